Source: an optimization exercise on an open RTL-to-GDS flow (aim: small area, a short achievable clock period and few clock cycles). Production flows keep margins and buffers that such runs may drop. At most, simulation tests tie the RTL to the original design; equivalence was not proved. Order is by start time. A run may have started before the one above it ended, and the first run may already hold edits. Not every run is shown, and edits may drop behaviour that the tests do not exercise. Function not checked in runs 1 and 2: the RTL went through the layout flow alone. Power figures rest on the tool's default switching activity, not on a simulated workload.

==> flow/design.v <==
module r48_round (
    input  wire               sign,
    input  wire signed [13:0] exp,      
    input  wire        [36:0] mant,     
    input  wire               guard,
    input  wire               sticky,
    output reg         [47:0] result,
    output reg                ovf
);
    wire        round_up = guard & (sticky | mant[0]);
    wire [37:0] sum      = {1'b0, mant} + {37'd0, round_up};
    wire signed [13:0] exp_r = sum[37] ? exp + 14'sd1 : exp;
    wire [35:0] frac     = sum[37] ? 36'd0 : sum[35:0];
    wire signed [13:0] biased = exp_r + 14'sd1023;
    always @* begin
        ovf = 1'b0;
        if (exp_r < -14'sd1022) begin
            result = {sign, 47'd0};
        end else if (exp_r > 14'sd1023) begin
            result = {sign, 11'h7FF, 36'd0};
            ovf    = 1'b1;
        end else begin
            result = {sign, biased[10:0], frac};
        end
    end
endmodule
module r48_add (
    input  wire [47:0] a,
    input  wire [47:0] b,
    input  wire        sub,         
    output reg  [47:0] result,
    output reg         ovf,
    output reg         finv
);
    wire        sa = a[47];
    wire        sb = b[47] ^ sub;
    wire [10:0] ea = a[46:36];
    wire [10:0] eb = b[46:36];
    wire        a_nan  = (ea == 11'h7FF) && (a[35:0] != 36'd0);
    wire        b_nan  = (eb == 11'h7FF) && (b[35:0] != 36'd0);
    wire        a_inf  = (ea == 11'h7FF) && (a[35:0] == 36'd0);
    wire        b_inf  = (eb == 11'h7FF) && (b[35:0] == 36'd0);
    wire        a_zero = (ea == 11'd0);
    wire        b_zero = (eb == 11'd0);
    wire [36:0] ma = a_zero ? 37'd0 : {1'b1, a[35:0]};
    wire [36:0] mb = b_zero ? 37'd0 : {1'b1, b[35:0]};
    wire        swap = {eb, mb} > {ea, ma};
    wire        s_big   = swap ? sb : sa;
    wire [10:0] e_big   = swap ? eb : ea;
    wire [36:0] m_big   = swap ? mb : ma;
    wire [10:0] e_small = swap ? ea : eb;
    wire [36:0] m_small = swap ? ma : mb;
    wire        eff_sub = sa ^ sb;
    wire [10:0] shift = e_big - e_small;
    reg  [77:0] small_al;
    reg         small_st;
    always @* begin
        if (shift > 11'd78) begin
            small_al = 78'd0;
            small_st = (m_small != 37'd0);
        end else begin
            small_al = {m_small, 41'd0} >> shift;
            small_st = (({m_small, 41'd0} & ~({78{1'b1}} << shift)) != 78'd0);
        end
    end
    wire [78:0] x   = {1'b0, m_big, 41'd0};
    wire [78:0] y   = {1'b0, small_al[77:1], small_al[0] | small_st};
    wire [78:0] sum = eff_sub ? x - y : x + y;
    reg  [6:0] lead;
    integer i;
    always @* begin
        lead = 7'd0;
        for (i = 0; i < 79; i = i + 1)
            if (sum[i]) lead = i[6:0];
    end
    wire [78:0] norm = sum << (7'd78 - lead);
    wire signed [13:0] exp_n = $signed({3'b000, e_big}) - 14'sd1023
                             + $signed({7'd0, lead}) - 14'sd77;
    wire [47:0] r_res;
    wire        r_ovf;
    r48_round u_round (
        .sign   (s_big),
        .exp    (exp_n),
        .mant   (norm[78:42]),
        .guard  (norm[41]),
        .sticky (norm[40:0] != 41'd0),
        .result (r_res),
        .ovf    (r_ovf)
    );
    always @* begin
        result = r_res;
        ovf    = r_ovf;
        finv   = 1'b0;
        if (a_nan || b_nan || (a_inf && b_inf && (sa != sb))) begin
            result = 48'h7FF8_0000_0000;
            ovf    = 1'b0;
            finv   = 1'b1;
        end else if (a_inf || b_inf) begin
            result = {a_inf ? sa : sb, 11'h7FF, 36'd0};
            ovf    = 1'b0;
        end else if (a_zero && b_zero) begin
            result = {sa & sb, 47'd0};
            ovf    = 1'b0;
        end else if (sum == 79'd0) begin
            result = 48'd0;
            ovf    = 1'b0;
        end
    end
endmodule
module r48_mul (
    input  wire [47:0] a,
    input  wire [47:0] b,
    output reg  [47:0] result,
    output reg         ovf,
    output reg         finv
);
    wire        s  = a[47] ^ b[47];
    wire [10:0] ea = a[46:36];
    wire [10:0] eb = b[46:36];
    wire        a_nan  = (ea == 11'h7FF) && (a[35:0] != 36'd0);
    wire        b_nan  = (eb == 11'h7FF) && (b[35:0] != 36'd0);
    wire        a_inf  = (ea == 11'h7FF) && (a[35:0] == 36'd0);
    wire        b_inf  = (eb == 11'h7FF) && (b[35:0] == 36'd0);
    wire        a_zero = (ea == 11'd0);
    wire        b_zero = (eb == 11'd0);
    wire [73:0] prod = {1'b1, a[35:0]} * {1'b1, b[35:0]};
    wire        top  = prod[73];
    wire signed [13:0] exp_p = $signed({3'b000, ea}) + $signed({3'b000, eb})
                             - 14'sd2046 + (top ? 14'sd1 : 14'sd0);
    wire [36:0] mant   = top ? prod[73:37] : prod[72:36];
    wire        guard  = top ? prod[36]    : prod[35];
    wire        sticky = top ? (prod[35:0] != 36'd0) : (prod[34:0] != 35'd0);
    wire [47:0] r_res;
    wire        r_ovf;
    r48_round u_round (
        .sign   (s),
        .exp    (exp_p),
        .mant   (mant),
        .guard  (guard),
        .sticky (sticky),
        .result (r_res),
        .ovf    (r_ovf)
    );
    always @* begin
        result = r_res;
        ovf    = r_ovf;
        finv   = 1'b0;
        if (a_nan || b_nan || (a_inf && b_zero) || (a_zero && b_inf)) begin
            result = 48'h7FF8_0000_0000;
            ovf    = 1'b0;
            finv   = 1'b1;
        end else if (a_inf || b_inf) begin
            result = {s, 11'h7FF, 36'd0};
            ovf    = 1'b0;
        end else if (a_zero || b_zero) begin
            result = {s, 47'd0};
            ovf    = 1'b0;
        end
    end
endmodule
module r48_misc (
    input  wire [3:0]  op,
    input  wire [3:0]  cond,
    input  wire [47:0] a,
    input  wire [47:0] b,
    output reg  [47:0] result,
    output reg         finv
);
    localparam OP_MOV = 4'h0, OP_NEG = 4'h5, OP_ABS = 4'h6,
               OP_MIN = 4'h8, OP_MAX = 4'h9, OP_CMP = 4'hA;
    wire a_nan  = (a[46:36] == 11'h7FF) && (a[35:0] != 36'd0);
    wire b_nan  = (b[46:36] == 11'h7FF) && (b[35:0] != 36'd0);
    wire a_zero = (a[46:36] == 11'd0);
    wire b_zero = (b[46:36] == 11'd0);
    wire [47:0] a_rd = a_zero ? {a[47], 47'd0} : a;
    wire [47:0] b_rd = b_zero ? {b[47], 47'd0} : b;
    wire [46:0] a_mag = a_rd[46:0];
    wire [46:0] b_mag = b_rd[46:0];
    wire signed [47:0] a_key = a[47] ? -$signed({1'b0, a_mag}) : $signed({1'b0, a_mag});
    wire signed [47:0] b_key = b[47] ? -$signed({1'b0, b_mag}) : $signed({1'b0, b_mag});
    wire eq = (a_key == b_key);
    wire lt = (a_key <  b_key);
    wire a_below = lt || (eq && a_zero && b_zero && a[47] && !b[47]);
    wire b_below = !lt && !eq || (eq && a_zero && b_zero && b[47] && !a[47]);
    reg cmp;
    always @* begin
        case (cond)
            4'h0: cmp = eq;
            4'h1: cmp = !eq;
            4'h2: cmp = lt;
            4'h3: cmp = lt || eq;
            4'h4: cmp = !lt && !eq;
            4'h5: cmp = !lt;
            default: cmp = 1'b0;
        endcase
    end
    always @* begin
        result = 48'd0;
        finv   = 1'b0;
        case (op)
            OP_MOV, OP_NEG, OP_ABS: begin
                if (a_nan) begin
                    result = 48'h7FF8_0000_0000;
                    finv   = 1'b1;
                end else if (op == OP_MOV) result = a_rd;
                else if (op == OP_NEG)     result = {~a_rd[47], a_rd[46:0]};
                else                       result = {1'b0, a_rd[46:0]};
            end
            OP_MIN, OP_MAX: begin
                if (a_nan || b_nan) begin
                    result = 48'h7FF8_0000_0000;
                    finv   = 1'b1;
                end else if (op == OP_MIN) result = b_below ? b_rd : a_rd;
                else                       result = a_below ? b_rd : a_rd;
            end
            OP_CMP: begin
                if (a_nan || b_nan) begin
                    result = {47'd0, cond == 4'h1};
                    finv   = 1'b1;
                end else begin
                    result = {47'd0, cmp};
                end
            end
            default: ;
        endcase
    end
endmodule
module real48_fpu (
    input  wire        clk,
    input  wire        rst,
    input  wire        in_valid,
    output wire        in_ready,
    input  wire [3:0]  in_op,
    input  wire [3:0]  in_cond,
    input  wire [47:0] in_a,
    input  wire [47:0] in_b,
    output reg         out_valid,
    output reg  [47:0] out_result,
    output reg         out_ovf,
    output reg         out_finv
);
    localparam OP_ADD = 4'h1, OP_SUB = 4'h2, OP_MUL = 4'h3;
    assign in_ready = 1'b1;
    reg        s1_valid;
    reg [3:0]  s1_op;
    reg [3:0]  s1_cond;
    reg [47:0] s1_a;
    reg [47:0] s1_b;
    always @(posedge clk) begin
        if (rst) s1_valid <= 1'b0;
        else     s1_valid <= in_valid;
        if (in_valid) begin
            s1_op   <= in_op;
            s1_cond <= in_cond;
            s1_a    <= in_a;
            s1_b    <= in_b;
        end
    end
    wire [47:0] add_res, mul_res, misc_res;
    wire        add_ovf, add_finv, mul_ovf, mul_finv, misc_finv;
    r48_add u_add (
        .a(s1_a), .b(s1_b), .sub(s1_op == OP_SUB),
        .result(add_res), .ovf(add_ovf), .finv(add_finv)
    );
    r48_mul u_mul (
        .a(s1_a), .b(s1_b),
        .result(mul_res), .ovf(mul_ovf), .finv(mul_finv)
    );
    r48_misc u_misc (
        .op(s1_op), .cond(s1_cond), .a(s1_a), .b(s1_b),
        .result(misc_res), .finv(misc_finv)
    );
    always @(posedge clk) begin
        if (rst) out_valid <= 1'b0;
        else     out_valid <= s1_valid;
        if (s1_valid) begin
            case (s1_op)
                OP_ADD, OP_SUB: begin
                    out_result <= add_res;  out_ovf <= add_ovf;  out_finv <= add_finv;
                end
                OP_MUL: begin
                    out_result <= mul_res;  out_ovf <= mul_ovf;  out_finv <= mul_finv;
                end
                default: begin
                    out_result <= misc_res; out_ovf <= 1'b0;     out_finv <= misc_finv;
                end
            endcase
        end
    end
endmodule
==> flow/run.sh <==
#!/bin/bash
# synth_recipe.tcl (not shown) runs the flow's synth.tcl, then flattens the netlist and writes it again
# the make line also repeats each setting of config.mk as NAME=value (left out here)
make -C /OpenROAD-flow-scripts/flow DESIGN_CONFIG=/design/flow/config.mk WORK_HOME=/design/flow/orfs CLKGATE_MAP_FILE= SYNTH_SCRIPT=/design/flow/synth_recipe.tcl finish
==> flow/config.mk <==
export PLATFORM = sky130hd
export DESIGN_NAME = real48_fpu
export DESIGN_NICKNAME = real48_fpu
export VERILOG_FILES = /design/flow/design.v
export SDC_FILE = /design/flow/constraint.sdc
export NUM_CORES = 4
export LEC_CHECK = 0
export CAP_MARGIN = 20
export CORE_MARGIN = 2
export CORE_UTILIZATION = 40
export SLEW_MARGIN = 20
==> flow/constraint.sdc <==
create_clock -name core_clock -period 22.0 [get_ports {clk}]
set_input_delay 4.4000 -clock core_clock [delete_from_list [all_inputs] [get_ports {clk}]]
set_output_delay 4.4000 -clock core_clock [all_outputs]
set_load 0.01 [all_outputs]
==> impl_metrics.json, run 1 <==
{
  "reg2regPathDepth": 71,
  "cp_max_fo": 34,
  "fin_nets": 12400,
  "yosysUniqueCellTypes": 137,
  "path_clk_slew_ps": 110,
  "r2r-end": "out_result[12]",
  "dp_hpwl_um": 310000,
  "io_buffers": 157,
  "synth_largest_area_cell": "fa_1",
  "die_w_um": 464,
  "grt_pass1_wl_um": 571000,
  "io_pins": 159,
  "die_h_um": 464,
  "cp-end-kind": "register",
  "grt.overflow.total": 0,
  "finalMaxSlewViolations": 0,
  "vias": 84400,
  "regToRegSetupSlack_ps": 840,
  "synth_edf_count": 154,
  "design_area_um2": 90400,
  "cp.required_ps": 22340,
  "fill_cells": 21300,
  "finalCritPeriodShare_pct": 96.2,
  "synthArstFlopShare_pct": 0,
  "totalWireLength_um": 392000,
  "min_period_ps": 21160,
  "wire_per_inst_um": 29.3,
  "netlist_top_cells_area": "fa_1, ha_1, nand2_1",
  "die_area_um2": 215000,
  "drcViolationCount": 0,
  "ys_warn_count": 5,
  "grt_start_max_net_pins": 163,
  "maxCapViolCount": 0,
  "setup_viol": 0,
  "cts.path.max_buffers": 2,
  "track_usage_pct": 35.7,
  "syn_inst": 10700,
  "worstHoldEndpoint": "out_result[25]",
  "cts_tree": "done",
  "multiInputGateArea_um2": 71300,
  "routed_via_density": 6.32,
  "core_area_um2": 210000,
  "drtAntennaViolNets": 0,
  "clock_tree.root_cell": "clkbuf_16",
  "holdPathStages": 0,
  "finalHoldViolCount": 0,
  "ys_seq_elements": 156,
  "synth_seq_area_share_pct": 5.51,
  "dominantRegCellSynth": "edfxtp_1",
  "pre_cts_slack_ps": 1440,
  "fp-row-count": 168,
  "slowest_stage": "or4_1",
  "hp-class": "register to register",
  "drtPass1Iterations": 7,
  "slew_headroom_pct": 14.0,
  "setup_slack_ps": 842,
  "clock_latency_ps": 560,
  "cp_common_cell": "buf_4",
  "drive_above_1_share_pct": 7.27,
  "place.gp.congestion": 1.07,
  "syn_to_final_growth_pct": 6.81,
  "start_kind": "register",
  "tns_ps": 0,
  "critPathArrivalTime_ps": 21500,
  "cts_buffers": 17,
  "syn-cell-area_um2": 84600,
  "drt_iter0_drc": 11200,
  "start_util_pct": 40.3,
  "hold_start": "s1_valid",
  "h-tree-depth": 4,
  "ff_latch_area_um2": 4670,
  "slowest_delay_ps": 870,
  "first_global_vias": 83500,
  "place_area_um2": 89700,
  "fin_skew_ps": 41.4,
  "status": "complete, no violations",
  "antenna_found_initial": 26,
  "worstSetupPathType": "register to register",
  "fmax_mhz": 47.3,
  "synth_top_area_share_pct": 29.0,
  "worst_slew_pin_slew_ps": 1280,
  "cts.sinks": 156,
  "syn_avg_cell_area_um2": 7.91,
  "rsz0062_at_grt": "no",
  "r2r-start": "s1_a[36]"
}
## registers in the layout, summed over array words and instances, names as in the netlist
name	cells
s1_b	48
out_valid	1
out_result	48
s1_cond	4
s1_op	4
out_ovf	1
out_finv	1
s1_a	48
s1_valid	1
## metrics by stage
step / util, % / hold slack (ps) / std cells
after global placement: 42.7 / 906 / 13300
after CTS: 43.0 / 937 / 13300
final: 43.0 / 794 / 13400
after detailed placement: 42.7 / 907 / 13300
after global routing: 43.0 / 826 / 13300
after floorplan: - / 712 / 10700
## kinds of logic after synthesis
| group | Yosys count | synth area share (%) |
|---|---|---|
| flip-flops | 156 | 5.51 |
| AO/OA/AOI/OAI | 2152 | 17.9 |
| multiplexers | 318 | 4.69 |
| XOR/XNOR | 362 | 3.76 |
| AND/OR/NAND/NOR | 3707 | 21.0 |
| buffers and inverters | 2248 | 10.4 |
| adder cells (fa/ha/maj) | 1747 | 36.7 |
| other | 1 | 0.00443 |
## synthesized netlist by cell type (27+ instances only)
master,instances
and2_1,432
xnor2_1,235
edfxtp_1,154
o21bai_1,49
o22a_1,33
mux2i_1,188
o21ai_0,383
o21ai_1,42
a211oi_1,114
a211o_1,46
or4_1,37
a21oi_1,428
a31oi_1,75
mux4_2,55
nand4_1,81
o31ai_1,79
clkbuf_1,490
o211ai_1,123
a221oi_1,43
nand2_1,1590
fa_1,1226
buf_2,90
ha_1,521
nand3_1,204
a21o_1,109
nor3_1,241
and3_1,70
o21a_1,37
nor4_1,92
mux2_2,67
nand2b_1,84
nor2b_1,42
or3_1,79
xor2_1,126
o22ai_1,74
inv_1,1535
o2111ai_1,27
or2_2,43
nor2_1,571
buf_1,77
a22oi_1,49
## cell type report
class	count	share of cell area (%)
multi-input combinational	8288	78.9
sequential	156	5.17
antenna	13	0.0360
inverter	1545	6.42
tap	2805	3.88
clock buffer	17	0.471
timing repair buffer	524	4.91
clock inverter	14	0.174
## worst max-delay path, delay by kind of cell, from the launching register on
kind | cells | cell delay [ps]
AND/OR/NAND/NOR | 24 | 8240
AO/OA/AOI/OAI | 30 | 7250
buffers and inverters | 8 | 1670
multiplexers | 3 | 1490
adder cells (fa/ha/maj) | 4 | 1100
flip-flops | 1 | 540
XOR/XNOR | 2 | 490
## routing by layer
metal,GRT usage [%],wire (µm),vias up
li1,-,-,35600
met1,48.5,160000,42500
met2,51.9,162000,5246
met3,10.0,46700,1051
met4,17.5,23100,26
met5,0,218,-
## cells in the final DEF, fill, tap and decap left out, types with 36 or more instances in the layout
master           instances
mux4_2                  55
and3_1                  70
mux2i_1                188
nor2_1                 568
edfxtp_1               154
nand2b_1                84
ha_1                   517
o31ai_1                 79
nor3_1                 237
nor2b_1                 41
or3_1                   78
mux2_2                  67
clkdlybuf4s50_1        156
xor2_1                 126
a211o_1                 46
a211oi_1               114
buf_4                  358
fa_1                  1226
xnor2_1                231
o21ai_0                368
a221oi_1                43
a22oi_1                 49
or2_2                   43
nand3_1                204
o21a_1                  36
o22ai_1                 74
nor4_1                  89
o21ai_1                 51
a21oi_1                426
nand2_1               1590
o211ai_1               123
nand4_1                 81
o21bai_1                49
a21o_1                 109
a31oi_1                 75
inv_1                 1534
and2_1                 432
## what timing repair did
item | in CTS | in global routing
resized for setup | 0 | 5
setup buffers | 0 | 1
endpoints found under the setup margin | 0 | 47
hold endpoints to repair | 0 | 0
hold buffers | 0 | 0
## how the worst max path moves through the flow
| stage | startpoint | to | depth (start not counted) |
|---|---|---|---|
| detailed placement | s1_b[45] | out_result[0] | 69 |
| finish | s1_a[36] | out_result[12] | 71 |
| global route | s1_a[36] | out_result[9] | 72 |
| global placement | s1_b[37] | out_result[12] | 70 |
| floorplan | s1_a[36] | out_result[40] | 80 |
| CTS | s1_b[42] | out_result[12] | 69 |
Power of run 1 is left out: the tool's default activity adds up to more than one toggle a clock period on the data nets, which glitch-free logic cannot reach.
## Run 2: large edit since run 1, in outline
flow/design.v: 290 -> 3257 lines; modules unchanged: 0
  r48_round: edited, 26 -> 28 lines
  r48_lzc: new, 50 lines
  r48_multree: new, 2937 lines, shown in part
  r48_fa: new, 4 lines
  r48_bpp: new, 3 lines
  r48_ha: new, 4 lines
  real48_fpu: edited, 63 -> 231 lines
  removed: r48_add, r48_mul, r48_misc
==> module r48_round as of run 2 <==
module r48_round (
    input  wire               sign,
    input  wire signed [13:0] exp,      
    input  wire        [36:0] mant,     
    input  wire               guard,
    input  wire               sticky,
    output wire        [47:0] result,
    output wire               ovf
);
    wire        round_up = guard & (sticky | mant[0]);
    wire [35:0] frac_inc = mant[35:0] + 36'd1;
    wire        all_ones = &mant[35:0];
    wire        carry    = round_up & all_ones;    
    wire [35:0] frac     = round_up ? frac_inc : mant[35:0];
    wire uf0 = exp < -14'sd1022;
    wire uf1 = exp < -14'sd1023;
    wire of0 = exp > 14'sd1023;
    wire of1 = exp > 14'sd1022;
    wire [10:0] bexp0 = exp[10:0] + 11'd1023;
    wire [10:0] bexp1 = exp[10:0] + 11'd1024;
    wire        uf    = carry ? uf1 : uf0;
    wire        of    = carry ? of1 : of0;
    wire [10:0] bexp  = carry ? bexp1 : bexp0;
    assign ovf    = of & ~uf;
    assign result = uf ? {sign, 47'd0}
                  : of ? {sign, 11'h7FF, 36'd0}
                  : {sign, bexp, frac};
endmodule
==> module r48_lzc as of run 2 <==
module r48_lzc (
    input  wire [40:0] x,
    output wire [5:0]  lz,      
    output wire        nz       
);
    wire [63:0] p = {x, 23'd0};
    wire [31:0] v1;
    wire [31:0] c1;
    genvar i;
    generate
        for (i = 0; i < 32; i = i + 1) begin : l1
            assign v1[i] = p[2*i+1] | p[2*i];
            assign c1[i] = ~p[2*i+1];
        end
    endgenerate
    wire [15:0] v2;
    wire [31:0] c2;
    generate
        for (i = 0; i < 16; i = i + 1) begin : l2
            assign v2[i] = v1[2*i+1] | v1[2*i];
            assign c2[2*i+1:2*i] = v1[2*i+1] ? {1'b0, c1[2*i+1]} : {1'b1, c1[2*i]};
        end
    endgenerate
    wire [7:0]  v3;
    wire [23:0] c3;
    generate
        for (i = 0; i < 8; i = i + 1) begin : l3
            assign v3[i] = v2[2*i+1] | v2[2*i];
            assign c3[3*i+2:3*i] = v2[2*i+1] ? {1'b0, c2[4*i+3:4*i+2]} : {1'b1, c2[4*i+1:4*i]};
        end
    endgenerate
    wire [3:0]  v4;
    wire [15:0] c4;
    generate
        for (i = 0; i < 4; i = i + 1) begin : l4
            assign v4[i] = v3[2*i+1] | v3[2*i];
            assign c4[4*i+3:4*i] = v3[2*i+1] ? {1'b0, c3[6*i+5:6*i+3]} : {1'b1, c3[6*i+2:6*i]};
        end
    endgenerate
    wire [1:0]  v5;
    wire [9:0]  c5;
    generate
        for (i = 0; i < 2; i = i + 1) begin : l5
            assign v5[i] = v4[2*i+1] | v4[2*i];
            assign c5[5*i+4:5*i] = v4[2*i+1] ? {1'b0, c4[8*i+7:8*i+4]} : {1'b1, c4[8*i+3:8*i]};
        end
    endgenerate
    assign nz = v5[1] | v5[0];
    assign lz = v5[1] ? {1'b0, c5[9:5]} : {1'b1, c5[4:0]};
endmodule
==> module r48_multree as of run 2, first 42 of 2937 lines <==
module r48_multree (
    input  wire [35:0] fa,
    input  wire [35:0] fb,
    output wire [73:0] sn,
    output wire [73:0] cn
);
    wire t0 = fb[0];
    wire t1 = (fb[1] & ~fb[0]);
    wire t2 = ~(((t0 & fa[0]) ^ fb[1]));
    wire t3;
    r48_bpp ut3 (.s1(t0), .s2(t1), .ng(fb[1]), .a1(fa[1]), .a0(fa[0]), .ppn(t3));
    wire t4;
    r48_bpp ut4 (.s1(t0), .s2(t1), .ng(fb[1]), .a1(fa[2]), .a0(fa[1]), .ppn(t4));
    wire t5;
    r48_bpp ut5 (.s1(t0), .s2(t1), .ng(fb[1]), .a1(fa[3]), .a0(fa[2]), .ppn(t5));
    wire t6;
    r48_bpp ut6 (.s1(t0), .s2(t1), .ng(fb[1]), .a1(fa[4]), .a0(fa[3]), .ppn(t6));
    wire t7;
    r48_bpp ut7 (.s1(t0), .s2(t1), .ng(fb[1]), .a1(fa[5]), .a0(fa[4]), .ppn(t7));
    wire t8;
    r48_bpp ut8 (.s1(t0), .s2(t1), .ng(fb[1]), .a1(fa[6]), .a0(fa[5]), .ppn(t8));
    wire t9;
    r48_bpp ut9 (.s1(t0), .s2(t1), .ng(fb[1]), .a1(fa[7]), .a0(fa[6]), .ppn(t9));
    wire t10;
    r48_bpp ut10 (.s1(t0), .s2(t1), .ng(fb[1]), .a1(fa[8]), .a0(fa[7]), .ppn(t10));
    wire t11;
    r48_bpp ut11 (.s1(t0), .s2(t1), .ng(fb[1]), .a1(fa[9]), .a0(fa[8]), .ppn(t11));
    wire t12;
    r48_bpp ut12 (.s1(t0), .s2(t1), .ng(fb[1]), .a1(fa[10]), .a0(fa[9]), .ppn(t12));
    wire t13;
    r48_bpp ut13 (.s1(t0), .s2(t1), .ng(fb[1]), .a1(fa[11]), .a0(fa[10]), .ppn(t13));
    wire t14;
    r48_bpp ut14 (.s1(t0), .s2(t1), .ng(fb[1]), .a1(fa[12]), .a0(fa[11]), .ppn(t14));
    wire t15;
    r48_bpp ut15 (.s1(t0), .s2(t1), .ng(fb[1]), .a1(fa[13]), .a0(fa[12]), .ppn(t15));
    wire t16;
    r48_bpp ut16 (.s1(t0), .s2(t1), .ng(fb[1]), .a1(fa[14]), .a0(fa[13]), .ppn(t16));
    wire t17;
    r48_bpp ut17 (.s1(t0), .s2(t1), .ng(fb[1]), .a1(fa[15]), .a0(fa[14]), .ppn(t17));
    wire t18;
    r48_bpp ut18 (.s1(t0), .s2(t1), .ng(fb[1]), .a1(fa[16]), .a0(fa[15]), .ppn(t18));
    wire t19;
==> module r48_fa as of run 2 <==
module r48_fa (input wire a, input wire b, input wire ci, output wire s, output wire co);
    assign s  = a ^ b ^ ci;
    assign co = (a & b) | (ci & (a ^ b));
endmodule
==> module r48_bpp as of run 2 <==
module r48_bpp (input wire s1, input wire s2, input wire ng, input wire a1, input wire a0, output wire ppn);
    assign ppn = ~((s1 & a1) | (s2 & a0)) ^ ng;
endmodule
==> module r48_ha as of run 2 <==
module r48_ha (input wire a, input wire b, output wire s, output wire co);
    assign s  = a ^ b;
    assign co = a & b;
endmodule
==> module real48_fpu as of run 2 <==
module real48_fpu (
    input  wire        clk,
    input  wire        rst,
    input  wire        in_valid,
    output wire        in_ready,
    input  wire [3:0]  in_op,
    input  wire [3:0]  in_cond,
    input  wire [47:0] in_a,
    input  wire [47:0] in_b,
    output reg         out_valid,
    output reg  [47:0] out_result,
    output reg         out_ovf,
    output reg         out_finv
);
    localparam OP_MOV = 4'h0, OP_ADD = 4'h1, OP_SUB = 4'h2, OP_MUL = 4'h3,
               OP_NEG = 4'h5, OP_ABS = 4'h6, OP_MIN = 4'h8, OP_MAX = 4'h9,
               OP_CMP = 4'hA;
    assign in_ready = 1'b1;
    function [5:0] tzc;
        input [35:0] f;
        integer i;
        begin
            tzc = 6'd36;
            for (i = 35; i >= 0; i = i - 1)
                if (f[i]) tzc = i[5:0];
        end
    endfunction
    reg        v1;
    reg [3:0]  op1, cond1;
    reg [47:0] a1, b1;
    always @(posedge clk) begin
        v1    <= in_valid & ~rst;
        op1   <= in_op;
        cond1 <= in_cond;
        a1    <= in_a;
        b1    <= in_b;
    end
    wire        sa = a1[47];
    wire        sb = b1[47];
    wire [10:0] ea = a1[46:36];
    wire [10:0] eb = b1[46:36];
    wire [35:0] fa = a1[35:0];
    wire [35:0] fb = b1[35:0];
    wire a_zero = (ea == 11'd0);
    wire b_zero = (eb == 11'd0);
    wire a_e1   = (ea == 11'h7FF);
    wire b_e1   = (eb == 11'h7FF);
    wire a_f0   = (fa == 36'd0);
    wire b_f0   = (fb == 36'd0);
    wire a_nan  = a_e1 & ~a_f0;
    wire b_nan  = b_e1 & ~b_f0;
    wire a_inf  = a_e1 & a_f0;
    wire b_inf  = b_e1 & b_f0;
    wire is_add = (op1 == OP_ADD);
    wire is_sub = (op1 == OP_SUB);
    wire is_as  = is_add | is_sub;
    wire is_mul = (op1 == OP_MUL);
    wire is_mov = (op1 == OP_MOV);
    wire is_neg = (op1 == OP_NEG);
    wire is_abs = (op1 == OP_ABS);
    wire is_min = (op1 == OP_MIN);
    wire is_max = (op1 == OP_MAX);
    wire is_cmp = (op1 == OP_CMP);
    wire is_mna = is_mov | is_neg | is_abs;
    wire is_mm  = is_min | is_max;
    wire [46:0] ka = {ea, a_zero ? 36'd0 : fa};
    wire [46:0] kb = {eb, b_zero ? 36'd0 : fb};
    wire mag_gt = ka > kb;
    wire mag_eq = ka == kb;
    wire mag_lt = ~mag_gt & ~mag_eq;
    wire both_zero = a_zero & b_zero;
    wire eq  = mag_eq & ((sa == sb) | a_zero);
    wire lt  = (~sa & ~sb & mag_lt) | (sa & sb & mag_gt) | (sa & ~sb & ~both_zero);
    wire a_below = lt | (both_zero & sa & ~sb);
    wire b_below = (~lt & ~eq) | (both_zero & sb & ~sa);
    reg cmp;
    always @* begin
        case (cond1)
            4'h0: cmp = eq;
            4'h1: cmp = ~eq;
            4'h2: cmp = lt;
            4'h3: cmp = lt | eq;
            4'h4: cmp = ~lt & ~eq;
            4'h5: cmp = ~lt;
            default: cmp = 1'b0;
        endcase
    end
    wire sel_b = is_as ? mag_lt : ((is_min & b_below) | (is_max & a_below));
    wire        sb_eff  = sb ^ is_sub;
    wire        s_big   = sel_b ? sb_eff : sa;
    wire [10:0] e_big   = sel_b ? eb : ea;
    wire [35:0] f_big   = sel_b ? fb : fa;
    wire [10:0] e_small = sel_b ? ea : eb;
    wire [35:0] f_small = sel_b ? fa : fb;
    wire        small_zero = sel_b ? a_zero : b_zero;
    wire        big_zero   = sel_b ? b_zero : a_zero;
    wire        big_inf    = sel_b ? b_inf : a_inf;
    wire        eff_sub = is_as & (sa ^ sb_eff);
    wire [5:0] tza = tzc(fa);
    wire [5:0] tzb = tzc(fb);
    wire [5:0] tz_small = sel_b ? tza : tzb;
    wire        add_small = is_as & ~small_zero;
    wire [36:0] m_small = add_small ? {1'b1, f_small} : 37'd0;
    wire [10:0] shift   = e_big - e_small;
    wire [38:0] y_sh    = (shift[10:6] != 5'd0) ? 39'd0 : ({m_small, 2'b00} >> shift[5:0]);
    wire        sticky  = add_small & ({1'b0, shift} >= {6'd0, tz_small} + 12'd3);
    wire [40:0] x_op = {1'b0, 1'b1, f_big, 3'b000};
    wire [40:0] y_op = {1'b0, y_sh, sticky};
    wire [40:0] sum  = x_op + (y_op ^ {41{eff_sub}}) + {40'd0, eff_sub};
    wire [73:0] sn, cn;
    r48_multree u_tree (.fa(fa), .fb(fb), .sn(sn), .cn(cn));
    wire [34:0] lo_g = ~sn[34:0] & ~cn[34:0];
    wire [34:0] lo_p = ~sn[34:0] | ~cn[34:0];
    reg  [4:0]  grp_g, grp_p;
    integer gi, gj;
    always @* begin
        for (gi = 0; gi < 5; gi = gi + 1) begin
            grp_g[gi] = 1'b0;
            grp_p[gi] = 1'b1;
            for (gj = 0; gj < 7; gj = gj + 1) begin
                grp_g[gi] = lo_g[7*gi+gj] | (lo_p[7*gi+gj] & grp_g[gi]);
                grp_p[gi] = grp_p[gi] & lo_p[7*gi+gj];
            end
        end
    end
    wire lo_sticky = ({1'b0, tza} + {1'b0, tzb}) < 7'd35;
    wire [11:0] e_sum = {1'b0, ea} + {1'b0, eb};
    reg        sp, sp_sign, sp_e1, sp_nan, sp_lsb, finv;
    always @* begin
        sp = 1'b1; sp_sign = 1'b0; sp_e1 = 1'b0; sp_nan = 1'b0; sp_lsb = 1'b0; finv = 1'b0;
        if (is_as) begin
            if (a_nan | b_nan | (a_inf & b_inf & (sa ^ sb_eff))) begin
                sp_e1 = 1'b1; sp_nan = 1'b1; finv = 1'b1;
            end else if (a_inf | b_inf) begin
                sp_e1 = 1'b1; sp_sign = a_inf ? sa : sb_eff;
            end else if (both_zero) begin
                sp_sign = sa & sb_eff;
            end else begin
                sp = 1'b0;
            end
        end else if (is_mul) begin
            if (a_nan | b_nan | (a_inf & b_zero) | (a_zero & b_inf)) begin
                sp_e1 = 1'b1; sp_nan = 1'b1; finv = 1'b1;
            end else if (a_inf | b_inf) begin
                sp_e1 = 1'b1; sp_sign = sa ^ sb;
            end else if (a_zero | b_zero) begin
                sp_sign = sa ^ sb;
            end else begin
                sp = 1'b0;
            end
        end else if (is_mna | is_mm) begin
            if (a_nan | (is_mm & b_nan)) begin
                sp_e1 = 1'b1; sp_nan = 1'b1; finv = 1'b1;
            end else begin
                sp_sign = is_abs ? 1'b0 : (is_neg ? ~s_big : s_big);
                if (big_inf)       sp_e1 = 1'b1;
                else if (!big_zero) sp = 1'b0;
            end
        end else if (is_cmp) begin
            finv   = a_nan | b_nan;
            sp_lsb = (a_nan | b_nan) ? (cond1 == 4'h1) : cmp;
        end
    end
    wire sign1 = is_mul ? (sa ^ sb) : (is_abs ? 1'b0 : (is_neg ? ~s_big : s_big));
    reg        v2, mul2, sp2, sp_sign2, sp_e12, sp_nan2, sp_lsb2, finv2, sign2;
    reg [40:0] sum2;
    reg [10:0] e_big2;
    reg [38:0] sn2, cn2;
    reg [4:0]  grp_g2, grp_p2;
    reg        lo_sticky2;
    reg [11:0] e_sum2;
    always @(posedge clk) begin
        v2       <= v1 & ~rst;
        mul2     <= is_mul;
        sp2      <= sp;
        sp_sign2 <= sp_sign;
        sp_e12   <= sp_e1;
        sp_nan2  <= sp_nan;
        sp_lsb2  <= sp_lsb;
        finv2    <= finv;
        sign2    <= sign1;
        sum2     <= sum;
        e_big2   <= e_big;
        sn2      <= sn[73:35];
        cn2      <= cn[73:35];
        grp_g2   <= grp_g;
        grp_p2   <= grp_p;
        lo_sticky2 <= lo_sticky;
        e_sum2   <= e_sum;
    end
    wire [5:0] lz;
    wire       sum_nz;
    r48_lzc u_lzc (.x(sum2), .lz(lz), .nz(sum_nz));
    wire [40:0] norm = sum2 << lz;
    wire signed [13:0] add_exp = $signed({3'b000, e_big2}) - 14'sd1022 - $signed({8'd0, lz});
    reg c35;
    integer ci;
    always @* begin
        c35 = 1'b0;
        for (ci = 0; ci < 5; ci = ci + 1)
            c35 = grp_g2[ci] | (grp_p2[ci] & c35);
    end
    wire [39:0] hi_sum = {~sn2, 1'b1} + {~cn2, c35};
    wire [38:0] p_hi = hi_sum[39:1];           
    wire        top  = p_hi[38];
    wire signed [13:0] mul_exp = $signed({2'b00, e_sum2}) - 14'sd2046 + $signed({13'd0, top});
    wire [36:0] mant  = mul2 ? (top ? p_hi[38:2] : p_hi[37:1]) : norm[40:4];
    wire        guard = mul2 ? (top ? p_hi[1] : p_hi[0]) : norm[3];
    wire        stk   = mul2 ? ((top & p_hi[0]) | lo_sticky2) : (norm[2:0] != 3'd0);
    wire signed [13:0] exp = mul2 ? mul_exp : add_exp;
    wire [47:0] r_res;
    wire        r_ovf;
    r48_round u_round (
        .sign(sign2), .exp(exp), .mant(mant), .guard(guard), .sticky(stk),
        .result(r_res), .ovf(r_ovf)
    );
    always @(posedge clk) begin
        out_valid <= v2 & ~rst;
        if (sp2) begin
            out_result <= {sp_sign2, {11{sp_e12}}, sp_nan2, 34'd0, sp_lsb2};
            out_ovf    <= 1'b0;
        end else if (!mul2 && !sum_nz) begin
            out_result <= 48'd0;                  
            out_ovf    <= 1'b0;
        end else begin
            out_result <= r_res;
            out_ovf    <= r_ovf;
        end
        out_finv <= finv2;
    end
endmodule
--- a/flow/config.mk
+++ b/flow/config.mk
@@ -11 +11,2 @@
 export SLEW_MARGIN = 20
+export SYNTH_HIERARCHICAL = 1
==> run 2 against run 1 <==
Effect of this change: still clean on timing, DRC and antenna; routed wire length fell by 43%; utilization rose by 0.91 points; worst hold slack got worse by 460 ps; final cell count fell by 41%; synthesized area fell by 34%; fmax rose by 82%; clock skew fell by 2.8 ps; critical path type unchanged; critical endpoint is now sum2[40].
==> impl_metrics.json, run 2 <==
{
  "status": "complete, no violations",
  "cts_buffers": 43,
  "core_area_um2": 139000,
  "drtPass1Iterations": 8,
  "intPower_mw": 4.12,
  "worst_slew_pin_slew_ps": 1220,
  "critPathArrivalTime_ps": 12120,
  "slowest_delay_ps": 860,
  "reg.largest.list": "a1: 48 flops, b1: 48 flops, out_result: 48 flops",
  "clockPowerShare_pct": 8.9,
  "syn_avg_cell_area_um2": 9.41,
  "hold_slack_ps": 337,
  "endpoint": "sum2[40]",
  "final_cell_mix": "xor2_1, a22oi_2, fa_1",
  "clock_latency_ps": 660,
  "worst-path-stages": 37,
  "cp_common_cell": "a21oi_1",
  "ys_warn_count": 7,
  "hold_buffers": 0,
  "cp-end-kind": "register",
  "fp-row-count": 137,
  "setup_viol": 0,
  "drcViolationCount": 0,
  "syn-cell-area_um2": 55900,
  "drt_iter0_drc": 5254,
  "cp_top_family": "compound AO/OA/AOI/OAI gates",
  "track_usage_pct": 30.9,
  "cp_max_fo": 55,
  "hold_start": "finv2",
  "path_clk_slew_ps": 60,
  "wire_per_inst_um": 28.5,
  "cts_setup_buffers": 0,
  "drive_above_1_share_pct": 18.5,
  "cts_tree": "done",
  "worstSetupPathType": "register to register",
  "slowest_stage": "nand3_2",
  "die_w_um": 378,
  "rsz0062_at_grt": "no",
  "tns_ps": 0,
  "holdPathStages": 0,
  "power_leakage_nw": 23.6,
  "io_pins": 159,
  "finalMaxSlewViolations": 0,
  "dp_hpwl_um": 157000,
  "grt_start_max_net_pins": 74,
  "drtAntennaViolNets": 0,
  "fmax_mhz": 85.9,
  "clock_tree.root_cell": "clkbuf_16",
  "cts_resized": 0,
  "cts.sinks": 317,
  "regToRegSetupSlack_ps": 10360,
  "antenna_found_initial": 12,
  "die_area_um2": 143000,
  "start_util_pct": 40.2,
  "r2r-start": "b1[40]",
  "final_core_util_pct": 43.9,
  "seq_power_share_pct": 10.9,
  "min_period_ps": 11640,
  "cp.required_ps": 22480,
  "syn_inst": 5941,
  "cp-startpoint": "b1[40]",
  "reg2regPathDepth": 37,
  "cts.path.max_buffers": 3,
  "h-tree-depth": 2,
  "powerDensity_nw_per_um2": 137,
  "ir_drop_mv": 0.144,
  "first_global_vias": 48900,
  "slew_headroom_pct": 18.4,
  "totalWireLength_um": 224000,
  "start_kind": "register",
  "routed_via_density": 6.25,
  "layout_commonest_cell": "xor2_1",
  "fin_nets": 6903,
  "syn_to_final_growth_pct": 9.36,
  "grt_pass1_wl_um": 330000,
  "grt.overflow.total": 0,
  "hp-class": "register to register",
  "fin_skew_ps": 38.5,
  "finalHoldViolCount": 0,
  "vias": 49200,
  "maxCapViolCount": 0,
  "dp_cells": 7783,
  "cp.buffers_inverters": 4,
  "stdcell_count": 7865,
  "io_buffers": 157,
  "comb_power_share_pct": 80.1,
  "netSwitchingPower_mw": 4.24,
  "die_h_um": 378,
  "finalCritPeriodShare_pct": 52.9,
  "place.gp.congestion": 0.988,
  "r2r-end": "sum2[40]",
  "switching_share_pct": 50.7
}
run 2: cell count changes in the layout (fill, tap and decap cells not counted), moves of 242 or more:
cell	delta
xor2_1	+572
inv_1	-1156
a22oi_2	+630
dfxtp_1	+260
nand2_1	-1117
fa_1	-604
ha_1	-297
nor2_1	-242
and2_1	-356
run 2: power groups by stage:
stage / sequential, mW / clock, mW / combinational (mW)
6_report: 0.914 / 0.748 / 6.70
5_1_grt: 0.926 / 0.784 / 7.35
4_1_cts: 0.910 / 0.768 / 6.54
3_5_place_dp: 0.922 / 0 / 6.51
3_3_place_gp: 0.920 / 0 / 6.41
2_1_floorplan: 0.942 / 0 / 6.25
run 2: worst min-delay path by stage:
stage | end | slack (ps)
3_5_place_dp | out_finv | 330
4_1_cts | out_finv | 340
3_3_place_gp | out_finv | 320
6_report | out_finv | 340
2_1_floorplan | out_finv | 310
5_1_grt | out_finv | 340
run 2: stage by stage:
step                      setup slack (ps)  cell area, µm²  total power [mW]
final                                10360           61200              8.36
after global routing                  9750           61200              9.06
after CTS                            10620           61200              8.22
after detailed placement             10660           59700              7.43
after global placement               10790           59700              7.33
after floorplan                      12560           55900              7.19
run 2: area by class of cell:
class | count | area [µm²]
timing repair buffer | 310 | 2720
clock buffer | 55 | 1200
antenna | 4 | 10.0
multi-input combinational | 4876 | 46600
tap | 1876 | 2350
fill | 13700 | 78000
clock inverter | 23 | 280
sequential | 317 | 6460
inverter | 404 | 1520
run 2: worst register-to-register path, delay by kind of cell (launching register included):
kind	cells	cell delay [ps]
buffers and inverters	4	2010
AOI/OAI and AO/OA	20	5340
xor gates and xnor gates	2	290
and+or+nand+nor	8	2570
adders and majority gates	3	960
DFF	1	360
run 2: routing by layer:
metal	GRT usage [%]	vias to the layer above	share of wire, %
met5	0	-	0.029
met4	16.7	10	6.1
met3	8.51	760	11
met2	45.4	3084	42
met1	40.9	24400	41
li1	-	20900	-
==> inputs of run 3 (changes only) <==
--- a/flow/design.v
+++ b/flow/design.v
@@ -10,3 +10,5 @@
     wire        round_up = guard & (sticky | mant[0]);
-    wire [35:0] frac_inc = mant[35:0] + 36'd1;
+    reg  [35:0] frac_inc;
+    integer k;
+    always @* for (k = 0; k < 36; k = k + 1) frac_inc[k] = mant[k] ^ ((k == 0) ? 1'b1 : &(mant[35:0] & ((36'd1 << k) - 36'd1) | ~((36'd1 << k) - 36'd1)));
     wire        all_ones = &mant[35:0];
@@ -78,2 +80,77 @@
 endmodule
+module r48_fcmp (
+    input  wire [35:0] a,
+    input  wire [35:0] b,
+    output wire        lt,      
+    output wire        eq       
+);
+    wire [63:0] pa = {a, 28'd0};
+    wire [63:0] pb = {b, 28'd0};
+    wire [63:0] l0 = ~pa & pb;
+    wire [63:0] e0 = ~(pa ^ pb);
+    wire [31:0] l1, e1;
+    wire [15:0] l2, e2;
+    wire [7:0]  l3, e3;
+    wire [3:0]  l4, e4;
+    wire [1:0]  l5, e5;
+    genvar i;
+    generate
+        for (i = 0; i < 32; i = i + 1) begin : g1
+            assign l1[i] = l0[2*i+1] | (e0[2*i+1] & l0[2*i]);
+            assign e1[i] = e0[2*i+1] & e0[2*i];
+        end
+        for (i = 0; i < 16; i = i + 1) begin : g2
+            assign l2[i] = l1[2*i+1] | (e1[2*i+1] & l1[2*i]);
+            assign e2[i] = e1[2*i+1] & e1[2*i];
+        end
+        for (i = 0; i < 8; i = i + 1) begin : g3
+            assign l3[i] = l2[2*i+1] | (e2[2*i+1] & l2[2*i]);
+            assign e3[i] = e2[2*i+1] & e2[2*i];
+        end
+        for (i = 0; i < 4; i = i + 1) begin : g4
+            assign l4[i] = l3[2*i+1] | (e3[2*i+1] & l3[2*i]);
+            assign e4[i] = e3[2*i+1] & e3[2*i];
+        end
+        for (i = 0; i < 2; i = i + 1) begin : g5
+            assign l5[i] = l4[2*i+1] | (e4[2*i+1] & l4[2*i]);
+            assign e5[i] = e4[2*i+1] & e4[2*i];
+        end
+    endgenerate
+    assign lt = l5[1] | (e5[1] & l5[0]);
+    assign eq = e5[1] & e5[0];
+endmodule
+module r48_ksadd #(
+    parameter W = 41
+) (
+    input  wire [W-1:0] a,
+    input  wire [W-1:0] b,
+    input  wire         ci,
+    output wire [W-1:0] s,
+    output wire         co
+);
+    localparam N = W + 1;
+    localparam L = (N <= 2) ? 1 : (N <= 4) ? 2 : (N <= 8) ? 3 : (N <= 16) ? 4 : (N <= 32) ? 5 : (N <= 64) ? 6 : 7;
+    wire [N-1:0] x  = {a, ci};
+    wire [N-1:0] y  = {b, ci};
+    wire [N-1:0] p0 = x ^ y;
+    wire [N*(L+1)-1:0] G, P;
+    assign G[N-1:0] = x & y;
+    assign P[N-1:0] = p0;
+    genvar l, i;
+    generate
+        for (l = 0; l < L; l = l + 1) begin : lvl
+            for (i = 0; i < N; i = i + 1) begin : bt
+                if (i >= (1 << l)) begin : m
+                    assign G[(l+1)*N+i] = G[l*N+i] | (P[l*N+i] & G[l*N+i-(1<<l)]);
+                    assign P[(l+1)*N+i] = P[l*N+i] & P[l*N+i-(1<<l)];
+                end else begin : c
+                    assign G[(l+1)*N+i] = G[l*N+i];
+                    assign P[(l+1)*N+i] = P[l*N+i];
+                end
+            end
+        end
+    endgenerate
+    assign s  = p0[N-1:1] ^ G[L*N+N-2:L*N];
+    assign co = G[L*N+N-1];
+endmodule
 module r48_multree (
@@ -3091,7 +3168,13 @@
     wire is_mm  = is_min | is_max;
-    wire [46:0] ka = {ea, a_zero ? 36'd0 : fa};
-    wire [46:0] kb = {eb, b_zero ? 36'd0 : fb};
-    wire mag_gt = ka > kb;
-    wire mag_eq = ka == kb;
-    wire mag_lt = ~mag_gt & ~mag_eq;
+    wire [10:0] d_ab, d_ba;
+    wire        c_ab, c_ba;
+    r48_ksadd #(.W(11)) u_dab (.a(ea), .b(~eb), .ci(1'b1), .s(d_ab), .co(c_ab));
+    r48_ksadd #(.W(11)) u_dba (.a(eb), .b(~ea), .ci(1'b1), .s(d_ba), .co(c_ba));
+    wire e_lt = ~c_ab;                      
+    wire e_eq = (ea == eb);
+    wire f_lt, f_eq;
+    r48_fcmp u_fcmp (.a(fa), .b(fb), .lt(f_lt), .eq(f_eq));
+    wire mag_lt = e_lt | (e_eq & ~a_zero & f_lt);
+    wire mag_eq = e_eq & (a_zero | f_eq);
+    wire mag_gt = ~mag_lt & ~mag_eq;
     wire both_zero = a_zero & b_zero;
@@ -3118,5 +3201,2 @@
     wire [35:0] f_big   = sel_b ? fb : fa;
-    wire [10:0] e_small = sel_b ? ea : eb;
-    wire [35:0] f_small = sel_b ? fa : fb;
-    wire        small_zero = sel_b ? a_zero : b_zero;
     wire        big_zero   = sel_b ? b_zero : a_zero;
@@ -3126,11 +3206,14 @@
     wire [5:0] tzb = tzc(fb);
-    wire [5:0] tz_small = sel_b ? tza : tzb;
-    wire        add_small = is_as & ~small_zero;
-    wire [36:0] m_small = add_small ? {1'b1, f_small} : 37'd0;
-    wire [10:0] shift   = e_big - e_small;
+    wire [10:0] shift     = e_lt ? d_ba[10:0] : d_ab[10:0];
+    wire        add_small = is_as & ~(e_lt ? a_zero : b_zero);
+    wire [36:0] m_small   = add_small ? {1'b1, e_lt ? fa : fb} : 37'd0;
+    wire [5:0]  tz_small  = e_lt ? tza : tzb;
     wire [38:0] y_sh    = (shift[10:6] != 5'd0) ? 39'd0 : ({m_small, 2'b00} >> shift[5:0]);
     wire        sticky  = add_small & ({1'b0, shift} >= {6'd0, tz_small} + 12'd3);
+    wire        y_a     = is_as & e_eq & mag_lt;
     wire [40:0] x_op = {1'b0, 1'b1, f_big, 3'b000};
-    wire [40:0] y_op = {1'b0, y_sh, sticky};
-    wire [40:0] sum  = x_op + (y_op ^ {41{eff_sub}}) + {40'd0, eff_sub};
+    wire [40:0] y_op = y_a ? {1'b0, 1'b1, fa, 3'b000} : {1'b0, y_sh, sticky};
+    wire [40:0] sum;
+    wire        sum_co;
+    r48_ksadd #(.W(41)) u_sum (.a(x_op), .b(y_op ^ {41{eff_sub}}), .ci(eff_sub), .s(sum), .co(sum_co));
     wire [73:0] sn, cn;
@@ -3139,11 +3222,11 @@
     wire [34:0] lo_p = ~sn[34:0] | ~cn[34:0];
-    reg  [4:0]  grp_g, grp_p;
+    reg  [6:0]  grp_g, grp_p;
     integer gi, gj;
     always @* begin
-        for (gi = 0; gi < 5; gi = gi + 1) begin
+        for (gi = 0; gi < 7; gi = gi + 1) begin
             grp_g[gi] = 1'b0;
             grp_p[gi] = 1'b1;
-            for (gj = 0; gj < 7; gj = gj + 1) begin
-                grp_g[gi] = lo_g[7*gi+gj] | (lo_p[7*gi+gj] & grp_g[gi]);
-                grp_p[gi] = grp_p[gi] & lo_p[7*gi+gj];
+            for (gj = 0; gj < 5; gj = gj + 1) begin
+                grp_g[gi] = lo_g[5*gi+gj] | (lo_p[5*gi+gj] & grp_g[gi]);
+                grp_p[gi] = grp_p[gi] & lo_p[5*gi+gj];
             end
@@ -3194,3 +3277,3 @@
     reg [38:0] sn2, cn2;
-    reg [4:0]  grp_g2, grp_p2;
+    reg [6:0]  grp_g2, grp_p2;
     reg        lo_sticky2;
@@ -3225,7 +3308,8 @@
         c35 = 1'b0;
-        for (ci = 0; ci < 5; ci = ci + 1)
+        for (ci = 0; ci < 7; ci = ci + 1)
             c35 = grp_g2[ci] | (grp_p2[ci] & c35);
     end
-    wire [39:0] hi_sum = {~sn2, 1'b1} + {~cn2, c35};
-    wire [38:0] p_hi = hi_sum[39:1];           
+    wire [38:0] p_hi;                          
+    wire        p_co;
+    r48_ksadd #(.W(39)) u_hi (.a(~sn2), .b(~cn2), .ci(c35), .s(p_hi), .co(p_co));
     wire        top  = p_hi[38];
--- a/flow/config.mk
+++ b/flow/config.mk
@@ -9,3 +9,3 @@
 export CORE_MARGIN = 2
-export CORE_UTILIZATION = 40
+export CORE_UTILIZATION = 55
 export SLEW_MARGIN = 20
==> run 3 against run 2 <==
Effect of this change: critical endpoint is now sum2[39]; routed wire length decreased by 0.85%; critical path type unchanged; die area fell by 25%; sequential share of layout area about the same; clock-buffer cell count is 5 lower; combinational power increased by 13%.
==> impl_metrics.json, run 3 <==
{
  "rsz0062_at_grt": "no",
  "finalHoldViolCount": 0,
  "switching_share_pct": 52.7,
  "totalWireLength_um": 222000,
  "slowest_delay_ps": 570,
  "n_antenna_cell": 0,
  "power_leakage_nw": 24.1,
  "fill_cells": 9126,
  "powerDensity_nw_per_um2": 148,
  "holdPathStages": 0,
  "start_kind": "register",
  "wire_per_inst_um": 29.8,
  "clockPowerShare_pct": 7.5,
  "first_global_vias": 49800,
  "drtAntennaViolNets": 0,
  "p_total_mw": 9.20,
  "dp_hpwl_um": 155000,
  "cts.path.max_buffers": 3,
  "drcViolationCount": 0,
  "hp-class": "register to register",
  "reg.largest.list": "a1: 48 flops, b1: 48 flops, out_result: 48 flops",
  "track_usage_pct": 40.7,
  "cts_buffers": 40,
  "m1WireLength_um": 91400,
  "start_util_pct": 55.6,
  "syn_inst": 6037,
  "final_cell_mix": "xor2_1, a22oi_2, fa_1",
  "dp_cells": 7382,
  "fp-row-count": 118,
  "fin_nets": 7020,
  "slowest_stage": "inv_1",
  "layout_commonest_cell": "xor2_1",
  "fmax_mhz": 123,
  "seq_power_share_pct": 10.2,
  "worst_slew_pin_slew_ps": 1190,
  "grt_pass1_wl_um": 328000,
  "cp.required_ps": 22520,
  "setup_viol": 0,
  "ir_drop_mv": 0.198,
  "syn-cell-area_um2": 57700,
  "cp-end-kind": "register",
  "drtPass1Iterations": 6,
  "core_area_um2": 104000,
  "min_period_ps": 8110,
  "status": "complete, no violations",
  "h-tree-depth": 2,
  "die_h_um": 328,
  "clock_latency_ps": 650,
  "io_pins": 159,
  "worstSetupPathType": "register to register",
  "syn_avg_cell_area_um2": 9.56,
  "maxCapViolCount": 0,
  "hold_buffers": 0,
  "comb_power_share_pct": 82.3,
  "drt_iter0_drc": 5589,
  "grt_start_max_net_pins": 55,
  "dr_wl_met2_um": 90800,
  "vias": 50400,
  "slew_headroom_pct": 19.8,
  "cts_setup_buffers": 0,
  "die_area_um2": 107000,
  "finalMaxSlewViolations": 0,
  "cts.sinks": 321,
  "routed_via_density": 6.75,
  "syn_to_final_growth_pct": 7.70,
  "stdcell_count": 7458,
  "intPower_mw": 4.35,
  "cp_max_fo": 54,
  "die_w_um": 328,
  "tns_ps": 0,
  "reg2regPathDepth": 30,
  "cts_tree": "done",
  "path_clk_slew_ps": 70,
  "critPathArrivalTime_ps": 8630,
  "grt.overflow.total": 0,
  "place.gp.congestion": 1.03,
  "regToRegSetupSlack_ps": 13890,
  "clock_tree.root_cell": "clkbuf_16",
  "finalCritPeriodShare_pct": 36.9,
  "ys_warn_count": 8,
  "netSwitchingPower_mw": 4.85,
  "wl_met3_um": 28400,
  "io_buffers": 157,
  "fin_skew_ps": 32.5,
  "drive_above_1_share_pct": 19.3,
  "cts_resized": 0,
  "antenna_found_initial": 13,
  "highest_layer": "met5",
  "cp_common_cell": "a21o_1"
}
-- run 3: cell type report --
class                           count  area (µm²)  area share [%]
Tap cell                         1380        1730            2.78
Inverter                          439        1650            2.65
Clock inverter                     24         268           0.431
Sequential cell                   321        6540            10.5
Clock buffer                       50        1090            1.75
Timing Repair Buffer              314        2760            4.44
Multi-Input combinational cell   4930       48100            77.4
-- run 3: power by group through the flow --
stage | Sequential (mW) | Combinational (mW) | Clock [mW]
2_1_floorplan | 0.968 | 6.60 | 0
3_3_place_gp | 0.943 | 7.21 | 0
3_5_place_dp | 0.946 | 7.34 | 0
4_1_cts | 0.933 | 7.38 | 0.705
5_1_grt | 0.950 | 8.23 | 0.727
6_report | 0.937 | 7.58 | 0.689
-- run 3: worst paths after layout --
check,from,to
setup reg to reg,b1[36],sum2[39]
hold reg to reg,finv2,out_finv
setup / recovery,b1[36],sum2[39]
hold / removal,finv2,out_finv
-- run 3: layer usage --
layer / up-vias / global-route usage (%)
li1: 21400 / -
met1: 24900 / 56.6
met2: 3313 / 58.0
met3: 693 / 12.5
met4: 8 / 17.9
met5: - / 0
-- run 3: worst max-delay path, delay by kind of cell, from the launching register on --
kind            cells  cell delay [ps]
xor+xnor            2              380
mux                 1              240
flops               1              560
simple gates        4              500
compound gates     15             3290
buf+inv             5             1670
fa+ha+maj           3             1280
-- run 3: metrics by stage --
| step | setup WS, ps | hold slack (ps) | area (µm²) | util, % |
|---|---|---|---|---|
| after floorplan | 12780 | 310 | 57700 | - |
| after global placement | 14120 | 319 | 60700 | 58.5 |
| after detailed placement | 14070 | 322 | 60700 | 58.5 |
| after CTS | 14020 | 334 | 62100 | 59.8 |
| after global routing | 13320 | 344 | 62100 | 59.9 |
| final | 13890 | 330 | 62100 | 59.9 |
Testbench counts for the RTL of run 3, summed over its fixed seeds: cycles 32,024.
--- run 4: outline of the changes from run 3 ---
flow/design.v: 3341 -> 3361 lines; modules unchanged: 7
  r48_cmp6: new, 19 lines
  r48_multree: edited, 2937 -> 2901 lines, shown in part
  real48_fpu: edited, 238 -> 275 lines
==> module r48_cmp6 as of run 4 <==
module r48_cmp6 (
    input  wire [5:0] a,
    input  wire [5:0] b,
    output wire       lt,       
    output wire       eq        
);
    wire [5:0] l0 = ~a & b;
    wire [5:0] e0 = ~(a ^ b);
    wire [2:0] l1, e1;
    genvar i;
    generate
        for (i = 0; i < 3; i = i + 1) begin : g1
            assign l1[i] = l0[2*i+1] | (e0[2*i+1] & l0[2*i]);
            assign e1[i] = e0[2*i+1] & e0[2*i];
        end
    endgenerate
    assign lt = l1[2] | (e1[2] & (l1[1] | (e1[1] & l1[0])));
    assign eq = e1[2] & e1[1] & e1[0];
endmodule
==> module r48_multree, changes in run 4, first 37 of 4807 lines <==
@@ -2,3 +2,5 @@
     input  wire [35:0] fa,
-    input  wire [35:0] fb,
+    input  wire [18:0] s1,      
+    input  wire [18:0] s2,      
+    input  wire [17:0] ng,      
     output wire [73:0] sn,
@@ -6,2932 +8,2894 @@
 );
-    wire t0 = fb[0];
-    wire t1 = (fb[1] & ~fb[0]);
-    wire t2 = ~(((t0 & fa[0]) ^ fb[1]));
+    wire t0 = ~(((s1[0] & fa[0]) ^ ng[0]));
+    wire t1;
+    r48_bpp ut1 (.s1(s1[0]), .s2(s2[0]), .ng(ng[0]), .a1(fa[1]), .a0(fa[0]), .ppn(t1));
+    wire t2;
+    r48_bpp ut2 (.s1(s1[0]), .s2(s2[0]), .ng(ng[0]), .a1(fa[2]), .a0(fa[1]), .ppn(t2));
     wire t3;
-    r48_bpp ut3 (.s1(t0), .s2(t1), .ng(fb[1]), .a1(fa[1]), .a0(fa[0]), .ppn(t3));
+    r48_bpp ut3 (.s1(s1[0]), .s2(s2[0]), .ng(ng[0]), .a1(fa[3]), .a0(fa[2]), .ppn(t3));
     wire t4;
-    r48_bpp ut4 (.s1(t0), .s2(t1), .ng(fb[1]), .a1(fa[2]), .a0(fa[1]), .ppn(t4));
+    r48_bpp ut4 (.s1(s1[0]), .s2(s2[0]), .ng(ng[0]), .a1(fa[4]), .a0(fa[3]), .ppn(t4));
     wire t5;
-    r48_bpp ut5 (.s1(t0), .s2(t1), .ng(fb[1]), .a1(fa[3]), .a0(fa[2]), .ppn(t5));
+    r48_bpp ut5 (.s1(s1[0]), .s2(s2[0]), .ng(ng[0]), .a1(fa[5]), .a0(fa[4]), .ppn(t5));
     wire t6;
-    r48_bpp ut6 (.s1(t0), .s2(t1), .ng(fb[1]), .a1(fa[4]), .a0(fa[3]), .ppn(t6));
+    r48_bpp ut6 (.s1(s1[0]), .s2(s2[0]), .ng(ng[0]), .a1(fa[6]), .a0(fa[5]), .ppn(t6));
     wire t7;
-    r48_bpp ut7 (.s1(t0), .s2(t1), .ng(fb[1]), .a1(fa[5]), .a0(fa[4]), .ppn(t7));
+    r48_bpp ut7 (.s1(s1[0]), .s2(s2[0]), .ng(ng[0]), .a1(fa[7]), .a0(fa[6]), .ppn(t7));
     wire t8;
-    r48_bpp ut8 (.s1(t0), .s2(t1), .ng(fb[1]), .a1(fa[6]), .a0(fa[5]), .ppn(t8));
+    r48_bpp ut8 (.s1(s1[0]), .s2(s2[0]), .ng(ng[0]), .a1(fa[8]), .a0(fa[7]), .ppn(t8));
     wire t9;
-    r48_bpp ut9 (.s1(t0), .s2(t1), .ng(fb[1]), .a1(fa[7]), .a0(fa[6]), .ppn(t9));
==> module real48_fpu, changes in run 4 <==
@@ -30,2 +30,15 @@
     reg [47:0] a1, b1;
+    wire [38:0] bm = {2'b01, in_b[35:0], 1'b0};
+    reg  [18:0] bs1_d, bs2_d;
+    reg  [17:0] bng_d;
+    integer bi;
+    always @* begin
+        for (bi = 0; bi < 19; bi = bi + 1) begin
+            bs1_d[bi] = bm[2*bi+1] ^ bm[2*bi];
+            bs2_d[bi] = (bm[2*bi+2] & ~bm[2*bi+1] & ~bm[2*bi]) | (~bm[2*bi+2] & bm[2*bi+1] & bm[2*bi]);
+            if (bi < 18) bng_d[bi] = bm[2*bi+2] & ~(bm[2*bi+1] & bm[2*bi]);
+        end
+    end
+    reg [18:0] bs1, bs2;
+    reg [17:0] bng;
     always @(posedge clk) begin
@@ -36,2 +49,5 @@
         b1    <= in_b;
+        bs1   <= bs1_d;
+        bs2   <= bs2_d;
+        bng   <= bng_d;
     end
@@ -106,13 +122,15 @@
     wire [36:0] m_small   = add_small ? {1'b1, e_lt ? fa : fb} : 37'd0;
-    wire [5:0]  tz_small  = e_lt ? tza : tzb;
     wire [38:0] y_sh    = (shift[10:6] != 5'd0) ? 39'd0 : ({m_small, 2'b00} >> shift[5:0]);
-    wire        sticky  = add_small & ({1'b0, shift} >= {6'd0, tz_small} + 12'd3);
+    wire [6:0]  tz3a = {1'b0, tza} + 7'd3;
+    wire [6:0]  tz3b = {1'b0, tzb} + 7'd3;      
+    wire        st_lt_a, st_eq_a, st_lt_b, st_eq_b;
+    r48_cmp6 u_sta (.a(d_ba[5:0]), .b(tz3a[5:0]), .lt(st_lt_a), .eq(st_eq_a));
+    r48_cmp6 u_stb (.a(d_ab[5:0]), .b(tz3b[5:0]), .lt(st_lt_b), .eq(st_eq_b));
+    wire        st_ba = (d_ba[10:6] != 5'd0) | ~st_lt_a;      
+    wire        st_ab = (d_ab[10:6] != 5'd0) | ~st_lt_b;
+    wire        sticky  = add_small & (e_lt ? st_ba : st_ab);
     wire        y_a     = is_as & e_eq & mag_lt;
-    wire [40:0] x_op = {1'b0, 1'b1, f_big, 3'b000};
-    wire [40:0] y_op = y_a ? {1'b0, 1'b1, fa, 3'b000} : {1'b0, y_sh, sticky};
-    wire [40:0] sum;
-    wire        sum_co;
-    r48_ksadd #(.W(41)) u_sum (.a(x_op), .b(y_op ^ {41{eff_sub}}), .ci(eff_sub), .s(sum), .co(sum_co));
+    wire [39:0] y_op = y_a ? {1'b1, fa, 3'b000} : {y_sh, sticky};
     wire [73:0] sn, cn;
-    r48_multree u_tree (.fa(fa), .fb(fb), .sn(sn), .cn(cn));
+    r48_multree u_tree (.fa(fa), .s1(bs1), .s2(bs2), .ng(bng), .sn(sn), .cn(cn));
     wire [34:0] lo_g = ~sn[34:0] & ~cn[34:0];
@@ -132,3 +150,4 @@
     wire lo_sticky = ({1'b0, tza} + {1'b0, tzb}) < 7'd35;
-    wire [11:0] e_sum = {1'b0, ea} + {1'b0, eb};
+    wire [11:0] e_sum  = {1'b0, ea} + {1'b0, eb};
+    wire [11:0] e_x    = is_mul ? e_sum : {1'b0, e_big};
     reg        sp, sp_sign, sp_e1, sp_nan, sp_lsb, finv;
@@ -170,5 +189,5 @@
     wire sign1 = is_mul ? (sa ^ sb) : (is_abs ? 1'b0 : (is_neg ? ~s_big : s_big));
-    reg        v2, mul2, sp2, sp_sign2, sp_e12, sp_nan2, sp_lsb2, finv2, sign2;
-    reg [40:0] sum2;
-    reg [10:0] e_big2;
+    reg        v2, mul2, sp2, sp_sign2, sp_e12, sp_nan2, sp_lsb2, finv2, sign2, esub2;
+    reg [35:0] x2;
+    reg [39:0] y2;
     reg [38:0] sn2, cn2;
@@ -176,3 +195,3 @@
     reg        lo_sticky2;
-    reg [11:0] e_sum2;
+    reg [11:0] e_x2;
     always @(posedge clk) begin
@@ -187,4 +206,5 @@
         sign2    <= sign1;
-        sum2     <= sum;
-        e_big2   <= e_big;
+        esub2    <= eff_sub;
+        x2       <= f_big;
+        y2       <= y_op;
         sn2      <= sn[73:35];
@@ -194,9 +214,4 @@
         lo_sticky2 <= lo_sticky;
-        e_sum2   <= e_sum;
-    end
-    wire [5:0] lz;
-    wire       sum_nz;
-    r48_lzc u_lzc (.x(sum2), .lz(lz), .nz(sum_nz));
-    wire [40:0] norm = sum2 << lz;
-    wire signed [13:0] add_exp = $signed({3'b000, e_big2}) - 14'sd1022 - $signed({8'd0, lz});
+        e_x2     <= e_x;
+    end
     reg c35;
@@ -208,11 +223,33 @@
     end
-    wire [38:0] p_hi;                          
-    wire        p_co;
-    r48_ksadd #(.W(39)) u_hi (.a(~sn2), .b(~cn2), .ci(c35), .s(p_hi), .co(p_co));
-    wire        top  = p_hi[38];
-    wire signed [13:0] mul_exp = $signed({2'b00, e_sum2}) - 14'sd2046 + $signed({13'd0, top});
-    wire [36:0] mant  = mul2 ? (top ? p_hi[38:2] : p_hi[37:1]) : norm[40:4];
-    wire        guard = mul2 ? (top ? p_hi[1] : p_hi[0]) : norm[3];
-    wire        stk   = mul2 ? ((top & p_hi[0]) | lo_sticky2) : (norm[2:0] != 3'd0);
-    wire signed [13:0] exp = mul2 ? mul_exp : add_exp;
+    wire [40:0] add_a = mul2 ? {~sn2, 2'b11} : {2'b01, x2, 3'b000};
+    wire [40:0] add_b = mul2 ? {~cn2, 2'b00} : ({1'b0, y2} ^ {41{esub2}});
+    wire        add_c = mul2 ? c35 : esub2;
+    wire [40:0] sum;
+    wire        sum_co;
+    r48_ksadd #(.W(41)) u_sum (.a(add_a), .b(add_b), .ci(add_c), .s(sum), .co(sum_co));
+    wire [40:0] sum_f = mul2 ? {sum[40:2], 1'b0, lo_sticky2} : sum;
+    wire [5:0] lz;
+    wire       sum_nz;
+    r48_lzc u_lzc (.x(sum_f), .lz(lz), .nz(sum_nz));
+    wire signed [13:0] e_base2 = $signed({2'b00, e_x2}) - (mul2 ? 14'sd2045 : 14'sd1022);
+    reg        v3, sp3, sp_sign3, sp_e13, sp_nan3, sp_lsb3, finv3, sign3, nz3;
+    reg [40:0] sum3;
+    reg [5:0]  lz3;
+    reg signed [13:0] e_base3;
+    always @(posedge clk) begin
+        v3       <= v2 & ~rst;
+        sp3      <= sp2;
+        sp_sign3 <= sp_sign2;
+        sp_e13   <= sp_e12;
+        sp_nan3  <= sp_nan2;
+        sp_lsb3  <= sp_lsb2;
+        finv3    <= finv2;
+        sign3    <= sign2;
+        nz3      <= sum_nz;
+        sum3     <= sum_f;
+        lz3      <= lz;
+        e_base3  <= e_base2;
+    end
+    wire [40:0] norm = sum3 << lz3;
+    wire signed [13:0] exp = e_base3 - $signed({8'd0, lz3});
     wire [47:0] r_res;
@@ -220,3 +257,3 @@
     r48_round u_round (
-        .sign(sign2), .exp(exp), .mant(mant), .guard(guard), .sticky(stk),
+        .sign(sign3), .exp(exp), .mant(norm[40:4]), .guard(norm[3]), .sticky(norm[2:0] != 3'd0),
         .result(r_res), .ovf(r_ovf)
@@ -224,7 +261,7 @@
     always @(posedge clk) begin
-        out_valid <= v2 & ~rst;
-        if (sp2) begin
-            out_result <= {sp_sign2, {11{sp_e12}}, sp_nan2, 34'd0, sp_lsb2};
+        out_valid <= v3 & ~rst;
+        if (sp3) begin
+            out_result <= {sp_sign3, {11{sp_e13}}, sp_nan3, 34'd0, sp_lsb3};
             out_ovf    <= 1'b0;
-        end else if (!mul2 && !sum_nz) begin
+        end else if (!nz3) begin
             out_result <= 48'd0;                  
@@ -235,3 +272,3 @@
         end
-        out_finv <= finv2;
+        out_finv <= finv3;
     end
==> run 4 against run 3 <==
Effect of this change: power shrank 3.9%; fmax grew 34%; die area shrank 0.45%; sequential cell count grew 146; critical path depth shrank 14; global-route usage shrank 0.66 points; final cell count shrank 3.6%; clock skew grew 3.7 ps.
==> impl_metrics.json, run 4 <==
{
  "status": "complete, no violations",
  "design_area_um2": 62000,
  "final_cell_mix": "xor2_1, a22oi_2, fa_1",
  "core_area_um2": 103000,
  "finalCritPeriodShare_pct": 27.5,
  "powerDensity_nw_per_um2": 143,
  "grt.overflow.total": 0,
  "drt_iter0_drc": 5118,
  "syn_to_final_growth_pct": 8.02,
  "layout_commonest_cell": "xor2_1",
  "antenna_found_initial": 5,
  "cts_resized": 0,
  "reg.largest.list": "a1: 48 flops, out_result: 48 flops, b1: 46 flops",
  "pre_cts_slack_ps": 16180,
  "ff_latch_area_um2": 9490,
  "slowest_stage": "dfxtp_2",
  "cts_setup_buffers": 0,
  "cp-end-kind": "register",
  "clock_tree.root_cell": "clkbuf_16",
  "ir_drop_mv": 0.202,
  "slew_headroom_pct": 21.6,
  "maxCapViolCount": 0,
  "stdcell_count": 7190,
  "cp.required_ps": 22540,
  "first_global_vias": 48100,
  "drive_above_1_share_pct": 20.3,
  "track_usage_pct": 40.0,
  "totalWireLength_um": 217000,
  "critPathArrivalTime_ps": 6580,
  "cp_cell_sequence": "inv_1 -> ha_1 -> nand4_1 -> and4bb_1 -> a221o_1 -> a211oi_2 -> o21ai_1 -> nor3_1 -> o2bb2ai_1 -> o41ai_4 -> o311ai_4 -> o21ai_4 -> buf_4 -> mux2i_1 -> mux2_1 -> o221a_1",
  "hp-class": "register to register",
  "dp_cells": 7091,
  "syn_inst": 5720,
  "place.gp.congestion": 0.972,
  "finalHoldViolCount": 0,
  "finalMaxSlewViolations": 0,
  "grt_start_max_net_pins": 110,
  "cts.sinks": 467,
  "hold_slack_ps": 324,
  "wire_per_inst_um": 30.2,
  "start_util_pct": 55.5,
  "dp_hpwl_um": 148000,
  "start_kind": "register",
  "cp_max_fo": 46,
  "ys_warn_count": 8,
  "syn_avg_cell_area_um2": 10.0,
  "cts_tree": "done",
  "fin_nets": 6725,
  "tns_ps": 0,
  "drtPass1Iterations": 7,
  "clock_latency_ps": 670,
  "io_buffers": 157,
  "fin_skew_ps": 36.2,
  "drtAntennaViolNets": 0,
  "power_leakage_nw": 24.3,
  "min_period_ps": 6040,
  "syn-cell-area_um2": 57400,
  "worstSetupPathType": "register to register",
  "slowest_delay_ps": 1030,
  "grt_pass1_wl_um": 318000,
  "io_pins": 159,
  "fmax_mhz": 166,
  "setup_slack_ps": 15960,
  "hold_buffers": 0,
  "multiInputGateArea_um2": 44900,
  "fill_cells": 9072,
  "die_w_um": 327,
  "cts_buffers": 56,
  "rsz0062_at_grt": "no",
  "worst_slew_pin_slew_ps": 1170,
  "path_clk_slew_ps": 60,
  "die_h_um": 327,
  "setup_viol": 0,
  "place_area_um2": 60100,
  "drcViolationCount": 0,
  "die_area_um2": 107000,
  "cts.path.max_buffers": 3,
  "routed_via_density": 6.57,
  "h-tree-depth": 2,
  "fp-row-count": 118,
  "vias": 47300
}
## run 4: critical path: cells and delay by family (launching register included)
| family | cells | cell delay, ps |
|---|---|---|
| flops | 1 | 1030 |
| fa+ha+maj | 1 | 320 |
| simple gates | 3 | 590 |
| mux | 2 | 670 |
| buf+inv | 2 | 760 |
| compound gates | 8 | 2490 |
## run 4: per-layer routing
layer / wire length (µm) / part of all wire, % / vias to the layer above / global-route usage (%)
met5: 23 / 0.011 / - / 0.399
met4: 12200 / 5.6 / 4 / 19.2
met3: 26900 / 12 / 737 / 14.5
met2: 94300 / 43 / 2987 / 61.5
met1: 83400 / 38 / 23400 / 50.0
li1: - / - / 20200 / -
## run 4: final cells by class
class | count | share of cell area (%)
diodes | 1 | 0.00403
clock buffers | 72 | 2.52
clock inverters | 26 | 0.635
inverters | 348 | 2.11
multi-input cells | 4593 | 72.4
flip-flops and latches | 467 | 15.3
well taps | 1380 | 2.78
repair buffers | 303 | 4.30
## run 4: where the power goes
part | leakage [nW] | switching [mW] | internal (mW)
Clock | 0.944 | 0.398 | 0.594
Combinational | 19.4 | 3.69 | 2.86
Sequential | 3.91 | 0.176 | 1.13
## run 4: path summary, 6_finish.rpt
kind | endpoint | from | cells past startpoint | slack [ps]
max reg2reg | sign2 | a1[16] | 16 | 15960
min reg2reg | sp_nan3 | sp_nan2 | 0 | 320
min | sp_nan3 | sp_nan2 | 0 | 320
max | sign2 | a1[16] | 16 | 15960
## run 4: through the flow
| stage | utilization, % | power, mW |
|---|---|---|
| final | 59.9 | 8.84 |
| after global routing | 59.9 | 9.59 |
| after CTS | 59.9 | 8.71 |
| after detailed placement | 58.0 | 7.69 |
| after global placement | 58.0 | 7.54 |
| after floorplan | - | 7.63 |
Testbench counts for the RTL of run 4, summed over its fixed seeds: cycles 32,032.
==> inputs of run 5 (changes only) <==
--- a/flow/design.v
+++ b/flow/design.v
@@ -3275,6 +3275,6 @@
     wire sign1 = is_mul ? (sa ^ sb) : (is_abs ? 1'b0 : (is_neg ? ~s_big : s_big));
+    wire [40:0] opa = is_mul ? {~sn[73:35], 2'b11} : {2'b01, f_big, 3'b000};
+    wire [40:0] opb = is_mul ? {~cn[73:35], 2'b00} : ({1'b0, y_op} ^ {41{eff_sub}});
     reg        v2, mul2, sp2, sp_sign2, sp_e12, sp_nan2, sp_lsb2, finv2, sign2, esub2;
-    reg [35:0] x2;
-    reg [39:0] y2;
-    reg [38:0] sn2, cn2;
+    reg [40:0] opa2, opb2;
     reg [6:0]  grp_g2, grp_p2;
@@ -3293,6 +3293,4 @@
         esub2    <= eff_sub;
-        x2       <= f_big;
-        y2       <= y_op;
-        sn2      <= sn[73:35];
-        cn2      <= cn[73:35];
+        opa2     <= opa;
+        opb2     <= opb;
         grp_g2   <= grp_g;
@@ -3309,4 +3307,2 @@
     end
-    wire [40:0] add_a = mul2 ? {~sn2, 2'b11} : {2'b01, x2, 3'b000};
-    wire [40:0] add_b = mul2 ? {~cn2, 2'b00} : ({1'b0, y2} ^ {41{esub2}});
     wire        add_c = mul2 ? c35 : esub2;
@@ -3314,3 +3310,3 @@
     wire        sum_co;
-    r48_ksadd #(.W(41)) u_sum (.a(add_a), .b(add_b), .ci(add_c), .s(sum), .co(sum_co));
+    r48_ksadd #(.W(41)) u_sum (.a(opa2), .b(opb2), .ci(add_c), .s(sum), .co(sum_co));
     wire [40:0] sum_f = mul2 ? {sum[40:2], 1'b0, lo_sticky2} : sum;
--- a/flow/config.mk
+++ b/flow/config.mk
@@ -10,2 +10,3 @@
 export CORE_UTILIZATION = 55
+export GPL_TIMING_DRIVEN = 0
 export SLEW_MARGIN = 20
==> run 5 against run 4 <==
Effect of this change: global-route usage increased by 2.2 points; final cell count increased by 1.9%; still clean on timing, DRC and antenna; synthesized area is 2.2% lower; critical path depth is 5 lower; fmax down 2.9%; largest cell class unchanged; non-clock buffer count increased by 268; final area increased by 2.6%; routed wire length rose by 2.7%.
==> impl_metrics.json, run 5 <==
{
  "fin_nets": 6874,
  "drt_iter0_drc": 4967,
  "cts_setup_buffers": 0,
  "final_cell_mix": "xor2_1, a22oi_2, fa_1",
  "wire_per_inst_um": 30.4,
  "totalWireLength_um": 223000,
  "fmax_mhz": 161,
  "cp.buffers_inverters": 2,
  "cts_resized": 0,
  "start_util_pct": 55.3,
  "syn_to_final_growth_pct": 13.2,
  "worstSetupPathType": "register to register",
  "finalMaxSlewViolations": 0,
  "drcViolationCount": 0,
  "syn_avg_cell_area_um2": 10.0,
  "cp_top_family": "adder cells",
  "layout_commonest_cell": "xor2_1",
  "cts_buffers": 45,
  "cp-end-kind": "register",
  "critPathArrivalTime_ps": 6680,
  "status": "complete, no violations",
  "tns_ps": 0,
  "die_area_um2": 105000,
  "start_kind": "register",
  "hp-class": "register to register",
  "cts.path.max_buffers": 3,
  "clock_tree.root_cell": "clkbuf_16",
  "clock_latency_ps": 650,
  "dp_hpwl_um": 164000,
  "rsz0062_at_grt": "no",
  "reg.largest.list": "a1: 48 flops, out_result: 48 flops, b1: 46 flops",
  "track_usage_pct": 42.3,
  "grt_pass1_wl_um": 327000,
  "h-tree-depth": 2,
  "drive_above_1_share_pct": 22.6,
  "cp.required_ps": 22460,
  "finalCritPeriodShare_pct": 28.3,
  "slowest_delay_ps": 910,
  "ys_warn_count": 8,
  "core_area_um2": 102000,
  "finalHoldViolCount": 0,
  "cp_common_cell": "fa_1",
  "min_period_ps": 6220,
  "slowest_stage": "dfxtp_4",
  "io_pins": 159,
  "hold_slack_ps": 326,
  "vias": 48900,
  "fp-row-count": 117,
  "io_buffers": 157,
  "syn-cell-area_um2": 56200,
  "grt_start_max_net_pins": 38,
  "place.gp.congestion": 1.04,
  "antenna_found_initial": 4,
  "drtAntennaViolNets": 0,
  "cp_cell_sequence": "buf_6 -> a21oi_2 -> xnor2_1 -> fa_1 -> fa_1 -> fa_1 -> fa_1 -> fa_1 -> fa_1 -> buf_4 -> o21ai_0",
  "cp_max_fo": 28,
  "path_clk_slew_ps": 60,
  "maxCapViolCount": 0,
  "die_h_um": 324,
  "first_global_vias": 50000,
  "drtPass1Iterations": 7,
  "regToRegSetupSlack_ps": 15780,
  "hold_buffers": 0,
  "setup_viol": 0,
  "cts.sinks": 393,
  "grt.overflow.total": 0,
  "slew_headroom_pct": 19.6,
  "fin_skew_ps": 26.5,
  "fill_cells": 8643,
  "die_w_um": 324,
  "worst_slew_pin_slew_ps": 1200,
  "cts_tree": "done",
  "routed_via_density": 6.67,
  "syn_inst": 5618
}
[run 5: layout make-up]
type	count	area, µm²	share of cell area, %
clock inverter	25	347	0.545
tap	1368	1710	2.69
antenna	2	5.00	0.00787
sequential	393	8200	12.9
buffer	324	2020	3.18
timing repair buffer	247	3740	5.88
clock buffer	59	1250	1.96
multi-input combinational	4552	45000	70.7
inverter	355	1330	2.09
[run 5: stage by stage]
| step | area [µm²] | cells | util [%] | setup WS (ps) |
|---|---|---|---|---|
| after global placement | 59500 | 7149 | 58.6 | 14080 |
| after floorplan | 56200 | 5624 | - | 16500 |
| after global routing | 63600 | 7323 | 62.6 | 15770 |
| after detailed placement | 62000 | 7238 | 61.0 | 16070 |
| after CTS | 63600 | 7322 | 62.6 | 16020 |
| final | 63600 | 7325 | 62.6 | 15780 |
[run 5: metal layers]
metal | vias up | wire [µm] | GRT usage (%) | part of all wire [%]
met5 | - | 46 | 0 | 0.021
met2 | 3059 | 100000 | 67.0 | 45
met3 | 860 | 23600 | 11.6 | 11
met4 | 8 | 14200 | 23.4 | 6.4
li1 | 20500 | - | - | -
met1 | 24400 | 84700 | 52.2 | 38
[run 5: worst paths after layout]
| check | start | endpoint | cells after the start |
|---|---|---|---|
| hold reg to reg | sp_e12 | sp_e13 | 0 |
| setup reg to reg | a1[35] | opb2[15] | 11 |
| hold / removal | sp_e12 | sp_e13 | 0 |
| setup / recovery | a1[35] | opb2[15] | 11 |
Testbench counts for the RTL of run 5, summed over its fixed seeds: cycles 32,032.
Power of run 5 is not shown: the default activity estimate is doubtful for this run.
==> inputs of run 6 (changes only) <==
--- a/flow/design.v
+++ b/flow/design.v
@@ -130,20 +130,17 @@
 );
-    localparam N = W + 1;
-    localparam L = (N <= 2) ? 1 : (N <= 4) ? 2 : (N <= 8) ? 3 : (N <= 16) ? 4 : (N <= 32) ? 5 : (N <= 64) ? 6 : 7;
-    wire [N-1:0] x  = {a, ci};
-    wire [N-1:0] y  = {b, ci};
-    wire [N-1:0] p0 = x ^ y;
-    wire [N*(L+1)-1:0] G, P;
-    assign G[N-1:0] = x & y;
-    assign P[N-1:0] = p0;
+    localparam L = (W <= 2) ? 1 : (W <= 4) ? 2 : (W <= 8) ? 3 : (W <= 16) ? 4 : (W <= 32) ? 5 : (W <= 64) ? 6 : 7;
+    wire [W-1:0] p0 = a ^ b;
+    wire [W*(L+1)-1:0] G, P;
+    assign G[W-1:0] = a & b;
+    assign P[W-1:0] = p0;
     genvar l, i;
     generate
-        for (l = 0; l < L; l = l + 1) begin : lvl
-            for (i = 0; i < N; i = i + 1) begin : bt
+        for (l = 0; l < L; l = l + 1) begin : lv
+            for (i = 0; i < W; i = i + 1) begin : bt
                 if (i >= (1 << l)) begin : m
-                    assign G[(l+1)*N+i] = G[l*N+i] | (P[l*N+i] & G[l*N+i-(1<<l)]);
-                    assign P[(l+1)*N+i] = P[l*N+i] & P[l*N+i-(1<<l)];
+                    assign G[(l+1)*W+i] = G[l*W+i] | (P[l*W+i] & G[l*W+i-(1<<l)]);
+                    assign P[(l+1)*W+i] = P[l*W+i] & P[l*W+i-(1<<l)];
                 end else begin : c
-                    assign G[(l+1)*N+i] = G[l*N+i];
-                    assign P[(l+1)*N+i] = P[l*N+i];
+                    assign G[(l+1)*W+i] = G[l*W+i];
+                    assign P[(l+1)*W+i] = P[l*W+i];
                 end
@@ -152,4 +149,5 @@
     endgenerate
-    assign s  = p0[N-1:1] ^ G[L*N+N-2:L*N];
-    assign co = G[L*N+N-1];
+    wire [W-1:0] c = G[L*W+W-1:L*W] | (P[L*W+W-1:L*W] & {W{ci}});
+    assign s  = p0 ^ {c[W-2:0], ci};
+    assign co = c[W-1];
 endmodule
@@ -3300,9 +3298,11 @@
     end
-    reg c35;
-    integer ci;
-    always @* begin
-        c35 = 1'b0;
-        for (ci = 0; ci < 7; ci = ci + 1)
-            c35 = grp_g2[ci] | (grp_p2[ci] & c35);
-    end
+    wire g10 = grp_g2[1] | (grp_p2[1] & grp_g2[0]);
+    wire g32 = grp_g2[3] | (grp_p2[3] & grp_g2[2]);
+    wire p32 = grp_p2[3] & grp_p2[2];
+    wire g54 = grp_g2[5] | (grp_p2[5] & grp_g2[4]);
+    wire p54 = grp_p2[5] & grp_p2[4];
+    wire g30 = g32 | (p32 & g10);
+    wire g64 = grp_g2[6] | (grp_p2[6] & g54);
+    wire p64 = grp_p2[6] & p54;
+    wire c35 = g64 | (p64 & g30);
     wire        add_c = mul2 ? c35 : esub2;
--- a/flow/config.mk
+++ b/flow/config.mk
@@ -9,4 +9,3 @@
 export CORE_MARGIN = 2
-export CORE_UTILIZATION = 55
-export GPL_TIMING_DRIVEN = 0
+export CORE_UTILIZATION = 60
 export SLEW_MARGIN = 20
==> run 6 against run 5 <==
Effect of this change: synthesized cell count unchanged; still clean; non-clock buffer count decreased by 270; sequential share of layout area increased by 0.37 points; via count decreased by 2.5%; first-iteration DRC count increased by 9.5%; critical path depth increased by 5; synthesized area about the same; sequential cell count unchanged; clock-buffer cell count increased by 5; final area decreased by 5.2%; routed wire length decreased by 6.0%; register-to-register slack improved by 150 ps.
==> impl_metrics.json, run 6 <==
{
  "status": "complete, no violations",
  "r2r-start": "b1[36]",
  "die_w_um": 310,
  "hp-class": "register to register",
  "hold_start": "sp_e12",
  "clockPowerShare_pct": 8.1,
  "core_area_um2": 93000,
  "critPathArrivalTime_ps": 6580,
  "place.gp.congestion": 0.998,
  "cts_resized": 0,
  "syn_inst": 5618,
  "setup_slack_ps": 15930,
  "fin_skew_ps": 43.9,
  "met3_usage_pct": 11.3,
  "busiest_layer": "met2",
  "drtPass1Iterations": 8,
  "grtUsageMet2_pct": 68.0,
  "path_clk_slew_ps": 60,
  "cp_max_fo": 50,
  "antenna_found_initial": 9,
  "finalCritPeriodShare_pct": 27.6,
  "fmax_mhz": 165,
  "cp.required_ps": 22510,
  "start_kind": "register",
  "first_global_vias": 47700,
  "powerDensity_nw_per_um2": 166,
  "switching_share_pct": 53.4,
  "min_period_ps": 6070,
  "drive_above_1_share_pct": 20.4,
  "grt_pass1_wl_um": 308000,
  "drtAntennaViolNets": 0,
  "start_util_pct": 60.4,
  "fp-row-count": 112,
  "netSwitchingPower_mw": 5.35,
  "finalHoldViolCount": 0,
  "reg.largest.list": "a1: 48 flops, out_result: 48 flops, b1: 46 flops",
  "drcViolationCount": 0,
  "cts.path.max_buffers": 3,
  "layout_commonest_cell": "xor2_1",
  "syn_to_final_growth_pct": 7.26,
  "cts.sinks": 393,
  "power_leakage_nw": 23.5,
  "setup_viol": 0,
  "clock_latency_ps": 660,
  "io_pins": 159,
  "rsz0062_at_grt": "no",
  "intPower_mw": 4.67,
  "use_met1_pct": 53.1,
  "maxCapViolCount": 0,
  "syn_avg_cell_area_um2": 10.0,
  "final_core_util_pct": 64.8,
  "cts_buffers": 48,
  "pre_cts_slack_ps": 16040,
  "syn-cell-area_um2": 56200,
  "worstSetupPathType": "register to register",
  "slew_headroom_pct": 25.5,
  "comb_power_share_pct": 81.8,
  "ys_warn_count": 8,
  "routed_via_density": 6.85,
  "tns_ps": 0,
  "io_buffers": 157,
  "fin_nets": 6606,
  "grt.overflow.total": 0,
  "totalWireLength_um": 209000,
  "cts_tree": "done",
  "drt_iter0_drc": 5441,
  "h-tree-depth": 2,
  "die_area_um2": 96200,
  "ir_drop_mv": 0.293,
  "wire_per_inst_um": 30.1,
  "cp-startpoint": "b1[36]",
  "seq_power_share_pct": 10.1,
  "grt_start_max_net_pins": 70,
  "hold_buffers": 0,
  "cts_setup_buffers": 0,
  "dp_hpwl_um": 140000,
  "die_h_um": 310,
  "worst_slew_pin_slew_ps": 1120,
  "finalMaxSlewViolations": 0,
  "track_usage_pct": 43.2,
  "final_cell_mix": "xor2_1, a22oi_2, fa_1",
  "clock_tree.root_cell": "clkbuf_16",
  "hold_slack_ps": 325,
  "cp-end-kind": "register",
  "vias": 47600
}
run 6: power groups by stage:
stage | clock, mW | sequential [mW] | combinational (mW)
6_report | 0.813 | 1.01 | 8.19
5_1_grt | 0.853 | 1.02 | 8.69
4_1_cts | 0.824 | 1.00 | 7.81
3_5_place_dp | 0 | 1.02 | 7.76
3_3_place_gp | 0 | 1.02 | 7.63
2_1_floorplan | 0 | 1.08 | 6.62
run 6: critical path, stage by stage, from the launching register on:
cell and delay [ps]:
dfxtp_1 480, inv_1 100, ha_1 310, a211o_1 370, and4_1 210, o211a_1 230
or3_2 450, buf_4 370, mux2i_4 870, mux4_2 590, and2_1 190, a211oi_1 410
nor3_1 100, a21oi_1 190, o22ai_1 100, a32oi_1 540, mux2_1 390
run 6: final cells by class:
type / instances / area (µm²)
multi-input cells: 4535 / 45000
fillers: 7900 / 32800
flip-flops and latches: 393 / 8000
repair buffers: 301 / 2690
well taps: 1254 / 1570
inverters: 371 / 1390
clock buffers: 64 / 1350
clock inverters: 26 / 260
diodes: 8 / 20.0
run 6: final timing paths:
check                           depth (start not counted)  slack [ps]  endpoint
worst max-delay path                                   16       15930   opb2[6]
worst min-delay path                                    0         330    sp_e13
worst max register to register                         16       15930   opb2[6]
worst min register to register                          0         330    sp_e13
run 6: metrics by stage:
step	total power [mW]	instance area (µm²)	cells
6_report	10.0	60300	6952
5_1_grt	10.6	60300	6944
4_1_cts	9.63	60300	6944
3_5_place_dp	8.77	58700	6854
3_3_place_gp	8.64	58600	6853
2_1_floorplan	7.70	56200	5624
run 6: metal layers:
layer  vias up  wire length [µm]  part of all wire (%)
met5         -                42                 0.020
met2      3209             93400                    45
met1     23500             77600                    37
met3       906             23300                    11
met4         6             14900                   7.1
li1      20000                 -                     -
Testbench counts for the RTL of run 6, summed over its fixed seeds: cycles 32,032.
==> inputs of run 7 (changes only) <==
==> flow/flow/run.sh (new file) <==
#!/bin/bash
# The standard layout (standard.sh: standard synthesis, floorplan,
# placement, CTS, routing), except that buffer_ports buffers every input and
# output port with sky130_fd_sc_hd__buf_2 instead of the delay-buffer cell it
# picks by default. make's full output goes to standard_make.log here; each
# ORFS step keeps its own log under orfs/logs/.
set -euo pipefail
bash standard.sh "BUFFER_PORTS_ARGS=-buffer_cell sky130_fd_sc_hd__buf_2" finish > standard_make.log 2>&1
==> flow/standard.sh (new file) <==
#!/bin/bash
# synth_recipe.tcl (not shown) runs the flow's synth.tcl, then flattens the netlist and writes it again
# the make line also repeats each setting of config.mk as NAME=value (left out here)
make -C /OpenROAD-flow-scripts/flow DESIGN_CONFIG=/design/flow/config.mk WORK_HOME=/design/flow/orfs CLKGATE_MAP_FILE= SYNTH_SCRIPT=/design/flow/synth_recipe.tcl "${@:-finish}"
removed: flow/run.sh
==> run 7 against run 6 <==
Effect of this change: still clean; clock power increased by 2%; synthesized cell count is the same; synthesized area did not move; fmax fell by 0.97%.
==> impl_metrics.json, run 7 <==
{
  "syn_inst": 5618,
  "p_total_mw": 10.0,
  "worst_slew_pin_slew_ps": 1070,
  "slew_headroom_pct": 27.8,
  "finalHoldViolCount": 0,
  "cts_resized": 0,
  "worstSetupPathType": "register to register",
  "dp_hpwl_um": 146000,
  "vias": 47700,
  "grt_pass1_wl_um": 314000,
  "layout_commonest_cell": "xor2_1",
  "powerDensity_nw_per_um2": 168,
  "syn_avg_cell_area_um2": 10.0,
  "drcViolationCount": 0,
  "ir_drop_mv": 0.253,
  "drt_iter0_drc": 5583,
  "track_usage_pct": 44.2,
  "design_area_um2": 59500,
  "die_area_um2": 96200,
  "final_cell_mix": "xor2_1, a22oi_2, fa_1",
  "hold_slack_ps": 327,
  "wire_per_inst_um": 30.8,
  "regToRegSetupSlack_ps": 15870,
  "routed_via_density": 6.87,
  "drtPass1Iterations": 6,
  "totalWireLength_um": 214000,
  "cts_setup_buffers": 0,
  "place.gp.congestion": 1.04,
  "place_area_um2": 57900,
  "fin_skew_ps": 35.3,
  "fmax_mhz": 163,
  "slowest_delay_ps": 930,
  "grt_start_max_net_pins": 67,
  "slowest_stage": "mux2i_4",
  "cp_cell_sequence": "inv_1 -> ha_1 -> o21a_2 -> and4_1 -> o211a_1 -> or3_2 -> buf_4 -> mux2i_4 -> mux4_2 -> and2_1 -> a211oi_1 -> nor3_1 -> a21oi_1 -> o22ai_1 -> a32oi_1 -> mux2_1",
  "cp.buffers_inverters": 2,
  "io_buffers": 157,
  "clock_tree.root_cell": "clkbuf_16",
  "finalCritPeriodShare_pct": 27.9,
  "cp_max_fo": 50,
  "first_global_vias": 48000,
  "setup_viol": 0,
  "min_period_ps": 6130,
  "maxCapViolCount": 0,
  "path_clk_slew_ps": 60,
  "syn_to_final_growth_pct": 5.79,
  "clock_latency_ps": 660,
  "tns_ps": 0,
  "die_w_um": 310,
  "die_h_um": 310,
  "hold_buffers": 0,
  "antenna_found_initial": 9,
  "status": "complete, no violations",
  "hp-class": "register to register",
  "fp-row-count": 112,
  "cts.sinks": 393,
  "h-tree-depth": 2,
  "grt.overflow.total": 0,
  "ys_warn_count": 8,
  "io_pins": 159,
  "cts.path.max_buffers": 3,
  "critPathArrivalTime_ps": 6640,
  "cp.required_ps": 22520,
  "start_util_pct": 60.4,
  "rsz0062_at_grt": "no",
  "finalMaxSlewViolations": 0,
  "drive_above_1_share_pct": 23.1,
  "syn-cell-area_um2": 56200,
  "cts_tree": "done",
  "cts_buffers": 47,
  "power_leakage_nw": 23.6,
  "cp-end-kind": "register",
  "final_core_util_pct": 63.9,
  "start_kind": "register",
  "drtAntennaViolNets": 0,
  "reg.largest.list": "a1: 48 flops, out_result: 48 flops, b1: 46 flops",
  "fin_nets": 6606,
  "core_area_um2": 93000,
  "cp_top_family": "multiplexers"
}
run 7: changes by cell type in the layout (fill, tap and decap cells not counted), moves of 2 or more:
cell	change
buf_2	+158
bufinv_16	+2
clkdlybuf4s50_1	-157
clkinv_2	-4
clkinv_4	+4
clkinv_8	-2
clkinvlp_4	-2
diode_2	-5
inv_6	-3
run 7: metrics by stage:
stage,setup slack (ps),cells
floorplan,16490,5624
global placement,15970,6854
detailed placement,16030,6854
CTS,16000,6939
global route,15680,6940
finish,15870,6943
run 7: final timing paths:
path           from       to  cells past startpoint
max reg2reg  b1[37]  opb2[6]                     16
min           finv2    finv3                      0
max          b1[37]  opb2[6]                     16
min reg2reg   finv2    finv3                      0
run 7: layer usage:
| metal | vias to the layer above | track usage, % | wire length [µm] |
|---|---|---|---|
| met5 | - | 0 | 68 |
| met4 | 10 | 27.1 | 15300 |
| met3 | 883 | 13.3 | 25500 |
| met2 | 3241 | 68.2 | 93500 |
| met1 | 23600 | 54.2 | 79600 |
| li1 | 19900 | - | - |
run 7: final cells by class:
| cell class | instances | area, µm² |
|---|---|---|
| inverter | 371 | 1390 |
| fill | 7980 | 33600 |
| clock inverter | 20 | 255 |
| antenna | 3 | 7.51 |
| sequential | 393 | 8000 |
| multi-input combinational | 4535 | 45000 |
| tap | 1254 | 1570 |
| timing repair buffer | 302 | 1880 |
| clock buffer | 65 | 1350 |
run 7: power by group:
group,internal [mW],switching (mW),total [mW]
Clock,0.468,0.361,0.830
Combinational,3.33,4.83,8.15
Sequential,0.870,0.152,1.02
==> inputs of run 8 (changes only) <==
--- a/flow/design.v
+++ b/flow/design.v
@@ -30,2 +30,28 @@
 endmodule
+module r48_stage3 (
+    input  wire [40:0]        sum,
+    input  wire [5:0]         lz,
+    input  wire               nz,
+    input  wire signed [13:0] e_base,
+    input  wire               sign,
+    input  wire               sp,
+    input  wire               sp_sign,
+    input  wire               sp_e1,
+    input  wire               sp_nan,
+    input  wire               sp_lsb,
+    output wire [47:0]        result,
+    output wire               ovf
+);
+    wire [40:0] norm = sum << lz;
+    wire signed [13:0] exp = e_base - $signed({8'd0, lz});
+    wire [47:0] r_res;
+    wire        r_ovf;
+    r48_round u_round (
+        .sign(sign), .exp(exp), .mant(norm[40:4]), .guard(norm[3]), .sticky(norm[2:0] != 3'd0),
+        .result(r_res), .ovf(r_ovf)
+    );
+    assign result = sp ? {sp_sign, {11{sp_e1}}, sp_nan, 34'd0, sp_lsb}
+                  : nz ? r_res : 48'd0;
+    assign ovf    = ~sp & nz & r_ovf;
+endmodule
 module r48_lzc (
@@ -121,3 +147,3 @@
 endmodule
-module r48_ksadd #(
+module r48_ksprefix #(
     parameter W = 41
@@ -126,11 +152,9 @@
     input  wire [W-1:0] b,
-    input  wire         ci,
-    output wire [W-1:0] s,
-    output wire         co
+    output wire [W-1:0] g,
+    output wire [W-1:0] p
 );
     localparam L = (W <= 2) ? 1 : (W <= 4) ? 2 : (W <= 8) ? 3 : (W <= 16) ? 4 : (W <= 32) ? 5 : (W <= 64) ? 6 : 7;
-    wire [W-1:0] p0 = a ^ b;
     wire [W*(L+1)-1:0] G, P;
     assign G[W-1:0] = a & b;
-    assign P[W-1:0] = p0;
+    assign P[W-1:0] = a ^ b;
     genvar l, i;
@@ -149,5 +173,33 @@
     endgenerate
-    wire [W-1:0] c = G[L*W+W-1:L*W] | (P[L*W+W-1:L*W] & {W{ci}});
-    assign s  = p0 ^ {c[W-2:0], ci};
-    assign co = c[W-1];
+    assign g = G[L*W+W-1:L*W];
+    assign p = P[L*W+W-1:L*W];
+endmodule
+module r48_stage2 (
+    input  wire [40:0] opa,
+    input  wire [40:0] opb,
+    input  wire        mul,
+    input  wire        esub,
+    input  wire [6:0]  grp_g,
+    input  wire [6:0]  grp_p,
+    input  wire        lo_sticky,
+    output wire [40:0] sum_f,
+    output wire [5:0]  lz,
+    output wire        nz
+);
+    wire g10 = grp_g[1] | (grp_p[1] & grp_g[0]);
+    wire g32 = grp_g[3] | (grp_p[3] & grp_g[2]);
+    wire p32 = grp_p[3] & grp_p[2];
+    wire g54 = grp_g[5] | (grp_p[5] & grp_g[4]);
+    wire p54 = grp_p[5] & grp_p[4];
+    wire g30 = g32 | (p32 & g10);
+    wire g64 = grp_g[6] | (grp_p[6] & g54);
+    wire p64 = grp_p[6] & p54;
+    wire c35 = g64 | (p64 & g30);
+    wire ci  = mul ? c35 : esub;
+    wire [40:0] g, p;
+    r48_ksprefix #(.W(41)) u_pre (.a(opa), .b(opb), .g(g), .p(p));
+    wire [40:0] c   = g | (p & {41{ci}});
+    wire [40:0] sum = (opa ^ opb) ^ {c[39:0], ci};
+    assign sum_f = mul ? {sum[40:2], 1'b0, lo_sticky} : sum;
+    r48_lzc u_lzc (.x(sum_f), .lz(lz), .nz(nz));
 endmodule
@@ -3078,3 +3130,8 @@
 module r48_bpp (input wire s1, input wire s2, input wire ng, input wire a1, input wire a0, output wire ppn);
-    assign ppn = ~((s1 & a1) | (s2 & a0)) ^ ng;
+    wire m;
+    r48_ao22 u_m (.a(s1), .b(a1), .c(s2), .d(a0), .y(m));
+    assign ppn = ~(m ^ ng);
+endmodule
+module r48_ao22 (input wire a, input wire b, input wire c, input wire d, output wire y);
+    assign y = (a & b) | (c & d);
 endmodule
@@ -3167,4 +3224,11 @@
     wire        c_ab, c_ba;
-    r48_ksadd #(.W(11)) u_dab (.a(ea), .b(~eb), .ci(1'b1), .s(d_ab), .co(c_ab));
-    r48_ksadd #(.W(11)) u_dba (.a(eb), .b(~ea), .ci(1'b1), .s(d_ba), .co(c_ba));
+    wire [10:0] gab, pab, gba, pba;
+    r48_ksprefix #(.W(11)) u_dab (.a(ea), .b(~eb), .g(gab), .p(pab));
+    r48_ksprefix #(.W(11)) u_dba (.a(eb), .b(~ea), .g(gba), .p(pba));
+    wire [10:0] cab = gab | pab;
+    wire [10:0] cba = gba | pba;
+    assign d_ab = (ea ^ ~eb) ^ {cab[9:0], 1'b1};
+    assign d_ba = (eb ^ ~ea) ^ {cba[9:0], 1'b1};
+    assign c_ab = cab[10];
+    assign c_ba = cba[10];
     wire e_lt = ~c_ab;                      
@@ -3298,19 +3362,10 @@
     end
-    wire g10 = grp_g2[1] | (grp_p2[1] & grp_g2[0]);
-    wire g32 = grp_g2[3] | (grp_p2[3] & grp_g2[2]);
-    wire p32 = grp_p2[3] & grp_p2[2];
-    wire g54 = grp_g2[5] | (grp_p2[5] & grp_g2[4]);
-    wire p54 = grp_p2[5] & grp_p2[4];
-    wire g30 = g32 | (p32 & g10);
-    wire g64 = grp_g2[6] | (grp_p2[6] & g54);
-    wire p64 = grp_p2[6] & p54;
-    wire c35 = g64 | (p64 & g30);
-    wire        add_c = mul2 ? c35 : esub2;
-    wire [40:0] sum;
-    wire        sum_co;
-    r48_ksadd #(.W(41)) u_sum (.a(opa2), .b(opb2), .ci(add_c), .s(sum), .co(sum_co));
-    wire [40:0] sum_f = mul2 ? {sum[40:2], 1'b0, lo_sticky2} : sum;
-    wire [5:0] lz;
-    wire       sum_nz;
-    r48_lzc u_lzc (.x(sum_f), .lz(lz), .nz(sum_nz));
+    wire [40:0] sum_f;
+    wire [5:0]  lz;
+    wire        sum_nz;
+    r48_stage2 u_s2 (
+        .opa(opa2), .opb(opb2), .mul(mul2), .esub(esub2),
+        .grp_g(grp_g2), .grp_p(grp_p2), .lo_sticky(lo_sticky2),
+        .sum_f(sum_f), .lz(lz), .nz(sum_nz)
+    );
     wire signed [13:0] e_base2 = $signed({2'b00, e_x2}) - (mul2 ? 14'sd2045 : 14'sd1022);
@@ -3334,23 +3389,14 @@
     end
-    wire [40:0] norm = sum3 << lz3;
-    wire signed [13:0] exp = e_base3 - $signed({8'd0, lz3});
-    wire [47:0] r_res;
-    wire        r_ovf;
-    r48_round u_round (
-        .sign(sign3), .exp(exp), .mant(norm[40:4]), .guard(norm[3]), .sticky(norm[2:0] != 3'd0),
-        .result(r_res), .ovf(r_ovf)
+    wire [47:0] res;
+    wire        ovf;
+    r48_stage3 u_s3 (
+        .sum(sum3), .lz(lz3), .nz(nz3), .e_base(e_base3), .sign(sign3),
+        .sp(sp3), .sp_sign(sp_sign3), .sp_e1(sp_e13), .sp_nan(sp_nan3), .sp_lsb(sp_lsb3),
+        .result(res), .ovf(ovf)
     );
     always @(posedge clk) begin
-        out_valid <= v3 & ~rst;
-        if (sp3) begin
-            out_result <= {sp_sign3, {11{sp_e13}}, sp_nan3, 34'd0, sp_lsb3};
-            out_ovf    <= 1'b0;
-        end else if (!nz3) begin
-            out_result <= 48'd0;                  
-            out_ovf    <= 1'b0;
-        end else begin
-            out_result <= r_res;
-            out_ovf    <= r_ovf;
-        end
-        out_finv <= finv3;
+        out_valid  <= v3 & ~rst;
+        out_result <= res;
+        out_ovf    <= ovf;
+        out_finv   <= finv3;
     end
==> run 8 against run 7 <==
Effect of this change: clock skew up 11 ps; register-to-register slack improved by 190 ps; final area decreased by 3.0%; critical path depth did not move; critical endpoint is now opb2[20]; largest cell class unchanged.
==> impl_metrics.json, run 8 <==
{
  "status": "complete, no violations",
  "io_buffers": 157,
  "finalHoldViolCount": 0,
  "cp_max_fo": 39,
  "r2r-start": "b1[37]",
  "fill_cells": 7739,
  "fin_skew_ps": 46.0,
  "grt_pass1_wl_um": 314000,
  "h-tree-depth": 2,
  "rsz0062_at_grt": "no",
  "switching_share_pct": 51.7,
  "hold_start": "finv3",
  "slew_headroom_pct": 28.6,
  "seq_power_share_pct": 10.5,
  "routed_via_density": 7.01,
  "drive_above_1_share_pct": 11.4,
  "start_kind": "register",
  "cts.path.max_buffers": 3,
  "finalMaxSlewViolations": 0,
  "critPathArrivalTime_ps": 6460,
  "clockPowerShare_pct": 8.8,
  "cts_resized": 0,
  "drtPass1Iterations": 9,
  "maxCapViolCount": 0,
  "cp-startpoint": "b1[37]",
  "path_clk_slew_ps": 60,
  "drcViolationCount": 0,
  "design_area_um2": 57700,
  "final_cell_mix": "xnor2_1, a22o_1, fa_1",
  "grtUsageMet2_pct": 69.7,
  "grt_start_max_net_pins": 75,
  "met3_usage_pct": 13.4,
  "totalWireLength_um": 213000,
  "place.gp.congestion": 1.04,
  "cts_buffers": 49,
  "place_area_um2": 56000,
  "use_met1_pct": 53.5,
  "cts.sinks": 393,
  "ys_warn_count": 8,
  "antenna_found_initial": 12,
  "cp-end-kind": "register",
  "grt.overflow.total": 0,
  "syn_to_final_growth_pct": 5.43,
  "drtAntennaViolNets": 0,
  "wire_per_inst_um": 30.6,
  "fmax_mhz": 169,
  "syn_inst": 5708,
  "syn-cell-area_um2": 54700,
  "clock_tree.root_cell": "clkbuf_16",
  "worstSetupPathType": "register to register",
  "start_util_pct": 60.7,
  "dp_hpwl_um": 139000,
  "hp-class": "register to register",
  "first_global_vias": 48900,
  "syn_avg_cell_area_um2": 9.58,
  "track_usage_pct": 44.8,
  "intPower_mw": 4.65,
  "cp.required_ps": 22530,
  "hold_buffers": 0,
  "cts_tree": "done",
  "worst_slew_pin_slew_ps": 1070,
  "drt_iter0_drc": 6015,
  "setup_viol": 0,
  "die_w_um": 306,
  "vias": 48700,
  "power_leakage_nw": 23.2,
  "netSwitchingPower_mw": 4.99,
  "io_pins": 159,
  "layout_commonest_cell": "xnor2_1",
  "die_h_um": 306,
  "reg.largest.list": "a1: 48 flops, out_result: 48 flops, b1: 46 flops",
  "min_period_ps": 5930,
  "ir_drop_mv": 0.323,
  "core_area_um2": 90100,
  "tns_ps": 0,
  "die_area_um2": 93600,
  "cts_setup_buffers": 0,
  "clock_latency_ps": 670,
  "busiest_layer": "met2",
  "comb_power_share_pct": 80.7,
  "powerDensity_nw_per_um2": 167,
  "ff_latch_area_um2": 7940,
  "fp-row-count": 110,
  "finalCritPeriodShare_pct": 27.0,
  "fin_nets": 6680,
  "multiInputGateArea_um2": 43400
}
run 8: critical path, stage by stage (launching register included):
cell and delay [ps]:
dfxtp_1 430, inv_1 130, ha_1 320, and2_1 170, nor2b_1 370, and3_1 260, and2_1 230, or2_1 840
nand3_1 300, nand2_1 140, buf_4 440, mux2i_2 360, mux2i_1 220, mux2i_1 230, o32ai_1 160, a22oi_1 780
mux2_2 410
run 8: power groups by stage:
| stage | clock network (mW) | registers [mW] | logic, mW |
|---|---|---|---|
| 2_1_floorplan | 0 | 1.05 | 6.70 |
| 3_3_place_gp | 0 | 1.02 | 7.22 |
| 3_5_place_dp | 0 | 1.02 | 7.33 |
| 4_1_cts | 0.861 | 1.00 | 7.36 |
| 5_1_grt | 0.887 | 1.02 | 8.23 |
| 6_report | 0.852 | 1.01 | 7.78 |
run 8: worst paths after layout:
kind              endpoint  slack (ps)  cells past startpoint
setup / recovery  opb2[20]       16070                     16
hold / removal    out_finv         330                      0
setup reg to reg  opb2[20]       16070                     16
hold reg to reg   out_finv         330                      0
run 8: per-stage QoR:
step                      util, %  power (mW)  setup slack (ps)  instances  hold slack [ps]
after floorplan                 -        7.75             16520       5708              310
after global placement       62.0        8.23             16430       6852              313
after global routing         64.0        10.1             15900       6945              332
after detailed placement     62.1        8.35             16520       6853              312
after CTS                    63.9        9.23             16420       6943              327
final                        64.0        9.64             16070       6951              326
run 8: final cells by class:
type                            count  share of cell area, %
Clock buffer                       60                   2.32
Sequential cell                   393                   13.8
Multi-Input combinational cell   4638                   75.3
Timing Repair Buffer              283                   3.03
Inverter                          364                   2.37
Clock inverter                     30                  0.607
Tap cell                         1176                   2.55
Antenna cell                        7                 0.0304
run 8: per-layer routing:
layer,vias up,wire length (µm)
met4,10,16200
met3,1088,26600
met2,3664,94400
li1,20400,-
met1,23600,75400
met5,-,67
Testbench counts for the RTL of run 8, summed over its fixed seeds: cycles 32,032.
==> inputs of run 9 (changes only) <==
--- a/flow/config.mk
+++ b/flow/config.mk
@@ -9,3 +9,3 @@
 export CORE_MARGIN = 2
-export CORE_UTILIZATION = 60
+export CORE_UTILIZATION = 70
 export SLEW_MARGIN = 20
==> run 9 against run 8 <==
Effect of this change: clock-buffer cell count down 6; via count up 4.1%; critical path depth down 1.
==> impl_metrics.json, run 9 <==
{
  "status": "complete, no violations",
  "hold_start": "sp_sign2",
  "fp-row-count": 102,
  "h-tree-depth": 2,
  "clock_latency_ps": 690,
  "setup_viol": 0,
  "cts_setup_buffers": 0,
  "routed_via_density": 7.44,
  "reg.largest.list": "a1: 48 flops, out_result: 48 flops, b1: 46 flops",
  "drt_iter0_drc": 8061,
  "cts_tree": "done",
  "rsz0062_at_grt": "no",
  "die_area_um2": 80400,
  "tns_ps": 0,
  "finalCritPeriodShare_pct": 26.5,
  "hp-class": "register to register",
  "hold_buffers": 0,
  "start_util_pct": 70.6,
  "cts.path.max_buffers": 3,
  "path_clk_slew_ps": 60,
  "place.gp.congestion": 1.05,
  "syn-cell-area_um2": 54700,
  "drtAntennaViolNets": 0,
  "dp_hpwl_um": 135000,
  "worst_slew_pin_slew_ps": 1140,
  "wire_per_inst_um": 30.7,
  "slew_headroom_pct": 23.0,
  "totalWireLength_um": 209000,
  "antenna_found_initial": 22,
  "finalHoldViolCount": 0,
  "io_buffers": 157,
  "syn_inst": 5708,
  "syn_to_final_growth_pct": 5.04,
  "fin_skew_ps": 54.7,
  "syn_avg_cell_area_um2": 9.58,
  "die_h_um": 284,
  "start_kind": "register",
  "grt_start_max_net_pins": 100,
  "finalMaxSlewViolations": 0,
  "io_pins": 159,
  "cp-startpoint": "b1[37]",
  "grt.overflow.total": 0,
  "worstSetupPathType": "register to register",
  "layout_commonest_cell": "xnor2_1",
  "drtPass1Iterations": 13,
  "critPathArrivalTime_ps": 6390,
  "die_w_um": 284,
  "maxCapViolCount": 0,
  "r2r-start": "b1[37]",
  "cts_buffers": 47,
  "ff_latch_area_um2": 7950,
  "final_cell_mix": "xnor2_1, a22o_1, fa_1",
  "cts.sinks": 393,
  "clock_tree.root_cell": "clkbuf_16",
  "multiInputGateArea_um2": 43400,
  "core_area_um2": 77500,
  "fill_cells": 5792,
  "min_period_ps": 5830,
  "ys_warn_count": 8,
  "fin_nets": 6665,
  "cts_resized": 0,
  "grt_pass1_wl_um": 311000,
  "cp.required_ps": 22560,
  "drive_above_1_share_pct": 11.3,
  "cp_max_fo": 45,
  "first_global_vias": 50600,
  "track_usage_pct": 51.1,
  "fmax_mhz": 171,
  "drcViolationCount": 0,
  "cp-end-kind": "register",
  "vias": 50700
}
==> run 9: worst paths after layout <==
kind         endpoint  slack [ps]  cells after the start
max reg2reg  opb2[21]       16170                     15
min          sp_sign3         320                      0
min reg2reg  sp_sign3         320                      0
max          opb2[21]       16170                     15
==> run 9: layout make-up <==
class                      instances  area share [%]
antenna                           23           0.100
timing repair buffer             270            2.88
clock buffer                      54            2.18
multi-input combinational       4638            75.6
tap                             1040            2.26
clock inverter                    34           0.756
inverter                         364            2.38
sequential                       393            13.8
==> run 9: metrics by stage <==
stage / hold WS (ps) / cell area, µm² / setup slack, ps / util [%] / instances
3_3_place_gp: 310 / 55700 / 16510 / 71.9 / 6704
5_1_grt: 331 / 57400 / 15930 / 74.1 / 6798
4_1_cts: 327 / 57400 / 16370 / 74.1 / 6792
2_1_floorplan: 310 / 54700 / 16520 / - / 5708
3_5_place_dp: 312 / 55700 / 16400 / 71.9 / 6704
6_report: 324 / 57500 / 16170 / 74.2 / 6816
==> run 9: worst max-delay path, cell delays in order, from the launching register on <==
cell and delay, ps:
dfxtp_1 410, inv_1 120, ha_1 330, and2_1 170, nor2b_1 350, and3_1 250
and2_1 210, or2_1 760, nand3_2 210, nand2_4 540, mux4_2 610, nand2b_1 170
o311ai_2 150, mux2i_1 240, a22oi_1 790, mux2_1 380
==> run 9: layer usage <==
layer | track usage, % | share of wire (%) | vias to the layer above
met5 | 0.0595 | 0.032 | -
met4 | 40.2 | 10 | 8
met3 | 21.3 | 15 | 1623
met2 | 75.6 | 42 | 4737
met1 | 58.6 | 33 | 24000
li1 | - | - | 20400
Power of run 9 is not shown: the default activity estimate is doubtful for this run.
## Run 10: large edit since run 9, in outline
flow/design.v: 3403 -> 3439 lines; modules unchanged: 10
  r48_stage2: edited, 29 -> 35 lines
  r48_multree: edited, 2901 -> 2902 lines, shown in part
  r48_bppc: new, 5 lines
  r48_oai22: new, 3 lines
  real48_fpu: edited, 262 -> 283 lines
==> module r48_stage2, changes in run 10 <==
@@ -5,4 +5,6 @@
     input  wire        esub,
-    input  wire [6:0]  grp_g,
-    input  wire [6:0]  grp_p,
+    input  wire [5:0]  grp_g,       
+    input  wire [5:0]  grp_p,
+    input  wire [4:0]  sn_lo,       
+    input  wire [4:0]  cn_lo,
     input  wire        lo_sticky,
@@ -12,2 +14,6 @@
 );
+    wire [4:0] lg = ~sn_lo & ~cn_lo;
+    wire [4:0] lp = ~sn_lo | ~cn_lo;
+    wire g6 = lg[4] | (lp[4] & (lg[3] | (lp[3] & (lg[2] | (lp[2] & (lg[1] | (lp[1] & lg[0])))))));
+    wire p6 = &lp;
     wire g10 = grp_g[1] | (grp_p[1] & grp_g[0]);
@@ -18,4 +24,4 @@
     wire g30 = g32 | (p32 & g10);
-    wire g64 = grp_g[6] | (grp_p[6] & g54);
-    wire p64 = grp_p[6] & p54;
+    wire g64 = g6 | (p6 & g54);
+    wire p64 = p6 & p54;
     wire c35 = g64 | (p64 & g30);
==> module r48_multree, changes in run 10, first 58 of 1051 lines <==
@@ -2,2 +2,3 @@
     input  wire [35:0] fa,
+    input  wire [35:0] fan,     
     input  wire [18:0] s1,      
@@ -81,3 +82,3 @@
     wire t37 = ~((s2[0] ^ ng[0]));
-    wire t38 = ~(~ng[0]);
+    wire t38 = ~(~(ng[0]));
     wire t39 = ~(ng[0]);
@@ -156,3 +157,3 @@
     wire t77 = ~((s2[1] ^ ng[1]));
-    wire t78 = ~(~ng[1]);
+    wire t78 = ~(~(ng[1]));
     wire t79 = ~(ng[1]);
@@ -231,3 +232,3 @@
     wire t117 = ~((s2[2] ^ ng[2]));
-    wire t118 = ~(~ng[2]);
+    wire t118 = ~(~(ng[2]));
     wire t119 = ~(ng[2]);
@@ -306,3 +307,3 @@
     wire t157 = ~((s2[3] ^ ng[3]));
-    wire t158 = ~(~ng[3]);
+    wire t158 = ~(~(ng[3]));
     wire t159 = ~(ng[3]);
@@ -381,3 +382,3 @@
     wire t197 = ~((s2[4] ^ ng[4]));
-    wire t198 = ~(~ng[4]);
+    wire t198 = ~(~(ng[4]));
     wire t199 = ~(ng[4]);
@@ -456,3 +457,3 @@
     wire t237 = ~((s2[5] ^ ng[5]));
-    wire t238 = ~(~ng[5]);
+    wire t238 = ~(~(ng[5]));
     wire t239 = ~(ng[5]);
@@ -531,3 +532,3 @@
     wire t277 = ~((s2[6] ^ ng[6]));
-    wire t278 = ~(~ng[6]);
+    wire t278 = ~(~(ng[6]));
     wire t279 = ~(ng[6]);
@@ -606,3 +607,3 @@
     wire t317 = ~((s2[7] ^ ng[7]));
-    wire t318 = ~(~ng[7]);
+    wire t318 = ~(~(ng[7]));
     wire t319 = ~(ng[7]);
@@ -681,3 +682,3 @@
     wire t357 = ~((s2[8] ^ ng[8]));
-    wire t358 = ~(~ng[8]);
+    wire t358 = ~(~(ng[8]));
     wire t359 = ~(ng[8]);
@@ -756,642 +757,642 @@
     wire t397 = ~((s2[9] ^ ng[9]));
-    wire t398 = ~(~ng[9]);
+    wire t398 = ~(~(ng[9]));
     wire t399 = ~(ng[9]);
-    wire t400 = ~(((s1[10] & fa[0]) ^ ng[10]));
+    wire t400 = ~(((~s1[10] & fa[0]) ^ ~ng[10]));
     wire t401;
-    r48_bpp ut401 (.s1(s1[10]), .s2(s2[10]), .ng(ng[10]), .a1(fa[1]), .a0(fa[0]), .ppn(t401));
==> module r48_bppc as of run 10 <==
module r48_bppc (input wire s1n, input wire s2n, input wire ngn, input wire a1n, input wire a0n, output wire ppn);
    wire m;
    r48_oai22 u_m (.a(s1n), .b(a1n), .c(s2n), .d(a0n), .y(m));
    assign ppn = m ^ ngn;
endmodule
==> module r48_oai22 as of run 10 <==
module r48_oai22 (input wire a, input wire b, input wire c, input wire d, output wire y);
    assign y = ~((a | b) & (c | d));
endmodule
==> module real48_fpu, changes in run 10 <==
@@ -39,6 +39,26 @@
             if (bi < 18) bng_d[bi] = bm[2*bi+2] & ~(bm[2*bi+1] & bm[2*bi]);
-        end
-    end
+            if (bi >= 10) begin
+                bs1_d[bi] = ~bs1_d[bi];
+                bs2_d[bi] = ~bs2_d[bi];
+                if (bi < 18) bng_d[bi] = ~bng_d[bi];
+            end
+        end
+    end
+    wire [10:0] ea_in = in_a[46:36];
+    wire [10:0] eb_in = in_b[46:36];
+    wire [10:0] gab, pab, gba, pba;
+    r48_ksprefix #(.W(11)) u_dab (.a(ea_in), .b(~eb_in), .g(gab), .p(pab));
+    r48_ksprefix #(.W(11)) u_dba (.a(eb_in), .b(~ea_in), .g(gba), .p(pba));
+    wire [10:0] cab = gab | pab;
+    wire [10:0] cba = gba | pba;
+    wire [10:0] d_ab_d = (ea_in ^ ~eb_in) ^ {cab[9:0], 1'b1};
+    wire [10:0] d_ba_d = (eb_in ^ ~ea_in) ^ {cba[9:0], 1'b1};
     reg [18:0] bs1, bs2;
     reg [17:0] bng;
+    reg [35:0] fan1;
+    reg [10:0] d_ab1, d_ba1;
+    reg        e_lt1, e_eq1;
+    wire f_lt_d, f_eq_d;
+    r48_fcmp u_fcmp (.a(in_a[35:0]), .b(in_b[35:0]), .lt(f_lt_d), .eq(f_eq_d));
+    reg        f_lt1, f_eq1;
     always @(posedge clk) begin
@@ -52,2 +72,9 @@
         bng   <= bng_d;
+        fan1  <= ~in_a[35:0];
+        d_ab1 <= d_ab_d;
+        d_ba1 <= d_ba_d;
+        e_lt1 <= ~cab[10];
+        e_eq1 <= (ea_in == eb_in);
+        f_lt1 <= f_lt_d;
+        f_eq1 <= f_eq_d;
     end
@@ -81,17 +108,8 @@
     wire is_mm  = is_min | is_max;
-    wire [10:0] d_ab, d_ba;
-    wire        c_ab, c_ba;
-    wire [10:0] gab, pab, gba, pba;
-    r48_ksprefix #(.W(11)) u_dab (.a(ea), .b(~eb), .g(gab), .p(pab));
-    r48_ksprefix #(.W(11)) u_dba (.a(eb), .b(~ea), .g(gba), .p(pba));
-    wire [10:0] cab = gab | pab;
-    wire [10:0] cba = gba | pba;
-    assign d_ab = (ea ^ ~eb) ^ {cab[9:0], 1'b1};
-    assign d_ba = (eb ^ ~ea) ^ {cba[9:0], 1'b1};
-    assign c_ab = cab[10];
-    assign c_ba = cba[10];
-    wire e_lt = ~c_ab;                      
-    wire e_eq = (ea == eb);
-    wire f_lt, f_eq;
-    r48_fcmp u_fcmp (.a(fa), .b(fb), .lt(f_lt), .eq(f_eq));
+    wire [10:0] d_ab = d_ab1;
+    wire [10:0] d_ba = d_ba1;
+    wire e_lt = e_lt1;                      
+    wire e_eq = e_eq1;
+    wire f_lt = f_lt1;
+    wire f_eq = f_eq1;
     wire mag_lt = e_lt | (e_eq & ~a_zero & f_lt);
@@ -141,9 +159,9 @@
     wire [73:0] sn, cn;
-    r48_multree u_tree (.fa(fa), .s1(bs1), .s2(bs2), .ng(bng), .sn(sn), .cn(cn));
+    r48_multree u_tree (.fa(fa), .fan(fan1), .s1(bs1), .s2(bs2), .ng(bng), .sn(sn), .cn(cn));
     wire [34:0] lo_g = ~sn[34:0] & ~cn[34:0];
     wire [34:0] lo_p = ~sn[34:0] | ~cn[34:0];
-    reg  [6:0]  grp_g, grp_p;
+    reg  [5:0]  grp_g, grp_p;
     integer gi, gj;
     always @* begin
-        for (gi = 0; gi < 7; gi = gi + 1) begin
+        for (gi = 0; gi < 6; gi = gi + 1) begin
             grp_g[gi] = 1'b0;
@@ -200,3 +218,4 @@
     reg [40:0] opa2, opb2;
-    reg [6:0]  grp_g2, grp_p2;
+    reg [5:0]  grp_g2, grp_p2;
+    reg [4:0]  sn_lo2, cn_lo2;
     reg        lo_sticky2;
@@ -218,2 +237,4 @@
         grp_p2   <= grp_p;
+        sn_lo2   <= sn[34:30];
+        cn_lo2   <= cn[34:30];
         lo_sticky2 <= lo_sticky;
@@ -226,3 +247,3 @@
         .opa(opa2), .opb(opb2), .mul(mul2), .esub(esub2),
-        .grp_g(grp_g2), .grp_p(grp_p2), .lo_sticky(lo_sticky2),
+        .grp_g(grp_g2), .grp_p(grp_p2), .sn_lo(sn_lo2), .cn_lo(cn_lo2), .lo_sticky(lo_sticky2),
         .sum_f(sum_f), .lz(lz), .nz(sum_nz)
--- a/flow/config.mk
+++ b/flow/config.mk
@@ -9,3 +9,3 @@
 export CORE_MARGIN = 2
-export CORE_UTILIZATION = 70
+export CORE_UTILIZATION = 60
 export SLEW_MARGIN = 20
==> run 10 against run 9 <==
Effect of this change: still clean; critical path depth decreased by 4; utilization is 9.4 points lower; non-clock buffer count rose by 27; synthesized cell count grew 0.70%; critical endpoint is now opb2[17]; highest routed layer unchanged.
==> impl_metrics.json, run 10 <==
{
  "status": "complete, no violations",
  "cts.path.max_buffers": 3,
  "slew_headroom_pct": 18.7,
  "wire_per_inst_um": 30.4,
  "maxCapViolCount": 0,
  "fmax_mhz": 166,
  "io_pins": 159,
  "drt_iter0_drc": 7051,
  "die_area_um2": 93900,
  "stdcell_count": 7032,
  "worstSetupPathType": "register to register",
  "core_area_um2": 90300,
  "worst_slew_pin_slew_ps": 1220,
  "fin_nets": 6759,
  "cp_common_cell": "fa_1",
  "die_h_um": 306,
  "hold_start": "sp_sign2",
  "rsz0062_at_grt": "no",
  "reg.largest.list": "a1: 48 flops, out_result: 48 flops, b1: 46 flops",
  "r2r-end": "opb2[17]",
  "start_kind": "register",
  "finalCritPeriodShare_pct": 27.3,
  "cts_buffers": 54,
  "r2r-start": "bng[6]",
  "track_usage_pct": 44.6,
  "path_clk_slew_ps": 60,
  "fin_skew_ps": 44.7,
  "cp_max_fo": 18,
  "min_period_ps": 6010,
  "setup_viol": 0,
  "tns_ps": 0,
  "vias": 49300,
  "critPathArrivalTime_ps": 6550,
  "cp-end-kind": "register",
  "cts_setup_buffers": 0,
  "ys_warn_count": 8,
  "antenna_found_initial": 9,
  "slowest_delay_ps": 970,
  "regToRegSetupSlack_ps": 15990,
  "clock_tree.root_cell": "clkbuf_16",
  "cts_tree": "done",
  "syn_inst": 5748,
  "drcViolationCount": 0,
  "reg2regPathDepth": 11,
  "syn-cell-area_um2": 54900,
  "clock_latency_ps": 690,
  "h-tree-depth": 2,
  "cts.sinks": 462,
  "finalHoldViolCount": 0,
  "holdPathStages": 0,
  "grt_pass1_wl_um": 313000,
  "place.gp.congestion": 0.981,
  "cp_cell_sequence": "inv_1 -> xnor2_1 -> fa_1 -> fa_1 -> fa_1 -> fa_1 -> fa_1 -> fa_1 -> nor2_1 -> nor2_1 -> a2111oi_0",
  "slowest_stage": "dfxtp_2",
  "first_global_vias": 48600,
  "grt_start_max_net_pins": 70,
  "worstHoldEndpoint": "sp_sign3",
  "routed_via_density": 7.01,
  "totalWireLength_um": 214000,
  "dp_hpwl_um": 145000,
  "fill_cells": 7738,
  "drive_above_1_share_pct": 11.3,
  "dp_cells": 6926,
  "die_w_um": 306,
  "final_cell_mix": "fa_1, xnor2_1, dfxtp_1",
  "hp-class": "register to register",
  "io_buffers": 157,
  "syn_avg_cell_area_um2": 9.55,
  "drtPass1Iterations": 8,
  "start_util_pct": 60.8,
  "cp.required_ps": 22540,
  "fp-row-count": 110,
  "hold_buffers": 0,
  "finalMaxSlewViolations": 0,
  "syn_to_final_growth_pct": 6.52,
  "layout_commonest_cell": "fa_1",
  "drtAntennaViolNets": 0,
  "grt.overflow.total": 0,
  "cts_resized": 0
}
run 10: cell type report:
type	instances	area (µm²)	share of cell area [%]
multi-input combinational	4585	42400	72.5
clock buffer	68	1490	2.54
tap	1176	1470	2.52
sequential	462	9290	15.9
antenna	5	12.5	0.0214
clock inverter	31	462	0.790
timing repair buffer	297	1840	3.14
inverter	408	1530	2.62
run 10: routing by layer:
layer  wire [µm]  up-vias  global-route usage, %
met1       80300    23800                   58.2
met5         218        -                   1.40
li1            -    20400                      -
met4       12600        8                   22.6
met3       34200      941                   18.5
met2       86400     4142                   63.3
run 10: worst max path at each step:
stage	from	endpoint	slack (ps)
2_1_floorplan	in_b[40]	d_ab1[9]	16200
3_3_place_gp	in_b[15]	f_lt1	15530
3_5_place_dp	in_b[15]	f_lt1	15510
4_1_cts	in_b[15]	f_lt1	16190
5_1_grt	bng[6]	opb2[17]	15930
6_report	bng[6]	opb2[17]	15990
run 10: through the flow:
| step | util, % | cell area (µm²) | worst slack (ps) | hold slack, ps |
|---|---|---|---|---|
| 5_1_grt | 64.7 | 58400 | 15930 | 328 |
| 3_3_place_gp | 62.5 | 56500 | 15530 | 310 |
| 3_5_place_dp | 62.5 | 56500 | 15510 | 312 |
| 2_1_floorplan | - | 54900 | 16200 | 310 |
| 6_report | 64.7 | 58400 | 15990 | 326 |
| 4_1_cts | 64.7 | 58400 | 16190 | 325 |
run 10: critical path, delay by kind of cell (launching register included):
family / cells / cell delay [ps]
compound gates: 1 / 380
xor+xnor: 1 / 960
fa+ha+maj: 6 / 3000
buf+inv: 1 / 330
flops: 1 / 970
simple gates: 2 / 220
Testbench counts for the RTL of run 10, summed over its fixed seeds: cycles 32,032.
Power of run 10 is not shown: the default activity estimate is doubtful for this run.
==> inputs of run 11 (changes only) <==
--- a/flow/design.v
+++ b/flow/design.v
@@ -3156,2 +3156,10 @@
 endmodule
+module r48_muxi (
+    input  wire s,
+    input  wire a1,
+    input  wire a0,
+    output wire y
+);
+    assign y = ~(s ? a1 : a0);
+endmodule
 module real48_fpu (
@@ -3370,4 +3378,14 @@
     wire sign1 = is_mul ? (sa ^ sb) : (is_abs ? 1'b0 : (is_neg ? ~s_big : s_big));
-    wire [40:0] opa = is_mul ? {~sn[73:35], 2'b11} : {2'b01, f_big, 3'b000};
-    wire [40:0] opb = is_mul ? {~cn[73:35], 2'b00} : ({1'b0, y_op} ^ {41{eff_sub}});
+    wire [40:0] xa = {2'b01, f_big, 3'b000};
+    wire [40:0] xb = {1'b0, y_op} ^ {41{eff_sub}};
+    wire [40:0] opa, opb;
+    assign opa[1:0] = is_mul ? 2'b11 : xa[1:0];
+    assign opb[1:0] = is_mul ? 2'b00 : xb[1:0];
+    genvar mi;
+    generate
+        for (mi = 2; mi < 41; mi = mi + 1) begin : g_opmux
+            r48_muxi u_ma (.s(is_mul), .a1(sn[mi+33]), .a0(~xa[mi]), .y(opa[mi]));
+            r48_muxi u_mb (.s(is_mul), .a1(cn[mi+33]), .a0(~xb[mi]), .y(opb[mi]));
+        end
+    endgenerate
     reg        v2, mul2, sp2, sp_sign2, sp_e12, sp_nan2, sp_lsb2, finv2, sign2, esub2;
==> run 11 against run 10 <==
Effect of this change: worst hold slack worse by 0.95 ps; via count fell by 1.9%; utilization is 0.24 points lower; largest cell class unchanged; clock-buffer cell count decreased by 5; still clean; first-iteration DRC count fell by 0.58%; fmax is 6.2% higher; global-route usage decreased by 0.90 points; final cell count is 0.81% lower.
==> impl_metrics.json, run 11 <==
{
  "status": "complete, no violations",
  "start_kind": "register",
  "die_h_um": 306,
  "hold_buffers": 0,
  "fin_nets": 6708,
  "ys_warn_count": 8,
  "fmax_mhz": 177,
  "syn_inst": 5688,
  "final_cell_mix": "fa_1, xnor2_1, dfxtp_1",
  "track_usage_pct": 43.7,
  "dp_cells": 6880,
  "drcViolationCount": 0,
  "cts.path.max_buffers": 3,
  "path_clk_slew_ps": 60,
  "reg.largest.list": "a1: 48 flops, out_result: 48 flops, b1: 46 flops",
  "grt.overflow.total": 0,
  "reg2regPathDepth": 13,
  "rsz0062_at_grt": "no",
  "die_w_um": 306,
  "critPathArrivalTime_ps": 6190,
  "clock_tree.root_cell": "clkbuf_16",
  "grt_start_max_net_pins": 55,
  "totalWireLength_um": 209000,
  "drtAntennaViolNets": 0,
  "final_core_util_pct": 64.5,
  "layout_commonest_cell": "fa_1",
  "place.gp.congestion": 1.02,
  "wire_per_inst_um": 30.0,
  "regToRegSetupSlack_ps": 16340,
  "vias": 48300,
  "cp.required_ps": 22530,
  "clock_latency_ps": 670,
  "die_area_um2": 93800,
  "stdcell_count": 6975,
  "tns_ps": 0,
  "setup_viol": 0,
  "finalMaxSlewViolations": 0,
  "cts_resized": 0,
  "cp-end-kind": "register",
  "place_area_um2": 56400,
  "core_area_um2": 90300,
  "slew_headroom_pct": 14.2,
  "cp-startpoint": "bng[13]",
  "antenna_found_initial": 8,
  "cts.sinks": 462,
  "io_pins": 159,
  "design_area_um2": 58200,
  "worstSetupPathType": "register to register",
  "dp_hpwl_um": 142000,
  "drive_above_1_share_pct": 10.2,
  "maxCapViolCount": 0,
  "cts_buffers": 51,
  "first_global_vias": 48000,
  "worst_slew_pin_slew_ps": 1280,
  "grt_pass1_wl_um": 307000,
  "syn-cell-area_um2": 54800,
  "fin_skew_ps": 31.8,
  "h-tree-depth": 2,
  "r2r-start": "bng[13]",
  "r2r-end": "grp_g2[5]",
  "syn_to_final_growth_pct": 6.22,
  "drt_iter0_drc": 7010,
  "finalCritPeriodShare_pct": 25.7,
  "fp-row-count": 110,
  "hp-class": "register to register",
  "start_util_pct": 60.7,
  "io_buffers": 157,
  "finalHoldViolCount": 0,
  "hold_start": "finv2",
  "min_period_ps": 5660,
  "drtPass1Iterations": 10,
  "cts_setup_buffers": 0,
  "cts_tree": "done",
  "syn_avg_cell_area_um2": 9.64,
  "holdPathStages": 0,
  "cp_max_fo": 38,
  "endpoint": "grp_g2[5]",
  "routed_via_density": 6.93
}
[run 11: cell types whose count changed in the layout (fill, tap and decap cells not counted), sizes merged, moves of 8 or more]
cell	previous run	this run
buf	297	289
a22oi	63	53
mux2	74	33
o21ai	228	144
a21oi	216	229
and3	39	31
nand2	313	287
mux2i	88	185
[run 11: worst min path at each step]
stage | slack (ps) | end
final | 330 | finv3
after global routing | 330 | finv3
after CTS | 330 | finv3
after detailed placement | 310 | finv3
after global placement | 310 | out_finv
after floorplan | 310 | finv3
[run 11: through the flow]
| step | hold WS, ps | setup slack (ps) |
|---|---|---|
| after detailed placement | 313 | 15650 |
| after global routing | 334 | 16240 |
| after CTS | 328 | 16320 |
| after global placement | 312 | 15680 |
| final | 325 | 16340 |
| after floorplan | 310 | 16200 |
[run 11: critical path: stages, from the launching register on]
cell and delay, ps:
dfxtp_2 310, buf_4 720, inv_1 560, xnor2_1 720
fa_1 540, fa_1 410, fa_1 630, fa_1 470
fa_1 520, nand2_1 70, a31oi_1 220, a21oi_1 90
o21ai_0 140, o21ai_0 120
[run 11: final cells by class]
type | count | area, µm²
clock buffer | 63 | 1390
multi-input combinational | 4546 | 42400
tap | 1176 | 1470
inverter | 407 | 1530
sequential | 462 | 9280
clock inverter | 31 | 399
antenna | 1 | 2.50
fill | 7616 | 32100
timing repair buffer | 289 | 1780
[run 11: per-layer routing]
metal  track usage (%)  vias up  routed length, µm
li1                  -    20200                  -
met4              19.5       14              11400
met2              62.3     3900              85400
met5             0.775        -                205
met3              20.0      879              33700
met1              56.7    23300              78400
Testbench counts for the RTL of run 11, summed over its fixed seeds: cycles 32,032.
Power of run 11 is not shown: the default activity estimate is doubtful for this run.
==> inputs of run 12 (changes only) <==
--- a/flow/design.v
+++ b/flow/design.v
@@ -3224,5 +3224,11 @@
     reg        e_lt1, e_eq1;
-    wire f_lt_d, f_eq_d;
-    r48_fcmp u_fcmp (.a(in_a[35:0]), .b(in_b[35:0]), .lt(f_lt_d), .eq(f_eq_d));
-    reg        f_lt1, f_eq1;
+    wire [5:0] fc_lt_d, fc_eq_d;
+    genvar fci;
+    generate
+        for (fci = 0; fci < 6; fci = fci + 1) begin : g_fc
+            r48_cmp6 u_fc (.a(in_a[6*fci+5:6*fci]), .b(in_b[6*fci+5:6*fci]),
+                           .lt(fc_lt_d[fci]), .eq(fc_eq_d[fci]));
+        end
+    endgenerate
+    reg [5:0]  fc_lt1, fc_eq1;
     always @(posedge clk) begin
@@ -3241,4 +3247,4 @@
         e_eq1 <= (ea_in == eb_in);
-        f_lt1 <= f_lt_d;
-        f_eq1 <= f_eq_d;
+        fc_lt1 <= fc_lt_d;
+        fc_eq1 <= fc_eq_d;
     end
@@ -3276,4 +3282,5 @@
     wire e_eq = e_eq1;
-    wire f_lt = f_lt1;
-    wire f_eq = f_eq1;
+    wire f_lt = fc_lt1[5] | (fc_eq1[5] & (fc_lt1[4] | (fc_eq1[4] & (fc_lt1[3] | (fc_eq1[3] &
+                (fc_lt1[2] | (fc_eq1[2] & (fc_lt1[1] | (fc_eq1[1] & fc_lt1[0])))))))));
+    wire f_eq = &fc_eq1;
     wire mag_lt = e_lt | (e_eq & ~a_zero & f_lt);
--- a/flow/config.mk
+++ b/flow/config.mk
@@ -9,4 +9,4 @@
 export CORE_MARGIN = 2
-export CORE_UTILIZATION = 60
-export SLEW_MARGIN = 20
+export CORE_UTILIZATION = 65
+export SLEW_MARGIN = 50
 export SYNTH_HIERARCHICAL = 1
==> run 12 against run 11 <==
Effect of this change: synthesized area increased by 0.64%; final area grew 1.0%; routed wire length fell by 2.0%; die area fell by 7.0%; synthesized cell count rose by 0.55%; fmax is 1.7% higher; register-to-register slack gained 220 ps.
==> impl_metrics.json, run 12 <==
{
  "clockPowerShare_pct": 9.9,
  "seq_power_share_pct": 12.9,
  "syn-cell-area_um2": 55200,
  "switching_share_pct": 50.2,
  "intPower_mw": 4.76,
  "syn_avg_cell_area_um2": 9.65,
  "hold_buffers": 0,
  "reg.largest.list": "a1: 48 flops, out_result: 48 flops, b1: 46 flops",
  "comb_power_share_pct": 77.2,
  "finalHoldViolCount": 0,
  "netSwitchingPower_mw": 4.80,
  "drtAntennaViolNets": 0,
  "totalWireLength_um": 205000,
  "grt_start_max_net_pins": 62,
  "cts.sinks": 472,
  "drive_above_1_share_pct": 11.2,
  "die_area_um2": 87200,
  "grt_pass1_wl_um": 298000,
  "stdcell_count": 6963,
  "start_kind": "input port",
  "maxCapViolCount": 0,
  "fin_skew_ps": 41.1,
  "drtPass1Iterations": 13,
  "place.gp.congestion": 1.04,
  "die_w_um": 295,
  "clock_latency_ps": 660,
  "worst_slew_pin_slew_ps": 758,
  "fp-row-count": 106,
  "ir_drop_mv": 0.200,
  "cts_tree": "done",
  "first_global_vias": 47900,
  "routed_via_density": 7.10,
  "fill_cells": 6675,
  "p_total_mw": 9.56,
  "vias": 49400,
  "min_period_ps": 5560,
  "core_area_um2": 83800,
  "ys_warn_count": 8,
  "cp.required_ps": 22500,
  "drt_iter0_drc": 8033,
  "setup_viol": 0,
  "cp_max_fo": 7,
  "wire_per_inst_um": 29.4,
  "io_buffers": 157,
  "syn_to_final_growth_pct": 6.62,
  "dp_hpwl_um": 138000,
  "start_util_pct": 65.8,
  "worstSetupPathType": "input port to register",
  "dp_cells": 6862,
  "track_usage_pct": 45.9,
  "fmax_mhz": 180,
  "place_area_um2": 56900,
  "drcViolationCount": 0,
  "final_cell_mix": "fa_1, xnor2_1, dfxtp_1",
  "cts_resized": 0,
  "critPathArrivalTime_ps": 6060,
  "tns_ps": 0,
  "clock_tree.root_cell": "clkbuf_16",
  "cts.path.max_buffers": 3,
  "die_h_um": 295,
  "finalCritPeriodShare_pct": 25.3,
  "cp-end-kind": "register",
  "design_area_um2": 58800,
  "status": "complete, no violations",
  "cts_buffers": 52,
  "grt.overflow.total": 0,
  "cts_setup_buffers": 0,
  "hp-class": "register to register",
  "fin_nets": 6734,
  "syn_inst": 5719,
  "powerDensity_nw_per_um2": 162,
  "finalMaxSlewViolations": 0,
  "io_pins": 159,
  "power_leakage_nw": 23.7,
  "path_clk_slew_ps": 60,
  "layout_commonest_cell": "fa_1",
  "antenna_found_initial": 5,
  "final_core_util_pct": 70.2,
  "h-tree-depth": 2,
  "slew_headroom_pct": 49.4,
  "rsz0062_at_grt": "no"
}
[run 12: power by group through the flow]
stage | combinational (mW) | sequential, mW | clock [mW]
detailed placement | 7.03 | 1.24 | 0
CTS | 7.08 | 1.22 | 0.953
global route | 7.85 | 1.24 | 0.983
finish | 7.38 | 1.23 | 0.946
floorplan | 6.61 | 1.26 | 0
global placement | 6.88 | 1.23 | 0
[run 12: worst paths after layout]
| kind | slack, ps | endpoint | start | cells after the start |
|---|---|---|---|---|
| max | 16440 | d_ab1[9] | in_b[40] | 9 |
| min | 320 | finv3 | finv2 | 0 |
| max reg2reg | 16560 | opb2[13] | bs2[3] | 10 |
| min reg2reg | 320 | finv3 | finv2 | 0 |
[run 12: area by class of cell]
class                           instances  area, µm²  share of cell area (%)
Antenna cell                            3       7.51                  0.0128
Clock buffer                           66       1410                    2.40
Clock inverter                         31        418                   0.710
Inverter                              407       1530                    2.61
Multi-Input combinational cell       4558      42600                    72.4
Sequential cell                       472       9530                    16.2
Tap cell                             1134       1420                    2.41
Timing Repair Buffer                  292       1920                    3.27
[run 12: metrics by stage]
stage               setup WS, ps  hold slack, ps
finish                     16440             322
global route               16310             330
CTS                        16440             327
detailed placement         15840             313
global placement           15820             309
floorplan                  16200             310
[run 12: worst max-delay path, stage by stage]
cell     delay (ps)
buf_2           130
inv_1            50
ha_1            360
a21o_1          210
a21oi_1         200
o21ai_1         170
o41a_1          340
nor2_1          120
xnor2_1          70
[run 12: metal layers]
layer / vias to the layer above / routed length [µm] / track usage [%]
met4: 12 / 12600 / 21.7
met5: - / 208 / 1.27
met1: 23600 / 75600 / 59.1
met2: 4387 / 81400 / 63.7
li1: 20400 / - / -
met3: 1068 / 35300 / 23.2
Testbench counts for the RTL of run 12, summed over its fixed seeds: cycles 32,032.
==> inputs of run 13 (changes only) <==
--- a/flow/design.v
+++ b/flow/design.v
@@ -239,5 +239,4 @@
 );
-    wire t0 = ~(((s1[0] & fa[0]) ^ ng[0]));
-    wire t1;
-    r48_bpp ut1 (.s1(s1[0]), .s2(s2[0]), .ng(ng[0]), .a1(fa[1]), .a0(fa[0]), .ppn(t1));
+    assign sn[0] = ~(((s1[0] & fa[0]) ^ ng[0]));
+    r48_bpp ut1 (.s1(s1[0]), .s2(s2[0]), .ng(ng[0]), .a1(fa[1]), .a0(fa[0]), .ppn(sn[1]));
     wire t2;
@@ -313,3 +312,3 @@
     wire t38 = ~(~(ng[0]));
-    wire t39 = ~(ng[0]);
+    assign cn[0] = ~(ng[0]);
     wire t40 = ~(((s1[1] & fa[0]) ^ ng[1]));
@@ -388,3 +387,3 @@
     wire t78 = ~(~(ng[1]));
-    wire t79 = ~(ng[1]);
+    assign cn[2] = ~(ng[1]);
     wire t80 = ~(((s1[2] & fa[0]) ^ ng[2]));
@@ -2840,293 +2839,77 @@
     wire t1970 = ~t717;
-    wire t1971 = ~(t2 ^ t40);
-    wire t1972 = t2 | t40;
-    wire t1973 = ~(t3 ^ t41);
-    wire t1974 = t3 | t41;
-    wire t1975, t1976;
-    r48_fa u1977 (.a(t80), .b(t119), .ci(t1836), .s(t1975), .co(t1976));
-    wire t1977, t1978;
-    r48_fa u1979 (.a(t81), .b(t1837), .ci(t1838), .s(t1977), .co(t1978));
-    wire t1979, t1980;
-    r48_fa u1981 (.a(t1839), .b(t1589), .ci(t1840), .s(t1979), .co(t1980));
-    wire t1981, t1982;
-    r48_fa u1983 (.a(t1591), .b(t1841), .ci(t1842), .s(t1981), .co(t1982));
-    wire t1983, t1984;
-    r48_fa u1985 (.a(t1593), .b(t1843), .ci(t1844), .s(t1983), .co(t1984));
-    wire t1985, t1986;
-    r48_fa u1987 (.a(t1597), .b(t1845), .ci(t1846), .s(t1985), .co(t1986));
-    wire t1987, t1988;
-    r48_fa u1989 (.a(t1603), .b(t1847), .ci(t1848), .s(t1987), .co(t1988));
-    wire t1989, t1990;
-    r48_fa u1991 (.a(t1607), .b(t1849), .ci(t1850), .s(t1989), .co(t1990));
-    wire t1991, t1992;
-    r48_fa u1993 (.a(t1611), .b(t1851), .ci(t1852), .s(t1991), .co(t1992));
-    wire t1993, t1994;
-    r48_fa u1995 (.a(t1615), .b(t1853), .ci(t1854), .s(t1993), .co(t1994));
-    wire t1995, t1996;
-    r48_fa u1997 (.a(t1619), .b(t1855), .ci(t1856), .s(t1995), .co(t1996));
-    wire t1997, t1998;
-    r48_fa u1999 (.a(t1623), .b(t1857), .ci(t1858), .s(t1997), .co(t1998));
-    wire t1999, t2000;
-    r48_fa u2001 (.a(t1627), .b(t1859), .ci(t1860), .s(t1999), .co(t2000));
-    wire t2001, t2002;
-    r48_fa u2003 (.a(t1631), .b(t1861), .ci(t1862), .s(t2001), .co(t2002));
-    wire t2003, t2004;
-    r48_fa u2005 (.a(t1635), .b(t1863), .ci(t1864), .s(t2003), .co(t2004));
-    wire t2005, t2006;
-    r48_fa u2007 (.a(t1639), .b(t1865), .ci(t1866), .s(t2005), .co(t2006));
-    wire t2007, t2008;
-    r48_fa u2009 (.a(t1643), .b(t1867), .ci(t1868), .s(t2007), .co(t2008));
-    wire t2009, t2010;
-    r48_fa u2011 (.a(t1647), .b(t1869), .ci(t1870), .s(t2009), .co(t2010));
-    wire t2011, t2012;
-    r48_fa u2013 (.a(t1651), .b(t1871), .ci(t1872), .s(t2011), .co(t2012));
-    wire t2013, t2014;
-    r48_fa u2015 (.a(t1655), .b(t1873), .ci(t1874), .s(t2013), .co(t2014));
-    wire t2015, t2016;
-    r48_fa u2017 (.a(t1659), .b(t1875), .ci(t1876), .s(t2015), .co(t2016));
-    wire t2017, t2018;
-    r48_fa u2019 (.a(t1663), .b(t1877), .ci(t1878), .s(t2017), .co(t2018));
-    wire t2019, t2020;
-    r48_fa u2021 (.a(t1667), .b(t1879), .ci(t1880), .s(t2019), .co(t2020));
-    wire t2021, t2022;
-    r48_fa u2023 (.a(t1671), .b(t1881), .ci(t1882), .s(t2021), .co(t2022));
-    wire t2023, t2024;
-    r48_fa u2025 (.a(t1675), .b(t1883), .ci(t1884), .s(t2023), .co(t2024));
-    wire t2025, t2026;
-    r48_fa u2027 (.a(t1679), .b(t1885), .ci(t1886), .s(t2025), .co(t2026));
-    wire t2027, t2028;
-    r48_fa u2029 (.a(t1683), .b(t1887), .ci(t1888), .s(t2027), .co(t2028));
-    wire t2029, t2030;
-    r48_fa u2031 (.a(t1687), .b(t1889), .ci(t1890), .s(t2029), .co(t2030));
-    wire t2031, t2032;
-    r48_fa u2033 (.a(t1691), .b(t1891), .ci(t1892), .s(t2031), .co(t2032));
-    wire t2033, t2034;
-    r48_fa u2035 (.a(t1695), .b(t1893), .ci(t1894), .s(t2033), .co(t2034));
-    wire t2035, t2036;
-    r48_fa u2037 (.a(t1699), .b(t1895), .ci(t1896), .s(t2035), .co(t2036));
-    wire t2037, t2038;
-    r48_fa u2039 (.a(t1703), .b(t1897), .ci(t1898), .s(t2037), .co(t2038));
-    wire t2039, t2040;
-    r48_fa u2041 (.a(t1707), .b(t1899), .ci(t1900), .s(t2039), .co(t2040));
-    wire t2041, t2042;
-    r48_fa u2043 (.a(t1711), .b(t1901), .ci(t1902), .s(t2041), .co(t2042));
-    wire t2043, t2044;
-    r48_fa u2045 (.a(t1715), .b(t1903), .ci(t1904), .s(t2043), .co(t2044));
-    wire t2045, t2046;
-    r48_fa u2047 (.a(t1719), .b(t1905), .ci(t1906), .s(t2045), .co(t2046));
-    wire t2047, t2048;
-    r48_fa u2049 (.a(t1723), .b(t1907), .ci(t1908), .s(t2047), .co(t2048));
-    wire t2049, t2050;
-    r48_fa u2051 (.a(t1727), .b(t1909), .ci(t1910), .s(t2049), .co(t2050));
-    wire t2051, t2052;
-    r48_fa u2053 (.a(t1731), .b(t1911), .ci(t1912), .s(t2051), .co(t2052));
-    wire t2053, t2054;
-    r48_fa u2055 (.a(t1735), .b(t1913), .ci(t1914), .s(t2053), .co(t2054));
-    wire t2055, t2056;
-    r48_fa u2057 (.a(t1739), .b(t1915), .ci(t1916), .s(t2055), .co(t2056));
-    wire t2057, t2058;
-    r48_fa u2059 (.a(t1743), .b(t1917), .ci(t1918), .s(t2057), .co(t2058));
-    wire t2059, t2060;
-    r48_fa u2061 (.a(t1747), .b(t1919), .ci(t1920), .s(t2059), .co(t2060));
-    wire t2061, t2062;
-    r48_fa u2063 (.a(t1751), .b(t1921), .ci(t1922), .s(t2061), .co(t2062));
-    wire t2063, t2064;
-    r48_fa u2065 (.a(t1755), .b(t1923), .ci(t1924), .s(t2063), .co(t2064));
-    wire t2065, t2066;
-    r48_fa u2067 (.a(t1759), .b(t1925), .ci(t1926), .s(t2065), .co(t2066));
-    wire t2067, t2068;
-    r48_fa u2069 (.a(t1763), .b(t1927), .ci(t1928), .s(t2067), .co(t2068));
-    wire t2069, t2070;
-    r48_fa u2071 (.a(t1767), .b(t1929), .ci(t1930), .s(t2069), .co(t2070));
-    wire t2071, t2072;
-    r48_fa u2073 (.a(t1768), .b(t1932), .ci(t1931), .s(t2071), .co(t2072));
-    wire t2073, t2074;
-    r48_fa u2075 (.a(t1772), .b(t1934), .ci(t1933), .s(t2073), .co(t2074));
-    wire t2075, t2076;
-    r48_fa u2077 (.a(t1776), .b(t1936), .ci(t1935), .s(t2075), .co(t2076));
-    wire t2077, t2078;
-    r48_fa u2079 (.a(t1783), .b(t1937), .ci(t1938), .s(t2077), .co(t2078));
-    wire t2079, t2080;
-    r48_fa u2081 (.a(t1787), .b(t1939), .ci(t1940), .s(t2079), .co(t2080));
-    wire t2081, t2082;
-    r48_fa u2083 (.a(t1791), .b(t1941), .ci(t1942), .s(t2081), .co(t2082));
-    wire t2083, t2084;
-    r48_fa u2085 (.a(t1795), .b(t1943), .ci(t1944), .s(t2083), .co(t2084));
-    wire t2085, t2086;
-    r48_fa u2087 (.a(t1799), .b(t1945), .ci(t1946), .s(t2085), .co(t2086));
-    wire t2087, t2088;
-    r48_fa u2089 (.a(t1803), .b(t1947), .ci(t1948), .s(t2087), .co(t2088));
-    wire t2089, t2090;
-    r48_fa u2091 (.a(t1950), .b(t1804), .ci(t1949), .s(t2089), .co(t2090));
-    wire t2091, t2092;
-    r48_fa u2093 (.a(t1811), .b(t1951), .ci(t1952), .s(t2091), .co(t2092));
-    wire t2093, t2094;
-    r48_fa u2095 (.a(t1815), .b(t1953), .ci(t1954), .s(t2093), .co(t2094));
-    wire t2095, t2096;
-    r48_fa u2097 (.a(t1819), .b(t1955), .ci(t1956), .s(t2095), .co(t2096));
-    wire t2097, t2098;
-    r48_fa u2099 (.a(t1823), .b(t1957), .ci(t1958), .s(t2097), .co(t2098));
-    wire t2099, t2100;
-    r48_fa u2101 (.a(t1960), .b(t1824), .ci(t1959), .s(t2099), .co(t2100));
-    wire t2101, t2102;
-    r48_fa u2103 (.a(t1828), .b(t1961), .ci(t1962), .s(t2101), .co(t2102));
-    wire t2103, t2104;
-    r48_fa u2105 (.a(t1833), .b(t1964), .ci(t1963), .s(t2103), .co(t2104));
-    wire t2105, t2106;
-    r48_fa u2107 (.a(t1834), .b(t1966), .ci(t1965), .s(t2105), .co(t2106));
-    wire t2107, t2108;
-    r48_fa u2109 (.a(t754), .b(t1968), .ci(t1967), .s(t2107), .co(t2108));
-    wire t2109, t2110;
-    r48_fa u2111 (.a(t755), .b(t1970), .ci(t1969), .s(t2109), .co(t2110));
-    wire t2111, t2112;
-    r48_fa u2113 (.a(t717), .b(t718), .ci(t756), .s(t2111), .co(t2112));
-    wire t2113 = ~t757;
-    assign sn[0] = t0;
-    assign cn[0] = t39;
-    assign sn[1] = t1;
+    assign sn[2] = ~(t2 ^ t40);
+    assign sn[3] = t2 | t40;
+    assign cn[3] = ~(t3 ^ t41);
+    assign sn[4] = t3 | t41;
+    r48_fa u1977 (.a(t80), .b(t119), .ci(t1836), .s(cn[4]), .co(sn[5]));
+    r48_fa u1979 (.a(t81), .b(t1837), .ci(t1838), .s(cn[5]), .co(sn[6]));
+    r48_fa u1981 (.a(t1839), .b(t1589), .ci(t1840), .s(cn[6]), .co(sn[7]));
+    r48_fa u1983 (.a(t1591), .b(t1841), .ci(t1842), .s(cn[7]), .co(sn[8]));
+    r48_fa u1985 (.a(t1593), .b(t1843), .ci(t1844), .s(cn[8]), .co(sn[9]));
+    r48_fa u1987 (.a(t1597), .b(t1845), .ci(t1846), .s(cn[9]), .co(sn[10]));
+    r48_fa u1989 (.a(t1603), .b(t1847), .ci(t1848), .s(cn[10]), .co(sn[11]));
+    r48_fa u1991 (.a(t1607), .b(t1849), .ci(t1850), .s(cn[11]), .co(sn[12]));
+    r48_fa u1993 (.a(t1611), .b(t1851), .ci(t1852), .s(cn[12]), .co(sn[13]));
+    r48_fa u1995 (.a(t1615), .b(t1853), .ci(t1854), .s(cn[13]), .co(sn[14]));
+    r48_fa u1997 (.a(t1619), .b(t1855), .ci(t1856), .s(cn[14]), .co(sn[15]));
+    r48_fa u1999 (.a(t1623), .b(t1857), .ci(t1858), .s(cn[15]), .co(sn[16]));
+    r48_fa u2001 (.a(t1627), .b(t1859), .ci(t1860), .s(cn[16]), .co(sn[17]));
+    r48_fa u2003 (.a(t1631), .b(t1861), .ci(t1862), .s(cn[17]), .co(sn[18]));
+    r48_fa u2005 (.a(t1635), .b(t1863), .ci(t1864), .s(cn[18]), .co(sn[19]));
+    r48_fa u2007 (.a(t1639), .b(t1865), .ci(t1866), .s(cn[19]), .co(sn[20]));
+    r48_fa u2009 (.a(t1643), .b(t1867), .ci(t1868), .s(cn[20]), .co(sn[21]));
+    r48_fa u2011 (.a(t1647), .b(t1869), .ci(t1870), .s(cn[21]), .co(sn[22]));
+    r48_fa u2013 (.a(t1651), .b(t1871), .ci(t1872), .s(cn[22]), .co(sn[23]));
+    r48_fa u2015 (.a(t1655), .b(t1873), .ci(t1874), .s(cn[23]), .co(sn[24]));
+    r48_fa u2017 (.a(t1659), .b(t1875), .ci(t1876), .s(cn[24]), .co(sn[25]));
+    r48_fa u2019 (.a(t1663), .b(t1877), .ci(t1878), .s(cn[25]), .co(sn[26]));
+    r48_fa u2021 (.a(t1667), .b(t1879), .ci(t1880), .s(cn[26]), .co(sn[27]));
+    r48_fa u2023 (.a(t1671), .b(t1881), .ci(t1882), .s(cn[27]), .co(sn[28]));
+    r48_fa u2025 (.a(t1675), .b(t1883), .ci(t1884), .s(cn[28]), .co(sn[29]));
+    r48_fa u2027 (.a(t1679), .b(t1885), .ci(t1886), .s(cn[29]), .co(sn[30]));
+    r48_fa u2029 (.a(t1683), .b(t1887), .ci(t1888), .s(cn[30]), .co(sn[31]));
+    r48_fa u2031 (.a(t1687), .b(t1889), .ci(t1890), .s(cn[31]), .co(sn[32]));
+    r48_fa u2033 (.a(t1691), .b(t1891), .ci(t1892), .s(cn[32]), .co(sn[33]));
+    r48_fa u2035 (.a(t1695), .b(t1893), .ci(t1894), .s(cn[33]), .co(sn[34]));
+    r48_fa u2037 (.a(t1699), .b(t1895), .ci(t1896), .s(cn[34]), .co(sn[35]));
+    r48_fa u2039 (.a(t1703), .b(t1897), .ci(t1898), .s(cn[35]), .co(sn[36]));
+    r48_fa u2041 (.a(t1707), .b(t1899), .ci(t1900), .s(cn[36]), .co(sn[37]));
+    r48_fa u2043 (.a(t1711), .b(t1901), .ci(t1902), .s(cn[37]), .co(sn[38]));
+    r48_fa u2045 (.a(t1715), .b(t1903), .ci(t1904), .s(cn[38]), .co(sn[39]));
+    r48_fa u2047 (.a(t1719), .b(t1905), .ci(t1906), .s(cn[39]), .co(sn[40]));
+    r48_fa u2049 (.a(t1723), .b(t1907), .ci(t1908), .s(cn[40]), .co(sn[41]));
+    r48_fa u2051 (.a(t1727), .b(t1909), .ci(t1910), .s(cn[41]), .co(sn[42]));
+    r48_fa u2053 (.a(t1731), .b(t1911), .ci(t1912), .s(cn[42]), .co(sn[43]));
+    r48_fa u2055 (.a(t1735), .b(t1913), .ci(t1914), .s(cn[43]), .co(sn[44]));
+    r48_fa u2057 (.a(t1739), .b(t1915), .ci(t1916), .s(cn[44]), .co(sn[45]));
+    r48_fa u2059 (.a(t1743), .b(t1917), .ci(t1918), .s(cn[45]), .co(sn[46]));
+    r48_fa u2061 (.a(t1747), .b(t1919), .ci(t1920), .s(cn[46]), .co(sn[47]));
+    r48_fa u2063 (.a(t1751), .b(t1921), .ci(t1922), .s(cn[47]), .co(sn[48]));
+    r48_fa u2065 (.a(t1755), .b(t1923), .ci(t1924), .s(cn[48]), .co(sn[49]));
+    r48_fa u2067 (.a(t1759), .b(t1925), .ci(t1926), .s(cn[49]), .co(sn[50]));
+    r48_fa u2069 (.a(t1763), .b(t1927), .ci(t1928), .s(cn[50]), .co(sn[51]));
+    r48_fa u2071 (.a(t1767), .b(t1929), .ci(t1930), .s(cn[51]), .co(sn[52]));
+    r48_fa u2073 (.a(t1768), .b(t1932), .ci(t1931), .s(cn[52]), .co(sn[53]));
+    r48_fa u2075 (.a(t1772), .b(t1934), .ci(t1933), .s(cn[53]), .co(sn[54]));
+    r48_fa u2077 (.a(t1776), .b(t1936), .ci(t1935), .s(cn[54]), .co(sn[55]));
+    r48_fa u2079 (.a(t1783), .b(t1937), .ci(t1938), .s(cn[55]), .co(sn[56]));
+    r48_fa u2081 (.a(t1787), .b(t1939), .ci(t1940), .s(cn[56]), .co(sn[57]));
+    r48_fa u2083 (.a(t1791), .b(t1941), .ci(t1942), .s(cn[57]), .co(sn[58]));
+    r48_fa u2085 (.a(t1795), .b(t1943), .ci(t1944), .s(cn[58]), .co(sn[59]));
+    r48_fa u2087 (.a(t1799), .b(t1945), .ci(t1946), .s(cn[59]), .co(sn[60]));
+    r48_fa u2089 (.a(t1803), .b(t1947), .ci(t1948), .s(cn[60]), .co(sn[61]));
+    r48_fa u2091 (.a(t1950), .b(t1804), .ci(t1949), .s(cn[61]), .co(sn[62]));
+    r48_fa u2093 (.a(t1811), .b(t1951), .ci(t1952), .s(cn[62]), .co(sn[63]));
+    r48_fa u2095 (.a(t1815), .b(t1953), .ci(t1954), .s(cn[63]), .co(sn[64]));
+    r48_fa u2097 (.a(t1819), .b(t1955), .ci(t1956), .s(cn[64]), .co(sn[65]));
+    r48_fa u2099 (.a(t1823), .b(t1957), .ci(t1958), .s(cn[65]), .co(sn[66]));
+    r48_fa u2101 (.a(t1960), .b(t1824), .ci(t1959), .s(cn[66]), .co(sn[67]));
+    r48_fa u2103 (.a(t1828), .b(t1961), .ci(t1962), .s(cn[67]), .co(sn[68]));
+    r48_fa u2105 (.a(t1833), .b(t1964), .ci(t1963), .s(cn[68]), .co(sn[69]));
+    r48_fa u2107 (.a(t1834), .b(t1966), .ci(t1965), .s(cn[69]), .co(sn[70]));
+    r48_fa u2109 (.a(t754), .b(t1968), .ci(t1967), .s(cn[70]), .co(sn[71]));
+    r48_fa u2111 (.a(t755), .b(t1970), .ci(t1969), .s(cn[71]), .co(sn[72]));
+    r48_fa u2113 (.a(t717), .b(t718), .ci(t756), .s(cn[72]), .co(sn[73]));
+    assign cn[73] = ~t757;
     assign cn[1] = 1'b1;
-    assign sn[2] = t1971;
-    assign cn[2] = t79;
-    assign sn[3] = t1972;
-    assign cn[3] = t1973;
-    assign sn[4] = t1974;
-    assign cn[4] = t1975;
-    assign sn[5] = t1976;
-    assign cn[5] = t1977;
-    assign sn[6] = t1978;
-    assign cn[6] = t1979;
-    assign sn[7] = t1980;
-    assign cn[7] = t1981;
-    assign sn[8] = t1982;
-    assign cn[8] = t1983;
-    assign sn[9] = t1984;
-    assign cn[9] = t1985;
-    assign sn[10] = t1986;
-    assign cn[10] = t1987;
-    assign sn[11] = t1988;
-    assign cn[11] = t1989;
-    assign sn[12] = t1990;
-    assign cn[12] = t1991;
-    assign sn[13] = t1992;
-    assign cn[13] = t1993;
-    assign sn[14] = t1994;
-    assign cn[14] = t1995;
-    assign sn[15] = t1996;
-    assign cn[15] = t1997;
-    assign sn[16] = t1998;
-    assign cn[16] = t1999;
-    assign sn[17] = t2000;
-    assign cn[17] = t2001;
-    assign sn[18] = t2002;
-    assign cn[18] = t2003;
-    assign sn[19] = t2004;
-    assign cn[19] = t2005;
-    assign sn[20] = t2006;
-    assign cn[20] = t2007;
-    assign sn[21] = t2008;
-    assign cn[21] = t2009;
-    assign sn[22] = t2010;
-    assign cn[22] = t2011;
-    assign sn[23] = t2012;
-    assign cn[23] = t2013;
-    assign sn[24] = t2014;
-    assign cn[24] = t2015;
-    assign sn[25] = t2016;
-    assign cn[25] = t2017;
-    assign sn[26] = t2018;
-    assign cn[26] = t2019;
-    assign sn[27] = t2020;
-    assign cn[27] = t2021;
-    assign sn[28] = t2022;
-    assign cn[28] = t2023;
-    assign sn[29] = t2024;
-    assign cn[29] = t2025;
-    assign sn[30] = t2026;
-    assign cn[30] = t2027;
-    assign sn[31] = t2028;
-    assign cn[31] = t2029;
-    assign sn[32] = t2030;
-    assign cn[32] = t2031;
-    assign sn[33] = t2032;
-    assign cn[33] = t2033;
-    assign sn[34] = t2034;
-    assign cn[34] = t2035;
-    assign sn[35] = t2036;
-    assign cn[35] = t2037;
-    assign sn[36] = t2038;
-    assign cn[36] = t2039;
-    assign sn[37] = t2040;
-    assign cn[37] = t2041;
-    assign sn[38] = t2042;
-    assign cn[38] = t2043;
-    assign sn[39] = t2044;
-    assign cn[39] = t2045;
-    assign sn[40] = t2046;
-    assign cn[40] = t2047;
-    assign sn[41] = t2048;
-    assign cn[41] = t2049;
-    assign sn[42] = t2050;
-    assign cn[42] = t2051;
-    assign sn[43] = t2052;
-    assign cn[43] = t2053;
-    assign sn[44] = t2054;
-    assign cn[44] = t2055;
-    assign sn[45] = t2056;
-    assign cn[45] = t2057;
-    assign sn[46] = t2058;
-    assign cn[46] = t2059;
-    assign sn[47] = t2060;
-    assign cn[47] = t2061;
-    assign sn[48] = t2062;
-    assign cn[48] = t2063;
-    assign sn[49] = t2064;
-    assign cn[49] = t2065;
-    assign sn[50] = t2066;
-    assign cn[50] = t2067;
-    assign sn[51] = t2068;
-    assign cn[51] = t2069;
-    assign sn[52] = t2070;
-    assign cn[52] = t2071;
-    assign sn[53] = t2072;
-    assign cn[53] = t2073;
-    assign sn[54] = t2074;
-    assign cn[54] = t2075;
-    assign sn[55] = t2076;
-    assign cn[55] = t2077;
-    assign sn[56] = t2078;
-    assign cn[56] = t2079;
-    assign sn[57] = t2080;
-    assign cn[57] = t2081;
-    assign sn[58] = t2082;
-    assign cn[58] = t2083;
-    assign sn[59] = t2084;
-    assign cn[59] = t2085;
-    assign sn[60] = t2086;
-    assign cn[60] = t2087;
-    assign sn[61] = t2088;
-    assign cn[61] = t2089;
-    assign sn[62] = t2090;
-    assign cn[62] = t2091;
-    assign sn[63] = t2092;
-    assign cn[63] = t2093;
-    assign sn[64] = t2094;
-    assign cn[64] = t2095;
-    assign sn[65] = t2096;
-    assign cn[65] = t2097;
-    assign sn[66] = t2098;
-    assign cn[66] = t2099;
-    assign sn[67] = t2100;
-    assign cn[67] = t2101;
-    assign sn[68] = t2102;
-    assign cn[68] = t2103;
-    assign sn[69] = t2104;
-    assign cn[69] = t2105;
-    assign sn[70] = t2106;
-    assign cn[70] = t2107;
-    assign sn[71] = t2108;
-    assign cn[71] = t2109;
-    assign sn[72] = t2110;
-    assign cn[72] = t2111;
-    assign sn[73] = t2112;
-    assign cn[73] = t2113;
 endmodule
==> run 13 against run 12 <==
Effect of this change: routed wire length up 0.35%; largest cell class unchanged; non-clock buffer count unchanged; utilization up 1.2 points; final area down 0.21%; die area down 2.0%; via count up 0.55%; still clean; critical endpoint is now out_result[4]; final cell count down 0.96%; combinational power up 3.8%; clock power up 1%; clock skew up 22 ps; worst hold slack better by 4.6 ps.
==> impl_metrics.json, run 13 <==
{
  "path_clk_slew_ps": 60,
  "cp.buffers_inverters": 1,
  "worstSetupPathType": "register to output pin",
  "grt_start_max_net_pins": 62,
  "cts_resized": 0,
  "cts_setup_buffers": 0,
  "rsz0062_at_grt": "no",
  "multiInputGateArea_um2": 42500,
  "core_area_um2": 82200,
  "syn-cell-area_um2": 54100,
  "grt.overflow.total": 0,
  "setup_viol": 0,
  "cts.sinks": 472,
  "clock_tree.root_cell": "clkbuf_16",
  "start_util_pct": 65.7,
  "h-tree-depth": 2,
  "finalCritPeriodShare_pct": 25.3,
  "fmax_mhz": 179,
  "clock_latency_ps": 690,
  "io_pins": 159,
  "status": "complete, no violations",
  "fin_nets": 6732,
  "routed_via_density": 7.21,
  "dp_cells": 6797,
  "cts.path.max_buffers": 3,
  "drive_above_1_share_pct": 11.3,
  "power_leakage_nw": 23.6,
  "fp-row-count": 105,
  "totalWireLength_um": 206000,
  "slowest_delay_ps": 370,
  "use_met1_pct": 60.6,
  "tns_ps": 0,
  "place.gp.congestion": 1.03,
  "cp.required_ps": 17600,
  "wire_per_inst_um": 29.8,
  "final_cell_mix": "fa_1, xnor2_1, dfxtp_1",
  "hp-class": "register to register",
  "syn_to_final_growth_pct": 8.55,
  "drcViolationCount": 0,
  "critPathArrivalTime_ps": 1180,
  "maxCapViolCount": 0,
  "finalHoldViolCount": 0,
  "drtPass1Iterations": 15,
  "track_usage_pct": 46.8,
  "stdcell_count": 6896,
  "first_global_vias": 48400,
  "busiest_layer": "met2",
  "cp_max_fo": 1,
  "ir_drop_mv": 0.188,
  "vias": 49700,
  "cts_tree": "done",
  "syn_inst": 5573,
  "die_w_um": 292,
  "drtAntennaViolNets": 0,
  "cp_cell_sequence": "buf_2",
  "antenna_found_initial": 8,
  "ff_latch_area_um2": 9530,
  "grt_pass1_wl_um": 301000,
  "dp_hpwl_um": 137000,
  "powerDensity_nw_per_um2": 168,
  "fin_skew_ps": 63.6,
  "io_buffers": 157,
  "min_period_ps": 5580,
  "fill_cells": 6408,
  "cts_buffers": 50,
  "slew_headroom_pct": 46.3,
  "start_kind": "register",
  "die_area_um2": 85500,
  "cp-end-kind": "output pin",
  "reg.largest.list": "a1: 48 flops, out_result: 48 flops, b1: 46 flops",
  "cp_top_family": "flip-flops",
  "layout_commonest_cell": "fa_1",
  "syn_avg_cell_area_um2": 9.70,
  "hold_buffers": 0,
  "met3_usage_pct": 23.7,
  "slowest_stage": "dfxtp_1",
  "ys_warn_count": 8,
  "worst_slew_pin_slew_ps": 783,
  "finalMaxSlewViolations": 0,
  "drt_iter0_drc": 8235,
  "die_h_um": 292,
  "grtUsageMet2_pct": 64.7
}
-- run 13: worst register-to-register path, stage by stage (launching register included) --
cell and delay [ps]:
dfxtp_2 780, buf_4 700, xnor2_1 220, inv_1 60
ha_1 270, inv_1 50, fa_1 520, fa_1 450
fa_1 400, fa_1 460, fa_1 520, nand2_1 80
a31oi_1 260, a21oi_1 100, o21ai_0 140, o21ai_0 260
-- run 13: final timing paths --
check	start	end	slack, ps	cells past startpoint
worst max-delay path	out_result[4]	out_result[4]	16420	1
worst min-delay path	sp_nan2	sp_nan3	330	0
worst max register to register	bng[3]	grp_g2[5]	16580	15
worst min register to register	sp_nan2	sp_nan3	330	0
-- run 13: area by class of cell --
class	count	area share, %
diodes	3	0.0128
clock inverters	30	0.778
clock buffers	64	2.41
flip-flops and latches	472	16.2
multi-input cells	4558	72.5
repair buffers	292	3.18
inverters	407	2.61
well taps	1070	2.28
-- run 13: metrics by stage --
stage	hold slack (ps)	area [µm²]	setup WS (ps)	utilization, %	total power [mW]
after floorplan	310	54100	16200	-	5.94
after global placement	310	56500	15830	68.8	8.27
after detailed placement	314	56700	15840	69.0	8.44
after CTS	328	58600	16390	71.3	9.46
after global routing	330	58700	16380	71.4	10.3
final	326	58700	16420	71.4	9.84
-- run 13: routing by layer --
layer  vias up  share of wire (%)
met3      1078                 17
met4        20                6.0
met5         -               0.28
met2      4514                 39
li1      20300                  -
met1     23800                 37
-- run 13: report_power, final --
group / switching [mW] / internal [mW] / leakage, nW
sequential: 0.165 / 1.06 / 3.95
combinational: 4.46 / 3.20 / 18.8
clock: 0.398 / 0.557 / 0.896
Testbench counts for the RTL of run 13, summed over its fixed seeds: cycles 32,032.
==> inputs of run 14 (changes only) <==
--- a/flow/config.mk
+++ b/flow/config.mk
@@ -9,4 +9,4 @@
 export CORE_MARGIN = 2
-export CORE_UTILIZATION = 65
-export SLEW_MARGIN = 50
+export CORE_UTILIZATION = 60
+export SLEW_MARGIN = 20
 export SYNTH_HIERARCHICAL = 1
==> run 14 against run 13 <==
Effect of this change: still clean; power decreased by 0.48%; die area increased by 8.2%; final cell count increased by 1.6%; clock skew increased by 15 ps; synthesized cell count unchanged; non-clock buffer count decreased by 1; clock-buffer cell count unchanged; sequential share of layout area about the same; routed wire length increased by 1.5%; critical path depth increased by 8; worst hold slack improved by 1.3 ps; largest cell class unchanged; highest routed layer unchanged.
==> impl_metrics.json, run 14 <==
{
  "status": "complete, no violations",
  "powerDensity_nw_per_um2": 167,
  "cts.path.max_buffers": 3,
  "finalCritPeriodShare_pct": 25.8,
  "cts_resized": 0,
  "rsz0062_at_grt": "no",
  "cp.required_ps": 22550,
  "drt_iter0_drc": 7439,
  "slowest_stage": "xnor2_1",
  "drive_above_1_share_pct": 10.6,
  "min_period_ps": 5670,
  "finalMaxSlewViolations": 0,
  "cts_tree": "done",
  "hp-class": "register to register",
  "setup_viol": 0,
  "grt_pass1_wl_um": 306000,
  "die_w_um": 304,
  "drtAntennaViolNets": 0,
  "fill_cells": 7478,
  "core_area_um2": 89600,
  "p_total_mw": 9.79,
  "syn_to_final_growth_pct": 8.36,
  "drcViolationCount": 0,
  "holdPathStages": 0,
  "clock_tree.root_cell": "clkbuf_16",
  "ys_warn_count": 8,
  "grt_start_max_net_pins": 62,
  "cp_max_fo": 11,
  "slew_headroom_pct": 17.8,
  "totalWireLength_um": 209000,
  "ir_drop_mv": 0.203,
  "place.gp.congestion": 1.02,
  "fmax_mhz": 176,
  "multiInputGateArea_um2": 42500,
  "cp_top_family": "adder cells",
  "cts_setup_buffers": 0,
  "finalHoldViolCount": 0,
  "io_pins": 159,
  "vias": 48700,
  "fin_nets": 6733,
  "routed_via_density": 6.95,
  "syn_avg_cell_area_um2": 9.70,
  "cp-end-kind": "register",
  "fin_skew_ps": 78.7,
  "worst_slew_pin_slew_ps": 1220,
  "slowest_delay_ps": 1020,
  "syn_inst": 5573,
  "wire_per_inst_um": 29.8,
  "die_area_um2": 92500,
  "cp_common_cell": "fa_1",
  "cp.buffers_inverters": 1,
  "worstSetupPathType": "register to register",
  "tns_ps": 0,
  "power_leakage_nw": 23.5,
  "cts.sinks": 472,
  "cts_buffers": 52,
  "die_h_um": 304,
  "critPathArrivalTime_ps": 6210,
  "drtPass1Iterations": 9,
  "cp_cell_sequence": "inv_1 -> xnor2_1 -> fa_1 -> fa_1 -> fa_1 -> fa_1 -> fa_1 -> fa_1 -> mux2i_1",
  "worst-path-stages": 9,
  "layout_commonest_cell": "fa_1",
  "fp-row-count": 110,
  "reg2regPathDepth": 9,
  "reg.largest.list": "a1: 48 flops, out_result: 48 flops, b1: 46 flops",
  "final_cell_mix": "fa_1, xnor2_1, dfxtp_1",
  "grt.overflow.total": 0,
  "clock_latency_ps": 710,
  "hold_slack_ps": 328,
  "dp_hpwl_um": 142000,
  "maxCapViolCount": 0,
  "io_buffers": 157,
  "hold_buffers": 0,
  "h-tree-depth": 2,
  "track_usage_pct": 44.1,
  "start_util_pct": 60.4,
  "path_clk_slew_ps": 60,
  "first_global_vias": 47900,
  "start_kind": "register",
  "syn-cell-area_um2": 54100,
  "ff_latch_area_um2": 9490,
  "antenna_found_initial": 10
}
==> run 14: routing by layer <==
metal / up-vias / part of all wire, % / track usage [%]
li1: 20300 / - / -
met1: 23400 / 38 / 58.5
met2: 4021 / 39 / 60.1
met3: 857 / 17 / 21.5
met4: 22 / 5.6 / 20.0
met5: - / 0.23 / 1.86
==> run 14: worst paths after layout <==
| check | from | endpoint | slack [ps] |
|---|---|---|---|
| max | bng[6] | opb2[16] | 16330 |
| min | sp2 | sp3 | 330 |
| max reg2reg | bng[6] | opb2[16] | 16330 |
| min reg2reg | sp2 | sp3 | 330 |
==> run 14: layout make-up <==
type | count | area share (%)
clock buffers | 64 | 2.40
flip-flops and latches | 472 | 16.2
diodes | 3 | 0.0128
repair buffers | 291 | 3.09
well taps | 1176 | 2.51
multi-input cells | 4558 | 72.5
clock inverters | 33 | 0.705
inverters | 407 | 2.61
==> run 14: through the flow <==
stage / instance area (µm²) / util, % / cells / worst slack (ps)
floorplan: 54100 / - / 5575 / 16200
global placement: 56700 / 63.3 / 6902 / 15830
detailed placement: 56700 / 63.3 / 6902 / 15830
CTS: 58600 / 65.3 / 6999 / 16330
global route: 58600 / 65.4 / 7002 / 16210
finish: 58600 / 65.4 / 7004 / 16330
==> run 14: report_power, final <==
| part | leakage (nW) | internal, mW | switching (mW) |
|---|---|---|---|
| Sequential | 3.95 | 1.06 | 0.171 |
| Clock | 0.864 | 0.513 | 0.412 |
| Combinational | 18.7 | 3.20 | 4.43 |
==> inputs of run 15 (changes only) <==
--- a/flow/config.mk
+++ b/flow/config.mk
@@ -9,4 +9,5 @@
 export CORE_MARGIN = 2
-export CORE_UTILIZATION = 60
-export SLEW_MARGIN = 20
+export CORE_UTILIZATION = 65
+export CTS_BUF_LIST = sky130_fd_sc_hd__clkbuf_4 sky130_fd_sc_hd__clkbuf_8
+export SLEW_MARGIN = 50
 export SYNTH_HIERARCHICAL = 1
==> run 15 against run 14 <==
Effect of this change: synthesized area did not move; utilization rose by 6.1 points; non-clock buffer count increased by 2; final area grew 0.33%; critical path type is now register to output pin.
==> impl_metrics.json, run 15 <==
{
  "status": "complete, no violations",
  "ys_warn_count": 8,
  "powerDensity_nw_per_um2": 167,
  "fill_cells": 6403,
  "grt.overflow.total": 0,
  "power_leakage_nw": 23.7,
  "fp-row-count": 105,
  "die_w_um": 292,
  "fmax_mhz": 175,
  "drcViolationCount": 0,
  "cts_buffers": 82,
  "cp_max_fo": 1,
  "wire_per_inst_um": 29.6,
  "clock_latency_ps": 820,
  "antenna_found_initial": 5,
  "finalHoldViolCount": 0,
  "worst_slew_pin_slew_ps": 860,
  "cts_setup_buffers": 0,
  "first_global_vias": 48800,
  "path_clk_slew_ps": 60,
  "syn_avg_cell_area_um2": 9.70,
  "layout_commonest_cell": "fa_1",
  "reg.largest.list": "a1: 48 flops, out_result: 48 flops, b1: 46 flops",
  "routed_via_density": 7.15,
  "drtPass1Iterations": 12,
  "place.gp.congestion": 1.03,
  "track_usage_pct": 46.8,
  "slew_headroom_pct": 42.6,
  "core_area_um2": 82200,
  "fin_skew_ps": 82.5,
  "io_buffers": 157,
  "cts_tree": "done",
  "stdcell_count": 6952,
  "hp-class": "register to register",
  "start_util_pct": 65.7,
  "h-tree-depth": 3,
  "grt_pass1_wl_um": 301000,
  "cts.sinks": 472,
  "min_period_ps": 5720,
  "p_total_mw": 9.79,
  "drive_above_1_share_pct": 12.2,
  "clock_tree.root_cell": "clkbuf_8",
  "hold_slack_ps": 327,
  "io_pins": 159,
  "rsz0062_at_grt": "no",
  "grt_start_max_net_pins": 62,
  "cp_cell_sequence": "buf_2",
  "slowest_delay_ps": 380,
  "die_area_um2": 85500,
  "totalWireLength_um": 206000,
  "finalMaxSlewViolations": 0,
  "syn_inst": 5573,
  "syn-cell-area_um2": 54100,
  "worstSetupPathType": "register to output pin",
  "syn_to_final_growth_pct": 8.72,
  "cp.required_ps": 17600,
  "design_area_um2": 58800,
  "tns_ps": 0,
  "vias": 49700,
  "finalCritPeriodShare_pct": 26.0,
  "setup_viol": 0,
  "cp_top_family": "flip-flops",
  "cp.buffers_inverters": 1,
  "final_cell_mix": "fa_1, xnor2_1, dfxtp_1",
  "critPathArrivalTime_ps": 1320,
  "start_kind": "register",
  "cts.path.max_buffers": 3,
  "drt_iter0_drc": 8350,
  "cts_resized": 0,
  "maxCapViolCount": 0,
  "place_area_um2": 56700,
  "slowest_stage": "dfxtp_1",
  "dp_cells": 6797,
  "dp_hpwl_um": 137000,
  "drtAntennaViolNets": 0,
  "fin_nets": 6765,
  "ir_drop_mv": 0.187,
  "cp-end-kind": "output pin",
  "die_h_um": 292,
  "hold_buffers": 0
}
==> run 15: cell type report <==
class	count	area, µm²	area share, %
clock buffers	118	1520	2.59
clock inverters	31	417	0.709
inverters	407	1530	2.61
diodes	3	7.51	0.0128
flip-flops and latches	472	9530	16.2
repair buffers	293	1890	3.22
well taps	1070	1340	2.28
multi-input cells	4558	42600	72.4
==> run 15: worst paths after layout <==
check	startpoint	end	slack, ps	cells past startpoint
setup / recovery	out_result[4]	out_result[4]	16280	1
hold / removal	sign2	sign3	330	0
setup reg to reg	bng[3]	grp_g2[5]	16630	15
hold reg to reg	sign2	sign3	330	0
==> run 15: power breakdown <==
group	internal (mW)	switching [mW]	leakage, nW
sequential	1.06	0.164	3.95
combinational	3.19	4.42	18.8
clock	0.538	0.419	0.996
==> run 15: worst reg2reg max path: cells and delay by family, from the launching register on <==
family | cells | cell delay (ps)
compound gates | 4 | 730
xor+xnor | 1 | 210
fa+ha+maj | 6 | 2630
buf+inv | 3 | 800
flops | 1 | 780
simple gates | 1 | 90
==> run 15: metrics by stage <==
stage	worst slack, ps	util [%]
2_1_floorplan	16200	-
6_report	16280	71.5
3_3_place_gp	15830	68.8
4_1_cts	16240	71.3
5_1_grt	16250	71.5
3_5_place_dp	15840	69.0
==> run 15: routing by layer <==
layer  vias up  GRT usage [%]  part of all wire, %
li1      20400              -                    -
met1     23600           59.7                   37
met2      4513           63.8                   39
met3      1137           24.9                   18
met4        30           23.4                  6.3
met5         -           4.76                 0.39
==> inputs of run 16 (changes only) <==
--- a/flow/config.mk
+++ b/flow/config.mk
@@ -10,3 +10,3 @@
 export CORE_UTILIZATION = 65
-export CTS_BUF_LIST = sky130_fd_sc_hd__clkbuf_4 sky130_fd_sc_hd__clkbuf_8
+export CTS_BUF_LIST = sky130_fd_sc_hd__clkbuf_8
 export SLEW_MARGIN = 50
==> run 16 against run 15 <==
Effect of this change: routed wire length hardly changed; clock power is 2.9% lower; utilization is 0.050 points lower; synthesized cell count stayed put; largest cell class unchanged; sequential cell count stayed put; die area stayed put; power is 0.17% lower; still clean on timing, DRC and antenna; non-clock buffer count is 1 lower; worst hold slack hardly changed; register-to-register slack worse by 20 ps.
==> impl_metrics.json, run 16 <==
{
  "cp_cell_sequence": "buf_2",
  "syn-cell-area_um2": 54100,
  "busiest_layer": "met2",
  "die_h_um": 292,
  "stdcell_count": 6958,
  "cts_tree": "done",
  "setup_slack_ps": 16300,
  "met3_usage_pct": 25.0,
  "wire_per_inst_um": 29.6,
  "use_met1_pct": 59.7,
  "fmax_mhz": 175,
  "r2r-start": "bng[3]",
  "layout_commonest_cell": "fa_1",
  "drtAntennaViolNets": 0,
  "r2r-end": "grp_g2[5]",
  "maxCapViolCount": 0,
  "rsz0062_at_grt": "no",
  "worstSetupPathType": "register to output pin",
  "grt_start_max_net_pins": 62,
  "cp_max_fo": 1,
  "place.gp.congestion": 1.03,
  "first_global_vias": 48800,
  "fin_nets": 6764,
  "die_w_um": 292,
  "drt_iter0_drc": 8350,
  "grt.overflow.total": 0,
  "power_leakage_nw": 23.7,
  "finalMaxSlewViolations": 0,
  "dp_hpwl_um": 137000,
  "syn_to_final_growth_pct": 8.64,
  "drtPass1Iterations": 10,
  "hold_buffers": 0,
  "clock_latency_ps": 820,
  "start_util_pct": 65.7,
  "cts.sinks": 472,
  "routed_via_density": 7.15,
  "finalCritPeriodShare_pct": 25.9,
  "cp-startpoint": "out_result[4]",
  "worst-path-stages": 1,
  "io_buffers": 157,
  "dp_cells": 6797,
  "design_area_um2": 58700,
  "start_kind": "register",
  "drcViolationCount": 0,
  "vias": 49800,
  "antenna_found_initial": 4,
  "io_pins": 159,
  "hold_slack_ps": 327,
  "regToRegSetupSlack_ps": 16610,
  "final_core_util_pct": 71.4,
  "syn_inst": 5573,
  "final_cell_mix": "fa_1, xnor2_1, dfxtp_1",
  "p_total_mw": 9.78,
  "finalHoldViolCount": 0,
  "cp-end-kind": "output pin",
  "grt_pass1_wl_um": 301000,
  "pre_cts_slack_ps": 15840,
  "track_usage_pct": 46.8,
  "cp.required_ps": 17600,
  "tns_ps": 0,
  "grtUsageMet2_pct": 63.6,
  "drive_above_1_share_pct": 12.0,
  "path_clk_slew_ps": 60,
  "reg2regPathDepth": 15,
  "clock_tree.root_cell": "clkbuf_8",
  "cts_buffers": 82,
  "place_area_um2": 56700,
  "ir_drop_mv": 0.187,
  "hp-class": "register to register",
  "cts_resized": 0,
  "fp-row-count": 105,
  "min_period_ps": 5700,
  "reg.largest.list": "a1: 48 flops, out_result: 48 flops, b1: 46 flops",
  "slowest_delay_ps": 370,
  "cts.path.max_buffers": 3,
  "worst_slew_pin_slew_ps": 840,
  "totalWireLength_um": 206000,
  "powerDensity_nw_per_um2": 166,
  "setup_viol": 0,
  "endpoint": "out_result[4]",
  "critPathArrivalTime_ps": 1300,
  "status": "complete, no violations",
  "core_area_um2": 82200,
  "slowest_stage": "dfxtp_1",
  "fin_skew_ps": 78.4,
  "h-tree-depth": 3,
  "slew_headroom_pct": 43.9,
  "die_area_um2": 85500,
  "cp_top_family": "flip-flops",
  "cts_setup_buffers": 0,
  "ys_warn_count": 8,
  "cp.buffers_inverters": 1,
  "syn_avg_cell_area_um2": 9.70
}
==> run 16: worst min-delay path by stage <==
stage	start	to	slack, ps	depth (start not counted)
5_1_grt	sp2	sp3	340	0
2_1_floorplan	finv2	finv3	310	0
6_report	sign2	sign3	330	0
3_3_place_gp	finv3	out_finv	310	0
4_1_cts	sign2	sign3	330	0
3_5_place_dp	sp_nan2	sp_nan3	310	0
==> run 16: area by class of cell <==
| cell class | instances | area, µm² |
|---|---|---|
| multi-input combinational | 4558 | 42600 |
| clock inverter | 47 | 477 |
| clock buffer | 102 | 1400 |
| timing repair buffer | 292 | 1890 |
| sequential | 472 | 9530 |
| fill | 6419 | 23500 |
| antenna | 10 | 25.0 |
| tap | 1070 | 1340 |
| inverter | 407 | 1530 |
==> run 16: per-layer routing <==
metal	vias to the layer above	wire length, µm
met2	4409	80200
met5	-	680
met1	23800	75800
met4	16	13500
met3	1142	35700
li1	20400	-
==> run 16: power breakdown <==
part / internal (mW) / leakage, nW / switching, mW / total, mW
Clock: 0.511 / 1.01 / 0.418 / 0.929
Combinational: 3.19 / 18.8 / 4.43 / 7.62
Sequential: 1.06 / 3.95 / 0.164 / 1.23
Total: 4.76 / 23.7 / 5.01 / 9.78

what the ideal ports hide:
The results above use ideal ports. As a check the final layouts listed here were re-extracted and re-timed, cells and wires unchanged.
Step 1: set_driving_cell puts a clkbuf_16 on clk and a buf_2 on each other input, an assumption about the parent block.
Step 2 times the ports against the registers' clock, not the clock port: input delays grow and output delays shrink by t, the midpoint of the rising clock arrivals with the driver on.
Three values: ideal ports, drivers, drivers and shift; two values: the first two.
run | t (ns) | setup WS [ns] | worst hold slack (ns) | worst setup path at the end
run 1 | 0.622 | 0.842 / 0.842 / 0.842 | 0.794 / 0.794 / 0.794 | register to register
run 2 | 0.716 | 10.360 / 10.360 / 10.360 | 0.337 / 0.337 / 0.337 | register to register
run 3 | 0.712 | 13.890 / 13.890 / 13.890 | 0.330 / 0.330 / 0.330 | register to register
run 4 | 0.729 | 15.960 / 15.960 / 15.960 | 0.324 / 0.324 / 0.324 | register to register
run 5 | 0.722 | 15.781 / 15.781 / 15.781 | 0.326 / 0.326 / 0.326 | register to register
run 6 | 0.723 | 15.932 / 15.932 / 15.932 | 0.325 / 0.325 / 0.325 | register to register
run 7 | 0.721 | 15.872 / 15.872 / 15.872 | 0.327 / 0.327 / 0.327 | register to register
run 8 | 0.724 | 16.066 / 16.066 / 16.066 | 0.326 / 0.326 / 0.326 | register to register
run 9 | 0.758 | 16.167 / 16.167 / 16.167 | 0.324 / 0.324 / 0.324 | register to register
run 10 | 0.743 | 15.991 / 15.991 / 15.356 | 0.326 / 0.326 / 0.326 | input to register
run 11 | 0.726 | 16.342 / 16.342 / 15.673 | 0.325 / 0.325 / 0.325 | input to register
run 12 | 0.720 | 16.437 / 16.392 / 15.775 | 0.322 / 0.322 / 0.322 | input to register
run 13 | 0.726 | 16.424 / 16.353 / 15.779 | 0.326 / 0.326 / 0.326 | input to register
run 14 | 0.746 | 16.333 / 16.288 / 15.745 | 0.328 / 0.328 / 0.328 | input to register
run 15 | 0.852 | 16.284 / 16.215 / 15.776 | 0.327 / 0.327 / 0.327 | input to register
run 16 | 0.853 | 16.298 / 16.228 / 15.769 | 0.327 / 0.327 / 0.327 | input to register
After both steps every run listed still meets setup and hold. For run 11, which loses most, drivers alone change the setup slack by 0.000 ns; drivers and shift together by -0.669 ns.
